Source: an optimization exercise on an open RTL-to-GDS flow (aim: small area, a short achievable clock period and few clock cycles per item). Production flows keep margins and buffers that such runs may drop.
The RTL was checked by simulation tests, not by an equivalence proof against the original design.
Order is by start time. A run may have started before the one above it ended, and the first run may already hold edits.
Not every run is shown, and edits may drop behaviour that the tests do not exercise.

File: config.mk
export PLATFORM = sky130hd
export DESIGN_NAME = aes_slice
export DESIGN_NICKNAME = aes_slice
export VERILOG_FILES = /design/flow/design.v
export SDC_FILE = /design/flow/constraint.sdc
export NUM_CORES = 4
export LEC_CHECK = 0
export CAP_MARGIN = 20
export CORE_MARGIN = 2
export CORE_UTILIZATION = 40
export PLACE_DENSITY = 0.6
export SLEW_MARGIN = 20
File: constraint.sdc
create_clock -name core_clock -period 8.5 [get_ports {clk}]
set_input_delay 1.7000 -clock core_clock [delete_from_list [all_inputs] [get_ports {clk}]]
set_output_delay 1.7000 -clock core_clock [all_outputs]
set_load 0.01 [all_outputs]
File: design.v
module aes_slice (
    input  wire         clk,
    input  wire         rst,
    input  wire         key_load,
    input  wire         key256,
    input  wire [255:0] key_in,
    input  wire         start,
    input  wire         decrypt,
    input  wire [127:0] din,
    output wire         busy,
    output reg          done,
    output reg  [127:0] dout
);
    reg [255:0] win;         
    reg [255:0] kst;         
    reg [127:0] state;
    reg         k256;        
    reg         run;         
    reg         xp;          
    reg         dec;         
    reg         first;       
    reg         dvalid;      
    reg         wend;        
    reg [3:0]   round;
    function [7:0] sb_in_fwd;
        input [7:0] a;
        begin
            sb_in_fwd[0] = a[0] ^ a[5];
            sb_in_fwd[1] = a[2] ^ a[3] ^ a[5];
            sb_in_fwd[2] = a[1] ^ a[6] ^ a[7];
            sb_in_fwd[3] = a[1] ^ a[3] ^ a[6] ^ a[7];
            sb_in_fwd[4] = a[2] ^ a[3] ^ a[4] ^ a[6] ^ a[7];
            sb_in_fwd[5] = a[2] ^ a[3] ^ a[5] ^ a[7];
            sb_in_fwd[6] = a[1] ^ a[4] ^ a[5] ^ a[6];
            sb_in_fwd[7] = a[5] ^ a[7];
        end
    endfunction
    function [7:0] sb_in_inv;
        input [7:0] a;
        begin
            sb_in_inv[0] = ~(a[4] ^ a[5]);
            sb_in_inv[1] = ~(a[0] ^ a[1] ^ a[5]);
            sb_in_inv[2] = a[1] ^ a[4] ^ a[5];
            sb_in_inv[3] = a[0] ^ a[1] ^ a[2] ^ a[4];
            sb_in_inv[4] = ~(a[1] ^ a[2] ^ a[7]);
            sb_in_inv[5] = ~(a[0] ^ a[4] ^ a[5] ^ a[6]);
            sb_in_inv[6] = a[1] ^ a[2] ^ a[3] ^ a[4] ^ a[5] ^ a[7];
            sb_in_inv[7] = a[1] ^ a[2] ^ a[6] ^ a[7];
        end
    endfunction
    function [7:0] sb_out_fwd;
        input [7:0] a;
        begin
            sb_out_fwd[0] = ~(a[0] ^ a[4] ^ a[5] ^ a[7]);
            sb_out_fwd[1] = ~(a[0] ^ a[2]);
            sb_out_fwd[2] = a[0] ^ a[1] ^ a[3];
            sb_out_fwd[3] = a[0] ^ a[4] ^ a[6];
            sb_out_fwd[4] = a[0] ^ a[1] ^ a[2] ^ a[4] ^ a[5] ^ a[7];
            sb_out_fwd[5] = ~(a[1] ^ a[2] ^ a[4] ^ a[5] ^ a[7]);
            sb_out_fwd[6] = ~(a[4] ^ a[7]);
            sb_out_fwd[7] = a[1] ^ a[2] ^ a[3] ^ a[4];
        end
    endfunction
    function [7:0] sb_out_inv;
        input [7:0] a;
        begin
            sb_out_inv[0] = a[0] ^ a[1] ^ a[5] ^ a[7];
            sb_out_inv[1] = a[4] ^ a[5] ^ a[6];
            sb_out_inv[2] = a[2] ^ a[3] ^ a[5] ^ a[7];
            sb_out_inv[3] = a[2] ^ a[3];
            sb_out_inv[4] = a[2] ^ a[6] ^ a[7];
            sb_out_inv[5] = a[1] ^ a[5] ^ a[7];
            sb_out_inv[6] = a[1] ^ a[2] ^ a[4] ^ a[6];
            sb_out_inv[7] = a[1] ^ a[5];
        end
    endfunction
    function [3:0] g16_mul;
        input [3:0] a, b;
        reg [6:0] p;
        begin
            p = {3'b0, a & {4{b[0]}}} ^ {2'b0, a & {4{b[1]}}, 1'b0} ^
                {1'b0, a & {4{b[2]}}, 2'b0} ^ {a & {4{b[3]}}, 3'b0};
            g16_mul = p[3:0] ^ {p[6:4], 1'b0} ^ {1'b0, p[6:4]};
        end
    endfunction
    function [3:0] g16_inv;
        input [3:0] a;
        case (a)
            4'd0: g16_inv = 4'd0;
            4'd1: g16_inv = 4'd1;
            4'd2: g16_inv = 4'd9;
            4'd3: g16_inv = 4'd14;
            4'd4: g16_inv = 4'd13;
            4'd5: g16_inv = 4'd11;
            4'd6: g16_inv = 4'd7;
            4'd7: g16_inv = 4'd6;
            4'd8: g16_inv = 4'd15;
            4'd9: g16_inv = 4'd2;
            4'd10: g16_inv = 4'd12;
            4'd11: g16_inv = 4'd5;
            4'd12: g16_inv = 4'd10;
            4'd13: g16_inv = 4'd4;
            4'd14: g16_inv = 4'd3;
            4'd15: g16_inv = 4'd8;
            default: g16_inv = 4'd0;
        endcase
    endfunction
    function [3:0] g16_sqlam;
        input [3:0] a;
        begin
            g16_sqlam[0] = a[2] ^ a[3];
            g16_sqlam[1] = a[0] ^ a[1];
            g16_sqlam[2] = a[1] ^ a[2];
            g16_sqlam[3] = a[0] ^ a[1] ^ a[2];
        end
    endfunction
    function [3:0] g16_sq;
        input [3:0] a;
        begin
            g16_sq[0] = a[0] ^ a[2];
            g16_sq[1] = a[2];
            g16_sq[2] = a[1] ^ a[3];
            g16_sq[3] = a[3];
        end
    endfunction
    function [7:0] gf_inv8;
        input [7:0] a;
        reg [3:0] d, di;
        begin
            d  = g16_sqlam(a[7:4]) ^ g16_mul(a[7:4], a[3:0]) ^ g16_sq(a[3:0]);
            di = g16_inv(d);
            gf_inv8 = {g16_mul(a[7:4], di), g16_mul(a[7:4] ^ a[3:0], di)};
        end
    endfunction
    function [7:0] sbox_dp;
        input [7:0] a;
        input       inv;
        reg   [7:0] g;
        begin
            g = gf_inv8(inv ? sb_in_inv(a) : sb_in_fwd(a));
            sbox_dp = inv ? sb_out_inv(g) : sb_out_fwd(g);
        end
    endfunction
    function [7:0] sbox_f;
        input [7:0] a;
        sbox_f = sb_out_fwd(gf_inv8(sb_in_fwd(a)));
    endfunction
    function [31:0] sub_word;
        input [31:0] w;
        sub_word = {sbox_f(w[31:24]), sbox_f(w[23:16]), sbox_f(w[15:8]), sbox_f(w[7:0])};
    endfunction
    function [7:0] xtime;
        input [7:0] a;
        xtime = {a[6:0], 1'b0} ^ (a[7] ? 8'h1b : 8'h00);
    endfunction
    function [127:0] shift_rows;
        input [127:0] s;
        integer r, c;
        begin
            for (r = 0; r < 4; r = r + 1)
                for (c = 0; c < 4; c = c + 1)
                    shift_rows[127 - 8*(r + 4*c) -: 8] = s[127 - 8*(r + 4*((c + r) % 4)) -: 8];
        end
    endfunction
    function [127:0] inv_shift_rows;
        input [127:0] s;
        integer r, c;
        begin
            for (r = 0; r < 4; r = r + 1)
                for (c = 0; c < 4; c = c + 1)
                    inv_shift_rows[127 - 8*(r + 4*((c + r) % 4)) -: 8] = s[127 - 8*(r + 4*c) -: 8];
        end
    endfunction
    function [127:0] mix_columns;
        input [127:0] s;
        integer c;
        reg [7:0] a0, a1, a2, a3, t;
        begin
            for (c = 0; c < 4; c = c + 1) begin
                a0 = s[127 - 32*c -: 8];
                a1 = s[119 - 32*c -: 8];
                a2 = s[111 - 32*c -: 8];
                a3 = s[103 - 32*c -: 8];
                t  = a0 ^ a1 ^ a2 ^ a3;
                mix_columns[127 - 32*c -: 8] = a0 ^ t ^ xtime(a0 ^ a1);
                mix_columns[119 - 32*c -: 8] = a1 ^ t ^ xtime(a1 ^ a2);
                mix_columns[111 - 32*c -: 8] = a2 ^ t ^ xtime(a2 ^ a3);
                mix_columns[103 - 32*c -: 8] = a3 ^ t ^ xtime(a3 ^ a0);
            end
        end
    endfunction
    function [127:0] pre_inv_mix;
        input [127:0] s;
        integer c;
        reg [7:0] a0, a1, a2, a3, u, v;
        begin
            for (c = 0; c < 4; c = c + 1) begin
                a0 = s[127 - 32*c -: 8];
                a1 = s[119 - 32*c -: 8];
                a2 = s[111 - 32*c -: 8];
                a3 = s[103 - 32*c -: 8];
                u  = xtime(xtime(a0 ^ a2));
                v  = xtime(xtime(a1 ^ a3));
                pre_inv_mix[127 - 32*c -: 8] = a0 ^ u;
                pre_inv_mix[119 - 32*c -: 8] = a1 ^ v;
                pre_inv_mix[111 - 32*c -: 8] = a2 ^ u;
                pre_inv_mix[103 - 32*c -: 8] = a3 ^ v;
            end
        end
    endfunction
    wire [3:0] nr   = k256 ? 4'd14 : 4'd10;
    wire       back = run && dec;
    wire [31:0] x0 = win[255:224];
    wire [31:0] x1 = win[223:192];
    wire [31:0] x2 = win[191:160];
    wire [31:0] x3 = win[159:128];
    wire [31:0] x4 = win[127:96];
    wire [31:0] x5 = win[95:64];
    wire [31:0] x6 = win[63:32];
    wire [31:0] x7 = win[31:0];
    wire        type_a = !k256 || (back ? !round[0] : round[0]);
    wire [31:0] sw_src = back ? (k256 ? x3 : (x3 ^ x2)) : (k256 ? x7 : x3);
    wire [31:0] sw_in  = type_a ? {sw_src[23:0], sw_src[31:24]} : sw_src;
    reg [7:0] rcon;
    always @(*) begin
        case ({k256, back, round})
            {2'b00, 4'd1},  {2'b01, 4'd0},  {2'b10, 4'd1},  {2'b11, 4'd0}:  rcon = 8'h01;
            {2'b00, 4'd2},  {2'b01, 4'd1},  {2'b10, 4'd3},  {2'b11, 4'd2}:  rcon = 8'h02;
            {2'b00, 4'd3},  {2'b01, 4'd2},  {2'b10, 4'd5},  {2'b11, 4'd4}:  rcon = 8'h04;
            {2'b00, 4'd4},  {2'b01, 4'd3},  {2'b10, 4'd7},  {2'b11, 4'd6}:  rcon = 8'h08;
            {2'b00, 4'd5},  {2'b01, 4'd4},  {2'b10, 4'd9},  {2'b11, 4'd8}:  rcon = 8'h10;
            {2'b00, 4'd6},  {2'b01, 4'd5},  {2'b10, 4'd11}, {2'b11, 4'd10}: rcon = 8'h20;
            {2'b00, 4'd7},  {2'b01, 4'd6},  {2'b10, 4'd13}, {2'b11, 4'd12}: rcon = 8'h40;
            {2'b00, 4'd8},  {2'b01, 4'd7}:                                  rcon = 8'h80;
            {2'b00, 4'd9},  {2'b01, 4'd8}:                                  rcon = 8'h1b;
            {2'b00, 4'd10}, {2'b01, 4'd9}:                                  rcon = 8'h36;
            default:                                                        rcon = 8'h00;
        endcase
    end
    wire [31:0] t_word = sub_word(sw_in) ^ {(type_a ? rcon : 8'h00), 24'd0};
    wire [31:0] n0 = x0 ^ t_word;
    wire [31:0] n1 = x1 ^ n0;
    wire [31:0] n2 = x2 ^ n1;
    wire [31:0] n3 = x3 ^ n2;
    wire [31:0] y0 = k256 ? x4 : x0;
    wire [31:0] y1 = k256 ? x5 : x1;
    wire [31:0] y2 = k256 ? x6 : x2;
    wire [31:0] y3 = k256 ? x7 : x3;
    wire [31:0] p0 = y0 ^ t_word;
    wire [31:0] p1 = y1 ^ y0;
    wire [31:0] p2 = y2 ^ y1;
    wire [31:0] p3 = y3 ^ y2;
    wire [255:0] next_win = back ? {p0, p1, p2, p3, x0, x1, x2, x3}
                                 : {(k256 ? {x4, x5, x6, x7} : {n0, n1, n2, n3}), n0, n1, n2, n3};
    wire [127:0] rk = next_win[255:128];
    wire         last = dec ? (round == 4'd0) : (round == nr);
    wire [127:0] s_in = dec ? inv_shift_rows(state) : shift_rows(state);
    wire [127:0] sb;
    genvar gi;
    generate
        for (gi = 0; gi < 16; gi = gi + 1) begin : g_sb
            assign sb[8*gi +: 8] = sbox_dp(s_in[8*gi +: 8], dec);
        end
    endgenerate
    wire [127:0] mc   = mix_columns(dec ? pre_inv_mix(sb ^ rk) : sb);
    wire [127:0] base = xp ? state : (last ? sb : mc);
    wire [127:0] rout = base ^ ((dec && !last && !xp) ? 128'd0 : rk);
    wire lastc = run && last;
    assign busy = xp || (run && !last);
    wire acc_key = key_load && !busy;
    wire acc_blk = start && !busy;
    wire need_xp = decrypt && !dvalid;
    wire [255:0] win_now = lastc ? next_win : win;
    wire [255:0] src     = (wend == decrypt) ? win_now : kst;
    always @(posedge clk) begin
        done <= 1'b0;
        dout <= rout;
        if (rst) begin
            run    <= 1'b0;
            xp     <= 1'b0;
            first  <= 1'b0;
            dvalid <= 1'b0;
        end else begin
            if (run || xp) begin
                win   <= next_win;
                round <= back ? round - 4'd1 : round + 4'd1;
            end
            if (run || (xp && round == nr))
                state <= rout;
            if (first) begin
                kst   <= win;
                first <= 1'b0;
            end
            if (xp && round == nr) begin
                xp    <= 1'b0;
                run   <= 1'b1;
                first <= 1'b1;
                round <= nr - 4'd1;
            end
            if (lastc) begin
                run  <= 1'b0;
                done <= 1'b1;
            end
            if (acc_key) begin
                win    <= key_in;
                kst    <= key_in;
                k256   <= key256;
                dvalid <= 1'b0;
                wend   <= 1'b0;
            end else if (acc_blk) begin
                dec <= decrypt;
                if (need_xp) begin
                    state  <= din;
                    xp     <= 1'b1;
                    round  <= 4'd1;
                    dvalid <= 1'b1;
                    wend   <= 1'b0;
                end else begin
                    state  <= din ^ src[255:128];
                    win    <= src;
                    run    <= 1'b1;
                    first  <= 1'b1;
                    round  <= decrypt ? nr - 4'd1 : 4'd1;
                    dvalid <= 1'b1;
                    wend   <= !decrypt;
                end
            end
        end
    end
endmodule
File: run.sh
#!/bin/bash
# synth_recipe.tcl (not shown) runs the flow's synth.tcl, then flattens the netlist and writes it again
# the make line also repeats each setting of config.mk as NAME=value (left out here)
make -C /OpenROAD-flow-scripts/flow DESIGN_CONFIG=/design/flow/config.mk WORK_HOME=/design/flow/orfs CLKGATE_MAP_FILE= SYNTH_SCRIPT=/design/flow/synth_recipe.tcl finish
==> flow_summary_export.csv, run 1 <==
group,metric,value,unit
logic_synthesis,yosysMostFrequentCell,"nand2_1",
global_routing,use_met3,0.1191,
logic_synthesis,syn_inst,13815,
detailed_routing,route.detailed.drc,0,
timing,worst_slew_pin_slew,1283,ps
placement,portBuffers,519,
global_routing,grt_use_met1,0.5519,
timing,fin_crit,9958,ps
timing,setup_ws,-1458,ps
cts,cts.sinks,780,
logic_synthesis,synth_top_cells_by_area,"edfxtp_1 18%, xnor2_1 16%, nand2_1 7.9%",
critical_path,startpoint_type,"flip-flop",
global_routing,grt_start_max_net_pins,172,
floorplanning,ios,520,
critical_path,path_common_cell,"buf_4",
global_routing,gr-usage-all-layers,0.4318,
timing,max_freq,0.1004,GHz
hold_path,worstHoldPathType,"flip-flop to flip-flop",
cells_and_area,synthToLayoutAreaGrowth,42.65,%
logic_synthesis,synth-edff-count,647,
detailed_routing,post_drt_via_cell_ratio,5.790,
cts,cts_tree,"done",
logic_synthesis,synth_area_per_cell,7.858,um^2
logic_synthesis,synth-main-ff-cell,"edfxtp_1",
logic_synthesis,synth_area,108600,um^2
floorplanning,die_w,525.0,um
timing,relSlewSlack,0.1412,
global_routing,antenna_found_initial,45,
global_routing,grt_util_met2,0.6038,
placement,gp_congestion,1.093,
critical_path,slowest_stage,"xor3_2",
run_status,status,"failed layout checks",
floorplanning,core,270300,um^2
critical_path,cp.arrival,10460,ps
logic_synthesis,yosysSeqAreaShare,0.2035,
detailed_routing,drtAntennaViolNets,0,
detailed_routing,num_vias,120788,
floorplanning,die_h,525.0,um
floorplanning,rows,191,
critical_path,cp_max_fo,6,
timing,drv_slew,0,
logic_synthesis,synth_top_area_share,0.1790,
global_routing,grt_pass1_vias,110356,
critical_path,critical_path_class,"flip-flop to flip-flop",
floorplanning,start_util,0.4016,
logic_synthesis,ys_ff_latch,780,
placement,dp_slack,-1755,ps
cts,cts_inserted_buffers,107,
timing,setup_violations,262,
global_routing,grt_most_used_layer,"met2",
logic_synthesis,yosysUniqueCellTypes,141,
detailed_routing,first_pass_iters,9,
placement,dp_hpwl,497.0,mm
logic_synthesis,async_flop_share,0,
timing,hold_viol_final,0,
critical_path,required,9000,ps
cts,h-tree-depth,3,
cts,clk_pin_slew,70,ps
logic_synthesis,synth_nets,14387,
cts,clock_path_buffers,3,
detailed_routing,drt-initial-drc-count,16088,
timing,rsz0062_at_grt,"yes",
logic_synthesis,synth_top_area_cell,"edfxtp_1",
detailed_routing,avgRoutedWirePerCell,29.83,um
detailed_routing,wl,622.3,mm
logic_synthesis,synth.top_cells.by_count,"2290 x nand2_1, 1978 x xnor2_1, 1226 x nor2_1",
global_routing,overflow,0,
floorplanning,dieArea,275600,um^2
logic_synthesis,ys.warnings.count,1,
cts,holdBufCountCts,0,
cells_and_area,drive_gt1_frac,0.2958,
cts,worst_skew_pair.late_latency,840,ps
cts,cts_root_buf,"clkbuf_16",
timing,clock_skew,96.86,ps
flow_run,cap_violations,0,
critical_path,critPathMaxStageDelay,520,ps
timing,finalCritPeriodShare,1.172,
cells_and_area,nNetsFinal,17744,
critical_path,end_kind,"flip-flop",
global_routing,grt_first_pass_wirelength,849.0,mm
run_status,check-failures,"setup timing",
sequential cells by signal, summed over array words and instances (netlist names):
| name | cells |
|---|---|
| kst | 256 |
| win | 256 |
| dout | 128 |
| state | 128 |
| round | 4 |
| dec | 1 |
| done | 1 |
| dvalid | 1 |
| first | 1 |
| k256 | 1 |
| run | 1 |
| wend | 1 |
| xp | 1 |
logic make-up (layout without fill, tap and decap cells):
family,Yosys count,after routing,synth area share
other,0,27,0
adder cells (fa/ha/maj),183,183,0.02107
XOR/XNOR,3295,3295,0.3139
AO/OA/AOI/OAI,3138,3138,0.1834
buffers and inverters,1290,4739,0.04863
flip-flops,780,780,0.2035
multiplexers,444,444,0.04232
AND/OR/NAND/NOR,4685,4685,0.1871
cells in the final DEF, fill, tap and decap left out, drive strengths merged, types with 278 or more instances in the layout:
cell type | Yosys | layout
a21oi | 954 | 954
buf | 241 | 3761
clkdlybuf4s50 | 0 | 519
edfxtp | 647 | 647
mux2i | 361 | 361
nand2 | 2296 | 2296
nor2 | 1226 | 1226
o21ai | 829 | 829
xnor2 | 2012 | 2012
xnor3 | 278 | 278
xor2 | 937 | 937
metrics by stage:
step / hold WS, ps / cell area (um^2) / utilization / TNS [ps] / cells
2_1_floorplan: 488.9 / 112000 / - / -156850 / 13815
3_3_place_gp: 537.0 / 146700 / 0.5427 / -318730 / 20496
3_5_place_dp: 554.3 / 146700 / 0.5427 / -339050 / 20496
4_1_cts: 562.4 / 151600 / 0.5609 / -260320 / 20736
5_1_grt: 634.8 / 154800 / 0.5728 / -369090 / 20844
6_report: 565.5 / 154900 / 0.5729 / -294910 / 20861
metal layers:
| layer | vias to the layer above | wire (um) | share of wire |
|---|---|---|---|
| met2 | 7130 | 246900 | 0.40 |
| met5 | - | 391 | 0.00063 |
| met3 | 1425 | 74370 | 0.12 |
| met4 | 26 | 62060 | 0.10 |
| met1 | 57725 | 238600 | 0.38 |
| li1 | 54482 | - | - |
area by class of cell:
cell class | count | area, um^2
Fill cell | 25327 | 115400
Multi-Input combinational cell | 11745 | 87550
Timing Repair Buffer | 4285 | 36080
Sequential cell | 780 | 22100
Tap cell | 3570 | 4467
Clock buffer | 132 | 2927
Inverter | 253 | 973.4
Clock inverter | 69 | 686.9
Antenna cell | 27 | 67.56
final timing paths:
| kind | from | endpoint | slack (ps) | cells past startpoint |
|---|---|---|---|---|
| setup / recovery | dec$_DFFE_PP_ | state[100]$_DFFE_PN_ | -1460 | 43 |
| hold / removal | dvalid$_SDFFE_PP0P_ | dvalid$_SDFFE_PP0P_ | 570 | 2 |
| setup reg to reg | dec$_DFFE_PP_ | state[100]$_DFFE_PN_ | -1460 | 43 |
| hold reg to reg | dvalid$_SDFFE_PP0P_ | dvalid$_SDFFE_PP0P_ | 570 | 2 |
what timing repair did:
action | CTS | global route
gates cloned | 1 | 3
endpoints found under the hold margin | 0 | 0
resized for setup | 170 | 428
setup buffers | 38 | 94
pin swaps | 76 | 143
setup endpoints to repair | 268 | 313
critical path: cells and delay by family, from the launching register on:
family / cells / cell delay (ps)
xor gates and xnor gates: 11 / 2800
muxes: 1 / 260
adders and majority gates: 1 / 230
and+or+nand+nor: 5 / 1190
DFF: 1 / 380
AOI/OAI and AO/OA: 13 / 2890
buffers and inverters: 12 / 1850
Testbench counts, summed over its fixed seeds: cycles 4,884, blocks 384.
Power of run 1 is left out: the tool's default activity adds up to more than one toggle a clock period on the data nets, which glitch-free logic cannot reach.
==> run 2: changes to the inputs <==
--- a/design.v
+++ b/design.v
@@ -24,128 +24,396 @@
     reg [3:0]   round;
-    function [7:0] sb_in_fwd;
+    function [7:0] sbox_fwd_f;
         input [7:0] a;
+        reg t1, t2, t3, t4, t5, t6, t7, t8, t9, t10, t11, t12, t13, t14, t15, t16, t17, t18, t19, t20, t21, t22, t23, t24, t25, t26, t27, t28, t29, t30, t31, t32, t33, t34, t35, t36, t37, t38, t39, t40, t41, t42, t43, t44, t45, t46, t47, t48, t49, t50, t51, t52, t53, t54, t55, t56, t57, t58, t59, t60, t61, t62, t63, t64, t65, t66, t67, t68, t69, t70, t71, t72, t73, t74, t75, t76, t77, t78, t79, t80, t81, t82, t83, t84, t85, t86, t87, t88, t89, t90, t91, t92, t93, t94, t95, t96, t97, t98, t99, t100, t101, t102, t103, t104, t105, t106, t107, t108, t109, t110, t111, t112, t113, t114, t115, t116, t117, t118, t119, t120, t121, t122, t123, t124, t125, t126, t127, t128, t129, t130, t131, t132, t133, t134, t135, t136, t137, t138, t139, t140, t141, t142, t143, t144, t145, t146, t147, t148, t149, t150, t151, t152, t153, t154, t155, t156, t157, t158, t159, t160, t161;
         begin
-            sb_in_fwd[0] = a[0] ^ a[5];
-            sb_in_fwd[1] = a[2] ^ a[3] ^ a[5];
-            sb_in_fwd[2] = a[1] ^ a[6] ^ a[7];
-            sb_in_fwd[3] = a[1] ^ a[3] ^ a[6] ^ a[7];
-            sb_in_fwd[4] = a[2] ^ a[3] ^ a[4] ^ a[6] ^ a[7];
-            sb_in_fwd[5] = a[2] ^ a[3] ^ a[5] ^ a[7];
-            sb_in_fwd[6] = a[1] ^ a[4] ^ a[5] ^ a[6];
-            sb_in_fwd[7] = a[5] ^ a[7];
+            t1 = a[1] ^ a[5];
+            t2 = a[2] ^ a[3];
+            t3 = a[5] ^ a[7];
+            t4 = a[6] ^ t1;
+            t5 = a[0] ^ t4;
+            t6 = a[1] ^ a[7];
+            t7 = a[2] ^ a[7];
+            t8 = a[2] ^ a[4];
+            t9 = a[1];
+            t10 = t2 ^ t3;
+            t11 = a[4] ^ t2 ^ t4;
+            t12 = t3;
+            t13 = t6 ^ t7;
+            t14 = t8 ^ t9;
+            t15 = t5 ^ t10 ^ t13;
+            t16 = t13 ^ t14;
+            t17 = t7 ^ t8 ^ t10 ^ t11 ^ t12;
+            t18 = t12 ^ t14;
+            t19 = t9 & t5;
+            t20 = t10 & t6;
+            t21 = t10 ^ t9;
+            t22 = t6 ^ t5;
+            t23 = t21 & t22;
+            t24 = t23 ^ t19;
+            t25 = t20 ^ t19;
+            t26 = t11 & t7;
+            t27 = t12 & t8;
+            t28 = t12 ^ t11;
+            t29 = t8 ^ t7;
+            t30 = t28 & t29;
+            t31 = t30 ^ t26;
+            t32 = t27 ^ t26;
+            t33 = t11 ^ t9;
+            t34 = t12 ^ t10;
+            t35 = t7 ^ t5;
+            t36 = t8 ^ t6;
+            t37 = t33 & t35;
+            t38 = t34 & t36;
+            t39 = t34 ^ t33;
+            t40 = t36 ^ t35;
+            t41 = t39 & t40;
+            t42 = t41 ^ t37;
+            t43 = t38 ^ t37;
+            t44 = t32 ^ t31;
+            t45 = t32;
+            t46 = t43 ^ t25;
+            t47 = t42 ^ t24;
+            t48 = t44 ^ t25;
+            t49 = t45 ^ t24;
+            t50 = t15 ^ t48;
+            t51 = t16 ^ t49;
+            t52 = t17 ^ t46;
+            t53 = t18 ^ t47;
+            t54 = t51 ^ t52;
+            t55 = t50 ^ t54;
+            t56 = t53 ^ t54;
+            t57 = t52 & t50;
+            t58 = t53 & t51;
+            t59 = t53 ^ t52;
+            t60 = t51 ^ t50;
+            t61 = t59 & t60;
+            t62 = t61 ^ t57;
+            t63 = t58 ^ t57;
+            t64 = t55 ^ t63;
+            t65 = t56 ^ t62;
+            t66 = t64 ^ t65;
+            t67 = t52 ^ t50;
+            t68 = t53 ^ t51;
+            t69 = t52 & t66;
+            t70 = t53 & t65;
+            t71 = t53 ^ t52;
+            t72 = t65 ^ t66;
+            t73 = t71 & t72;
+            t74 = t73 ^ t69;
+            t75 = t70 ^ t69;
+            t76 = t67 & t66;
+            t77 = t68 & t65;
+            t78 = t68 ^ t67;
+            t79 = t65 ^ t66;
+            t80 = t78 & t79;
+            t81 = t80 ^ t76;
+            t82 = t77 ^ t76;
+            t83 = t9 ^ t5;
+            t84 = t10 ^ t6;
+            t85 = t11 ^ t7;
+            t86 = t12 ^ t8;
+            t87 = t9 & t82;
+            t88 = t10 & t81;
+            t89 = t10 ^ t9;
+            t90 = t81 ^ t82;
+            t91 = t89 & t90;
+            t92 = t91 ^ t87;
+            t93 = t88 ^ t87;
+            t94 = t11 & t75;
+            t95 = t12 & t74;
+            t96 = t12 ^ t11;
+            t97 = t74 ^ t75;
+            t98 = t96 & t97;
+            t99 = t98 ^ t94;
+            t100 = t95 ^ t94;
+            t101 = t11 ^ t9;
+            t102 = t12 ^ t10;
+            t103 = t75 ^ t82;
+            t104 = t74 ^ t81;
+            t105 = t101 & t103;
+            t106 = t102 & t104;
+            t107 = t102 ^ t101;
+            t108 = t104 ^ t103;
+            t109 = t107 & t108;
+            t110 = t109 ^ t105;
+            t111 = t106 ^ t105;
+            t112 = t100 ^ t99;
+            t113 = t100;
+            t114 = t111 ^ t93;
+            t115 = t110 ^ t92;
+            t116 = t112 ^ t93;
+            t117 = t113 ^ t92;
+            t118 = t83 & t82;
+            t119 = t84 & t81;
+            t120 = t84 ^ t83;
+            t121 = t81 ^ t82;
+            t122 = t120 & t121;
+            t123 = t122 ^ t118;
+            t124 = t119 ^ t118;
+            t125 = t85 & t75;
+            t126 = t86 & t74;
+            t127 = t86 ^ t85;
+            t128 = t74 ^ t75;
+            t129 = t127 & t128;
+            t130 = t129 ^ t125;
+            t131 = t126 ^ t125;
+            t132 = t85 ^ t83;
+            t133 = t86 ^ t84;
+            t134 = t75 ^ t82;
+            t135 = t74 ^ t81;
+            t136 = t132 & t134;
+            t137 = t133 & t135;
+            t138 = t133 ^ t132;
+            t139 = t135 ^ t134;
+            t140 = t138 & t139;
+            t141 = t140 ^ t136;
+            t142 = t137 ^ t136;
+            t143 = t131 ^ t130;
+            t144 = t131;
+            t145 = t142 ^ t124;
+            t146 = t141 ^ t123;
+            t147 = t143 ^ t124;
+            t148 = t144 ^ t123;
+            t149 = t147 ^ t116;
+            t150 = t145 ^ t146;
+            t151 = t148 ^ t149;
+            t152 = t116 ^ t114;
+            t153 = t114 ^ t149;
+            t154 = ~(t149 ^ t150);
+            t155 = ~(t151);
+            t156 = t145 ^ t115 ^ t151;
+            t157 = t150 ^ t153;
+            t158 = t153;
+            t159 = ~(t116 ^ t117 ^ t150);
+            t160 = ~(t152);
+            t161 = t145 ^ t152;
+            sbox_fwd_f[0] = t154;
+            sbox_fwd_f[1] = t155;
+            sbox_fwd_f[2] = t156;
+            sbox_fwd_f[3] = t157;
+            sbox_fwd_f[4] = t158;
+            sbox_fwd_f[5] = t159;
+            sbox_fwd_f[6] = t160;
+            sbox_fwd_f[7] = t161;
         end
     endfunction
-    function [7:0] sb_in_inv;
-        input [7:0] a;
-        begin
-            sb_in_inv[0] = ~(a[4] ^ a[5]);
-            sb_in_inv[1] = ~(a[0] ^ a[1] ^ a[5]);
-            sb_in_inv[2] = a[1] ^ a[4] ^ a[5];
-            sb_in_inv[3] = a[0] ^ a[1] ^ a[2] ^ a[4];
-            sb_in_inv[4] = ~(a[1] ^ a[2] ^ a[7]);
-            sb_in_inv[5] = ~(a[0] ^ a[4] ^ a[5] ^ a[6]);
-            sb_in_inv[6] = a[1] ^ a[2] ^ a[3] ^ a[4] ^ a[5] ^ a[7];
-            sb_in_inv[7] = a[1] ^ a[2] ^ a[6] ^ a[7];
-        end
-    endfunction
-    function [7:0] sb_out_fwd;
-        input [7:0] a;
-        begin
-            sb_out_fwd[0] = ~(a[0] ^ a[4] ^ a[5] ^ a[7]);
-            sb_out_fwd[1] = ~(a[0] ^ a[2]);
-            sb_out_fwd[2] = a[0] ^ a[1] ^ a[3];
-            sb_out_fwd[3] = a[0] ^ a[4] ^ a[6];
-            sb_out_fwd[4] = a[0] ^ a[1] ^ a[2] ^ a[4] ^ a[5] ^ a[7];
-            sb_out_fwd[5] = ~(a[1] ^ a[2] ^ a[4] ^ a[5] ^ a[7]);
-            sb_out_fwd[6] = ~(a[4] ^ a[7]);
-            sb_out_fwd[7] = a[1] ^ a[2] ^ a[3] ^ a[4];
-        end
-    endfunction
-    function [7:0] sb_out_inv;
-        input [7:0] a;
-        begin
-            sb_out_inv[0] = a[0] ^ a[1] ^ a[5] ^ a[7];
-            sb_out_inv[1] = a[4] ^ a[5] ^ a[6];
-            sb_out_inv[2] = a[2] ^ a[3] ^ a[5] ^ a[7];
-            sb_out_inv[3] = a[2] ^ a[3];
-            sb_out_inv[4] = a[2] ^ a[6] ^ a[7];
-            sb_out_inv[5] = a[1] ^ a[5] ^ a[7];
-            sb_out_inv[6] = a[1] ^ a[2] ^ a[4] ^ a[6];
-            sb_out_inv[7] = a[1] ^ a[5];
-        end
-    endfunction
-    function [3:0] g16_mul;
-        input [3:0] a, b;
-        reg [6:0] p;
-        begin
-            p = {3'b0, a & {4{b[0]}}} ^ {2'b0, a & {4{b[1]}}, 1'b0} ^
-                {1'b0, a & {4{b[2]}}, 2'b0} ^ {a & {4{b[3]}}, 3'b0};
-            g16_mul = p[3:0] ^ {p[6:4], 1'b0} ^ {1'b0, p[6:4]};
-        end
-    endfunction
-    function [3:0] g16_inv;
-        input [3:0] a;
-        case (a)
-            4'd0: g16_inv = 4'd0;
-            4'd1: g16_inv = 4'd1;
-            4'd2: g16_inv = 4'd9;
-            4'd3: g16_inv = 4'd14;
-            4'd4: g16_inv = 4'd13;
-            4'd5: g16_inv = 4'd11;
-            4'd6: g16_inv = 4'd7;
-            4'd7: g16_inv = 4'd6;
-            4'd8: g16_inv = 4'd15;
-            4'd9: g16_inv = 4'd2;
-            4'd10: g16_inv = 4'd12;
-            4'd11: g16_inv = 4'd5;
-            4'd12: g16_inv = 4'd10;
-            4'd13: g16_inv = 4'd4;
-            4'd14: g16_inv = 4'd3;
-            4'd15: g16_inv = 4'd8;
-            default: g16_inv = 4'd0;
-        endcase
-    endfunction
-    function [3:0] g16_sqlam;
-        input [3:0] a;
-        begin
-            g16_sqlam[0] = a[2] ^ a[3];
-            g16_sqlam[1] = a[0] ^ a[1];
-            g16_sqlam[2] = a[1] ^ a[2];
-            g16_sqlam[3] = a[0] ^ a[1] ^ a[2];
-        end
-    endfunction
-    function [3:0] g16_sq;
-        input [3:0] a;
-        begin
-            g16_sq[0] = a[0] ^ a[2];
-            g16_sq[1] = a[2];
-            g16_sq[2] = a[1] ^ a[3];
-            g16_sq[3] = a[3];
-        end
-    endfunction
-    function [7:0] gf_inv8;
-        input [7:0] a;
-        reg [3:0] d, di;
-        begin
-            d  = g16_sqlam(a[7:4]) ^ g16_mul(a[7:4], a[3:0]) ^ g16_sq(a[3:0]);
-            di = g16_inv(d);
-            gf_inv8 = {g16_mul(a[7:4], di), g16_mul(a[7:4] ^ a[3:0], di)};
-        end
-    endfunction
-    function [7:0] sbox_dp;
+    function [7:0] sbox_dp_f;
         input [7:0] a;
         input       inv;
-        reg   [7:0] g;
+        reg t1, t2, t3, t4, t5, t6, t7, t8, t9, t10, t11, t12, t13, t14, t15, t16, t17, t18, t19, t20, t21, t22, t23, t24, t25, t26, t27, t28, t29, t30, t31, t32, t33, t34, t35, t36, t37, t38, t39, t40, t41, t42, t43, t44, t45, t46, t47, t48, t49, t50, t51, t52, t53, t54, t55, t56, t57, t58, t59, t60, t61, t62, t63, t64, t65, t66, t67, t68, t69, t70, t71, t72, t73, t74, t75, t76, t77, t78, t79, t80, t81, t82, t83, t84, t85, t86, t87, t88, t89, t90, t91, t92, t93, t94, t95, t96, t97, t98, t99, t100, t101, t102, t103, t104, t105, t106, t107, t108, t109, t110, t111, t112, t113, t114, t115, t116, t117, t118, t119, t120, t121, t122, t123, t124, t125, t126, t127, t128, t129, t130, t131, t132, t133, t134, t135, t136, t137, t138, t139, t140, t141, t142, t143, t144, t145, t146, t147, t148, t149, t150, t151, t152, t153, t154, t155, t156, t157, t158, t159, t160, t161, t162, t163, t164, t165, t166, t167, t168, t169, t170, t171, t172, t173, t174, t175, t176, t177, t178, t179, t180, t181, t182, t183, t184, t185, t186, t187, t188, t189, t190, t191, t192, t193, t194, t195, t196, t197, t198, t199, t200, t201;
         begin
-            g = gf_inv8(inv ? sb_in_inv(a) : sb_in_fwd(a));
-            sbox_dp = inv ? sb_out_inv(g) : sb_out_fwd(g);
+            t1 = a[1] ^ a[5];
+            t2 = a[2] ^ a[3];
+            t3 = a[5] ^ a[7];
+            t4 = a[6] ^ t1;
+            t5 = a[0] ^ t4;
+            t6 = a[1] ^ a[7];
+            t7 = a[2] ^ a[7];
+            t8 = a[2] ^ a[4];
+            t9 = a[1];
+            t10 = t2 ^ t3;
+            t11 = a[4] ^ t2 ^ t4;
+            t12 = t3;
+            t13 = a[0] ^ a[3];
+            t14 = a[4] ^ a[6];
+            t15 = a[6] ^ a[7];
+            t16 = ~(t14);
+            t17 = a[1] ^ a[4] ^ t13;
+            t18 = ~(t15);
+            t19 = ~(a[3] ^ a[7] ^ t14);
+            t20 = a[6] ^ t13;
+            t21 = ~(a[0] ^ a[5] ^ t14);
+            t22 = ~(t13);
+            t23 = a[1] ^ a[2] ^ t15;
+            t24 = inv ? t16 : t5;
+            t25 = inv ? t17 : t6;
+            t26 = inv ? t18 : t7;
+            t27 = inv ? t19 : t8;
+            t28 = inv ? t20 : t9;
+            t29 = inv ? t21 : t10;
+            t30 = inv ? t22 : t11;
+            t31 = inv ? t23 : t12;
+            t32 = t25 ^ t26;
+            t33 = t27 ^ t28;
+            t34 = t24 ^ t29 ^ t32;
+            t35 = t32 ^ t33;
+            t36 = t26 ^ t27 ^ t29 ^ t30 ^ t31;
+            t37 = t31 ^ t33;
+            t38 = t28 & t24;
+            t39 = t29 & t25;
+            t40 = t29 ^ t28;
+            t41 = t25 ^ t24;
+            t42 = t40 & t41;
+            t43 = t42 ^ t38;
+            t44 = t39 ^ t38;
+            t45 = t30 & t26;
+            t46 = t31 & t27;
+            t47 = t31 ^ t30;
+            t48 = t27 ^ t26;
+            t49 = t47 & t48;
+            t50 = t49 ^ t45;
+            t51 = t46 ^ t45;
+            t52 = t30 ^ t28;
+            t53 = t31 ^ t29;
+            t54 = t26 ^ t24;
+            t55 = t27 ^ t25;
+            t56 = t52 & t54;
+            t57 = t53 & t55;
+            t58 = t53 ^ t52;
+            t59 = t55 ^ t54;
+            t60 = t58 & t59;
+            t61 = t60 ^ t56;
+            t62 = t57 ^ t56;
+            t63 = t51 ^ t50;
+            t64 = t51;
+            t65 = t62 ^ t44;
+            t66 = t61 ^ t43;
+            t67 = t63 ^ t44;
+            t68 = t64 ^ t43;
+            t69 = t34 ^ t67;
+            t70 = t35 ^ t68;
+            t71 = t36 ^ t65;
+            t72 = t37 ^ t66;
+            t73 = t70 ^ t71;
+            t74 = t69 ^ t73;
+            t75 = t72 ^ t73;
+            t76 = t71 & t69;
+            t77 = t72 & t70;
+            t78 = t72 ^ t71;
+            t79 = t70 ^ t69;
+            t80 = t78 & t79;
+            t81 = t80 ^ t76;
+            t82 = t77 ^ t76;
+            t83 = t74 ^ t82;
+            t84 = t75 ^ t81;
+            t85 = t83 ^ t84;
+            t86 = t71 ^ t69;
+            t87 = t72 ^ t70;
+            t88 = t71 & t85;
+            t89 = t72 & t84;
+            t90 = t72 ^ t71;
+            t91 = t84 ^ t85;
+            t92 = t90 & t91;
+            t93 = t92 ^ t88;
+            t94 = t89 ^ t88;
+            t95 = t86 & t85;
+            t96 = t87 & t84;
+            t97 = t87 ^ t86;
+            t98 = t84 ^ t85;
+            t99 = t97 & t98;
+            t100 = t99 ^ t95;
+            t101 = t96 ^ t95;
+            t102 = t28 ^ t24;
+            t103 = t29 ^ t25;
+            t104 = t30 ^ t26;
+            t105 = t31 ^ t27;
+            t106 = t28 & t101;
+            t107 = t29 & t100;
+            t108 = t29 ^ t28;
+            t109 = t100 ^ t101;
+            t110 = t108 & t109;
+            t111 = t110 ^ t106;
+            t112 = t107 ^ t106;
+            t113 = t30 & t94;
+            t114 = t31 & t93;
+            t115 = t31 ^ t30;
+            t116 = t93 ^ t94;
+            t117 = t115 & t116;
+            t118 = t117 ^ t113;
+            t119 = t114 ^ t113;
+            t120 = t30 ^ t28;
+            t121 = t31 ^ t29;
+            t122 = t94 ^ t101;
+            t123 = t93 ^ t100;
+            t124 = t120 & t122;
+            t125 = t121 & t123;
+            t126 = t121 ^ t120;
+            t127 = t123 ^ t122;
+            t128 = t126 & t127;
+            t129 = t128 ^ t124;
+            t130 = t125 ^ t124;
+            t131 = t119 ^ t118;
+            t132 = t119;
+            t133 = t130 ^ t112;
+            t134 = t129 ^ t111;
+            t135 = t131 ^ t112;
+            t136 = t132 ^ t111;
+            t137 = t102 & t101;
+            t138 = t103 & t100;
+            t139 = t103 ^ t102;
+            t140 = t100 ^ t101;
+            t141 = t139 & t140;
+            t142 = t141 ^ t137;
+            t143 = t138 ^ t137;
+            t144 = t104 & t94;
+            t145 = t105 & t93;
+            t146 = t105 ^ t104;
+            t147 = t93 ^ t94;
+            t148 = t146 & t147;
+            t149 = t148 ^ t144;
+            t150 = t145 ^ t144;
+            t151 = t104 ^ t102;
+            t152 = t105 ^ t103;
+            t153 = t94 ^ t101;
+            t154 = t93 ^ t100;
+            t155 = t151 & t153;
+            t156 = t152 & t154;
+            t157 = t152 ^ t151;
+            t158 = t154 ^ t153;
+            t159 = t157 & t158;
+            t160 = t159 ^ t155;
+            t161 = t156 ^ t155;
+            t162 = t150 ^ t149;
+            t163 = t150;
+            t164 = t161 ^ t143;
+            t165 = t160 ^ t142;
+            t166 = t162 ^ t143;
+            t167 = t163 ^ t142;
+            t168 = t166 ^ t135;
+            t169 = t164 ^ t165;
+            t170 = t167 ^ t168;
+            t171 = t135 ^ t133;
+            t172 = t133 ^ t168;
+            t173 = ~(t168 ^ t169);
+            t174 = ~(t170);
+            t175 = t164 ^ t134 ^ t170;
+            t176 = t169 ^ t172;
+            t177 = t172;
+            t178 = ~(t135 ^ t136 ^ t169);
+            t179 = ~(t171);
+            t180 = t164 ^ t171;
+            t181 = t167 ^ t135;
+            t182 = t164 ^ t181;
+            t183 = t165 ^ t136;
+            t184 = t133 ^ t183;
+            t185 = t134 ^ t182;
+            t186 = t166 ^ t184 ^ t185;
+            t187 = t135;
+            t188 = t182;
+            t189 = t136 ^ t185;
+            t190 = t165 ^ t182;
+            t191 = t134 ^ t181;
+            t192 = t164 ^ t135 ^ t184;
+            t193 = t181;
+            t194 = inv ? t186 : t173;
+            t195 = inv ? t187 : t174;
+            t196 = inv ? t188 : t175;
+            t197 = inv ? t189 : t176;
+            t198 = inv ? t190 : t177;
+            t199 = inv ? t191 : t178;
+            t200 = inv ? t192 : t179;
+            t201 = inv ? t193 : t180;
+            sbox_dp_f[0] = t194;
+            sbox_dp_f[1] = t195;
+            sbox_dp_f[2] = t196;
+            sbox_dp_f[3] = t197;
+            sbox_dp_f[4] = t198;
+            sbox_dp_f[5] = t199;
+            sbox_dp_f[6] = t200;
+            sbox_dp_f[7] = t201;
         end
     endfunction
-    function [7:0] sbox_f;
-        input [7:0] a;
-        sbox_f = sb_out_fwd(gf_inv8(sb_in_fwd(a)));
-    endfunction
     function [31:0] sub_word;
         input [31:0] w;
-        sub_word = {sbox_f(w[31:24]), sbox_f(w[23:16]), sbox_f(w[15:8]), sbox_f(w[7:0])};
+        sub_word = {sbox_fwd_f(w[31:24]), sbox_fwd_f(w[23:16]), sbox_fwd_f(w[15:8]), sbox_fwd_f(w[7:0])};
     endfunction
@@ -261,3 +529,3 @@
         for (gi = 0; gi < 16; gi = gi + 1) begin : g_sb
-            assign sb[8*gi +: 8] = sbox_dp(s_in[8*gi +: 8], dec);
+            assign sb[8*gi +: 8] = sbox_dp_f(s_in[8*gi +: 8], dec);
         end
--- a/config.mk
+++ b/config.mk
@@ -7,2 +7,3 @@
 export LEC_CHECK = 0
+export ABC_AREA = 1
 export CAP_MARGIN = 20
==> run 2 against run 1 <==
Fails layout checks on capacitance limit, slew limit, setup timing; die area down 0.47%; sequential share of layout area fell by 0.92 points; via count up 20%; clock skew is 5.3 ps higher; global-route usage grew 1.4 points; critical path depth is 32 higher; cell count is 24% higher; highest routed layer unchanged.
==> flow_summary_export.csv, run 2 <==
group,metric,value,unit
timing,rsz0062_at_grt,"yes",
logic_synthesis,synth_area_per_cell,5.971,um^2
floorplanning,dieArea,274300,um^2
cts,cts_inserted_buffers,110,
logic_synthesis,syn_inst,18095,
critical_path,critical_path_class,"flip-flop to flip-flop",
global_routing,gr-usage-all-layers,0.4461,
placement,portBuffers,519,
timing,drv_slew,4,
logic_synthesis,synth_top_area_share,0.2408,
timing,finalCritPeriodShare,1.112,
global_routing,overflow,0,
detailed_routing,wl,648.0,mm
global_routing,antenna_found_initial,48,
critical_path,rr_worst_depth,75,
cts,cts_tree,"done",
logic_synthesis,async_flop_share,0,
timing,fin_crit,9455,ps
run_status,check-failures,"capacitance limit, slew limit, setup timing",
critical_path,startpoint_type,"flip-flop",
placement,dp_hpwl,509.2,mm
logic_synthesis,synth_top_area_cell,"nand2_1",
logic_synthesis,yosysMostFrequentCell,"nand2_1",
floorplanning,start_util,0.4025,
logic_synthesis,synth.top_cells.by_count,"6932 x nand2_1, 2420 x nand3_1, 1639 x inv_1",
logic_synthesis,ys.warnings.count,1,
cells_and_area,layout_common_cells,"5650 x nand2_1, 3710 x buf_4, 1797 x nand3_1",
timing,tns,-152640,ps
floorplanning,die_w,523.7,um
logic_synthesis,yosysUniqueCellTypes,82,
cells_and_area,synthToLayoutAreaGrowth,53.22,%
cts,clk_pin_slew,60,ps
critical_path,cp_max_fo,8,
timing,worst_slew_pin_slew,1525,ps
timing,setup_violations,260,
cells_and_area,postLayoutCellArea,165500,um^2
cts,worst_skew_pair.late_latency,920,ps
critical_path,critPathMaxStageDelay,410,ps
detailed_routing,drt-initial-drc-count,18840,
cts,cts_root_buf,"clkbuf_16",
logic_synthesis,synth_top_cells_by_area,"nand2_1 24%, edfxtp_1 18%, nand3_1 11%",
logic_synthesis,yosysSeqAreaShare,0.2045,
timing,setup_ws,-955.4,ps
floorplanning,ios,520,
critical_path,path_depth,75,
cells_and_area,top_regs,"kst: 256 flops, win: 256 flops",
detailed_routing,first_pass_iters,9,
timing,clock_skew,102.1,ps
critical_path,cp.arrival,10040,ps
critical_path,end_kind,"flip-flop",
logic_synthesis,ys_ff_latch,780,
floorplanning,rows,190,
logic_synthesis,synth_nets,18610,
critical_path,path_common_cell,"nand2_4",
timing,relSlewSlack,-0.02755,
cts,holdBufCountCts,0,
cts,cts.sinks,780,
placement,gp_congestion,1.126,
detailed_routing,post_drt_via_cell_ratio,5.620,
hold_path,worstHoldPathType,"flip-flop to flip-flop",
cells_and_area,drive_gt1_frac,0.3377,
cts,h-tree-depth,3,
cells_and_area,nNetsFinal,22683,
detailed_routing,avgRoutedWirePerCell,25.08,um
global_routing,grt_pass1_vias,127783,
cells_and_area,fin_util,0.6168,
global_routing,grt_first_pass_wirelength,885.4,mm
logic_synthesis,synth-main-ff-cell,"edfxtp_1",
detailed_routing,route.detailed.drc,0,
detailed_routing,drtAntennaViolNets,0,
critical_path,required,9080,ps
detailed_routing,num_vias,145208,
floorplanning,core,268400,um^2
critical_path,crit_family,"simple AND/OR/NAND/NOR gates",
critical_path,slowest_stage,"edfxtp_1",
cells_and_area,final_cells,25840,
cells_and_area,layout_commonest_cell,"nand2_1",
logic_synthesis,synth-edff-count,647,
cts,clock_path_buffers,4,
floorplanning,die_h,523.7,um
placement,placed_cells,25161,
logic_synthesis,synth_area,108000,um^2
timing,hold_viol_final,0,
hold_path,min_path_cells,2,
flow_run,cap_violations,1,
global_routing,grt_start_max_net_pins,173,
run_status,status,"failed layout checks",
timing,max_freq,0.1058,GHz
critical_path,crit_buf_inv,17,
placement,dpl-instance-area,143800,um^2
-- run 2: logic make-up after synthesis --
group | after synthesis | synth area share
mux | 5 | 0.0004980
xor+xnor | 1447 | 0.1254
simple gates | 10677 | 0.4195
fa+ha+maj | 125 | 0.01448
flops | 780 | 0.2045
buf+inv | 2478 | 0.09457
compound gates | 2583 | 0.1411
-- run 2: routing by layer --
metal  track usage  wire length (um)
met1        0.5670            244000
met2        0.6377            259700
met3        0.1227             81330
met4        0.3412             62870
met5             0               108
-- run 2: path summary, 6_finish.rpt --
check | from | to | slack (ps)
setup / recovery | dec$_DFFE_PP_ | state[102]$_DFFE_PN_ | -960
hold / removal | dvalid$_SDFFE_PP0P_ | dvalid$_SDFFE_PP0P_ | 530
setup reg to reg | dec$_DFFE_PP_ | state[102]$_DFFE_PN_ | -960
hold reg to reg | dvalid$_SDFFE_PP0P_ | dvalid$_SDFFE_PP0P_ | 530
-- run 2: what timing repair did --
action                                  in CTS  in global routing
pin swaps                                  546                718
endpoints found under the setup margin     272                277
setup buffers                              301                146
gates cloned                                14                  2
gates resized for setup                   1885               1569
-- run 2: cell type report --
type	count	area [um^2]
repair inverters	1	8.758
well taps	3552	4444
repair buffers	4626	39360
clock inverters	73	905.9
multi-input cells	14838	88660
flip-flops and latches	780	22100
inverters	1811	7023
fillers	25457	102900
diodes	31	77.57
clock buffers	128	2967
-- run 2: per-stage QoR --
stage	setup WS [ps]	hold WS [ps]
CTS	-404.4	516.7
global route	-1264	548.1
floorplan	-2235	439.3
detailed placement	-1648	507.2
global placement	-1683	492.1
finish	-955.4	527.4
-- run 2: worst reg2reg max path, delay by kind of cell (launching register included) --
| kind | cells | cell delay [ps] |
|---|---|---|
| adder cells (fa/ha/maj) | 2 | 320 |
| AO/OA/AOI/OAI | 4 | 620 |
| AND/OR/NAND/NOR | 47 | 4440 |
| XOR/XNOR | 5 | 1130 |
| flip-flops | 1 | 410 |
| buffers and inverters | 17 | 2190 |
Testbench counts for the RTL of run 2, summed over its fixed seeds: cycles 4,884, blocks 384.
Power of run 2 is left out for the same reason.
==> run 3: changes to the inputs <==
==> design.v (replaced) <==
module aes_slice (
    input  wire         clk,
    input  wire         rst,
    input  wire         key_load,
    input  wire         key256,
    input  wire [255:0] key_in,
    input  wire         start,
    input  wire         decrypt,
    input  wire [127:0] din,
    output wire         busy,
    output reg          done,
    output reg  [127:0] dout
);
    reg [255:0] ke;          
    reg [255:0] kd;          
    reg         k256;        
    reg         dvalid;      
    reg         xp_on;       
    reg         xp_ph;       
    reg [3:0]   xp_r;        
    reg [47:0]  xp_t;        
    reg [127:0] s;
    reg [191:0] m;
    reg [255:0] ws, wm;      
    reg [47:0]  tk;          
    reg         vs, vm;      
    reg         ds, dm;      
    reg         ks, km;      
    reg [3:0]   rs, rm;      
    reg         pv;
    reg         pd;
    reg [127:0] pdin;
    function [11:0] sbf_a;
        input [7:0] a;
        reg t1, t2, t3, t4, t5, t6, t7, t8, t9, t10, t11, t12, t13, t14, t15, t16, t17, t18, t19, t20, t21, t22, t23, t24, t25, t26, t27, t28, t29, t30, t31, t32, t33, t34, t35, t36, t37, t38, t39, t40, t41, t42, t43, t44, t45, t46, t47, t48, t49, t50, t51, t52, t53, t54, t55, t56, t57, t58, t59, t60, t61, t62, t63, t64, t65, t66, t67, t68, t69, t70, t71, t72, t73, t74, t75, t76, t77, t78, t79, t80, t81, t82;
        begin
            t1 = a[1] ^ a[5];
            t2 = a[2] ^ a[3];
            t3 = a[5] ^ a[7];
            t4 = a[6] ^ t1;
            t5 = a[0] ^ t4;
            t6 = a[1] ^ a[7];
            t7 = a[2] ^ a[7];
            t8 = a[2] ^ a[4];
            t9 = a[1];
            t10 = t2 ^ t3;
            t11 = a[4] ^ t2 ^ t4;
            t12 = t3;
            t13 = t6 ^ t7;
            t14 = t8 ^ t9;
            t15 = t5 ^ t10 ^ t13;
            t16 = t13 ^ t14;
            t17 = t7 ^ t8 ^ t10 ^ t11 ^ t12;
            t18 = t12 ^ t14;
            t19 = t9 & t5;
            t20 = t10 & t6;
            t21 = t10 ^ t9;
            t22 = t6 ^ t5;
            t23 = t21 & t22;
            t24 = t23 ^ t19;
            t25 = t20 ^ t19;
            t26 = t11 & t7;
            t27 = t12 & t8;
            t28 = t12 ^ t11;
            t29 = t8 ^ t7;
            t30 = t28 & t29;
            t31 = t30 ^ t26;
            t32 = t27 ^ t26;
            t33 = t11 ^ t9;
            t34 = t12 ^ t10;
            t35 = t7 ^ t5;
            t36 = t8 ^ t6;
            t37 = t33 & t35;
            t38 = t34 & t36;
            t39 = t34 ^ t33;
            t40 = t36 ^ t35;
            t41 = t39 & t40;
            t42 = t41 ^ t37;
            t43 = t38 ^ t37;
            t44 = t32 ^ t31;
            t45 = t32;
            t46 = t43 ^ t25;
            t47 = t42 ^ t24;
            t48 = t44 ^ t25;
            t49 = t45 ^ t24;
            t50 = t15 ^ t48;
            t51 = t16 ^ t49;
            t52 = t17 ^ t46;
            t53 = t18 ^ t47;
            t54 = t51 ^ t52;
            t55 = t50 ^ t54;
            t56 = t53 ^ t54;
            t57 = t52 & t50;
            t58 = t53 & t51;
            t59 = t53 ^ t52;
            t60 = t51 ^ t50;
            t61 = t59 & t60;
            t62 = t61 ^ t57;
            t63 = t58 ^ t57;
            t64 = t55 ^ t63;
            t65 = t56 ^ t62;
            t66 = t64 ^ t65;
            t67 = t52 ^ t50;
            t68 = t53 ^ t51;
            t69 = t52 & t66;
            t70 = t53 & t65;
            t71 = t53 ^ t52;
            t72 = t65 ^ t66;
            t73 = t71 & t72;
            t74 = t73 ^ t69;
            t75 = t70 ^ t69;
            t76 = t67 & t66;
            t77 = t68 & t65;
            t78 = t68 ^ t67;
            t79 = t65 ^ t66;
            t80 = t78 & t79;
            t81 = t80 ^ t76;
            t82 = t77 ^ t76;
            sbf_a[0] = t5;
            sbf_a[1] = t6;
            sbf_a[2] = t7;
            sbf_a[3] = t8;
            sbf_a[4] = t9;
            sbf_a[5] = t10;
            sbf_a[6] = t11;
            sbf_a[7] = t12;
            sbf_a[8] = t82;
            sbf_a[9] = t81;
            sbf_a[10] = t75;
            sbf_a[11] = t74;
        end
    endfunction
    function [7:0] sbf_b;
        input [11:0] a;
        reg t1, t2, t3, t4, t5, t6, t7, t8, t9, t10, t11, t12, t13, t14, t15, t16, t17, t18, t19, t20, t21, t22, t23, t24, t25, t26, t27, t28, t29, t30, t31, t32, t33, t34, t35, t36, t37, t38, t39, t40, t41, t42, t43, t44, t45, t46, t47, t48, t49, t50, t51, t52, t53, t54, t55, t56, t57, t58, t59, t60, t61, t62, t63, t64, t65, t66, t67, t68, t69, t70, t71, t72, t73, t74, t75, t76, t77, t78, t79;
        begin
            t1 = a[4] ^ a[0];
            t2 = a[5] ^ a[1];
            t3 = a[6] ^ a[2];
            t4 = a[7] ^ a[3];
            t5 = a[4] & a[8];
            t6 = a[5] & a[9];
            t7 = a[5] ^ a[4];
            t8 = a[9] ^ a[8];
            t9 = t7 & t8;
            t10 = t9 ^ t5;
            t11 = t6 ^ t5;
            t12 = a[6] & a[10];
            t13 = a[7] & a[11];
            t14 = a[7] ^ a[6];
            t15 = a[11] ^ a[10];
            t16 = t14 & t15;
            t17 = t16 ^ t12;
            t18 = t13 ^ t12;
            t19 = a[6] ^ a[4];
            t20 = a[7] ^ a[5];
            t21 = a[10] ^ a[8];
            t22 = a[11] ^ a[9];
            t23 = t19 & t21;
            t24 = t20 & t22;
            t25 = t20 ^ t19;
            t26 = t22 ^ t21;
            t27 = t25 & t26;
            t28 = t27 ^ t23;
            t29 = t24 ^ t23;
            t30 = t18 ^ t17;
            t31 = t18;
            t32 = t29 ^ t11;
            t33 = t28 ^ t10;
            t34 = t30 ^ t11;
            t35 = t31 ^ t10;
            t36 = t1 & a[8];
            t37 = t2 & a[9];
            t38 = t2 ^ t1;
            t39 = a[9] ^ a[8];
            t40 = t38 & t39;
            t41 = t40 ^ t36;
            t42 = t37 ^ t36;
            t43 = t3 & a[10];
            t44 = t4 & a[11];
            t45 = t4 ^ t3;
            t46 = a[11] ^ a[10];
            t47 = t45 & t46;
            t48 = t47 ^ t43;
            t49 = t44 ^ t43;
            t50 = t3 ^ t1;
            t51 = t4 ^ t2;
            t52 = a[10] ^ a[8];
            t53 = a[11] ^ a[9];
            t54 = t50 & t52;
            t55 = t51 & t53;
            t56 = t51 ^ t50;
            t57 = t53 ^ t52;
            t58 = t56 & t57;
            t59 = t58 ^ t54;
            t60 = t55 ^ t54;
            t61 = t49 ^ t48;
            t62 = t49;
            t63 = t60 ^ t42;
            t64 = t59 ^ t41;
            t65 = t61 ^ t42;
            t66 = t62 ^ t41;
            t67 = t65 ^ t34;
            t68 = t63 ^ t64;
            t69 = t66 ^ t67;
            t70 = t34 ^ t32;
            t71 = t32 ^ t67;
            t72 = ~(t67 ^ t68);
            t73 = ~(t69);
            t74 = t63 ^ t33 ^ t69;
            t75 = t68 ^ t71;
            t76 = t71;
            t77 = ~(t34 ^ t35 ^ t68);
            t78 = ~(t70);
            t79 = t63 ^ t70;
            sbf_b[0] = t72;
            sbf_b[1] = t73;
            sbf_b[2] = t74;
            sbf_b[3] = t75;
            sbf_b[4] = t76;
            sbf_b[5] = t77;
            sbf_b[6] = t78;
            sbf_b[7] = t79;
        end
    endfunction
    function [11:0] sbd_a;
        input [7:0] a;
        input        inv;
        reg t1, t2, t3, t4, t5, t6, t7, t8, t9, t10, t11, t12, t13, t14, t15, t16, t17, t18, t19, t20, t21, t22, t23, t24, t25, t26, t27, t28, t29, t30, t31, t32, t33, t34, t35, t36, t37, t38, t39, t40, t41, t42, t43, t44, t45, t46, t47, t48, t49, t50, t51, t52, t53, t54, t55, t56, t57, t58, t59, t60, t61, t62, t63, t64, t65, t66, t67, t68, t69, t70, t71, t72, t73, t74, t75, t76, t77, t78, t79, t80, t81, t82, t83, t84, t85, t86, t87, t88, t89, t90, t91, t92, t93, t94, t95, t96, t97, t98, t99, t100, t101;
        begin
            t1 = a[1] ^ a[5];
            t2 = a[2] ^ a[3];
            t3 = a[5] ^ a[7];
            t4 = a[6] ^ t1;
            t5 = a[0] ^ t4;
            t6 = a[1] ^ a[7];
            t7 = a[2] ^ a[7];
            t8 = a[2] ^ a[4];
            t9 = a[1];
            t10 = t2 ^ t3;
            t11 = a[4] ^ t2 ^ t4;
            t12 = t3;
            t13 = a[0] ^ a[3];
            t14 = a[4] ^ a[6];
            t15 = a[6] ^ a[7];
            t16 = ~(t14);
            t17 = a[1] ^ a[4] ^ t13;
            t18 = ~(t15);
            t19 = ~(a[3] ^ a[7] ^ t14);
            t20 = a[6] ^ t13;
            t21 = ~(a[0] ^ a[5] ^ t14);
            t22 = ~(t13);
            t23 = a[1] ^ a[2] ^ t15;
            t24 = inv ? t16 : t5;
            t25 = inv ? t17 : t6;
            t26 = inv ? t18 : t7;
            t27 = inv ? t19 : t8;
            t28 = inv ? t20 : t9;
            t29 = inv ? t21 : t10;
            t30 = inv ? t22 : t11;
            t31 = inv ? t23 : t12;
            t32 = t25 ^ t26;
            t33 = t27 ^ t28;
            t34 = t24 ^ t29 ^ t32;
            t35 = t32 ^ t33;
            t36 = t26 ^ t27 ^ t29 ^ t30 ^ t31;
            t37 = t31 ^ t33;
            t38 = t28 & t24;
            t39 = t29 & t25;
            t40 = t29 ^ t28;
            t41 = t25 ^ t24;
            t42 = t40 & t41;
            t43 = t42 ^ t38;
            t44 = t39 ^ t38;
            t45 = t30 & t26;
            t46 = t31 & t27;
            t47 = t31 ^ t30;
            t48 = t27 ^ t26;
            t49 = t47 & t48;
            t50 = t49 ^ t45;
            t51 = t46 ^ t45;
            t52 = t30 ^ t28;
            t53 = t31 ^ t29;
            t54 = t26 ^ t24;
            t55 = t27 ^ t25;
            t56 = t52 & t54;
            t57 = t53 & t55;
            t58 = t53 ^ t52;
            t59 = t55 ^ t54;
            t60 = t58 & t59;
            t61 = t60 ^ t56;
            t62 = t57 ^ t56;
            t63 = t51 ^ t50;
            t64 = t51;
            t65 = t62 ^ t44;
            t66 = t61 ^ t43;
            t67 = t63 ^ t44;
            t68 = t64 ^ t43;
            t69 = t34 ^ t67;
            t70 = t35 ^ t68;
            t71 = t36 ^ t65;
            t72 = t37 ^ t66;
            t73 = t70 ^ t71;
            t74 = t69 ^ t73;
            t75 = t72 ^ t73;
            t76 = t71 & t69;
            t77 = t72 & t70;
            t78 = t72 ^ t71;
            t79 = t70 ^ t69;
            t80 = t78 & t79;
            t81 = t80 ^ t76;
            t82 = t77 ^ t76;
            t83 = t74 ^ t82;
            t84 = t75 ^ t81;
            t85 = t83 ^ t84;
            t86 = t71 ^ t69;
            t87 = t72 ^ t70;
            t88 = t71 & t85;
            t89 = t72 & t84;
            t90 = t72 ^ t71;
            t91 = t84 ^ t85;
            t92 = t90 & t91;
            t93 = t92 ^ t88;
            t94 = t89 ^ t88;
            t95 = t86 & t85;
            t96 = t87 & t84;
            t97 = t87 ^ t86;
            t98 = t84 ^ t85;
            t99 = t97 & t98;
            t100 = t99 ^ t95;
            t101 = t96 ^ t95;
            sbd_a[0] = t24;
            sbd_a[1] = t25;
            sbd_a[2] = t26;
            sbd_a[3] = t27;
            sbd_a[4] = t28;
            sbd_a[5] = t29;
            sbd_a[6] = t30;
            sbd_a[7] = t31;
            sbd_a[8] = t101;
            sbd_a[9] = t100;
            sbd_a[10] = t94;
            sbd_a[11] = t93;
        end
    endfunction
    function [7:0] sbd_b;
        input [11:0] a;
        input        inv;
        reg t1, t2, t3, t4, t5, t6, t7, t8, t9, t10, t11, t12, t13, t14, t15, t16, t17, t18, t19, t20, t21, t22, t23, t24, t25, t26, t27, t28, t29, t30, t31, t32, t33, t34, t35, t36, t37, t38, t39, t40, t41, t42, t43, t44, t45, t46, t47, t48, t49, t50, t51, t52, t53, t54, t55, t56, t57, t58, t59, t60, t61, t62, t63, t64, t65, t66, t67, t68, t69, t70, t71, t72, t73, t74, t75, t76, t77, t78, t79, t80, t81, t82, t83, t84, t85, t86, t87, t88, t89, t90, t91, t92, t93, t94, t95, t96, t97, t98, t99, t100;
        begin
            t1 = a[4] ^ a[0];
            t2 = a[5] ^ a[1];
            t3 = a[6] ^ a[2];
            t4 = a[7] ^ a[3];
            t5 = a[4] & a[8];
            t6 = a[5] & a[9];
            t7 = a[5] ^ a[4];
            t8 = a[9] ^ a[8];
            t9 = t7 & t8;
            t10 = t9 ^ t5;
            t11 = t6 ^ t5;
            t12 = a[6] & a[10];
            t13 = a[7] & a[11];
            t14 = a[7] ^ a[6];
            t15 = a[11] ^ a[10];
            t16 = t14 & t15;
            t17 = t16 ^ t12;
            t18 = t13 ^ t12;
            t19 = a[6] ^ a[4];
            t20 = a[7] ^ a[5];
            t21 = a[10] ^ a[8];
            t22 = a[11] ^ a[9];
            t23 = t19 & t21;
            t24 = t20 & t22;
            t25 = t20 ^ t19;
            t26 = t22 ^ t21;
            t27 = t25 & t26;
            t28 = t27 ^ t23;
            t29 = t24 ^ t23;
            t30 = t18 ^ t17;
            t31 = t18;
            t32 = t29 ^ t11;
            t33 = t28 ^ t10;
            t34 = t30 ^ t11;
            t35 = t31 ^ t10;
            t36 = t1 & a[8];
            t37 = t2 & a[9];
            t38 = t2 ^ t1;
            t39 = a[9] ^ a[8];
            t40 = t38 & t39;
            t41 = t40 ^ t36;
            t42 = t37 ^ t36;
            t43 = t3 & a[10];
            t44 = t4 & a[11];
            t45 = t4 ^ t3;
            t46 = a[11] ^ a[10];
            t47 = t45 & t46;
            t48 = t47 ^ t43;
            t49 = t44 ^ t43;
            t50 = t3 ^ t1;
            t51 = t4 ^ t2;
            t52 = a[10] ^ a[8];
            t53 = a[11] ^ a[9];
            t54 = t50 & t52;
            t55 = t51 & t53;
            t56 = t51 ^ t50;
            t57 = t53 ^ t52;
            t58 = t56 & t57;
            t59 = t58 ^ t54;
            t60 = t55 ^ t54;
            t61 = t49 ^ t48;
            t62 = t49;
            t63 = t60 ^ t42;
            t64 = t59 ^ t41;
            t65 = t61 ^ t42;
            t66 = t62 ^ t41;
            t67 = t65 ^ t34;
            t68 = t63 ^ t64;
            t69 = t66 ^ t67;
            t70 = t34 ^ t32;
            t71 = t32 ^ t67;
            t72 = ~(t67 ^ t68);
            t73 = ~(t69);
            t74 = t63 ^ t33 ^ t69;
            t75 = t68 ^ t71;
            t76 = t71;
            t77 = ~(t34 ^ t35 ^ t68);
            t78 = ~(t70);
            t79 = t63 ^ t70;
            t80 = t66 ^ t34;
            t81 = t63 ^ t80;
            t82 = t64 ^ t35;
            t83 = t32 ^ t82;
            t84 = t33 ^ t81;
            t85 = t65 ^ t83 ^ t84;
            t86 = t34;
            t87 = t81;
            t88 = t35 ^ t84;
            t89 = t64 ^ t81;
            t90 = t33 ^ t80;
            t91 = t63 ^ t34 ^ t83;
            t92 = t80;
            t93 = inv ? t85 : t72;
            t94 = inv ? t86 : t73;
            t95 = inv ? t87 : t74;
            t96 = inv ? t88 : t75;
            t97 = inv ? t89 : t76;
            t98 = inv ? t90 : t77;
            t99 = inv ? t91 : t78;
            t100 = inv ? t92 : t79;
            sbd_b[0] = t93;
            sbd_b[1] = t94;
            sbd_b[2] = t95;
            sbd_b[3] = t96;
            sbd_b[4] = t97;
            sbd_b[5] = t98;
            sbd_b[6] = t99;
            sbd_b[7] = t100;
        end
    endfunction
    function [7:0] xtime;
        input [7:0] a;
        xtime = {a[6:0], 1'b0} ^ (a[7] ? 8'h1b : 8'h00);
    endfunction
    function [127:0] shift_rows;
        input [127:0] x;
        integer r, c;
        begin
            for (r = 0; r < 4; r = r + 1)
                for (c = 0; c < 4; c = c + 1)
                    shift_rows[127 - 8*(r + 4*c) -: 8] = x[127 - 8*(r + 4*((c + r) % 4)) -: 8];
        end
    endfunction
    function [127:0] inv_shift_rows;
        input [127:0] x;
        integer r, c;
        begin
            for (r = 0; r < 4; r = r + 1)
                for (c = 0; c < 4; c = c + 1)
                    inv_shift_rows[127 - 8*(r + 4*((c + r) % 4)) -: 8] = x[127 - 8*(r + 4*c) -: 8];
        end
    endfunction
    function [127:0] mix_columns;
        input [127:0] x;
        integer c;
        reg [7:0] a0, a1, a2, a3, t;
        begin
            for (c = 0; c < 4; c = c + 1) begin
                a0 = x[127 - 32*c -: 8];
                a1 = x[119 - 32*c -: 8];
                a2 = x[111 - 32*c -: 8];
                a3 = x[103 - 32*c -: 8];
                t  = a0 ^ a1 ^ a2 ^ a3;
                mix_columns[127 - 32*c -: 8] = a0 ^ t ^ xtime(a0 ^ a1);
                mix_columns[119 - 32*c -: 8] = a1 ^ t ^ xtime(a1 ^ a2);
                mix_columns[111 - 32*c -: 8] = a2 ^ t ^ xtime(a2 ^ a3);
                mix_columns[103 - 32*c -: 8] = a3 ^ t ^ xtime(a3 ^ a0);
            end
        end
    endfunction
    function [127:0] pre_inv_mix;
        input [127:0] x;
        integer c;
        reg [7:0] a0, a1, a2, a3, u, v;
        begin
            for (c = 0; c < 4; c = c + 1) begin
                a0 = x[127 - 32*c -: 8];
                a1 = x[119 - 32*c -: 8];
                a2 = x[111 - 32*c -: 8];
                a3 = x[103 - 32*c -: 8];
                u  = xtime(xtime(a0 ^ a2));
                v  = xtime(xtime(a1 ^ a3));
                pre_inv_mix[127 - 32*c -: 8] = a0 ^ u;
                pre_inv_mix[119 - 32*c -: 8] = a1 ^ v;
                pre_inv_mix[111 - 32*c -: 8] = a2 ^ u;
                pre_inv_mix[103 - 32*c -: 8] = a3 ^ v;
            end
        end
    endfunction
    function [31:0] sw_sel;
        input [255:0] w;
        input         k2;
        input         back;
        begin
            if (back)
                sw_sel = k2 ? w[159:128] : (w[159:128] ^ w[191:160]);
            else
                sw_sel = k2 ? w[31:0] : w[159:128];
        end
    endfunction
    function [47:0] key_sb_a;
        input [31:0] x;
        key_sb_a = {sbf_a(x[31:24]), sbf_a(x[23:16]), sbf_a(x[15:8]), sbf_a(x[7:0])};
    endfunction
    function [31:0] key_sb_b;
        input [47:0] x;
        key_sb_b = {sbf_b(x[47:36]), sbf_b(x[35:24]), sbf_b(x[23:12]), sbf_b(x[11:0])};
    endfunction
    function [7:0] rcon;
        input       k2;
        input       back;
        input [3:0] r;
        begin
            case ({k2, back, r})
                {2'b00, 4'd1},  {2'b01, 4'd0},  {2'b10, 4'd1},  {2'b11, 4'd0}:  rcon = 8'h01;
                {2'b00, 4'd2},  {2'b01, 4'd1},  {2'b10, 4'd3},  {2'b11, 4'd2}:  rcon = 8'h02;
                {2'b00, 4'd3},  {2'b01, 4'd2},  {2'b10, 4'd5},  {2'b11, 4'd4}:  rcon = 8'h04;
                {2'b00, 4'd4},  {2'b01, 4'd3},  {2'b10, 4'd7},  {2'b11, 4'd6}:  rcon = 8'h08;
                {2'b00, 4'd5},  {2'b01, 4'd4},  {2'b10, 4'd9},  {2'b11, 4'd8}:  rcon = 8'h10;
                {2'b00, 4'd6},  {2'b01, 4'd5},  {2'b10, 4'd11}, {2'b11, 4'd10}: rcon = 8'h20;
                {2'b00, 4'd7},  {2'b01, 4'd6},  {2'b10, 4'd13}, {2'b11, 4'd12}: rcon = 8'h40;
                {2'b00, 4'd8},  {2'b01, 4'd7}:                                  rcon = 8'h80;
                {2'b00, 4'd9},  {2'b01, 4'd8}:                                  rcon = 8'h1b;
                {2'b00, 4'd10}, {2'b01, 4'd9}:                                  rcon = 8'h36;
                default:                                                        rcon = 8'h00;
            endcase
        end
    endfunction
    function [255:0] key_step;
        input [255:0] w;
        input [31:0]  sw;
        input         k2;
        input         back;
        input [3:0]   r;
        reg           type_a;
        reg [31:0]    t, n0, n1, n2, n3, y0, y1, y2, y3;
        begin
            type_a = !k2 || (back ? !r[0] : r[0]);
            t = (type_a ? {sw[23:0], sw[31:24]} : sw) ^ {(type_a ? rcon(k2, back, r) : 8'h00), 24'd0};
            if (back) begin
                y0 = k2 ? w[127:96] : w[255:224];
                y1 = k2 ? w[95:64]  : w[223:192];
                y2 = k2 ? w[63:32]  : w[191:160];
                y3 = k2 ? w[31:0]   : w[159:128];
                key_step = {y0 ^ t, y1 ^ y0, y2 ^ y1, y3 ^ y2, w[255:128]};
            end else begin
                n0 = w[255:224] ^ t;
                n1 = w[223:192] ^ n0;
                n2 = w[191:160] ^ n1;
                n3 = w[159:128] ^ n2;
                key_step = {(k2 ? w[127:0] : {n0, n1, n2, n3}), n0, n1, n2, n3};
            end
        end
    endfunction
    wire [127:0] s_in = ds ? inv_shift_rows(s) : shift_rows(s);
    wire [191:0] m_next;
    genvar gi;
    generate
        for (gi = 0; gi < 16; gi = gi + 1) begin : g_sa
            assign m_next[12*gi +: 12] = sbd_a(s_in[8*gi +: 8], ds);
        end
    endgenerate
    wire [255:0] wm_next = key_step(ws, key_sb_b(tk), ks, ds, rs);
    wire [3:0]   nrm   = km ? 4'd14 : 4'd10;
    wire         lastm = dm ? (rm == 4'd0) : (rm == nrm);
    wire [127:0] rk    = wm[255:128];
    wire [127:0] sb;
    generate
        for (gi = 0; gi < 16; gi = gi + 1) begin : g_sb
            assign sb[8*gi +: 8] = sbd_b(m[12*gi +: 12], dm);
        end
    endgenerate
    wire [127:0] mc   = mix_columns(dm ? pre_inv_mix(sb ^ rk) : sb);
    wire [127:0] rout = (lastm ? sb : mc) ^ ((dm && !lastm) ? 128'd0 : rk);
    wire [3:0] nr = k256 ? 4'd14 : 4'd10;
    wire slot_free = !vm || lastm;
    wire order_ok  = !vs || !ks || k256;
    wire dispatch  = pv && slot_free && order_ok && (!pd || dvalid);
    assign busy = pv && !dispatch;
    wire acc_key = key_load && !busy;
    wire acc_blk = start && !busy;
    wire [255:0] src = pd ? kd : ke;
    always @(posedge clk) begin
        done <= vm && lastm;
        dout <= rout;
        m  <= m_next;
        wm <= wm_next;
        vm <= vs;
        dm <= ds;
        km <= ks;
        rm <= rs;
        if (dispatch) begin
            s  <= pdin ^ src[255:128];
            ws <= src;
            tk <= key_sb_a(sw_sel(src, k256, pd));
            vs <= 1'b1;
            ds <= pd;
            ks <= k256;
            rs <= pd ? nr - 4'd1 : 4'd1;
        end else begin
            s  <= rout;
            ws <= wm;
            tk <= key_sb_a(sw_sel(wm, km, dm));
            vs <= vm && !lastm;
            ds <= dm;
            ks <= km;
            rs <= dm ? rm - 4'd1 : rm + 4'd1;
        end
        if (xp_on) begin
            xp_ph <= !xp_ph;
            if (!xp_ph) begin
                xp_t <= key_sb_a(sw_sel(kd, k256, 1'b0));
            end else begin
                kd   <= key_step(kd, key_sb_b(xp_t), k256, 1'b0, xp_r);
                xp_r <= xp_r + 4'd1;
                if (xp_r == nr) begin
                    xp_on  <= 1'b0;
                    dvalid <= 1'b1;
                end
            end
        end
        if (dispatch)
            pv <= 1'b0;
        if (acc_blk) begin
            pv   <= 1'b1;
            pd   <= decrypt;
            pdin <= din;
        end
        if (acc_key) begin
            ke     <= key_in;
            kd     <= key_in;
            k256   <= key256;
            dvalid <= 1'b0;
            xp_on  <= 1'b1;
            xp_ph  <= 1'b0;
            xp_r   <= 4'd1;
        end
        if (rst) begin
            done   <= 1'b0;
            vs     <= 1'b0;
            vm     <= 1'b0;
            pv     <= 1'b0;
            xp_on  <= 1'b0;
            dvalid <= 1'b0;
        end
    end
endmodule
==> run 3 against run 2 <==
Clock skew down 35 ps; worst hold slack lost 200 ps; highest routed layer unchanged; area after synthesis is 20% higher; non-clock buffer count decreased by 3971; now clean on timing, DRC and antenna.
==> flow_summary_export.csv, run 3 <==
group,metric,value,unit
cells_and_area,seq_area,41530,um^2
timing,rsz0062_at_grt,"no",
placement,gp_congestion,1.073,
global_routing,overflow,0,
global_routing,grt_most_used_layer,"met2",
logic_synthesis,yosysUniqueCellTypes,79,
critical_path,end_kind,"output pin",
cts,clock_path_buffers,4,
logic_synthesis,synth_top_area_cell,"nand2_1",
floorplanning,ios,520,
logic_synthesis,synth_area_per_cell,6.591,um^2
logic_synthesis,ys_ff_latch,1729,
timing,setup_violations,0,
logic_synthesis,synth_nets,20195,
cells_and_area,nNetsFinal,20438,
detailed_routing,wl,595.1,mm
critical_path,startpoint_type,"flip-flop",
floorplanning,dieArea,329800,um^2
global_routing,antenna_found_initial,114,
logic_synthesis,syn_inst,19736,
logic_synthesis,synth-compound-area-share,0.09230,
global_routing,grt_util_met2,0.4916,
timing,clock_skew,66.66,ps
floorplanning,die_h,574.3,um
cts,cts_resized,0,
timing,max_freq,0.1450,GHz
timing,hold_viol_final,0,
critical_path,critPathMaxStageDelay,800,ps
hold_path,min_path_cells,0,
cells_and_area,drive_gt1_frac,0.04218,
placement,dp_hpwl,488.2,mm
timing,tns,0,ps
detailed_routing,first_pass_iters,21,
detailed_routing,drtAntennaViolNets,0,
floorplanning,die_w,574.3,um
logic_synthesis,async_flop_share,0,
critical_path,crit_chain,"buf_4 -> o21ai_0 -> o211ai_1 -> a221oi_4 -> buf_4 -> inv_4 -> nand2_1 -> nand2_4 -> nand2_1 -> inv_1 -> clkdlybuf4s50_1",
detailed_routing,drt-initial-drc-count,17278,
floorplanning,start_util,0.4015,
detailed_routing,avgRoutedWirePerCell,24.17,um
floorplanning,rows,209,
detailed_routing,route.detailed.drc,0,
critical_path,required,6800,ps
cts,cts.sinks,1729,
cts,worst_skew_pair.late_latency,930,ps
logic_synthesis,synth-simple-area-share,0.3503,
timing,relSlewSlack,0.05136,
critical_path,critical_path_class,"flip-flop to output pin",
cells_and_area,n_fill_cell,33554,
hold_path,worstHoldPathType,"flip-flop to flip-flop",
logic_synthesis,synth_mux_area_frac,0.002385,
critical_path,slowest_stage,"buf_4",
detailed_routing,post_drt_via_cell_ratio,5.376,
logic_synthesis,synth-edff-count,690,
global_routing,grt_use_met1,0.4775,
logic_synthesis,synth-main-ff-cell,"dfxtp_1",
flow_run,cap_violations,0,
cells_and_area,multi_input_area,79280,um^2
cells_and_area,layout_common_cells,"7912 x nand2_1, 2041 x nand3_1, 1724 x inv_1",
cts,cts_tree,"done",
placement,portBuffers,519,
logic_synthesis,synth-adder-area-share,0.006694,
global_routing,grt_pass1_vias,114284,
floorplanning,core,324000,um^2
global_routing,grt_start_max_net_pins,221,
critical_path,rr_worst_depth,27,
timing,fin_crit,6896,ps
cells_and_area,synthToLayoutAreaGrowth,12.91,%
cts,cts_setup_buffers,0,
logic_synthesis,yosysSeqAreaShare,0.3192,
cts,clk_pin_slew,60,ps
logic_synthesis,synth_top_cells_by_area,"nand2_1 23%, dfxtp_1 16%, edfxtp_1 16%",
critical_path,cp_max_fo,60,
critical_path,cp.arrival,5200,ps
cts,cts_inserted_buffers,207,
timing,finalCritPeriodShare,0.8113,
logic_synthesis,synth_top_area_share,0.2284,
timing,drv_slew,0,
logic_synthesis,ys.warnings.count,1,
logic_synthesis,synth.top_cells.by_count,"7915 x nand2_1, 2041 x nand3_1, 1725 x inv_1",
logic_synthesis,synth-xor-area-share,0.1569,
cts,holdBufCountCts,0,
global_routing,grt_first_pass_wirelength,821.3,mm
logic_synthesis,yosysMostFrequentCell,"nand2_1",
logic_synthesis,synth_comb_area_leader,"simple AND/OR/NAND/NOR gates",
cts,cts_root_buf,"clkbuf_16",
detailed_routing,num_vias,132368,
run_status,status,"complete, no violations",
cts,h-tree-depth,4,
logic_synthesis,synth_area,130100,um^2
cells_and_area,layout_commonest_cell,"nand2_1",
global_routing,gr-usage-all-layers,0.3450,
global_routing,use_met3,0.07203,
timing,worst_slew_pin_slew,1408,ps
==> run 3: cell count changes after synthesis, moves of 86 or more <==
cell,previous run,this run
inv_2,155,25
xor2_1,818,1409
a31oi_1,71,173
inv_1,1639,1725
o211ai_1,203,39
nand2_1,6932,7915
xnor2_1,523,797
dfxtp_1,133,1039
a21oi_1,515,272
nand2_2,284,31
o22ai_1,107,8
o21ai_0,1132,1235
nand3_1,2420,2041
nor2_1,572,771
==> run 3: final cells by class <==
type / count / share of cell area
Multi-Input combinational cell: 15629 / 0.5397
Sequential cell: 1729 / 0.2828
Inverter: 1757 / 0.04535
Timing Repair Buffer: 655 / 0.04385
Clock buffer: 286 / 0.04027
Tap cell: 4325 / 0.03684
Clock inverter: 95 / 0.008723
Antenna cell: 144 / 0.002453
==> run 3: routing by layer <==
layer | vias up | share of wire
li1 | 63628 | -
met4 | 18 | 0.067
met2 | 6277 | 0.40
met1 | 61580 | 0.42
met5 | - | 0.00021
met3 | 865 | 0.10
==> run 3: worst max-delay path, delay by kind of cell, from the launching register on <==
kind,cells,cell delay [ps]
buf+inv,5,2080
flops,1,710
simple gates,3,960
compound gates,3,470
==> run 3: metrics by stage <==
step | hold WS (ps) | utilization | std cells | worst slack (ps) | cell area, um^2
6_report | 326.9 | 0.4533 | 24620 | 1604 | 146900
5_1_grt | 331.5 | 0.4531 | 24590 | 1495 | 146800
4_1_cts | 327.3 | 0.4521 | 24476 | 1618 | 146500
3_5_place_dp | 313.6 | 0.4299 | 24095 | 2595 | 139300
3_3_place_gp | 311.3 | 0.4299 | 24095 | 2606 | 139300
2_1_floorplan | 309.6 | - | 19736 | 58.42 | 130100
==> run 3: worst paths after layout <==
path | from | to | slack, ps
setup / recovery | dm$_DFF_P_ | busy | 1600
hold / removal | rs[1]$_DFF_P_ | rm[1]$_DFF_P_ | 330
setup reg to reg | pd$_DFFE_PP_ | tk[23]$_DFF_P_ | 2530
hold reg to reg | rs[1]$_DFF_P_ | rm[1]$_DFF_P_ | 330
==> run 3: cells by family after synthesis <==
group / after synthesis
compound gates: 2105
xor+xnor: 2273
fa+ha+maj: 69
buf+inv: 2378
flops: 1729
mux: 29
simple gates: 11153
Testbench counts for the RTL of run 3, summed over its fixed seeds: cycles 4,861, blocks 384.
Power of run 3 is left out for the same reason.
==> run 4: changes to the inputs <==
--- a/design.v
+++ b/design.v
@@ -29,3 +29,6 @@
     reg [3:0]   rs, rm;      
+    reg         lastm;       
     reg         pv;
+    reg         busy_q;      
+    reg         dispatch_q;  
     reg         pd;
@@ -542,16 +545,13 @@
         input [3:0] r;
+        reg   [3:0] i;
         begin
-            case ({k2, back, r})
-                {2'b00, 4'd1},  {2'b01, 4'd0},  {2'b10, 4'd1},  {2'b11, 4'd0}:  rcon = 8'h01;
-                {2'b00, 4'd2},  {2'b01, 4'd1},  {2'b10, 4'd3},  {2'b11, 4'd2}:  rcon = 8'h02;
-                {2'b00, 4'd3},  {2'b01, 4'd2},  {2'b10, 4'd5},  {2'b11, 4'd4}:  rcon = 8'h04;
-                {2'b00, 4'd4},  {2'b01, 4'd3},  {2'b10, 4'd7},  {2'b11, 4'd6}:  rcon = 8'h08;
-                {2'b00, 4'd5},  {2'b01, 4'd4},  {2'b10, 4'd9},  {2'b11, 4'd8}:  rcon = 8'h10;
-                {2'b00, 4'd6},  {2'b01, 4'd5},  {2'b10, 4'd11}, {2'b11, 4'd10}: rcon = 8'h20;
-                {2'b00, 4'd7},  {2'b01, 4'd6},  {2'b10, 4'd13}, {2'b11, 4'd12}: rcon = 8'h40;
-                {2'b00, 4'd8},  {2'b01, 4'd7}:                                  rcon = 8'h80;
-                {2'b00, 4'd9},  {2'b01, 4'd8}:                                  rcon = 8'h1b;
-                {2'b00, 4'd10}, {2'b01, 4'd9}:                                  rcon = 8'h36;
-                default:                                                        rcon = 8'h00;
-            endcase
+            i = k2 ? ((back ? r + 4'd2 : r + 4'd1) >> 1) : (back ? r + 4'd1 : r);
+            rcon[0] = (i == 4'd1) || (i == 4'd9);
+            rcon[1] = (i == 4'd2) || (i == 4'd9) || (i == 4'd10);
+            rcon[2] = (i == 4'd3) || (i == 4'd10);
+            rcon[3] = (i == 4'd4) || (i == 4'd9);
+            rcon[4] = (i == 4'd5) || (i == 4'd9) || (i == 4'd10);
+            rcon[5] = (i == 4'd6) || (i == 4'd10);
+            rcon[6] = (i == 4'd7);
+            rcon[7] = (i == 4'd8);
         end
@@ -593,5 +593,3 @@
     wire [255:0] wm_next = key_step(ws, key_sb_b(tk), ks, ds, rs);
-    wire [3:0]   nrm   = km ? 4'd14 : 4'd10;
-    wire         lastm = dm ? (rm == 4'd0) : (rm == nrm);
-    wire [127:0] rk    = wm[255:128];
+    wire [127:0] rk = wm[255:128];
     wire [127:0] sb;
@@ -605,9 +603,17 @@
     wire [3:0] nr = k256 ? 4'd14 : 4'd10;
-    wire slot_free = !vm || lastm;
-    wire order_ok  = !vs || !ks || k256;
-    wire dispatch  = pv && slot_free && order_ok && (!pd || dvalid);
-    assign busy = pv && !dispatch;
-    wire acc_key = key_load && !busy;
-    wire acc_blk = start && !busy;
+    wire acc_key = key_load && !busy_q;
+    wire acc_blk = start && !busy_q;
     wire [255:0] src = pd ? kd : ke;
+    wire       xp_end   = xp_on && xp_ph && (xp_r == nr);
+    wire       pv_n     = acc_blk || (pv && !dispatch_q);
+    wire       pd_n     = acc_blk ? decrypt : pd;
+    wire       k256_n   = acc_key ? key256 : k256;
+    wire       dvalid_n = !acc_key && (dvalid || xp_end);
+    wire       vs_n     = dispatch_q || (vm && !lastm);
+    wire       ks_n     = dispatch_q ? k256 : km;
+    wire       vm_n     = vs;
+    wire       lastm_n  = ds ? (rs == 4'd0) : (rs == (ks ? 4'd14 : 4'd10));
+    wire       disp_n   = pv_n && (!vm_n || lastm_n) && (!vs_n || !ks_n || k256_n)
+                          && (!pd_n || dvalid_n);
+    assign busy = busy_q;
     always @(posedge clk) begin
@@ -615,2 +621,6 @@
         dout <= rout;
+        dispatch_q <= disp_n;
+        busy_q     <= pv_n && !disp_n;
+        lastm      <= lastm_n;
+        pv         <= pv_n;
         m  <= m_next;
@@ -621,3 +631,3 @@
         rm <= rs;
-        if (dispatch) begin
+        if (dispatch_q) begin
             s  <= pdin ^ src[255:128];
@@ -651,6 +661,3 @@
         end
-        if (dispatch)
-            pv <= 1'b0;
         if (acc_blk) begin
-            pv   <= 1'b1;
             pd   <= decrypt;
@@ -668,8 +675,10 @@
         if (rst) begin
-            done   <= 1'b0;
-            vs     <= 1'b0;
-            vm     <= 1'b0;
-            pv     <= 1'b0;
-            xp_on  <= 1'b0;
-            dvalid <= 1'b0;
+            done       <= 1'b0;
+            vs         <= 1'b0;
+            vm         <= 1'b0;
+            pv         <= 1'b0;
+            busy_q     <= 1'b0;
+            dispatch_q <= 1'b0;
+            xp_on      <= 1'b0;
+            dvalid     <= 1'b0;
         end
==> flow/run.sh (new file) <==
#!/bin/bash
# Layout flow: the standard layout (standard.sh, ORFS synthesis to
# final layout, unchanged), except that Yosys's extraction of full and half
# adders is turned off (ADDER_MAP_FILE empty). The AES logic is almost all
# XOR, and the extracted ha/fa cells map it slower and larger than plain
# gates. Registers and their names are those of the standard synthesis.
# ORFS writes each step's full log under orfs/logs/; make's own output goes
# to flow_make.log here.
set -euo pipefail
bash standard.sh ADDER_MAP_FILE= finish > flow_make.log 2>&1
==> standard.sh (new file) <==
#!/bin/bash
# synth_recipe.tcl (not shown) runs the flow's synth.tcl, then flattens the netlist and writes it again
# the make line also repeats each setting of config.mk as NAME=value (left out here)
make -C /OpenROAD-flow-scripts/flow DESIGN_CONFIG=/design/flow/config.mk WORK_HOME=/design/flow/orfs CLKGATE_MAP_FILE= SYNTH_SCRIPT=/design/flow/synth_recipe.tcl "${@:-finish}"
--- a/config.mk
+++ b/config.mk
@@ -10,4 +10,5 @@
 export CORE_MARGIN = 2
-export CORE_UTILIZATION = 40
-export PLACE_DENSITY = 0.6
+export CORE_UTILIZATION = 55
+export PLACE_DENSITY = 0.7
+export SETUP_SLACK_MARGIN = 5.0
 export SLEW_MARGIN = 20
removed: run.sh
==> run 4 against run 3 <==
The flow now stops in global routing; synthesized cell count decreased by 4.8%; area after synthesis decreased by 2.9%.
==> flow_summary_export.csv, run 4 <==
group,metric,value,unit
floorplanning,die_h,483.1,um
logic_synthesis,synth_top_cells_by_area,"nand2_1 21%, dfxtp_1 16%, edfxtp_1 16%",
global_routing,grt_start_max_net_pins,184,
placement,portBuffers,519,
logic_synthesis,async_flop_share,0,
logic_synthesis,synth_nets,19177,
global_routing,gr-usage-all-layers,0.8458,
run_status,status,"did not finish",
logic_synthesis,synth_area,126300,um^2
cts,cts_inserted_buffers,191,
logic_synthesis,yosysSeqAreaShare,0.3279,
logic_synthesis,yosysMostFrequentCell,"nand2_1",
logic_synthesis,synth_top_area_cell,"nand2_1",
timing,worst_endpoint_kind,"register data pin",
logic_synthesis,syn_inst,18787,
floorplanning,ios,520,
logic_synthesis,yosysUniqueCellTypes,80,
floorplanning,rows,175,
floorplanning,die_w,483.1,um
cts,cts.sinks,1724,
logic_synthesis,ys.warnings.count,1,
placement,gp_congestion,1.116,
run_status,stop_stage,"global routing",
cts,clock_path_buffers,3,
logic_synthesis,synth.top_cells.by_count,"7005 x nand2_1, 1857 x nand3_1, 1621 x inv_1",
logic_synthesis,synth-edff-count,688,
global_routing,overflow,1862,
logic_synthesis,synth_area_per_cell,6.721,um^2
placement,dp_hpwl,404.0,mm
cts,cts_root_buf,"clkbuf_16",
cts,holdBufCountCts,0,
logic_synthesis,synth-main-ff-cell,"dfxtp_1",
logic_synthesis,ys_ff_latch,1724,
placement,dp_slack,3049,ps
cts,h-tree-depth,4,
floorplanning,start_util,0.5545,
logic_synthesis,synth_top_area_share,0.2082,
run_status,error,"[ERROR GRT-0232] Routing congestion too high. Check the congestion heatmap in the GUI.",
timing,postGrtWorstEndpoint,"dout[65]$_DFF_P_/D",
==> run 4: cell count changes after synthesis, moves of 104 or more <==
cell / delta
nand2_1: -910
nand3_1: -184
inv_1: -104
a31oi_1: -135
o21ai_0: +241
xor2_1: -140
==> run 4: worst min-delay path by stage <==
stage	start	endpoint	slack, ps
after floorplan	ks$_DFF_P_	km$_DFF_P_	330
after global placement	rs[2]$_DFF_P_	rm[2]$_DFF_P_	390
after detailed placement	rs[2]$_DFF_P_	rm[2]$_DFF_P_	390
after CTS	rs[2]$_DFF_P_	rm[2]$_DFF_P_	400
==> run 4: timing repair <==
action,in CTS
pin swaps,1940
setup buffers,1375
hold endpoints to repair,0
resized for setup,6014
endpoints found under the setup margin,946
cloned,49
==> run 4: layer usage <==
| metal | overflow | track usage |
|---|---|---|
| met4 | 501 | 0.8414 |
| met3 | 189 | 0.7392 |
| met5 | 15 | 0.5148 |
| met2 | 996 | 0.9660 |
| met1 | 161 | 0.8432 |
==> run 4: through the flow <==
stage | hold slack (ps) | utilization | cells | cell area (um^2)
after floorplan | 329.0 | - | 18787 | 126300
after global placement | 386.3 | 0.5860 | 21823 | 133400
after detailed placement | 386.9 | 0.5861 | 21824 | 133500
after CTS | 395.5 | 0.7781 | 23609 | 177200
==> run 4: cells by family after synthesis <==
kind of cell / Yosys count / synth area share
XOR/XNOR: 2175 / 0.1565
AO/OA/AOI/OAI: 2326 / 0.1025
flip-flops: 1724 / 0.3279
buffers and inverters: 2324 / 0.07429
AND/OR/NAND/NOR: 10140 / 0.3308
multiplexers: 98 / 0.007997
Testbench counts for the RTL of run 4, summed over its fixed seeds: cycles 4,861, blocks 384.
==> run 5: changes to the inputs <==
--- a/config.mk
+++ b/config.mk
@@ -10,5 +10,5 @@
 export CORE_MARGIN = 2
-export CORE_UTILIZATION = 55
-export PLACE_DENSITY = 0.7
-export SETUP_SLACK_MARGIN = 5.0
+export CORE_UTILIZATION = 40
+export PLACE_DENSITY = 0.6
+export SETUP_SLACK_MARGIN = 4.5
 export SLEW_MARGIN = 20
==> run 5 against run 4 <==
Now clean on timing, DRC and antenna; area after synthesis stayed put; synthesized cell count stayed put.
==> flow_summary_export.csv, run 5 <==
group,metric,value,unit
timing,finalCritPeriodShare,0.4829,
cells_and_area,n_fill_cell,29529,
critical_path,cp_max_fo,23,
logic_synthesis,yosysSeqAreaShare,0.3279,
timing,relSlewSlack,0.1271,
cts,cts_root_buf,"clkbuf_16",
cts,cts.sinks,1724,
floorplanning,die_h,565.8,um
detailed_routing,avgRoutedWirePerCell,23.90,um
cells_and_area,layout_commonest_cell,"nand2_1",
timing,rsz0062_at_grt,"yes",
cts,clk_pin_slew,60,ps
cts,h-tree-depth,4,
floorplanning,rows,206,
floorplanning,core,314500,um^2
critical_path,cp.arrival,4920,ps
logic_synthesis,ys_ff_latch,1724,
timing,hold_slack,393.6,ps
global_routing,antenna_found_initial,59,
cts,cts_inserted_buffers,200,
cells_and_area,multi_input_area,93650,um^2
cells_and_area,nNetsFinal,20243,
critical_path,rr_endpoint,"tk[8]$_DFF_P_",
critical_path,crit_chain,"buf_12 -> buf_16 -> mux2i_1 -> a21oi_1 -> a21oi_2 -> xor2_2 -> xnor2_1 -> nand2_1 -> o21a_1 -> o21ai_2 -> xor2_2 -> xor2_2 -> nand2_1 -> o31ai_1 -> nand2_1 -> nand2_1",
logic_synthesis,yosysUniqueCellTypes,80,
detailed_routing,wl,578.8,mm
critical_path,path_common_cell,"nand2_1",
timing,setup_violations,0,
global_routing,grt_first_pass_wirelength,777.0,mm
cells_and_area,layout_common_cells,"5412 x nand2_1, 1431 x inv_1, 1356 x nand2_2",
detailed_routing,num_vias,133532,
global_routing,grt_pass1_vias,113226,
cells_and_area,drive_gt1_frac,0.2606,
cells_and_area,fin_util,0.5359,
critical_path,timing.reg2reg.setup_slack,4400,ps
logic_synthesis,synth-main-ff-cell,"dfxtp_1",
floorplanning,ios,520,
critical_path,startpoint_type,"flip-flop",
hold_path,min_from,"rs[0]$_SDFF_PP1_",
critical_path,end_kind,"flip-flop",
cts,cts_tree,"done",
run_status,status,"complete, no violations",
flow_run,cap_violations,0,
global_routing,grt_start_max_net_pins,195,
placement,dp_hpwl,436.0,mm
critical_path,rr_worst_depth,16,
cells_and_area,synthToLayoutAreaGrowth,33.46,%
cts,worst_skew_pair.late_latency,950,ps
logic_synthesis,yosysMostFrequentCell,"nand2_1",
logic_synthesis,synth_top_area_share,0.2082,
floorplanning,dieArea,320200,um^2
floorplanning,die_w,565.8,um
critical_path,slowest_stage,"mux2i_1",
placement,gp_congestion,1.076,
hold_path,min_path_cells,0,
logic_synthesis,synth_nets,19177,
logic_synthesis,synth_area_per_cell,6.721,um^2
timing,fin_crit,4104,ps
critical_path,rr_startpoint,"pd$_DFF_P_",
logic_synthesis,synth_area,126300,um^2
timing,clock_skew,89.17,ps
timing,tns,0,ps
timing,drv_slew,0,
timing,worst_slew_pin_slew,1273,ps
logic_synthesis,ys.warnings.count,1,
global_routing,overflow,0,
critical_path,required,9320,ps
critical_path,critical_path_class,"flip-flop to flip-flop",
logic_synthesis,synth-edff-count,688,
detailed_routing,drtAntennaViolNets,0,
logic_synthesis,async_flop_share,0,
hold_path,worstHoldPathType,"flip-flop to flip-flop",
hold_path,min_to,"rm[0]$_DFF_P_",
logic_synthesis,synth_top_cells_by_area,"nand2_1 21%, dfxtp_1 16%, edfxtp_1 16%",
placement,portBuffers,519,
detailed_routing,route.detailed.drc,0,
global_routing,gr-usage-all-layers,0.3306,
floorplanning,start_util,0.4015,
cts,clock_path_buffers,4,
logic_synthesis,synth.top_cells.by_count,"7005 x nand2_1, 1857 x nand3_1, 1621 x inv_1",
cells_and_area,seq_area,41920,um^2
detailed_routing,drt-initial-drc-count,15884,
logic_synthesis,syn_inst,18787,
timing,hold_viol_final,0,
timing,max_freq,0.2436,GHz
detailed_routing,post_drt_via_cell_ratio,5.513,
detailed_routing,first_pass_iters,10,
critical_path,critPathMaxStageDelay,750,ps
logic_synthesis,synth_top_area_cell,"nand2_1",
## run 5: metal layers
layer | part of all wire | vias to the layer above | global-route usage | wire [um]
met2 | 0.41 | 7107 | 0.4688 | 235500
met4 | 0.081 | 16 | 0.2167 | 46610
met3 | 0.11 | 1292 | 0.06830 | 65130
li1 | - | 62174 | - | -
met1 | 0.40 | 62943 | 0.4521 | 231500
met5 | 0.00017 | - | 0 | 101
## run 5: critical path, delay by kind of cell, from the launching register on
kind	cells	cell delay (ps)
AO/OA/AOI/OAI	5	1080
XOR/XNOR	4	1020
multiplexers	1	750
AND/OR/NAND/NOR	4	380
flip-flops	1	380
buffers and inverters	2	370
## run 5: how the worst max path moves through the flow
stage / from / end / slack (ps) / cells past startpoint
2_1_floorplan: start / dispatch_q$_SDFF_PP0_ / 4300 / 6
3_3_place_gp: xp_t[21]$_DFFE_PP_ / kd[151]$_DFFE_PP_ / 3340 / 16
3_5_place_dp: key_load / kd[243]$_DFFE_PP_ / 3330 / 9
4_1_cts: m[54]$_DFF_P_ / s[54]$_DFF_P_ / 4380 / 38
5_1_grt: m[55]$_DFF_P_ / s[44]$_DFF_P_ / 4290 / 37
6_report: pd$_DFF_P_ / tk[8]$_DFF_P_ / 4400 / 16
## run 5: cell families (layout without fill, tap and decap cells)
logic type	Yosys count	in the layout	share of synthesized area
muxes	98	98	0.007997
buffers and inverters	2324	3554	0.07429
other	0	43	0
DFF	1724	1724	0.3279
xor gates and xnor gates	2175	2175	0.1565
and+or+nand+nor	10140	10140	0.3308
AOI/OAI and AO/OA	2326	2326	0.1025
## run 5: final cells by class
| cell class | instances | area share |
|---|---|---|
| inverters | 1707 | 0.03956 |
| clock inverters | 94 | 0.006163 |
| flip-flops and latches | 1724 | 0.2488 |
| repair buffers | 1476 | 0.08451 |
| diodes | 43 | 0.0006386 |
| multi-input cells | 14739 | 0.5558 |
| clock buffers | 272 | 0.03341 |
| repair inverters | 5 | 0.0002673 |
| well taps | 4160 | 0.03089 |
## run 5: what timing repair did
| item | in CTS | in global routing |
|---|---|---|
| hold buffers | 0 | 0 |
| cloned | 12 | 14 |
| resized for setup | 1181 | 3464 |
| pin swaps | 128 | 1029 |
| endpoints found under the setup margin | 615 | 543 |
| setup buffers | 170 | 624 |
## run 5: metrics by stage
stage,setup slack [ps],instances,cell area [um^2]
6_report,4396,24220,168500
5_1_grt,4295,24191,168400
4_1_cts,4383,23538,149100
3_5_place_dp,3334,22990,135100
3_3_place_gp,3344,22990,135100
2_1_floorplan,4298,18787,126300
Power of run 5 is left out for the same reason.
==> run 6: changes to the inputs <==
--- a/config.mk
+++ b/config.mk
@@ -12,3 +12,3 @@
 export PLACE_DENSITY = 0.6
-export SETUP_SLACK_MARGIN = 4.5
+export SETUP_SLACK_MARGIN = 4.0
 export SLEW_MARGIN = 20
==> run 6 against run 5 <==
Still clean; flip-flop and latch count unchanged; clock skew decreased by 13 ps; clock-buffer cell count decreased by 7; via count decreased by 4.9%; die area unchanged; synthesized cell count unchanged; worst hold slack got worse by 6.9 ps; highest routed layer unchanged.
==> flow_summary_export.csv, run 6 <==
group,metric,value,unit
logic_synthesis,synth_top_cells_by_area,"nand2_1 21%, dfxtp_1 16%, edfxtp_1 16%",
cells_and_area,nNetsFinal,19530,
cts,clock_path_buffers,4,
floorplanning,dieArea,320200,um^2
logic_synthesis,synth-compound-area-share,0.1025,
placement,dp_hpwl,436.1,mm
cells_and_area,synthToLayoutAreaGrowth,16.46,%
critical_path,path_depth,14,
floorplanning,ios,520,
critical_path,crit_buf_inv,1,
logic_synthesis,synth_nets,19177,
run_status,status,"complete, no violations",
detailed_routing,post_drt_via_cell_ratio,5.409,
critical_path,crit_end,"wm[159]$_DFF_P_",
cts,worst_skew_pair.late_latency,940,ps
cells_and_area,multi_input_area,79350,um^2
logic_synthesis,synth_comb_area_leader,"simple AND/OR/NAND/NOR gates",
critical_path,cp.arrival,5360,ps
logic_synthesis,async_flop_share,0,
critical_path,path_common_cell,"xor2_1",
critical_path,end_kind,"flip-flop",
global_routing,antenna_found_initial,50,
hold_path,worstHoldPathType,"flip-flop to flip-flop",
global_routing,grt_start_max_net_pins,198,
placement,portBuffers,519,
critical_path,crit_family,"XOR/XNOR gates",
critical_path,rr_worst_depth,14,
logic_synthesis,ys.warnings.count,1,
cts,cts_root_buf,"clkbuf_16",
logic_synthesis,synth_top_area_share,0.2082,
logic_synthesis,syn_inst,18787,
global_routing,grt_first_pass_wirelength,762.7,mm
timing,hold_viol_final,0,
cts,cts.sinks,1724,
floorplanning,die_h,565.8,um
critical_path,required,9320,ps
floorplanning,core,314500,um^2
logic_synthesis,synth_area_per_cell,6.721,um^2
critical_path,cp-startpoint,"tk[29]$_DFF_P_",
placement,placed_cells,23011,
timing,drv_slew,0,
detailed_routing,route.detailed.drc,0,
critical_path,critPathMaxStageDelay,660,ps
floorplanning,rows,206,
cells_and_area,final_cells,23483,
cells_and_area,postLayoutCellArea,147000,um^2
detailed_routing,avgRoutedWirePerCell,23.24,um
logic_synthesis,ys_ff_latch,1724,
cts,cts_tree,"done",
cells_and_area,drive_gt1_frac,0.09509,
timing,finalCritPeriodShare,0.5335,
detailed_routing,first_pass_iters,8,
critical_path,startpoint_type,"flip-flop",
logic_synthesis,synth.top_cells.by_count,"7005 x nand2_1, 1857 x nand3_1, 1621 x inv_1",
detailed_routing,drtAntennaViolNets,0,
critical_path,rr_startpoint,"tk[29]$_DFF_P_",
critical_path,cp_max_fo,6,
timing,clock_skew,76.54,ps
logic_synthesis,synth_top_area_cell,"nand2_1",
critical_path,rr_endpoint,"wm[159]$_DFF_P_",
cells_and_area,n_fill_cell,32018,
detailed_routing,wl,545.8,mm
logic_synthesis,synth_area,126300,um^2
cells_and_area,seq_area,41680,um^2
logic_synthesis,yosysSeqAreaShare,0.3279,
cts,holdBufCountCts,0,
detailed_routing,drt-initial-drc-count,16571,
timing,rsz0062_at_grt,"yes",
floorplanning,start_util,0.4015,
timing,relSlewSlack,0.1109,
logic_synthesis,synth-xor-area-share,0.1565,
floorplanning,die_w,565.8,um
global_routing,gr-usage-all-layers,0.3240,
timing,max_freq,0.2205,GHz
detailed_routing,num_vias,127014,
logic_synthesis,synth-adder-area-share,0,
global_routing,grt_pass1_vias,110664,
cells_and_area,layout_common_cells,"6753 x nand2_1, 1790 x nand3_1, 1602 x inv_1",
critical_path,critical_path_class,"flip-flop to flip-flop",
timing,setup_violations,0,
logic_synthesis,synth-edff-count,688,
critical_path,timing.reg2reg.setup_slack,3970,ps
critical_path,slowest_stage,"xor2_1",
critical_path,crit_chain,"nand2_1 -> xnor2_1 -> xor2_1 -> xor2_2 -> xnor2_2 -> xnor2_1 -> inv_1 -> o21ai_1 -> xor2_1 -> xor2_1 -> xor2_1 -> xor2_1 -> nand2_1 -> o221ai_1",
logic_synthesis,yosysUniqueCellTypes,80,
cts,h-tree-depth,4,
cells_and_area,layout_commonest_cell,"nand2_1",
logic_synthesis,synth-simple-area-share,0.3308,
global_routing,overflow,0,
timing,tns,0,ps
cts,cts_inserted_buffers,202,
timing,fin_crit,4535,ps
cts,clk_pin_slew,60,ps
timing,worst_slew_pin_slew,1297,ps
logic_synthesis,synth-main-ff-cell,"dfxtp_1",
logic_synthesis,yosysMostFrequentCell,"nand2_1",
logic_synthesis,synth_mux_area_frac,0.007997,
flow_run,cap_violations,0,
placement,gp_congestion,1.072,
placement,dpl-instance-area,135200,um^2
## run 6: cell counts after synthesis
Identical to the previous run, type by type.
## run 6: area by class of cell
type / count / area share
Inverter: 1707 / 0.04431
Clock inverter: 107 / 0.007811
Tap cell: 4160 / 0.03540
Multi-Input combinational cell: 14739 / 0.5396
Sequential cell: 1724 / 0.2834
Clock buffer: 265 / 0.03814
Timing Repair Buffer: 766 / 0.05105
Antenna cell: 15 / 0.0002553
## run 6: cells by family (layout without fill, tap and decap cells)
kind of cell              Yosys count  in the layout
AOI/OAI and AO/OA                2326           2326
xor gates and xnor gates         2175           2175
buffers and inverters            2324           2845
DFF                              1724           1724
muxes                              98             98
other                               0             15
and+or+nand+nor                 10140          10140
## run 6: routing by layer
metal / wire (um) / share of wire / GRT usage / up-vias
met5: 91 / 0.00017 / 0 / -
met4: 39150 / 0.072 / 0.1935 / 12
met3: 59220 / 0.11 / 0.05668 / 884
met2: 220400 / 0.40 / 0.4655 / 6263
met1: 227000 / 0.42 / 0.4512 / 59097
li1: - / - / - / 60758
## run 6: worst min path at each step
stage | startpoint | end | slack [ps] | cells after the start
2_1_floorplan | ks$_DFF_P_ | km$_DFF_P_ | 330 | 0
3_3_place_gp | rs[0]$_SDFF_PP1_ | rm[0]$_DFF_P_ | 380 | 0
3_5_place_dp | rs[0]$_SDFF_PP1_ | rm[0]$_DFF_P_ | 380 | 0
4_1_cts | rs[0]$_SDFF_PP1_ | rm[0]$_DFF_P_ | 380 | 0
5_1_grt | rs[0]$_SDFF_PP1_ | rm[0]$_DFF_P_ | 400 | 0
6_report | rs[0]$_SDFF_PP1_ | rm[0]$_DFF_P_ | 390 | 0
## run 6: stage by stage
stage / setup slack [ps] / hold WS (ps) / utilization
6_report: 3965 / 386.7 / 0.4676
5_1_grt: 3860 / 399.1 / 0.4675
4_1_cts: 3923 / 384.7 / 0.4540
3_5_place_dp: 3279 / 376.3 / 0.4299
3_3_place_gp: 3279 / 377.6 / 0.4298
2_1_floorplan: 4165 / 329.0 / -
## run 6: timing repair
| action | CTS | global route |
|---|---|---|
| resized for setup | 133 | 881 |
| endpoints found under the setup margin | 324 | 435 |
| gates cloned | 0 | 2 |
| setup buffers | 11 | 72 |
| pin swaps | 3 | 81 |
Power of run 6 is left out for the same reason.
==> run 7: changes to the inputs <==
--- a/design.v
+++ b/design.v
@@ -21,2 +21,4 @@
     reg [47:0]  xp_t;        
+    reg [47:0]  tke, tkd;    
+    reg         tkev;        
     reg [127:0] s;
@@ -25,2 +27,3 @@
     reg [47:0]  tk;          
+    reg [31:0]  swm;         
     reg         vs, vm;      
@@ -565,6 +568,7 @@
         reg           type_a;
-        reg [31:0]    t, n0, n1, n2, n3, y0, y1, y2, y3;
+        reg [31:0]    t, c, y0, y1, y2, y3;
         begin
             type_a = !k2 || (back ? !r[0] : r[0]);
-            t = (type_a ? {sw[23:0], sw[31:24]} : sw) ^ {(type_a ? rcon(k2, back, r) : 8'h00), 24'd0};
+            t = type_a ? {sw[23:0], sw[31:24]} : sw;
+            c = {(type_a ? rcon(k2, back, r) : 8'h00), 24'd0};
             if (back) begin
@@ -574,9 +578,10 @@
                 y3 = k2 ? w[31:0]   : w[159:128];
-                key_step = {y0 ^ t, y1 ^ y0, y2 ^ y1, y3 ^ y2, w[255:128]};
+                key_step = {(y0 ^ c) ^ t, y1 ^ y0, y2 ^ y1, y3 ^ y2, w[255:128]};
             end else begin
-                n0 = w[255:224] ^ t;
-                n1 = w[223:192] ^ n0;
-                n2 = w[191:160] ^ n1;
-                n3 = w[159:128] ^ n2;
-                key_step = {(k2 ? w[127:0] : {n0, n1, n2, n3}), n0, n1, n2, n3};
+                y0 = w[255:224] ^ c;
+                y1 = y0 ^ w[223:192];
+                y2 = y1 ^ w[191:160];
+                y3 = y2 ^ w[159:128];
+                key_step = {(k2 ? w[127:0] : {y0 ^ t, y1 ^ t, y2 ^ t, y3 ^ t}),
+                            y0 ^ t, y1 ^ t, y2 ^ t, y3 ^ t};
             end
@@ -593,2 +598,4 @@
     wire [255:0] wm_next = key_step(ws, key_sb_b(tk), ks, ds, rs);
+    wire [31:0]  swm_next = ds ? (ks ? (ws[31:0] ^ ws[63:32]) : (ws[159:128] ^ ws[223:192]))
+                               : wm_next[31:0];
     wire [127:0] rk = wm[255:128];
@@ -615,4 +622,5 @@
     wire       lastm_n  = ds ? (rs == 4'd0) : (rs == (ks ? 4'd14 : 4'd10));
+    wire       tkev_n   = !acc_key && (tkev || (xp_on && xp_ph && xp_r == 4'd1));
     wire       disp_n   = pv_n && (!vm_n || lastm_n) && (!vs_n || !ks_n || k256_n)
-                          && (!pd_n || dvalid_n);
+                          && (pd_n ? dvalid_n : tkev_n);
     assign busy = busy_q;
@@ -627,2 +635,3 @@
         wm <= wm_next;
+        swm <= swm_next;
         vm <= vs;
@@ -634,3 +643,3 @@
             ws <= src;
-            tk <= key_sb_a(sw_sel(src, k256, pd));
+            tk <= pd ? tkd : tke;
             vs <= 1'b1;
@@ -642,3 +651,3 @@
             ws <= wm;
-            tk <= key_sb_a(sw_sel(wm, km, dm));
+            tk <= key_sb_a(swm);
             vs <= vm && !lastm;
@@ -653,2 +662,8 @@
             end else begin
+                if (xp_r == 4'd1) begin
+                    tke  <= xp_t;
+                    tkev <= 1'b1;
+                end
+                if (xp_r == nr)
+                    tkd <= xp_t;
                 kd   <= key_step(kd, key_sb_b(xp_t), k256, 1'b0, xp_r);
@@ -670,2 +685,3 @@
             dvalid <= 1'b0;
+            tkev   <= 1'b0;
             xp_on  <= 1'b1;
@@ -683,2 +699,3 @@
             dvalid     <= 1'b0;
+            tkev       <= 1'b0;
         end
==> run 7 against run 6 <==
Worst hold slack worse by 40 ps; final area increased by 0.24%; maximum frequency rose by 1.9%; synthesized cell count fell by 2.9%; global-route usage up 1.1 points; wire length increased by 1.9%; critical path type unchanged; setup slack improved by 84 ps; still clean; cell count fell by 2.1%; critical endpoint is now wm[157]$_DFF_P_.
==> flow_summary_export.csv, run 7 <==
group,metric,value,unit
run_status,status,"complete, no violations",
logic_synthesis,synth-edff-count,784,
floorplanning,core,314200,um^2
cells_and_area,multi_input_area,75800,um^2
cells_and_area,drive_gt1_frac,0.09022,
detailed_routing,avgRoutedWirePerCell,24.19,um
logic_synthesis,synth_area,126000,um^2
timing,clock_skew,134.7,ps
logic_synthesis,syn_inst,18238,
floorplanning,start_util,0.4011,
cts,clk_pin_slew,70,ps
floorplanning,die_w,565.3,um
critical_path,critical_path_class,"flip-flop to flip-flop",
global_routing,grt_first_pass_wirelength,769.8,mm
cells_and_area,n_fill_cell,31708,
logic_synthesis,synth_top_cells_by_area,"nand2_1 20%, edfxtp_1 19%, dfxtp_1 17%",
detailed_routing,num_vias,124034,
placement,gp_congestion,1.042,
cells_and_area,layout_common_cells,"6423 x nand2_1, 1876 x nand3_1, 1556 x inv_1",
detailed_routing,drtAntennaViolNets,0,
critical_path,timing.reg2reg.setup_slack,4050,ps
cells_and_area,synthToLayoutAreaGrowth,16.97,%
logic_synthesis,synth_area_per_cell,6.909,um^2
timing,relSlewSlack,0.06799,
cts,cts_tree,"done",
critical_path,cp_max_fo,5,
timing,drv_slew,0,
timing,tns,0,ps
critical_path,cp.arrival,5330,ps
timing,worst_slew_pin_slew,1383,ps
flow_run,cap_violations,0,
logic_synthesis,synth.top_cells.by_count,"6628 x nand2_1, 1961 x nand3_1, 1568 x inv_1",
timing,hold_viol_final,0,
timing,max_freq,0.2247,GHz
detailed_routing,drt-initial-drc-count,14749,
global_routing,antenna_found_initial,51,
timing,rsz0062_at_grt,"yes",
cells_and_area,seq_area,45220,um^2
cts,h-tree-depth,4,
logic_synthesis,ys_ff_latch,1853,
logic_synthesis,yosysUniqueCellTypes,64,
logic_synthesis,synth_nets,18628,
floorplanning,rows,206,
placement,dp_hpwl,444.5,mm
logic_synthesis,yosysSeqAreaShare,0.3566,
detailed_routing,wl,556.1,mm
global_routing,gr-usage-all-layers,0.3345,
timing,setup_violations,0,
floorplanning,dieArea,319500,um^2
cts,worst_skew_pair.late_latency,980,ps
critical_path,startpoint_type,"flip-flop",
critical_path,end_kind,"flip-flop",
global_routing,overflow,0,
cts,cts.sinks,1853,
detailed_routing,first_pass_iters,6,
logic_synthesis,async_flop_share,0,
floorplanning,ios,520,
hold_path,worstHoldPathType,"flip-flop to flip-flop",
cts,cts_root_buf,"clkbuf_16",
logic_synthesis,synth_top_area_share,0.1974,
cells_and_area,layout_commonest_cell,"nand2_1",
timing,finalCritPeriodShare,0.5236,
detailed_routing,route.detailed.drc,0,
logic_synthesis,synth-main-ff-cell,"dfxtp_1",
floorplanning,die_h,565.3,um
placement,portBuffers,519,
logic_synthesis,ys.warnings.count,1,
logic_synthesis,yosysMostFrequentCell,"nand2_1",
critical_path,required,9380,ps
cells_and_area,nNetsFinal,19005,
logic_synthesis,synth_top_area_cell,"nand2_1",
global_routing,grt_start_max_net_pins,180,
global_routing,grt_pass1_vias,109066,
timing,fin_crit,4451,ps
cts,clock_path_buffers,4,
cts,cts_inserted_buffers,215,
detailed_routing,post_drt_via_cell_ratio,5.396,
## run 7: final cells by class
class | count | share of cell area
Sequential cell | 1853 | 0.3068
Tap cell | 4160 | 0.03531
Clock inverter | 128 | 0.01059
Antenna cell | 27 | 0.0004584
Multi-Input combinational cell | 14146 | 0.5142
Clock buffer | 272 | 0.04007
Timing Repair Buffer | 746 | 0.04990
Inverter | 1653 | 0.04264
## run 7: final timing paths
check	start	to	cells past startpoint
min	wm[20]$_DFF_P_	ws[20]$_DFF_P_	2
max reg2reg	tk[45]$_DFF_P_	wm[157]$_DFF_P_	12
min reg2reg	wm[20]$_DFF_P_	ws[20]$_DFF_P_	2
max	tk[45]$_DFF_P_	wm[157]$_DFF_P_	12
## run 7: cell families after synthesis
group | count (synthesis) | share of synthesized area
xor+xnor | 2096 | 0.1492
flops | 1853 | 0.3566
compound gates | 2077 | 0.09136
buf+inv | 2239 | 0.06925
mux | 116 | 0.009472
simple gates | 9857 | 0.3240
## run 7: through the flow
stage / instances / utilization / setup WS (ps) / area, um^2 / hold WS, ps
global route: 22968 / 0.4690 / 3780 / 147400 / 402.7
floorplan: 18238 / - / 4378 / 126000 / 364.0
detailed placement: 22479 / 0.4307 / 2864 / 135300 / 389.8
global placement: 22478 / 0.4306 / 2836 / 135300 / 392.4
finish: 22985 / 0.4691 / 4049 / 147400 / 347.0
CTS: 22895 / 0.4573 / 3851 / 143700 / 342.4
## run 7: what timing repair did
action | in CTS | in global routing
setup buffers | 15 | 61
hold buffers | 0 | 0
cloned | 1 | 1
resized for setup | 125 | 736
pin swaps | 6 | 69
endpoints found under the setup margin | 381 | 394
## run 7: layer usage
| layer | GRT usage | share of wire | up-vias | wire [um] |
|---|---|---|---|---|
| li1 | - | - | 59377 | - |
| met1 | 0.4528 | 0.42 | 58027 | 231100 |
| met2 | 0.4875 | 0.41 | 5730 | 229400 |
| met3 | 0.05393 | 0.091 | 890 | 50810 |
| met4 | 0.2287 | 0.080 | 10 | 44730 |
| met5 | 0 | 0.00013 | - | 75 |
## run 7: worst max-delay path: stages, from the launching register on
cell and delay, ps:
dfxtp_1 400, inv_1 100, or2_2 280, o21ai_0 380, xor2_1 860, xnor2_1 280
xor2_1 240, o21ai_0 660, xnor2_2 390, xor2_1 300, o21ai_0 110, a21o_1 230
o221ai_1 180
Testbench counts for the RTL of run 7, summed over its fixed seeds: cycles 4,864, blocks 384.
Power of run 7 is left out for the same reason.
==> run 8: changes to the inputs <==
==> design.v: back to that of run 4 <==
--- a/config.mk
+++ b/config.mk
@@ -10,4 +10,4 @@
 export CORE_MARGIN = 2
-export CORE_UTILIZATION = 40
-export PLACE_DENSITY = 0.6
+export CORE_UTILIZATION = 50
+export PLACE_DENSITY = 0.65
 export SETUP_SLACK_MARGIN = 4.0
==> run 8 against run 7 <==
Wire length decreased by 5.2%; non-clock buffer count decreased by 13; clock skew decreased by 64 ps; first-iteration DRC count increased by 7.1%; clock-buffer cell count increased by 2; setup slack got worse by 82 ps; global-route usage increased by 5.7 points.
==> flow_summary_export.csv, run 8 <==
group,metric,value,unit
cells_and_area,final_cells,22649,
floorplanning,die_w,506.5,um
detailed_routing,wl,527.3,mm
cells_and_area,layout_common_cells,"6774 x nand2_1, 1782 x nand3_1, 1604 x inv_1",
run_status,status,"complete, no violations",
placement,placed_cells,22165,
placement,portBuffers,519,
logic_synthesis,synth.top_cells.by_count,"7005 x nand2_1, 1857 x nand3_1, 1621 x inv_1",
detailed_routing,avgRoutedWirePerCell,23.28,um
timing,hold_viol_final,0,
timing,finalCritPeriodShare,0.5333,
timing,fin_crit,4533,ps
cts,holdBufCountCts,0,
critical_path,required,9290,ps
logic_synthesis,synth-main-ff-cell,"dfxtp_1",
cells_and_area,multi_input_area,79400,um^2
timing,worst_slew_pin_slew,1326,ps
timing,rsz0062_at_grt,"yes",
cells_and_area,n_fill_cell,23941,
placement,dpl-instance-area,133900,um^2
cells_and_area,drive_gt1_frac,0.09258,
placement,dp_hpwl,418.3,mm
critical_path,rr_worst_depth,16,
logic_synthesis,yosysSeqAreaShare,0.3279,
cts,cts_root_buf,"clkbuf_16",
floorplanning,core,251200,um^2
critical_path,cp.arrival,5320,ps
critical_path,cp-startpoint,"tk[10]$_DFF_P_",
cells_and_area,nNetsFinal,19492,
hold_path,min_path_cells,0,
critical_path,cp_max_fo,6,
cts,clock_path_buffers,3,
flow_run,cap_violations,0,
cts,h-tree-depth,4,
logic_synthesis,yosysUniqueCellTypes,80,
logic_synthesis,syn_inst,18787,
detailed_routing,drtAntennaViolNets,0,
critical_path,critical_path_class,"flip-flop to flip-flop",
logic_synthesis,synth_top_cells_by_area,"nand2_1 21%, dfxtp_1 16%, edfxtp_1 16%",
global_routing,gr-usage-all-layers,0.3914,
timing,max_freq,0.2206,GHz
critical_path,startpoint_type,"flip-flop",
cts,cts_tree,"done",
global_routing,antenna_found_initial,45,
logic_synthesis,ys.warnings.count,1,
global_routing,grt_first_pass_wirelength,738.1,mm
logic_synthesis,synth_area,126300,um^2
timing,tns,0,ps
logic_synthesis,synth_area_per_cell,6.721,um^2
critical_path,timing.reg2reg.setup_slack,3970,ps
hold_path,worstHoldPathType,"flip-flop to flip-flop",
logic_synthesis,async_flop_share,0,
cts,cts_inserted_buffers,195,
floorplanning,rows,184,
cts,cts.sinks,1724,
detailed_routing,route.detailed.drc,0,
timing,clock_skew,70.26,ps
detailed_routing,post_drt_via_cell_ratio,5.604,
critical_path,end_kind,"flip-flop",
placement,gp_congestion,1.108,
cells_and_area,layout_commonest_cell,"nand2_1",
global_routing,grt_start_max_net_pins,155,
detailed_routing,num_vias,126918,
logic_synthesis,ys_ff_latch,1724,
cts,clk_pin_slew,60,ps
logic_synthesis,synth_nets,19177,
global_routing,grt_pass1_vias,110778,
critical_path,rr_startpoint,"tk[10]$_DFF_P_",
floorplanning,dieArea,256600,um^2
detailed_routing,drt-initial-drc-count,15795,
detailed_routing,first_pass_iters,8,
critical_path,crit_end,"wm[139]$_DFF_P_",
logic_synthesis,synth_top_area_share,0.2082,
cells_and_area,postLayoutCellArea,145800,um^2
cells_and_area,fin_util,0.5807,
cts,worst_skew_pair.late_latency,880,ps
timing,setup_violations,0,
timing,relSlewSlack,0.1067,
cells_and_area,seq_area,41670,um^2
global_routing,overflow,0,
floorplanning,ios,520,
critical_path,rr_endpoint,"wm[139]$_DFF_P_",
timing,drv_slew,0,
cells_and_area,synthToLayoutAreaGrowth,15.51,%
floorplanning,die_h,506.5,um
floorplanning,start_util,0.5027,
logic_synthesis,yosysMostFrequentCell,"nand2_1",
logic_synthesis,synth-edff-count,688,
logic_synthesis,synth_top_area_cell,"nand2_1",
run 8: cell type report:
| type | instances | share of cell area |
|---|---|---|
| Antenna cell | 31 | 0.0005319 |
| Clock buffer | 274 | 0.03818 |
| Clock inverter | 91 | 0.007764 |
| Inverter | 1707 | 0.04467 |
| Multi-Input combinational cell | 14739 | 0.5444 |
| Sequential cell | 1724 | 0.2857 |
| Tap cell | 3348 | 0.02872 |
| Timing Repair Buffer | 733 | 0.04985 |
| Timing Repair inverter | 2 | 0.0001544 |
run 8: worst max-delay path, cell delays in order (launching register included):
cell,delay [ps]
dfxtp_1,450
inv_1,100
or2_0,220
mux2_2,300
xor2_2,180
or2_2,300
nand2_1,170
xor2_1,410
xnor2_1,300
nand2_1,100
nand2_1,270
xor2_2,410
xor2_2,530
xor2_1,280
xor2_1,170
nand2_1,80
o221ai_1,160
run 8: how the worst min path moves through the flow:
| stage | endpoint | slack [ps] | from |
|---|---|---|---|
| 2_1_floorplan | km$_DFF_P_ | 330 | ks$_DFF_P_ |
| 3_3_place_gp | rm[2]$_DFF_P_ | 380 | rs[2]$_DFF_P_ |
| 3_5_place_dp | rm[2]$_DFF_P_ | 380 | rs[2]$_DFF_P_ |
| 4_1_cts | rm[2]$_DFF_P_ | 390 | rs[2]$_DFF_P_ |
| 5_1_grt | rm[2]$_DFF_P_ | 410 | rs[2]$_DFF_P_ |
| 6_report | rm[2]$_DFF_P_ | 400 | rs[2]$_DFF_P_ |
run 8: routing by layer:
layer | vias up | GRT usage | part of all wire | wire, um
li1 | 60682 | - | - | -
met1 | 58911 | 0.5347 | 0.41 | 214500
met2 | 6266 | 0.5508 | 0.40 | 212300
met3 | 1051 | 0.07951 | 0.11 | 57110
met4 | 8 | 0.2730 | 0.082 | 43350
met5 | - | 0 | 0.00011 | 58
run 8: timing repair:
action / in CTS / in global routing
gates cloned: 0 / 4
setup endpoints to repair: 439 / 449
setup buffers: 7 / 74
gates resized for setup: 198 / 788
pin swaps: 2 / 59
run 8: through the flow:
step	worst slack [ps]	hold WS, ps
floorplan	4165	329.0
global placement	3375	378.1
detailed placement	3363	382.5
CTS	3929	387.5
global route	3862	412.9
finish	3967	395.3
run 8: kinds of logic after synthesis:
| kind of cell | count (synthesis) | synth area share |
|---|---|---|
| AND/OR/NAND/NOR | 10140 | 0.3308 |
| buffers and inverters | 2324 | 0.07429 |
| AO/OA/AOI/OAI | 2326 | 0.1025 |
| flip-flops | 1724 | 0.3279 |
| multiplexers | 98 | 0.007997 |
| XOR/XNOR | 2175 | 0.1565 |
Testbench counts for the RTL of run 8, summed over its fixed seeds: cycles 4,861, blocks 384.
Power of run 8 is left out for the same reason.
==> run 9: changes to the inputs <==
--- a/design.v
+++ b/design.v
@@ -21,2 +21,4 @@
     reg [47:0]  xp_t;        
+    reg [47:0]  tke, tkd;    
+    reg         tkev;        
     reg [127:0] s;
@@ -25,2 +27,3 @@
     reg [47:0]  tk;          
+    reg [31:0]  swm;         
     reg         vs, vm;      
@@ -30,7 +33,3 @@
     reg         lastm;       
-    reg         pv;
-    reg         busy_q;      
-    reg         dispatch_q;  
-    reg         pd;
-    reg [127:0] pdin;
+    reg         rdy_e, rdy_d;
     function [11:0] sbf_a;
@@ -565,6 +564,7 @@
         reg           type_a;
-        reg [31:0]    t, n0, n1, n2, n3, y0, y1, y2, y3;
+        reg [31:0]    t, c, y0, y1, y2, y3;
         begin
             type_a = !k2 || (back ? !r[0] : r[0]);
-            t = (type_a ? {sw[23:0], sw[31:24]} : sw) ^ {(type_a ? rcon(k2, back, r) : 8'h00), 24'd0};
+            t = type_a ? {sw[23:0], sw[31:24]} : sw;
+            c = {(type_a ? rcon(k2, back, r) : 8'h00), 24'd0};
             if (back) begin
@@ -574,9 +574,10 @@
                 y3 = k2 ? w[31:0]   : w[159:128];
-                key_step = {y0 ^ t, y1 ^ y0, y2 ^ y1, y3 ^ y2, w[255:128]};
+                key_step = {(y0 ^ c) ^ t, y1 ^ y0, y2 ^ y1, y3 ^ y2, w[255:128]};
             end else begin
-                n0 = w[255:224] ^ t;
-                n1 = w[223:192] ^ n0;
-                n2 = w[191:160] ^ n1;
-                n3 = w[159:128] ^ n2;
-                key_step = {(k2 ? w[127:0] : {n0, n1, n2, n3}), n0, n1, n2, n3};
+                y0 = w[255:224] ^ c;
+                y1 = y0 ^ w[223:192];
+                y2 = y1 ^ w[191:160];
+                y3 = y2 ^ w[159:128];
+                key_step = {(k2 ? w[127:0] : {y0 ^ t, y1 ^ t, y2 ^ t, y3 ^ t}),
+                            y0 ^ t, y1 ^ t, y2 ^ t, y3 ^ t};
             end
@@ -593,2 +594,4 @@
     wire [255:0] wm_next = key_step(ws, key_sb_b(tk), ks, ds, rs);
+    wire [31:0]  swm_next = ds ? (ks ? (ws[31:0] ^ ws[63:32]) : (ws[159:128] ^ ws[223:192]))
+                               : wm_next[31:0];
     wire [127:0] rk = wm[255:128];
@@ -603,17 +606,14 @@
     wire [3:0] nr = k256 ? 4'd14 : 4'd10;
-    wire acc_key = key_load && !busy_q;
-    wire acc_blk = start && !busy_q;
-    wire [255:0] src = pd ? kd : ke;
+    assign busy = start && !(decrypt ? rdy_d : rdy_e);
+    wire acc_key = key_load;
+    wire acc_blk = start && !busy;
+    wire [255:0] src = decrypt ? kd : ke;
     wire       xp_end   = xp_on && xp_ph && (xp_r == nr);
-    wire       pv_n     = acc_blk || (pv && !dispatch_q);
-    wire       pd_n     = acc_blk ? decrypt : pd;
     wire       k256_n   = acc_key ? key256 : k256;
     wire       dvalid_n = !acc_key && (dvalid || xp_end);
-    wire       vs_n     = dispatch_q || (vm && !lastm);
-    wire       ks_n     = dispatch_q ? k256 : km;
-    wire       vm_n     = vs;
+    wire       tkev_n   = !acc_key && (tkev || (xp_on && xp_ph && xp_r == 4'd1));
+    wire       vs_n     = acc_blk || (vm && !lastm);
+    wire       ks_n     = acc_blk ? k256 : km;
     wire       lastm_n  = ds ? (rs == 4'd0) : (rs == (ks ? 4'd14 : 4'd10));
-    wire       disp_n   = pv_n && (!vm_n || lastm_n) && (!vs_n || !ks_n || k256_n)
-                          && (!pd_n || dvalid_n);
-    assign busy = busy_q;
+    wire       slot_n   = (!vs || lastm_n) && (!vs_n || !ks_n || k256_n);
     always @(posedge clk) begin
@@ -621,8 +621,8 @@
         dout <= rout;
-        dispatch_q <= disp_n;
-        busy_q     <= pv_n && !disp_n;
+        rdy_e      <= slot_n && tkev_n;
+        rdy_d      <= slot_n && dvalid_n;
         lastm      <= lastm_n;
-        pv         <= pv_n;
         m  <= m_next;
         wm <= wm_next;
+        swm <= swm_next;
         vm <= vs;
@@ -631,10 +631,10 @@
         rm <= rs;
-        if (dispatch_q) begin
-            s  <= pdin ^ src[255:128];
+        if (acc_blk) begin
+            s  <= din ^ src[255:128];
             ws <= src;
-            tk <= key_sb_a(sw_sel(src, k256, pd));
+            tk <= decrypt ? tkd : tke;
             vs <= 1'b1;
-            ds <= pd;
+            ds <= decrypt;
             ks <= k256;
-            rs <= pd ? nr - 4'd1 : 4'd1;
+            rs <= decrypt ? nr - 4'd1 : 4'd1;
         end else begin
@@ -642,3 +642,3 @@
             ws <= wm;
-            tk <= key_sb_a(sw_sel(wm, km, dm));
+            tk <= key_sb_a(swm);
             vs <= vm && !lastm;
@@ -653,2 +653,8 @@
             end else begin
+                if (xp_r == 4'd1) begin
+                    tke  <= xp_t;
+                    tkev <= 1'b1;
+                end
+                if (xp_r == nr)
+                    tkd <= xp_t;
                 kd   <= key_step(kd, key_sb_b(xp_t), k256, 1'b0, xp_r);
@@ -661,6 +667,2 @@
         end
-        if (acc_blk) begin
-            pd   <= decrypt;
-            pdin <= din;
-        end
         if (acc_key) begin
@@ -670,2 +672,3 @@
             dvalid <= 1'b0;
+            tkev   <= 1'b0;
             xp_on  <= 1'b1;
@@ -678,7 +681,7 @@
             vm         <= 1'b0;
-            pv         <= 1'b0;
-            busy_q     <= 1'b0;
-            dispatch_q <= 1'b0;
+            rdy_e      <= 1'b0;
+            rdy_d      <= 1'b0;
             xp_on      <= 1'b0;
             dvalid     <= 1'b0;
+            tkev       <= 1'b0;
         end
--- a/config.mk
+++ b/config.mk
@@ -10,4 +10,4 @@
 export CORE_MARGIN = 2
-export CORE_UTILIZATION = 50
-export PLACE_DENSITY = 0.65
+export CORE_UTILIZATION = 40
+export PLACE_DENSITY = 0.6
 export SETUP_SLACK_MARGIN = 4.0
==> run 9 against run 8 <==
Final area is 1.4% lower; largest cell class unchanged; critical path type unchanged; cell count up 3.1%; die area grew 23%.
==> flow_summary_export.csv, run 9 <==
group,metric,value,unit
run_status,status,"complete, no violations",
logic_synthesis,async_flop_share,0,
placement,gp_congestion,1.097,
cells_and_area,final_cells,23353,
hold_path,worstHoldPathType,"flip-flop to flip-flop",
critical_path,rr_startpoint,"tk[29]$_DFF_P_",
critical_path,timing.reg2reg.setup_slack,3980,ps
cts,cts_root_buf,"clkbuf_16",
critical_path,crit_chain,"or2_0 -> nand2_1 -> xnor2_1 -> clkinv_1 -> nand2_1 -> xnor2_1 -> xor2_1 -> xor2_1 -> xor2_1 -> o21ai_2 -> xnor2_4 -> nand2_1 -> o221ai_1",
timing,hold_viol_final,0,
logic_synthesis,ys_ff_latch,1723,
timing,relSlewSlack,0.09302,
critical_path,cp_max_fo,6,
cts,holdBufCountCts,0,
timing,setup_violations,0,
cells_and_area,drive_gt1_frac,0.08832,
floorplanning,rows,204,
timing,fin_crit,4518,ps
timing,max_freq,0.2214,GHz
placement,dpl-instance-area,133400,um^2
detailed_routing,num_vias,127236,
timing,drv_slew,0,
cells_and_area,seq_area,41320,um^2
cells_and_area,fin_util,0.4648,
logic_synthesis,synth-main-ff-cell,"dfxtp_1",
logic_synthesis,ys.warnings.count,1,
global_routing,overflow,0,
critical_path,crit_end,"wm[216]$_DFF_P_",
floorplanning,ios,520,
floorplanning,start_util,0.4025,
critical_path,cp-startpoint,"tk[29]$_DFF_P_",
cts,h-tree-depth,4,
cts,worst_skew_pair.late_latency,940,ps
cells_and_area,layout_commonest_cell,"nand2_1",
placement,portBuffers,519,
detailed_routing,wl,582.9,mm
logic_synthesis,synth_top_cells_by_area,"nand2_1 22%, dfxtp_1 17%, edfxtp_1 16%",
critical_path,critPathMaxStageDelay,790,ps
logic_synthesis,synth_area,124500,um^2
global_routing,gr-usage-all-layers,0.3515,
global_routing,grt_start_max_net_pins,174,
logic_synthesis,yosysMostFrequentCell,"nand2_1",
placement,placed_cells,22866,
cts,cts_tree,"done",
logic_synthesis,synth_area_per_cell,6.658,um^2
logic_synthesis,synth_top_area_share,0.2186,
cts,clock_path_buffers,4,
logic_synthesis,yosysUniqueCellTypes,64,
timing,rsz0062_at_grt,"yes",
critical_path,critical_path_class,"flip-flop to flip-flop",
cts,cts_inserted_buffers,202,
critical_path,slowest_stage,"o221ai_1",
global_routing,antenna_found_initial,63,
critical_path,startpoint_type,"flip-flop",
placement,dp_hpwl,472.4,mm
detailed_routing,avgRoutedWirePerCell,24.96,um
logic_synthesis,syn_inst,18701,
cts,cts.sinks,1723,
cells_and_area,nNetsFinal,19413,
detailed_routing,drt-initial-drc-count,16281,
critical_path,required,9160,ps
timing,tns,0,ps
detailed_routing,drtAntennaViolNets,0,
detailed_routing,route.detailed.drc,0,
logic_synthesis,yosysSeqAreaShare,0.3298,
cells_and_area,multi_input_area,76610,um^2
logic_synthesis,synth.top_cells.by_count,"7250 x nand2_1, 2072 x nand3_1, 1608 x inv_1",
critical_path,end_kind,"flip-flop",
global_routing,grt_first_pass_wirelength,796.4,mm
critical_path,rr_endpoint,"wm[216]$_DFF_P_",
logic_synthesis,synth_nets,19091,
timing,worst_slew_pin_slew,1346,ps
cells_and_area,layout_common_cells,"7117 x nand2_1, 2020 x nand3_1, 1600 x inv_1",
floorplanning,dieArea,315700,um^2
cells_and_area,postLayoutCellArea,143800,um^2
floorplanning,core,309400,um^2
cells_and_area,n_fill_cell,31737,
detailed_routing,post_drt_via_cell_ratio,5.448,
logic_synthesis,synth-edff-count,656,
floorplanning,die_w,561.9,um
timing,clock_skew,86.93,ps
floorplanning,die_h,561.9,um
cells_and_area,synthToLayoutAreaGrowth,15.49,%
cts,clk_pin_slew,70,ps
global_routing,grt_pass1_vias,110336,
detailed_routing,first_pass_iters,7,
logic_synthesis,synth_top_area_cell,"nand2_1",
critical_path,cp.arrival,5180,ps
critical_path,rr_worst_depth,13,
timing,finalCritPeriodShare,0.5315,
flow_run,cap_violations,0,
## run 9: how the worst min path moves through the flow
stage                    endpoint  cells past startpoint  slack, ps              from
detailed placement  rm[1]$_DFF_P_                      0        380  rs[1]$_SDFF_PP0_
global route        rm[1]$_DFF_P_                      0        390  rs[1]$_SDFF_PP0_
floorplan           rm[2]$_DFF_P_                      0        360     rs[2]$_DFF_P_
global placement    rm[1]$_DFF_P_                      0        380  rs[1]$_SDFF_PP0_
CTS                 rm[1]$_DFF_P_                      0        370  rs[1]$_SDFF_PP0_
finish              rm[1]$_DFF_P_                      0        370  rs[1]$_SDFF_PP0_
## run 9: metrics by stage
stage	hold slack [ps]	setup slack, ps
floorplan	357.2	4077
global placement	375.3	3264
CTS	372.3	3706
detailed placement	377.5	3253
finish	374.3	3982
global route	393.6	3884
## run 9: what timing repair did
item                                    4_1_cts  5_1_grt
endpoints found under the setup margin      336      363
setup buffers                                 5       58
pin swaps                                     1       46
cloned                                        1        7
endpoints found under the hold margin         0        0
gates resized for setup                      66      565
## run 9: logic make-up (layout without fill, tap and decap cells)
| kind of cell | Yosys count | after routing | synth area share |
|---|---|---|---|
| and+or+nand+nor | 10724 | 10724 | 0.3594 |
| xor gates and xnor gates | 2000 | 2000 | 0.1464 |
| muxes | 44 | 44 | 0.003748 |
| AOI/OAI and AO/OA | 1881 | 1881 | 0.08685 |
| other | 0 | 42 | 0 |
| buffers and inverters | 2329 | 2819 | 0.07376 |
| DFF | 1723 | 1723 | 0.3298 |
## run 9: routing by layer
metal / share of wire / vias up / global-route usage
met3: 0.11 / 1089 / 0.07664
li1: - / 60389 / -
met5: 0.000062 / - / 0
met4: 0.082 / 6 / 0.2392
met2: 0.40 / 6602 / 0.4928
met1: 0.41 / 59150 / 0.4794
## run 9: final cells by class
type	instances	share of cell area
Antenna cell	42	0.0007309
Clock buffer	261	0.03910
Clock inverter	111	0.008554
Inverter	1735	0.04603
Multi-Input combinational cell	14649	0.5328
Sequential cell	1723	0.2873
Tap cell	4120	0.03585
Timing Repair Buffer	709	0.04934
Timing Repair inverter	3	0.0002349
## run 9: worst max-delay path, delay by kind of cell (launching register included)
family / cells / cell delay, ps
AO/OA/AOI/OAI: 2 / 1060
XOR/XNOR: 6 / 2040
buffers and inverters: 1 / 160
flip-flops: 1 / 470
AND/OR/NAND/NOR: 4 / 510
Testbench counts for the RTL of run 9, summed over its fixed seeds: cycles 4,875, blocks 384.
Power of run 9 is left out for the same reason.
==> run 10: changes to the inputs <==
==> design.v: back to that of run 7 <==
--- a/config.mk
+++ b/config.mk
@@ -12,3 +12,3 @@
 export PLACE_DENSITY = 0.6
-export SETUP_SLACK_MARGIN = 4.0
+export SETUP_SLACK_MARGIN = 4.25
 export SLEW_MARGIN = 20
==> run 10 against run 9 <==
Cell count decreased by 0.71%; non-clock buffer count increased by 236; via count decreased by 1.4%; critical path depth increased by 4; register-to-register slack improved by 300 ps; setup slack improved by 300 ps; final area increased by 6.8%; wire length decreased by 3.1%; area after synthesis increased by 1.2%; worst hold slack got worse by 17 ps; sequential share of layout area increased by 0.81 points; first-iteration DRC count decreased by 9.0%; critical endpoint is now kd[152]$_DFFE_PP_.
==> flow_summary_export.csv, run 10 <==
group,metric,value,unit
floorplanning,die_w,565.3,um
timing,clock_skew,122.7,ps
critical_path,cp_max_fo,6,
timing,relSlewSlack,0.08329,
floorplanning,ios,520,
cts,h-tree-depth,4,
critical_path,rr_startpoint,"xp_t[31]$_DFFE_PP_",
logic_synthesis,ys_ff_latch,1853,
cts,worst_skew_pair.late_latency,970,ps
cells_and_area,layout_common_cells,"6043 x nand2_1, 1715 x nand3_1, 1519 x inv_1",
critical_path,rr_endpoint,"kd[152]$_DFFE_PP_",
detailed_routing,route.detailed.drc,0,
timing,tns,0,ps
timing,drv_slew,0,
cts,cts_tree,"done",
logic_synthesis,synth_top_area_cell,"nand2_1",
timing,fin_crit,4217,ps
logic_synthesis,synth_area,126000,um^2
cells_and_area,nNetsFinal,19207,
timing,hold_slack,357.5,ps
timing,worst_slew_pin_slew,1361,ps
cts,holdBufCountCts,0,
logic_synthesis,synth_area_per_cell,6.909,um^2
critical_path,required,9250,ps
critical_path,crit_chain,"xnor2_2 -> xor2_2 -> nand2_1 -> o21ai_2 -> xor2_4 -> xor2_4 -> buf_4 -> xor2_4 -> nand2_1 -> o21ai_2 -> xor2_2 -> xor2_4 -> buf_12 -> xor2_2 -> xor2_1 -> nand2_1 -> a31oi_1",
placement,portBuffers,519,
critical_path,cp.arrival,4970,ps
logic_synthesis,synth-edff-count,784,
cells_and_area,n_fill_cell,31147,
detailed_routing,first_pass_iters,7,
cells_and_area,layout_commonest_cell,"nand2_1",
detailed_routing,drt-initial-drc-count,14822,
hold_path,worstHoldPathType,"flip-flop to flip-flop",
cts,clock_path_buffers,4,
global_routing,grt_first_pass_wirelength,773.5,mm
cells_and_area,synthToLayoutAreaGrowth,21.88,%
detailed_routing,num_vias,125513,
run_status,status,"complete, no violations",
critical_path,startpoint_type,"flip-flop",
critical_path,critPathMaxStageDelay,510,ps
timing,setup_ws,4283,ps
detailed_routing,post_drt_via_cell_ratio,5.413,
logic_synthesis,async_flop_share,0,
global_routing,overflow,0,
critical_path,timing.reg2reg.setup_slack,4280,ps
logic_synthesis,synth_top_area_share,0.1974,
cts,cts_root_buf,"clkbuf_16",
timing,rsz0062_at_grt,"yes",
global_routing,gr-usage-all-layers,0.3361,
detailed_routing,drtAntennaViolNets,0,
detailed_routing,avgRoutedWirePerCell,24.37,um
timing,finalCritPeriodShare,0.4962,
cts,clk_pin_slew,70,ps
logic_synthesis,yosysUniqueCellTypes,64,
logic_synthesis,yosysSeqAreaShare,0.3566,
critical_path,slowest_stage,"edfxtp_1",
logic_synthesis,yosysMostFrequentCell,"nand2_1",
logic_synthesis,ys.warnings.count,1,
hold_path,min_path_cells,2,
timing,setup_violations,0,
logic_synthesis,synth_top_cells_by_area,"nand2_1 20%, edfxtp_1 19%, dfxtp_1 17%",
timing,hold_viol_final,0,
placement,dp_slack,2864,ps
critical_path,rr_worst_depth,17,
floorplanning,die_h,565.3,um
critical_path,critical_path_class,"flip-flop to flip-flop",
cts,cts_inserted_buffers,215,
floorplanning,rows,206,
logic_synthesis,synth_nets,18628,
detailed_routing,wl,565.1,mm
cells_and_area,drive_gt1_frac,0.1413,
flow_run,cap_violations,0,
placement,placed_cells,22479,
placement,gp_congestion,1.042,
hold_path,min_from,"wm[20]$_DFF_P_",
placement,dp_hpwl,444.5,mm
floorplanning,dieArea,319500,um^2
global_routing,grt_start_max_net_pins,180,
logic_synthesis,syn_inst,18238,
cells_and_area,final_cells,23188,
timing,max_freq,0.2371,GHz
cts,cts.sinks,1853,
floorplanning,core,314200,um^2
global_routing,grt_pass1_vias,109605,
global_routing,antenna_found_initial,53,
hold_path,min_to,"ws[20]$_DFF_P_",
critical_path,path_common_cell,"xor2_4",
logic_synthesis,synth-main-ff-cell,"dfxtp_1",
logic_synthesis,synth.top_cells.by_count,"6628 x nand2_1, 1961 x nand3_1, 1568 x inv_1",
floorplanning,start_util,0.4011,
critical_path,end_kind,"flip-flop",
## run 10: cell count changes after synthesis, moves of 111 or more
cell | previous run | this run
edfxtp_1 | 656 | 784
nand3_1 | 2072 | 1961
o21ai_0 | 971 | 1345
xnor2_1 | 738 | 878
nand2_1 | 7250 | 6628
a31oi_1 | 171 | 14
nand2_2 | 231 | 111
## run 10: what timing repair did
action,4_1_cts,5_1_grt
pin swaps,27,280
setup buffers,47,224
cloned,2,6
resized for setup,415,1524
endpoints found under the setup margin,579,470
## run 10: kinds of logic (layout without fill, tap and decap cells)
logic type                Yosys count  count (layout)  synth area share
xor gates and xnor gates         2096            2096            0.1492
other                               0              28                 0
and+or+nand+nor                  9857            9858            0.3240
AOI/OAI and AO/OA                2077            2077           0.09136
DFF                              1853            1853            0.3566
buffers and inverters            2239            3000           0.06925
muxes                             116             116          0.009472
## run 10: worst max path at each step
stage               slack [ps]                 to  cells after the start          startpoint
floorplan                 4380  pdin[0]$_DFFE_PP_                      2               start
global placement          2840  kd[159]$_DFFE_PP_                     14  xp_t[44]$_DFFE_PP_
detailed placement        2860  kd[159]$_DFFE_PP_                     14  xp_t[44]$_DFFE_PP_
CTS                       4140  kd[146]$_DFFE_PP_                     18  xp_t[18]$_DFFE_PP_
global route              4110   dout[52]$_DFF_P_                     27       m[80]$_DFF_P_
finish                    4280  kd[152]$_DFFE_PP_                     17  xp_t[31]$_DFFE_PP_
## run 10: final cells by class
type,instances,area [um^2],area share
timing repair inverter,2,22.52,0.0001466
inverter,1653,6321,0.04116
timing repair buffer,945,9090,0.05918
clock buffer,272,5907,0.03846
tap,4160,5205,0.03389
clock inverter,128,1560,0.01016
multi-input combinational,14147,80040,0.5211
antenna,28,70.07,0.0004562
sequential,1853,45370,0.2954
## run 10: per-stage QoR
stage / utilization / cell area, um^2
2_1_floorplan: - / 126000
3_3_place_gp: 0.4306 / 135300
3_5_place_dp: 0.4307 / 135300
4_1_cts: 0.4628 / 145400
5_1_grt: 0.4887 / 153500
6_report: 0.4888 / 153600
## run 10: per-layer routing
layer	share of wire	track usage	up-vias
met3	0.095	0.05693	985
met2	0.41	0.4870	5956
met5	0.00012	0	-
met4	0.085	0.2374	10
met1	0.41	0.4529	58827
li1	-	-	59735
## run 10: worst max-delay path: cells and delay by family, from the launching register on
family                    cells  cell delay [ps]
DFF                           1              510
xor gates and xnor gates      9             2330
AOI/OAI and AO/OA             3              500
buffers and inverters         2              360
and+or+nand+nor               3              330
Testbench counts for the RTL of run 10, summed over its fixed seeds: cycles 4,864, blocks 384.
Power of run 10 is left out for the same reason.
==> run 11: changes to the inputs <==
--- a/design.v
+++ b/design.v
@@ -33,7 +33,3 @@
     reg         lastm;       
-    reg         pv;
-    reg         busy_q;      
-    reg         dispatch_q;  
-    reg         pd;
-    reg [127:0] pdin;
+    reg         rdy_e, rdy_d;
     function [11:0] sbf_a;
@@ -536,2 +532,6 @@
     endfunction
+    function [31:0] rot_word;
+        input [31:0] x;
+        rot_word = {x[23:0], x[31:24]};
+    endfunction
     function [47:0] key_sb_a;
@@ -571,3 +571,3 @@
             type_a = !k2 || (back ? !r[0] : r[0]);
-            t = type_a ? {sw[23:0], sw[31:24]} : sw;
+            t = sw;
             c = {(type_a ? rcon(k2, back, r) : 8'h00), 24'd0};
@@ -598,2 +598,3 @@
     wire [255:0] wm_next = key_step(ws, key_sb_b(tk), ks, ds, rs);
+    wire         ta_m = !km || (dm ? rm[0] : !rm[0]);
     wire [31:0]  swm_next = ds ? (ks ? (ws[31:0] ^ ws[63:32]) : (ws[159:128] ^ ws[223:192]))
@@ -610,18 +611,14 @@
     wire [3:0] nr = k256 ? 4'd14 : 4'd10;
-    wire acc_key = key_load && !busy_q;
-    wire acc_blk = start && !busy_q;
-    wire [255:0] src = pd ? kd : ke;
+    assign busy = start && !(decrypt ? rdy_d : rdy_e);
+    wire acc_key = key_load;
+    wire acc_blk = start && !busy;
+    wire [255:0] src = decrypt ? kd : ke;
     wire       xp_end   = xp_on && xp_ph && (xp_r == nr);
-    wire       pv_n     = acc_blk || (pv && !dispatch_q);
-    wire       pd_n     = acc_blk ? decrypt : pd;
     wire       k256_n   = acc_key ? key256 : k256;
     wire       dvalid_n = !acc_key && (dvalid || xp_end);
-    wire       vs_n     = dispatch_q || (vm && !lastm);
-    wire       ks_n     = dispatch_q ? k256 : km;
-    wire       vm_n     = vs;
-    wire       lastm_n  = ds ? (rs == 4'd0) : (rs == (ks ? 4'd14 : 4'd10));
     wire       tkev_n   = !acc_key && (tkev || (xp_on && xp_ph && xp_r == 4'd1));
-    wire       disp_n   = pv_n && (!vm_n || lastm_n) && (!vs_n || !ks_n || k256_n)
-                          && (pd_n ? dvalid_n : tkev_n);
-    assign busy = busy_q;
+    wire       vs_n     = acc_blk || (vm && !lastm);
+    wire       ks_n     = acc_blk ? k256 : km;
+    wire       lastm_n  = ds ? (rs == 4'd0) : (rs == (ks ? 4'd14 : 4'd10));
+    wire       slot_n   = (!vs || lastm_n) && (!vs_n || !ks_n || k256_n);
     always @(posedge clk) begin
@@ -629,6 +626,5 @@
         dout <= rout;
-        dispatch_q <= disp_n;
-        busy_q     <= pv_n && !disp_n;
+        rdy_e      <= slot_n && tkev_n;
+        rdy_d      <= slot_n && dvalid_n;
         lastm      <= lastm_n;
-        pv         <= pv_n;
         m  <= m_next;
@@ -640,10 +636,10 @@
         rm <= rs;
-        if (dispatch_q) begin
-            s  <= pdin ^ src[255:128];
+        if (acc_blk) begin
+            s  <= din ^ src[255:128];
             ws <= src;
-            tk <= pd ? tkd : tke;
+            tk <= decrypt ? tkd : tke;
             vs <= 1'b1;
-            ds <= pd;
+            ds <= decrypt;
             ks <= k256;
-            rs <= pd ? nr - 4'd1 : 4'd1;
+            rs <= decrypt ? nr - 4'd1 : 4'd1;
         end else begin
@@ -651,3 +647,3 @@
             ws <= wm;
-            tk <= key_sb_a(swm);
+            tk <= key_sb_a(ta_m ? rot_word(swm) : swm);
             vs <= vm && !lastm;
@@ -660,3 +656,4 @@
             if (!xp_ph) begin
-                xp_t <= key_sb_a(sw_sel(kd, k256, 1'b0));
+                xp_t <= key_sb_a((!k256 || xp_r[0]) ? rot_word(sw_sel(kd, k256, 1'b0))
+                                                     : sw_sel(kd, k256, 1'b0));
             end else begin
@@ -676,6 +673,2 @@
         end
-        if (acc_blk) begin
-            pd   <= decrypt;
-            pdin <= din;
-        end
         if (acc_key) begin
@@ -694,5 +687,4 @@
             vm         <= 1'b0;
-            pv         <= 1'b0;
-            busy_q     <= 1'b0;
-            dispatch_q <= 1'b0;
+            rdy_e      <= 1'b0;
+            rdy_d      <= 1'b0;
             xp_on      <= 1'b0;
--- a/config.mk
+++ b/config.mk
@@ -12,3 +12,3 @@
 export PLACE_DENSITY = 0.6
-export SETUP_SLACK_MARGIN = 4.25
+export SETUP_SLACK_MARGIN = 4.0
 export SLEW_MARGIN = 20
==> run 11 against run 10 <==
Final area fell by 6.7%; utilization is 2.5 points lower; critical endpoint is now wm[217]$_DFF_P_; flip-flop and latch count is 130 lower; setup slack lost 430 ps; register-to-register slack got worse by 430 ps; clock skew fell by 41 ps; worst hold slack gained 24 ps; via count up 0.91%; non-clock buffer count down 250; wire length grew 1.9%.
==> flow_summary_export.csv, run 11 <==
group,metric,value,unit
run_status,status,"complete, no violations",
detailed_routing,wl,575.9,mm
logic_synthesis,synth-main-ff-cell,"dfxtp_1",
timing,drv_slew,0,
logic_synthesis,synth_top_cells_by_area,"nand2_1 22%, dfxtp_1 17%, edfxtp_1 16%",
placement,dp_hpwl,465.5,mm
critical_path,cp.arrival,5290,ps
cells_and_area,drive_gt1_frac,0.08909,
critical_path,rr_startpoint,"ds$_DFF_P_",
timing,clock_skew,81.24,ps
cts,worst_skew_pair.late_latency,940,ps
logic_synthesis,synth_area,124200,um^2
cts,cts.sinks,1723,
critical_path,cp-startpoint,"ds$_DFF_P_",
critical_path,startpoint_type,"flip-flop",
timing,fin_crit,4647,ps
cells_and_area,layout_common_cells,"7050 x nand2_1, 1983 x nand3_1, 1595 x inv_1",
global_routing,grt_use_met1,0.4819,
flow_run,cap_violations,0,
detailed_routing,post_drt_via_cell_ratio,5.442,
timing,setup_violations,0,
cells_and_area,postLayoutCellArea,143200,um^2
global_routing,grt_most_used_layer,"met2",
cells_and_area,synthToLayoutAreaGrowth,15.34,%
placement,dpl-instance-area,133100,um^2
global_routing,gr-usage-all-layers,0.3491,
timing,max_freq,0.2152,GHz
cts,clock_path_buffers,4,
cts,clk_pin_slew,60,ps
global_routing,grt_util_met2,0.4972,
detailed_routing,first_pass_iters,9,
logic_synthesis,yosysUniqueCellTypes,70,
global_routing,grt_start_max_net_pins,196,
timing,setup_ws,3853,ps
cells_and_area,layout_commonest_cell,"nand2_1",
detailed_routing,drtAntennaViolNets,0,
detailed_routing,num_vias,126652,
critical_path,critical_path_class,"flip-flop to flip-flop",
global_routing,grt_pass1_vias,109687,
cts,cts_inserted_buffers,205,
logic_synthesis,synth_top_area_cell,"nand2_1",
timing,worst_slew_pin_slew,1378,ps
logic_synthesis,yosysMostFrequentCell,"nand2_1",
floorplanning,start_util,0.4021,
timing,hold_slack,381.0,ps
timing,finalCritPeriodShare,0.5467,
detailed_routing,drt-initial-drc-count,16990,
logic_synthesis,synth_area_per_cell,6.660,um^2
logic_synthesis,ys.warnings.count,1,
global_routing,grt_first_pass_wirelength,791.3,mm
floorplanning,dieArea,315000,um^2
global_routing,overflow,0,
timing,rsz0062_at_grt,"yes",
placement,gp_congestion,1.070,
logic_synthesis,synth_top_area_share,0.2178,
timing,tns,0,ps
cells_and_area,nNetsFinal,19349,
cts,h-tree-depth,4,
cts,cts_root_buf,"clkbuf_16",
detailed_routing,route.detailed.drc,0,
placement,portBuffers,519,
logic_synthesis,synth_nets,19038,
logic_synthesis,async_flop_share,0,
critical_path,cp_max_fo,7,
timing,hold_viol_final,0,
critical_path,end_kind,"flip-flop",
hold_path,worstHoldPathType,"flip-flop to flip-flop",
logic_synthesis,yosysSeqAreaShare,0.3306,
global_routing,antenna_found_initial,54,
cts,cts_tree,"done",
placement,dp_slack,3367,ps
floorplanning,core,308800,um^2
floorplanning,ios,520,
timing,relSlewSlack,0.07151,
logic_synthesis,synth.top_cells.by_count,"7207 x nand2_1, 2049 x nand3_1, 1609 x inv_1",
floorplanning,rows,204,
logic_synthesis,synth-edff-count,656,
critical_path,required,9140,ps
global_routing,use_met3,0.06789,
logic_synthesis,syn_inst,18648,
floorplanning,die_h,561.2,um
hold_path,min_from,"rs[2]$_DFF_P_",
cts,holdBufCountCts,0,
floorplanning,die_w,561.2,um
logic_synthesis,ys_ff_latch,1723,
detailed_routing,avgRoutedWirePerCell,24.75,um
[run 11: what timing repair did]
action / in CTS / in global routing
endpoints found under the setup margin: 199 / 330
pin swaps: 1 / 49
resized for setup: 67 / 606
setup buffers: 9 / 47
gates cloned: 4 / 3
endpoints found under the hold margin: 0 / 0
[run 11: final timing paths]
check	endpoint	slack [ps]	cells after the start
hold / removal	rm[2]$_DFF_P_	380	0
hold reg to reg	rm[2]$_DFF_P_	380	0
setup / recovery	wm[217]$_DFF_P_	3850	16
setup reg to reg	wm[217]$_DFF_P_	3850	16
[run 11: final cells by class]
class | count | area [um^2]
repair inverters | 1 | 11.26
inverters | 1749 | 6650
diodes | 25 | 62.56
multi-input cells | 14584 | 76220
repair buffers | 695 | 6948
clock inverters | 80 | 878.3
flip-flops and latches | 1723 | 41300
fillers | 31725 | 165600
clock buffers | 294 | 6020
well taps | 4120 | 5155
[run 11: cells by family after synthesis]
kind of cell,share of synthesized area
compound gates,0.08772
buf+inv,0.07406
mux,0.004402
simple gates,0.3582
flops,0.3306
xor+xnor,0.1450
[run 11: worst max-delay path: stages, from the launching register on]
cell	delay, ps
dfxtp_4	520
nand2_1	130
nor2_1	100
inv_1	70
nor2_1	120
nor2_1	50
nor3_1	280
inv_1	120
nor2_1	160
nand3_1	100
nand2_1	70
nand2_1	90
xor2_1	860
xor2_1	400
xor2_1	190
nand2_1	80
o221ai_1	1020
[run 11: stage by stage]
| stage | cells | utilization |
|---|---|---|
| after floorplan | 18648 | - |
| after global placement | 22808 | 0.4309 |
| after detailed placement | 22808 | 0.4309 |
| after CTS | 23195 | 0.4548 |
| after global routing | 23258 | 0.4637 |
| final | 23271 | 0.4638 |
[run 11: layer usage]
layer | wire length (um) | share of wire | vias to the layer above
met5 | 66 | 0.00011 | -
met4 | 44090 | 0.077 | 12
met3 | 61470 | 0.11 | 1006
met2 | 231000 | 0.40 | 6436
met1 | 239300 | 0.42 | 58951
li1 | - | - | 60247
Testbench counts for the RTL of run 11, summed over its fixed seeds: cycles 4,875, blocks 384.
Power of run 11 is left out for the same reason.
==> run 12: changes to the inputs <==
--- a/design.v
+++ b/design.v
@@ -36,3 +36,3 @@
         input [7:0] a;
-        reg t1, t2, t3, t4, t5, t6, t7, t8, t9, t10, t11, t12, t13, t14, t15, t16, t17, t18, t19, t20, t21, t22, t23, t24, t25, t26, t27, t28, t29, t30, t31, t32, t33, t34, t35, t36, t37, t38, t39, t40, t41, t42, t43, t44, t45, t46, t47, t48, t49, t50, t51, t52, t53, t54, t55, t56, t57, t58, t59, t60, t61, t62, t63, t64, t65, t66, t67, t68, t69, t70, t71, t72, t73, t74, t75, t76, t77, t78, t79, t80, t81, t82;
+        reg t1, t2, t3, t4, t5, t6, t7, t8, t9, t10, t11, t12, t13, t14, t15, t16, t17, t18, t19, t20, t21, t22, t23, t24, t25, t26, t27, t28, t29, t30, t31, t32, t33, t34, t35, t36, t37, t38, t39, t40, t41, t42, t43, t44, t45, t46, t47, t48, t49, t50, t51, t52, t53, t54, t55, t56, t57, t58, t59, t60, t61, t62, t63, t64, t65, t66, t67, t68, t69, t70, t71, t72, t73, t74, t75, t76, t77, t78, t79, t80, t81, t82, t83, t84, t85, t86;
         begin
@@ -120,6 +120,10 @@
             t82 = t77 ^ t76;
-            sbf_a[0] = t5;
-            sbf_a[1] = t6;
-            sbf_a[2] = t7;
-            sbf_a[3] = t8;
+            t83 = t9 ^ t5;
+            t84 = t10 ^ t6;
+            t85 = t11 ^ t7;
+            t86 = t12 ^ t8;
+            sbf_a[0] = t83;
+            sbf_a[1] = t84;
+            sbf_a[2] = t85;
+            sbf_a[3] = t86;
             sbf_a[4] = t9;
@@ -136,91 +140,87 @@
         input [11:0] a;
-        reg t1, t2, t3, t4, t5, t6, t7, t8, t9, t10, t11, t12, t13, t14, t15, t16, t17, t18, t19, t20, t21, t22, t23, t24, t25, t26, t27, t28, t29, t30, t31, t32, t33, t34, t35, t36, t37, t38, t39, t40, t41, t42, t43, t44, t45, t46, t47, t48, t49, t50, t51, t52, t53, t54, t55, t56, t57, t58, t59, t60, t61, t62, t63, t64, t65, t66, t67, t68, t69, t70, t71, t72, t73, t74, t75, t76, t77, t78, t79;
+        reg t1, t2, t3, t4, t5, t6, t7, t8, t9, t10, t11, t12, t13, t14, t15, t16, t17, t18, t19, t20, t21, t22, t23, t24, t25, t26, t27, t28, t29, t30, t31, t32, t33, t34, t35, t36, t37, t38, t39, t40, t41, t42, t43, t44, t45, t46, t47, t48, t49, t50, t51, t52, t53, t54, t55, t56, t57, t58, t59, t60, t61, t62, t63, t64, t65, t66, t67, t68, t69, t70, t71, t72, t73, t74, t75;
         begin
-            t1 = a[4] ^ a[0];
-            t2 = a[5] ^ a[1];
-            t3 = a[6] ^ a[2];
-            t4 = a[7] ^ a[3];
-            t5 = a[4] & a[8];
-            t6 = a[5] & a[9];
-            t7 = a[5] ^ a[4];
-            t8 = a[9] ^ a[8];
-            t9 = t7 & t8;
-            t10 = t9 ^ t5;
-            t11 = t6 ^ t5;
-            t12 = a[6] & a[10];
-            t13 = a[7] & a[11];
-            t14 = a[7] ^ a[6];
-            t15 = a[11] ^ a[10];
-            t16 = t14 & t15;
-            t17 = t16 ^ t12;
-            t18 = t13 ^ t12;
-            t19 = a[6] ^ a[4];
-            t20 = a[7] ^ a[5];
-            t21 = a[10] ^ a[8];
-            t22 = a[11] ^ a[9];
-            t23 = t19 & t21;
-            t24 = t20 & t22;
+            t1 = a[4] & a[8];
+            t2 = a[5] & a[9];
+            t3 = a[5] ^ a[4];
+            t4 = a[9] ^ a[8];
+            t5 = t3 & t4;
+            t6 = t5 ^ t1;
+            t7 = t2 ^ t1;
+            t8 = a[6] & a[10];
+            t9 = a[7] & a[11];
+            t10 = a[7] ^ a[6];
+            t11 = a[11] ^ a[10];
+            t12 = t10 & t11;
+            t13 = t12 ^ t8;
+            t14 = t9 ^ t8;
+            t15 = a[6] ^ a[4];
+            t16 = a[7] ^ a[5];
+            t17 = a[10] ^ a[8];
+            t18 = a[11] ^ a[9];
+            t19 = t15 & t17;
+            t20 = t16 & t18;
+            t21 = t16 ^ t15;
+            t22 = t18 ^ t17;
+            t23 = t21 & t22;
+            t24 = t23 ^ t19;
             t25 = t20 ^ t19;
-            t26 = t22 ^ t21;
-            t27 = t25 & t26;
-            t28 = t27 ^ t23;
-            t29 = t24 ^ t23;
-            t30 = t18 ^ t17;
-            t31 = t18;
-            t32 = t29 ^ t11;
-            t33 = t28 ^ t10;
-            t34 = t30 ^ t11;
-            t35 = t31 ^ t10;
-            t36 = t1 & a[8];
-            t37 = t2 & a[9];
-            t38 = t2 ^ t1;
-            t39 = a[9] ^ a[8];
-            t40 = t38 & t39;
-            t41 = t40 ^ t36;
-            t42 = t37 ^ t36;
-            t43 = t3 & a[10];
-            t44 = t4 & a[11];
-            t45 = t4 ^ t3;
-            t46 = a[11] ^ a[10];
-            t47 = t45 & t46;
-            t48 = t47 ^ t43;
-            t49 = t44 ^ t43;
-            t50 = t3 ^ t1;
-            t51 = t4 ^ t2;
-            t52 = a[10] ^ a[8];
-            t53 = a[11] ^ a[9];
-            t54 = t50 & t52;
-            t55 = t51 & t53;
+            t26 = t14 ^ t13;
+            t27 = t14;
+            t28 = t25 ^ t7;
+            t29 = t24 ^ t6;
+            t30 = t26 ^ t7;
+            t31 = t27 ^ t6;
+            t32 = a[0] & a[8];
+            t33 = a[1] & a[9];
+            t34 = a[1] ^ a[0];
+            t35 = a[9] ^ a[8];
+            t36 = t34 & t35;
+            t37 = t36 ^ t32;
+            t38 = t33 ^ t32;
+            t39 = a[2] & a[10];
+            t40 = a[3] & a[11];
+            t41 = a[3] ^ a[2];
+            t42 = a[11] ^ a[10];
+            t43 = t41 & t42;
+            t44 = t43 ^ t39;
+            t45 = t40 ^ t39;
+            t46 = a[2] ^ a[0];
+            t47 = a[3] ^ a[1];
+            t48 = a[10] ^ a[8];
+            t49 = a[11] ^ a[9];
+            t50 = t46 & t48;
+            t51 = t47 & t49;
+            t52 = t47 ^ t46;
+            t53 = t49 ^ t48;
+            t54 = t52 & t53;
+            t55 = t54 ^ t50;
             t56 = t51 ^ t50;
-            t57 = t53 ^ t52;
-            t58 = t56 & t57;
-            t59 = t58 ^ t54;
-            t60 = t55 ^ t54;
-            t61 = t49 ^ t48;
-            t62 = t49;
-            t63 = t60 ^ t42;
-            t64 = t59 ^ t41;
-            t65 = t61 ^ t42;
-            t66 = t62 ^ t41;
-            t67 = t65 ^ t34;
-            t68 = t63 ^ t64;
-            t69 = t66 ^ t67;
-            t70 = t34 ^ t32;
-            t71 = t32 ^ t67;
-            t72 = ~(t67 ^ t68);
-            t73 = ~(t69);
-            t74 = t63 ^ t33 ^ t69;
-            t75 = t68 ^ t71;
-            t76 = t71;
-            t77 = ~(t34 ^ t35 ^ t68);
-            t78 = ~(t70);
-            t79 = t63 ^ t70;
-            sbf_b[0] = t72;
-            sbf_b[1] = t73;
-            sbf_b[2] = t74;
-            sbf_b[3] = t75;
-            sbf_b[4] = t76;
-            sbf_b[5] = t77;
-            sbf_b[6] = t78;
-            sbf_b[7] = t79;
+            t57 = t45 ^ t44;
+            t58 = t45;
+            t59 = t56 ^ t38;
+            t60 = t55 ^ t37;
+            t61 = t57 ^ t38;
+            t62 = t58 ^ t37;
+            t63 = t61 ^ t30;
+            t64 = t59 ^ t60;
+            t65 = t62 ^ t63;
+            t66 = t30 ^ t28;
+            t67 = t28 ^ t63;
+            t68 = ~(t63 ^ t64);
+            t69 = ~(t65);
+            t70 = t59 ^ t29 ^ t65;
+            t71 = t64 ^ t67;
+            t72 = t67;
+            t73 = ~(t30 ^ t31 ^ t64);
+            t74 = ~(t66);
+            t75 = t59 ^ t66;
+            sbf_b[0] = t68;
+            sbf_b[1] = t69;
+            sbf_b[2] = t70;
+            sbf_b[3] = t71;
+            sbf_b[4] = t72;
+            sbf_b[5] = t73;
+            sbf_b[6] = t74;
+            sbf_b[7] = t75;
         end
@@ -230,3 +230,3 @@
         input        inv;
-        reg t1, t2, t3, t4, t5, t6, t7, t8, t9, t10, t11, t12, t13, t14, t15, t16, t17, t18, t19, t20, t21, t22, t23, t24, t25, t26, t27, t28, t29, t30, t31, t32, t33, t34, t35, t36, t37, t38, t39, t40, t41, t42, t43, t44, t45, t46, t47, t48, t49, t50, t51, t52, t53, t54, t55, t56, t57, t58, t59, t60, t61, t62, t63, t64, t65, t66, t67, t68, t69, t70, t71, t72, t73, t74, t75, t76, t77, t78, t79, t80, t81, t82, t83, t84, t85, t86, t87, t88, t89, t90, t91, t92, t93, t94, t95, t96, t97, t98, t99, t100, t101;
+        reg t1, t2, t3, t4, t5, t6, t7, t8, t9, t10, t11, t12, t13, t14, t15, t16, t17, t18, t19, t20, t21, t22, t23, t24, t25, t26, t27, t28, t29, t30, t31, t32, t33, t34, t35, t36, t37, t38, t39, t40, t41, t42, t43, t44, t45, t46, t47, t48, t49, t50, t51, t52, t53, t54, t55, t56, t57, t58, t59, t60, t61, t62, t63, t64, t65, t66, t67, t68, t69, t70, t71, t72, t73, t74, t75, t76, t77, t78, t79, t80, t81, t82, t83, t84, t85, t86, t87, t88, t89, t90, t91, t92, t93, t94, t95, t96, t97, t98, t99, t100, t101, t102, t103, t104, t105;
         begin
@@ -333,6 +333,10 @@
             t101 = t96 ^ t95;
-            sbd_a[0] = t24;
-            sbd_a[1] = t25;
-            sbd_a[2] = t26;
-            sbd_a[3] = t27;
+            t102 = t28 ^ t24;
+            t103 = t29 ^ t25;
+            t104 = t30 ^ t26;
+            t105 = t31 ^ t27;
+            sbd_a[0] = t102;
+            sbd_a[1] = t103;
+            sbd_a[2] = t104;
+            sbd_a[3] = t105;
             sbd_a[4] = t28;
@@ -350,96 +354,96 @@
         input        inv;
-        reg t1, t2, t3, t4, t5, t6, t7, t8, t9, t10, t11, t12, t13, t14, t15, t16, t17, t18, t19, t20, t21, t22, t23, t24, t25, t26, t27, t28, t29, t30, t31, t32, t33, t34, t35, t36, t37, t38, t39, t40, t41, t42, t43, t44, t45, t46, t47, t48, t49, t50, t51, t52, t53, t54, t55, t56, t57, t58, t59, t60, t61, t62, t63, t64, t65, t66, t67, t68, t69, t70, t71, t72, t73, t74, t75, t76, t77, t78, t79, t80, t81, t82, t83, t84, t85, t86, t87, t88, t89, t90, t91, t92, t93, t94, t95, t96, t97, t98, t99, t100;
+        reg t1, t2, t3, t4, t5, t6, t7, t8, t9, t10, t11, t12, t13, t14, t15, t16, t17, t18, t19, t20, t21, t22, t23, t24, t25, t26, t27, t28, t29, t30, t31, t32, t33, t34, t35, t36, t37, t38, t39, t40, t41, t42, t43, t44, t45, t46, t47, t48, t49, t50, t51, t52, t53, t54, t55, t56, t57, t58, t59, t60, t61, t62, t63, t64, t65, t66, t67, t68, t69, t70, t71, t72, t73, t74, t75, t76, t77, t78, t79, t80, t81, t82, t83, t84, t85, t86, t87, t88, t89, t90, t91, t92, t93, t94, t95, t96;
         begin
-            t1 = a[4] ^ a[0];
-            t2 = a[5] ^ a[1];
-            t3 = a[6] ^ a[2];
-            t4 = a[7] ^ a[3];
-            t5 = a[4] & a[8];
-            t6 = a[5] & a[9];
-            t7 = a[5] ^ a[4];
-            t8 = a[9] ^ a[8];
-            t9 = t7 & t8;
-            t10 = t9 ^ t5;
-            t11 = t6 ^ t5;
-            t12 = a[6] & a[10];
-            t13 = a[7] & a[11];
-            t14 = a[7] ^ a[6];
-            t15 = a[11] ^ a[10];
-            t16 = t14 & t15;
-            t17 = t16 ^ t12;
-            t18 = t13 ^ t12;
-            t19 = a[6] ^ a[4];
-            t20 = a[7] ^ a[5];
-            t21 = a[10] ^ a[8];
-            t22 = a[11] ^ a[9];
-            t23 = t19 & t21;
-            t24 = t20 & t22;
+            t1 = a[4] & a[8];
+            t2 = a[5] & a[9];
+            t3 = a[5] ^ a[4];
+            t4 = a[9] ^ a[8];
+            t5 = t3 & t4;
+            t6 = t5 ^ t1;
+            t7 = t2 ^ t1;
+            t8 = a[6] & a[10];
+            t9 = a[7] & a[11];
+            t10 = a[7] ^ a[6];
+            t11 = a[11] ^ a[10];
+            t12 = t10 & t11;
+            t13 = t12 ^ t8;
+            t14 = t9 ^ t8;
+            t15 = a[6] ^ a[4];
+            t16 = a[7] ^ a[5];
+            t17 = a[10] ^ a[8];
+            t18 = a[11] ^ a[9];
+            t19 = t15 & t17;
+            t20 = t16 & t18;
+            t21 = t16 ^ t15;
+            t22 = t18 ^ t17;
+            t23 = t21 & t22;
+            t24 = t23 ^ t19;
             t25 = t20 ^ t19;
-            t26 = t22 ^ t21;
-            t27 = t25 & t26;
-            t28 = t27 ^ t23;
-            t29 = t24 ^ t23;
-            t30 = t18 ^ t17;
-            t31 = t18;
-            t32 = t29 ^ t11;
-            t33 = t28 ^ t10;
-            t34 = t30 ^ t11;
-            t35 = t31 ^ t10;
-            t36 = t1 & a[8];
-            t37 = t2 & a[9];
-            t38 = t2 ^ t1;
-            t39 = a[9] ^ a[8];
-            t40 = t38 & t39;
-            t41 = t40 ^ t36;
-            t42 = t37 ^ t36;
-            t43 = t3 & a[10];
-            t44 = t4 & a[11];
-            t45 = t4 ^ t3;
-            t46 = a[11] ^ a[10];
-            t47 = t45 & t46;
-            t48 = t47 ^ t43;
-            t49 = t44 ^ t43;
-            t50 = t3 ^ t1;
-            t51 = t4 ^ t2;
-            t52 = a[10] ^ a[8];
-            t53 = a[11] ^ a[9];
-            t54 = t50 & t52;
-            t55 = t51 & t53;
+            t26 = t14 ^ t13;
+            t27 = t14;
+            t28 = t25 ^ t7;
+            t29 = t24 ^ t6;
+            t30 = t26 ^ t7;
+            t31 = t27 ^ t6;
+            t32 = a[0] & a[8];
+            t33 = a[1] & a[9];
+            t34 = a[1] ^ a[0];
+            t35 = a[9] ^ a[8];
+            t36 = t34 & t35;
+            t37 = t36 ^ t32;
+            t38 = t33 ^ t32;
+            t39 = a[2] & a[10];
+            t40 = a[3] & a[11];
+            t41 = a[3] ^ a[2];
+            t42 = a[11] ^ a[10];
+            t43 = t41 & t42;
+            t44 = t43 ^ t39;
+            t45 = t40 ^ t39;
+            t46 = a[2] ^ a[0];
+            t47 = a[3] ^ a[1];
+            t48 = a[10] ^ a[8];
+            t49 = a[11] ^ a[9];
+            t50 = t46 & t48;
+            t51 = t47 & t49;
+            t52 = t47 ^ t46;
+            t53 = t49 ^ t48;
+            t54 = t52 & t53;
+            t55 = t54 ^ t50;
             t56 = t51 ^ t50;
-            t57 = t53 ^ t52;
-            t58 = t56 & t57;
-            t59 = t58 ^ t54;
-            t60 = t55 ^ t54;
-            t61 = t49 ^ t48;
-            t62 = t49;
-            t63 = t60 ^ t42;
-            t64 = t59 ^ t41;
-            t65 = t61 ^ t42;
-            t66 = t62 ^ t41;
-            t67 = t65 ^ t34;
-            t68 = t63 ^ t64;
-            t69 = t66 ^ t67;
-            t70 = t34 ^ t32;
-            t71 = t32 ^ t67;
-            t72 = ~(t67 ^ t68);
-            t73 = ~(t69);
-            t74 = t63 ^ t33 ^ t69;
-            t75 = t68 ^ t71;
-            t76 = t71;
-            t77 = ~(t34 ^ t35 ^ t68);
-            t78 = ~(t70);
-            t79 = t63 ^ t70;
-            t80 = t66 ^ t34;
-            t81 = t63 ^ t80;
-            t82 = t64 ^ t35;
-            t83 = t32 ^ t82;
-            t84 = t33 ^ t81;
-            t85 = t65 ^ t83 ^ t84;
-            t86 = t34;
-            t87 = t81;
-            t88 = t35 ^ t84;
-            t89 = t64 ^ t81;
-            t90 = t33 ^ t80;
-            t91 = t63 ^ t34 ^ t83;
-            t92 = t80;
+            t57 = t45 ^ t44;
+            t58 = t45;
+            t59 = t56 ^ t38;
+            t60 = t55 ^ t37;
+            t61 = t57 ^ t38;
+            t62 = t58 ^ t37;
+            t63 = t61 ^ t30;
+            t64 = t59 ^ t60;
+            t65 = t62 ^ t63;
+            t66 = t30 ^ t28;
+            t67 = t28 ^ t63;
+            t68 = ~(t63 ^ t64);
+            t69 = ~(t65);
+            t70 = t59 ^ t29 ^ t65;
+            t71 = t64 ^ t67;
+            t72 = t67;
+            t73 = ~(t30 ^ t31 ^ t64);
+            t74 = ~(t66);
+            t75 = t59 ^ t66;
+            t76 = t62 ^ t30;
+            t77 = t59 ^ t76;
+            t78 = t60 ^ t31;
+            t79 = t28 ^ t78;
+            t80 = t29 ^ t77;
+            t81 = t61 ^ t79 ^ t80;
+            t82 = t30;
+            t83 = t77;
+            t84 = t31 ^ t80;
+            t85 = t60 ^ t77;
+            t86 = t29 ^ t76;
+            t87 = t59 ^ t30 ^ t79;
+            t88 = t76;
+            t89 = inv ? t81 : t68;
+            t90 = inv ? t82 : t69;
+            t91 = inv ? t83 : t70;
+            t92 = inv ? t84 : t71;
             t93 = inv ? t85 : t72;
@@ -448,14 +452,10 @@
             t96 = inv ? t88 : t75;
-            t97 = inv ? t89 : t76;
-            t98 = inv ? t90 : t77;
-            t99 = inv ? t91 : t78;
-            t100 = inv ? t92 : t79;
-            sbd_b[0] = t93;
-            sbd_b[1] = t94;
-            sbd_b[2] = t95;
-            sbd_b[3] = t96;
-            sbd_b[4] = t97;
-            sbd_b[5] = t98;
-            sbd_b[6] = t99;
-            sbd_b[7] = t100;
+            sbd_b[0] = t89;
+            sbd_b[1] = t90;
+            sbd_b[2] = t91;
+            sbd_b[3] = t92;
+            sbd_b[4] = t93;
+            sbd_b[5] = t94;
+            sbd_b[6] = t95;
+            sbd_b[7] = t96;
         end
--- a/config.mk
+++ b/config.mk
@@ -12,3 +12,3 @@
 export PLACE_DENSITY = 0.6
-export SETUP_SLACK_MARGIN = 4.0
+export SETUP_SLACK_MARGIN = 4.25
 export SLEW_MARGIN = 20
==> run 12 against run 11 <==
Cell count down 3.7%; maximum frequency grew 8.3%; non-clock buffer count increased by 93; setup slack improved by 360 ps; worst hold slack improved by 10 ps; area after synthesis down 1.9%; largest cell class unchanged.
==> flow_summary_export.csv, run 12 <==
group,metric,value,unit
global_routing,grt_pass1_vias,106377,
cells_and_area,synthToLayoutAreaGrowth,18.40,%
logic_synthesis,synth_area_per_cell,6.844,um^2
detailed_routing,avgRoutedWirePerCell,25.85,um
timing,tns,0,ps
floorplanning,die_h,555.8,um
timing,relSlewSlack,0.09157,
placement,dp_hpwl,467.5,mm
logic_synthesis,yosysUniqueCellTypes,68,
detailed_routing,route.detailed.drc,0,
cells_and_area,layout_common_cells,"6404 x nand2_1, 1598 x nand3_1, 1374 x inv_1",
timing,setup_violations,0,
cts,clock_path_buffers,4,
critical_path,critPathMaxStageDelay,930,ps
cells_and_area,multi_input_area,77530,um^2
flow_run,cap_violations,0,
logic_synthesis,synth.top_cells.by_count,"6696 x nand2_1, 1699 x nand3_1, 1399 x inv_1",
cells_and_area,layout_commonest_cell,"nand2_1",
logic_synthesis,yosysMostFrequentCell,"nand2_1",
detailed_routing,num_vias,123104,
critical_path,end_kind,"flip-flop",
critical_path,cp_max_fo,8,
logic_synthesis,ys.warnings.count,1,
cells_and_area,seq_area,41380,um^2
floorplanning,ios,520,
cts,cts_inserted_buffers,200,
cts,cts.sinks,1723,
logic_synthesis,synth_top_area_share,0.2064,
global_routing,overflow,0,
timing,fin_crit,4290,ps
cells_and_area,nNetsFinal,18631,
floorplanning,rows,202,
logic_synthesis,synth-edff-count,656,
cts,cts_root_buf,"clkbuf_16",
critical_path,crit_buf_inv,1,
floorplanning,start_util,0.4023,
timing,drv_slew,0,
detailed_routing,drt-initial-drc-count,16356,
run_status,status,"complete, no violations",
cells_and_area,n_fill_cell,30598,
critical_path,startpoint_type,"flip-flop",
critical_path,cp.arrival,4930,ps
floorplanning,core,302800,um^2
placement,dpl-instance-area,130800,um^2
timing,rsz0062_at_grt,"yes",
logic_synthesis,ys_ff_latch,1723,
detailed_routing,wl,579.5,mm
critical_path,crit_family,"XOR/XNOR gates",
detailed_routing,first_pass_iters,7,
placement,gp_congestion,1.072,
logic_synthesis,synth_top_cells_by_area,"nand2_1 21%, dfxtp_1 18%, edfxtp_1 16%",
logic_synthesis,synth-main-ff-cell,"dfxtp_1",
hold_path,worstHoldPathType,"flip-flop to flip-flop",
timing,finalCritPeriodShare,0.5047,
cts,worst_skew_pair.late_latency,940,ps
floorplanning,dieArea,308900,um^2
global_routing,antenna_found_initial,57,
logic_synthesis,synth_nets,18186,
logic_synthesis,async_flop_share,0,
critical_path,slowest_stage,"xor2_2",
critical_path,crit_chain,"xnor2_1 -> inv_1 -> nand2_1 -> xnor2_1 -> xor2_1 -> xor2_2 -> xor2_2 -> xor2_1 -> o21ai_0 -> a21oi_1",
global_routing,gr-usage-all-layers,0.3577,
logic_synthesis,synth_top_area_cell,"nand2_1",
cells_and_area,postLayoutCellArea,144200,um^2
critical_path,required,9140,ps
floorplanning,die_w,555.8,um
timing,max_freq,0.2331,GHz
critical_path,timing.reg2reg.setup_slack,4210,ps
detailed_routing,post_drt_via_cell_ratio,5.491,
timing,hold_viol_final,0,
global_routing,grt_first_pass_wirelength,785.9,mm
placement,portBuffers,519,
logic_synthesis,syn_inst,17796,
cts,h-tree-depth,4,
critical_path,critical_path_class,"flip-flop to flip-flop",
detailed_routing,drtAntennaViolNets,0,
global_routing,grt_start_max_net_pins,181,
timing,clock_skew,77.04,ps
cells_and_area,drive_gt1_frac,0.1222,
cts,clk_pin_slew,60,ps
timing,worst_slew_pin_slew,1348,ps
cts,cts_tree,"done",
logic_synthesis,synth_area,121800,um^2
logic_synthesis,yosysSeqAreaShare,0.3371,
[run 12: cell count changes after synthesis, sizes merged, moves of 16 or more]
cell | before | now
nor2 | 775 | 745
a21oi | 289 | 339
buf | 226 | 165
xor2 | 1185 | 1331
nand3 | 2092 | 1756
or2 | 155 | 134
nand2 | 7416 | 6913
inv | 1744 | 1528
clkbuf | 367 | 383
xnor2 | 794 | 823
o21ai | 1093 | 1144
[run 12: logic make-up (layout without fill, tap and decap cells)]
kind of cell              after synthesis  in the layout  share of synthesized area
and+or+nand+nor                      9798           9800                     0.3359
xor gates and xnor gates             2154           2154                     0.1621
buffers and inverters                2086           2697                    0.06661
AOI/OAI and AO/OA                    1985           1985                    0.09378
DFF                                  1723           1723                     0.3371
muxes                                  50             50                   0.004448
other                                   0             31                          0
[run 12: final timing paths]
| kind | from | to | cells past startpoint |
|---|---|---|---|
| worst min register to register | rs[1]$_SDFF_PP0_ | rm[1]$_DFF_P_ | 0 |
| worst min-delay path | rs[1]$_SDFF_PP0_ | rm[1]$_DFF_P_ | 0 |
| worst max-delay path | xp_t[9]$_DFFE_PP_ | kd[135]$_DFFE_PP_ | 10 |
| worst max register to register | xp_t[9]$_DFFE_PP_ | kd[135]$_DFFE_PP_ | 10 |
[run 12: final cells by class]
type	count	share of cell area
Inverter	1538	0.04060
Tap cell	3978	0.03451
Clock buffer	268	0.03831
Multi-Input combinational cell	13989	0.5376
Timing Repair inverter	1	0.00006073
Antenna cell	31	0.0005379
Clock inverter	102	0.007652
Sequential cell	1723	0.2869
Timing Repair Buffer	788	0.05375
[run 12: per-layer routing]
layer,share of wire,global-route usage
met1,0.40,0.4812
met2,0.41,0.5120
met3,0.10,0.06940
met4,0.087,0.2513
met5,0.00010,0
[run 12: what timing repair did]
item,CTS,global route
resized for setup,195,1055
pin swaps,10,127
endpoints found under the setup margin,328,399
setup buffers,17,129
hold buffers,0,0
gates cloned,3,6
[run 12: stage by stage]
| step | utilization | hold WS, ps | cells | setup WS, ps |
|---|---|---|---|---|
| 3_3_place_gp | 0.4321 | 373.2 | 21860 | 3483 |
| 4_1_cts | 0.4576 | 384.0 | 22250 | 4040 |
| 3_5_place_dp | 0.4321 | 375.1 | 21860 | 3465 |
| 5_1_grt | 0.4761 | 398.4 | 22393 | 4123 |
| 2_1_floorplan | - | 329.0 | 17796 | 4612 |
| 6_report | 0.4763 | 391.1 | 22418 | 4210 |
Testbench counts for the RTL of run 12, summed over its fixed seeds: cycles 4,875, blocks 384.
Power of run 12 is left out for the same reason.
==> run 13: changes to the inputs <==
--- a/design.v
+++ b/design.v
@@ -21,3 +21,3 @@
     reg [47:0]  xp_t;        
-    reg [47:0]  tke, tkd;    
+    reg [47:0]  tke;         
     reg         tkev;        
@@ -639,3 +639,3 @@
             ws <= src;
-            tk <= decrypt ? tkd : tke;
+            tk <= decrypt ? xp_t : tke;
             vs <= 1'b1;
@@ -663,4 +663,2 @@
                 end
-                if (xp_r == nr)
-                    tkd <= xp_t;
                 kd   <= key_step(kd, key_sb_b(xp_t), k256, 1'b0, xp_r);
==> run 13 against run 12 <==
Still clean on timing, DRC and antenna; synthesized cell count rose by 2.8%; area after synthesis fell by 0.61%; non-clock buffer count rose by 10; via count rose by 2.9%; utilization rose by 0.43 points; clock skew rose by 12 ps; wire length barely moved; flip-flop and latch count fell by 48; register-to-register slack improved by 90 ps; setup slack improved by 64 ps; maximum frequency rose by 1.5%; clock-buffer cell count fell by 13; critical path type is now input port to output pin; critical endpoint is now busy; highest routed layer unchanged.
==> flow_summary_export.csv, run 13 <==
group,metric,value,unit
run_status,status,"complete, no violations",
detailed_routing,num_vias,126686,
critical_path,timing.reg2reg.setup_slack,4300,ps
cts,cts_inserted_buffers,197,
logic_synthesis,ys_ff_latch,1675,
timing,rsz0062_at_grt,"yes",
critical_path,required,6800,ps
cts,cts_root_buf,"clkbuf_16",
global_routing,overflow,0,
cts,worst_skew_pair.late_latency,950,ps
cts,clock_path_buffers,4,
logic_synthesis,synth_top_area_share,0.2270,
placement,placed_cells,22325,
logic_synthesis,synth_area,121100,um^2
detailed_routing,drt-initial-drc-count,16311,
cells_and_area,final_cells,22863,
detailed_routing,avgRoutedWirePerCell,25.36,um
cts,cts.sinks,1675,
flow_run,cap_violations,0,
floorplanning,die_w,554.1,um
cts,holdBufCountCts,0,
logic_synthesis,yosysUniqueCellTypes,78,
logic_synthesis,synth-main-ff-cell,"dfxtp_1",
hold_path,min_to,"rm[2]$_DFF_P_",
detailed_routing,wl,579.9,mm
floorplanning,ios,520,
logic_synthesis,yosysSeqAreaShare,0.3273,
timing,fin_crit,4226,ps
cells_and_area,layout_commonest_cell,"nand2_1",
logic_synthesis,synth_top_cells_by_area,"nand2_1 23%, dfxtp_1 18%, edfxtp_1 15%",
floorplanning,dieArea,307100,um^2
logic_synthesis,synth.top_cells.by_count,"7321 x nand2_1, 2027 x nand3_1, 1463 x inv_1",
hold_path,worstHoldPathType,"flip-flop to flip-flop",
detailed_routing,route.detailed.drc,0,
logic_synthesis,async_flop_share,0,
critical_path,rr_startpoint,"xp_t[21]$_DFFE_PP_",
timing,hold_viol_final,0,
logic_synthesis,syn_inst,18287,
timing,tns,0,ps
critical_path,startpoint_type,"input port",
critical_path,cp_max_fo,11,
cts,clk_pin_slew,60,ps
detailed_routing,drtAntennaViolNets,0,
critical_path,end_kind,"output pin",
timing,worst_slew_pin_slew,1313,ps
global_routing,gr-usage-all-layers,0.3575,
cts,cts_tree,"done",
detailed_routing,highest_layer,"met5",
timing,setup_violations,0,
cells_and_area,nNetsFinal,19118,
global_routing,grt_first_pass_wirelength,790.6,mm
cells_and_area,layout_common_cells,"6913 x nand2_1, 1889 x nand3_1, 1429 x inv_1",
critical_path,rr_endpoint,"kd[141]$_DFFE_PP_",
logic_synthesis,ys.warnings.count,1,
detailed_routing,post_drt_via_cell_ratio,5.541,
hold_path,min_path_cells,0,
global_routing,grt_pass1_vias,109701,
logic_synthesis,synth_nets,18677,
floorplanning,core,300500,um^2
logic_synthesis,synth_top_area_cell,"nand2_1",
logic_synthesis,yosysMostFrequentCell,"nand2_1",
logic_synthesis,synth-edff-count,608,
floorplanning,rows,201,
logic_synthesis,synth_area_per_cell,6.620,um^2
detailed_routing,wl_met2,230.8,mm
critical_path,cp.arrival,2530,ps
global_routing,grt_start_max_net_pins,206,
cts,h-tree-depth,4,
timing,finalCritPeriodShare,0.4972,
cells_and_area,synthToLayoutAreaGrowth,19.31,%
cells_and_area,drive_gt1_frac,0.1150,
critical_path,rr_worst_depth,14,
placement,dp_hpwl,460.1,mm
timing,relSlewSlack,0.1151,
detailed_routing,wl_met3,63.98,mm
global_routing,antenna_found_initial,50,
timing,clock_skew,89.24,ps
floorplanning,start_util,0.4028,
floorplanning,die_h,554.1,um
detailed_routing,first_pass_iters,7,
timing,max_freq,0.2366,GHz
timing,drv_slew,0,
critical_path,critical_path_class,"input port to output pin",
placement,gp_congestion,1.069,
detailed_routing,met1Wirelength,236.5,mm
hold_path,min_from,"rs[2]$_DFF_P_",
placement,portBuffers,519,
cells_and_area,fin_util,0.4806,
## run 13: changes by cell type after synthesis, sizes merged, moves of 46 or more
cell    previous run  this run
nand2           6913      7407
xor2            1331      1250
nand3           1756      2035
a21oi            339       280
edfxtp           656       608
o21ai           1144      1098
## run 13: worst max path at each step
stage | start | endpoint | depth (start not counted)
3_3_place_gp | k256$_DFF_P_ | xp_t[44]$_DFFE_PP_ | 14
4_1_cts | xp_t[22]$_DFFE_PP_ | kd[139]$_DFFE_PP_ | 13
5_1_grt | m[83]$_DFF_P_ | dout[45]$_DFF_P_ | 27
3_5_place_dp | k256$_DFF_P_ | xp_t[20]$_DFFE_PP_ | 18
6_report | decrypt | busy | 6
2_1_floorplan | key_load | kd[0]$_DFFE_PP_ | 4
## run 13: per-stage QoR
stage	worst slack, ps	area (um^2)	hold WS (ps)
2_1_floorplan	4772	121100	325.8
3_3_place_gp	2526	130200	372.5
3_5_place_dp	2736	130200	374.7
4_1_cts	4152	138800	383.1
5_1_grt	4157	144400	394.6
6_report	4274	144400	390.4
## run 13: per-layer routing
metal,global-route usage,vias up
met2,0.5056,6809
met3,0.07042,1177
li1,-,59479
met1,0.4878,59209
met4,0.2438,12
met5,0,-
## run 13: timing repair
item / CTS / global route
pin swaps: 17 / 119
setup endpoints to repair: 409 / 403
setup buffers: 30 / 118
gates cloned: 8 / 6
resized for setup: 345 / 1121
## run 13: cells by family after synthesis
| family | after synthesis | share of synthesized area |
|---|---|---|
| AO/OA/AOI/OAI | 1880 | 0.09018 |
| XOR/XNOR | 2068 | 0.1544 |
| adder cells (fa/ha/maj) | 1 | 0.00009301 |
| buffers and inverters | 2114 | 0.06738 |
| flip-flops | 1675 | 0.3273 |
| multiplexers | 45 | 0.004083 |
| AND/OR/NAND/NOR | 10504 | 0.3566 |
## run 13: worst max-delay path, stage by stage
cell and delay, ps:
clkbuf_16 170, inv_16 90, nand2_2 90, nand2_2 90
nor2_2 120, clkdlybuf4s15_2 230
## run 13: area by class of cell
| type | count | area, um^2 |
|---|---|---|
| repair buffers | 798 | 8113 |
| multi-input cells | 14499 | 78900 |
| inverters | 1554 | 5913 |
| flip-flops and latches | 1675 | 39930 |
| clock buffers | 255 | 5528 |
| repair inverters | 3 | 26.28 |
| well taps | 3958 | 4952 |
| fillers | 30334 | 156100 |
| diodes | 16 | 40.04 |
| clock inverters | 105 | 1033 |
Testbench counts for the RTL of run 13, summed over its fixed seeds: cycles 4,875, blocks 384.
Power of run 13 is left out for the same reason.
==> run 14: changes to the inputs <==
--- a/config.mk
+++ b/config.mk
@@ -12,3 +12,3 @@
 export PLACE_DENSITY = 0.6
-export SETUP_SLACK_MARGIN = 4.25
+export SETUP_SLACK_MARGIN = 4.4
 export SLEW_MARGIN = 20
==> run 14 against run 13 <==
Clock skew increased by 4.0 ps; setup slack improved by 36 ps; flip-flop and latch count unchanged; synthesized cell count unchanged; register-to-register slack about the same; first-iteration DRC count increased by 0.66%; global-route usage increased by 0.16 points; clock-buffer cell count unchanged; utilization increased by 1.2 points; critical path type is now flip-flop to flip-flop.
==> flow_summary_export.csv, run 14 <==
group,metric,value,unit
floorplanning,ios,520,
floorplanning,dieArea,307100,um^2
detailed_routing,avgRoutedWirePerCell,25.45,um
logic_synthesis,synth_nets,18677,
placement,gp_congestion,1.069,
cells_and_area,synthToLayoutAreaGrowth,22.23,%
cells_and_area,drive_gt1_frac,0.1442,
logic_synthesis,yosysUniqueCellTypes,78,
logic_synthesis,synth_top_area_cell,"nand2_1",
logic_synthesis,synth.top_cells.by_count,"7321 x nand2_1, 2027 x nand3_1, 1463 x inv_1",
logic_synthesis,synth_top_area_share,0.2270,
run_status,status,"complete, no violations",
critical_path,cp_max_fo,5,
logic_synthesis,ys_ff_latch,1675,
detailed_routing,num_vias,127571,
floorplanning,start_util,0.4028,
timing,hold_viol_final,0,
timing,finalCritPeriodShare,0.4930,
logic_synthesis,syn_inst,18287,
cts,clock_path_buffers,4,
detailed_routing,first_pass_iters,7,
logic_synthesis,yosysMostFrequentCell,"nand2_1",
detailed_routing,drt-initial-drc-count,16418,
global_routing,grt_first_pass_wirelength,794.1,mm
logic_synthesis,yosysSeqAreaShare,0.3273,
timing,max_freq,0.2386,GHz
detailed_routing,drtAntennaViolNets,0,
critical_path,end_kind,"flip-flop",
global_routing,overflow,0,
cells_and_area,nNetsFinal,19255,
logic_synthesis,ys.warnings.count,1,
cts,cts_inserted_buffers,197,
logic_synthesis,synth_area,121100,um^2
placement,portBuffers,519,
cells_and_area,layout_common_cells,"6723 x nand2_1, 1821 x nand3_1, 1404 x inv_1",
global_routing,grt_pass1_vias,110179,
cts,cts_root_buf,"clkbuf_16",
floorplanning,core,300500,um^2
detailed_routing,post_drt_via_cell_ratio,5.546,
flow_run,cap_violations,0,
cts,cts.sinks,1675,
global_routing,grt_start_max_net_pins,206,
timing,setup_violations,0,
cts,cts_tree,"done",
timing,drv_slew,0,
detailed_routing,wl,585.4,mm
logic_synthesis,async_flop_share,0,
cts,holdBufCountCts,0,
timing,clock_skew,93.19,ps
placement,dp_hpwl,460.1,mm
cts,worst_skew_pair.late_latency,950,ps
timing,relSlewSlack,0.09965,
logic_synthesis,synth_area_per_cell,6.620,um^2
timing,tns,0,ps
floorplanning,die_w,554.1,um
critical_path,required,9170,ps
global_routing,gr-usage-all-layers,0.3591,
logic_synthesis,synth_top_cells_by_area,"nand2_1 23%, dfxtp_1 18%, edfxtp_1 15%",
cells_and_area,layout_commonest_cell,"nand2_1",
timing,fin_crit,4191,ps
timing,rsz0062_at_grt,"yes",
critical_path,critical_path_class,"flip-flop to flip-flop",
detailed_routing,route.detailed.drc,0,
cts,h-tree-depth,4,
timing,worst_slew_pin_slew,1336,ps
critical_path,cp.arrival,4860,ps
floorplanning,die_h,554.1,um
cts,clk_pin_slew,60,ps
logic_synthesis,synth-edff-count,608,
global_routing,antenna_found_initial,54,
floorplanning,rows,201,
hold_path,worstHoldPathType,"flip-flop to flip-flop",
logic_synthesis,synth-main-ff-cell,"dfxtp_1",
critical_path,startpoint_type,"flip-flop",
[run 14: area by class of cell]
type | instances | area [um^2]
Antenna cell | 17 | 42.54
Clock buffer | 255 | 5528
Clock inverter | 105 | 1033
Fill cell | 30087 | 152600
Inverter | 1554 | 5914
Multi-Input combinational cell | 14499 | 81220
Sequential cell | 1675 | 40000
Tap cell | 3958 | 4952
Timing Repair Buffer | 935 | 9250
Timing Repair inverter | 3 | 26.28
[run 14: path summary, 6_finish.rpt]
path,startpoint,to,slack (ps),depth (start not counted)
worst min-delay path,rs[0]$_SDFF_PP1_,rm[0]$_DFF_P_,390,0
worst max-delay path,tk[35]$_DFF_P_,wm[148]$_DFF_P_,4310,12
worst max register to register,tk[35]$_DFF_P_,wm[148]$_DFF_P_,4310,12
worst min register to register,rs[0]$_SDFF_PP1_,rm[0]$_DFF_P_,390,0
[run 14: cells by family (layout without fill, tap and decap cells)]
logic type	after synthesis	count (layout)	share of synthesized area
and+or+nand+nor	10504	10505	0.3566
buffers and inverters	2114	2852	0.06738
xor gates and xnor gates	2068	2068	0.1544
AOI/OAI and AO/OA	1880	1880	0.09018
DFF	1675	1675	0.3273
muxes	45	45	0.004083
adders and majority gates	1	1	0.00009301
other	0	17	0
[run 14: per-stage QoR]
stage | area (um^2) | worst slack [ps] | utilization | cells | hold WS (ps)
finish | 148000 | 4309 | 0.4924 | 23001 | 387.2
global route | 147900 | 4199 | 0.4922 | 22987 | 394.6
CTS | 140100 | 4337 | 0.4662 | 22757 | 383.1
detailed placement | 130200 | 2736 | 0.4331 | 22325 | 374.7
global placement | 130200 | 2526 | 0.4331 | 22323 | 372.5
floorplan | 121100 | 4772 | - | 18287 | 325.8
[run 14: metal layers]
metal  global-route usage  up-vias  share of wire
met4               0.2513       10          0.087
li1                     -    59725              -
met3              0.07290     1277           0.11
met2               0.5053     6821           0.40
met5                    0        -        0.00013
met1               0.4883    59738           0.41
[run 14: what timing repair did]
action                     4_1_cts  5_1_grt
setup endpoints to repair      490      426
setup buffers                   63      218
resized for setup              583     1498
gates cloned                     9        8
pin swaps                       51      227
[run 14: worst max-delay path, stage by stage, from the launching register on]
cell and delay [ps]:
dfxtp_1 460, inv_1 90, nand2_1 80, mux2_2 380
xor2_4 210, xnor2_2 180, or2_2 280, nand2_1 210
xor2_2 570, xor2_1 260, xor2_1 230, a21oi_1 90
o21ai_0 880
Power of run 14 is left out for the same reason.
==> run 15: changes to the inputs <==
--- a/config.mk
+++ b/config.mk
@@ -12,3 +12,3 @@
 export PLACE_DENSITY = 0.6
-export SETUP_SLACK_MARGIN = 4.4
+export SETUP_SLACK_MARGIN = 4.35
 export SLEW_MARGIN = 20
==> run 15 against run 14 <==
Area after synthesis is the same; final area shrank 0.91%; register-to-register slack is essentially flat; utilization shrank 0.45 points; flip-flop and latch count is the same; global-route usage is essentially flat; sequential share of layout area grew 0.24 points; clock skew grew 4.3 ps; synthesized cell count is the same; critical endpoint unchanged; largest cell class unchanged.
==> flow_summary_export.csv, run 15 <==
group,metric,value,unit
cts,h-tree-depth,4,
critical_path,cp-startpoint,"tk[32]$_DFF_P_",
critical_path,required,9170,ps
cts,clock_path_buffers,4,
flow_run,cap_violations,0,
logic_synthesis,synth-edff-count,608,
timing,worst_slew_pin_slew,1266,ps
critical_path,end_kind,"flip-flop",
floorplanning,rows,201,
timing,clock_skew,97.52,ps
detailed_routing,drtAntennaViolNets,0,
logic_synthesis,synth_top_area_cell,"nand2_1",
global_routing,overflow,0,
run_status,status,"complete, no violations",
logic_synthesis,async_flop_share,0,
logic_synthesis,synth.top_cells.by_count,"7321 x nand2_1, 2027 x nand3_1, 1463 x inv_1",
logic_synthesis,synth-simple-area-share,0.3566,
cts,cts_inserted_buffers,197,
cells_and_area,layout_common_cells,"6793 x nand2_1, 1840 x nand3_1, 1414 x inv_1",
detailed_routing,drt-initial-drc-count,16315,
logic_synthesis,synth-compound-area-share,0.09018,
floorplanning,start_util,0.4028,
critical_path,cp_max_fo,5,
cts,cts.sinks,1675,
logic_synthesis,yosysMostFrequentCell,"nand2_1",
critical_path,rr_startpoint,"tk[32]$_DFF_P_",
global_routing,grt_start_max_net_pins,206,
cts,cts_root_buf,"clkbuf_16",
detailed_routing,num_vias,127253,
logic_synthesis,synth_comb_area_leader,"simple AND/OR/NAND/NOR gates",
floorplanning,core,300500,um^2
logic_synthesis,ys_ff_latch,1675,
cells_and_area,final_cells,22957,
global_routing,gr-usage-all-layers,0.3589,
floorplanning,die_h,554.1,um
global_routing,grt_pass1_vias,109983,
timing,hold_viol_final,0,
timing,fin_crit,4179,ps
logic_synthesis,synth-main-ff-cell,"dfxtp_1",
cells_and_area,drive_gt1_frac,0.1333,
timing,max_freq,0.2393,GHz
critical_path,crit_chain,"nand2_1 -> xnor2_2 -> xor2_1 -> xnor2_2 -> or2_2 -> nand2_1 -> xor2_2 -> xor2_1 -> xor2_1 -> a21oi_1 -> o21ai_0",
global_routing,grt_first_pass_wirelength,793.5,mm
logic_synthesis,yosysUniqueCellTypes,78,
critical_path,slowest_stage,"o21ai_0",
timing,relSlewSlack,0.1469,
logic_synthesis,synth_area_per_cell,6.620,um^2
logic_synthesis,synth_top_cells_by_area,"nand2_1 23%, dfxtp_1 18%, edfxtp_1 15%",
detailed_routing,wl,585.1,mm
timing,setup_violations,0,
timing,tns,0,ps
logic_synthesis,synth-xor-area-share,0.1544,
cells_and_area,layout_commonest_cell,"nand2_1",
floorplanning,dieArea,307100,um^2
critical_path,path_common_cell,"xor2_1",
critical_path,cp.arrival,4850,ps
critical_path,timing.reg2reg.setup_slack,4320,ps
timing,finalCritPeriodShare,0.4917,
detailed_routing,post_drt_via_cell_ratio,5.543,
logic_synthesis,syn_inst,18287,
critical_path,rr_worst_depth,11,
logic_synthesis,synth_nets,18677,
logic_synthesis,synth-adder-area-share,0.00009302,
hold_path,min_from,"rs[0]$_SDFF_PP1_",
cts,worst_skew_pair.late_latency,960,ps
logic_synthesis,ys.warnings.count,1,
placement,placed_cells,22325,
timing,rsz0062_at_grt,"yes",
logic_synthesis,yosysSeqAreaShare,0.3273,
placement,gp_congestion,1.069,
placement,dp_hpwl,460.1,mm
detailed_routing,route.detailed.drc,0,
logic_synthesis,synth_mux_area_frac,0.004083,
logic_synthesis,synth_top_area_share,0.2270,
floorplanning,die_w,554.1,um
critical_path,crit_family,"XOR/XNOR gates",
global_routing,antenna_found_initial,53,
detailed_routing,first_pass_iters,8,
critical_path,critical_path_class,"flip-flop to flip-flop",
hold_path,min_to,"rm[0]$_DFF_P_",
timing,drv_slew,0,
critical_path,crit_buf_inv,0,
critical_path,startpoint_type,"flip-flop",
critical_path,path_depth,11,
cells_and_area,nNetsFinal,19209,
floorplanning,ios,520,
logic_synthesis,synth_area,121100,um^2
critical_path,critPathMaxStageDelay,900,ps
hold_path,worstHoldPathType,"flip-flop to flip-flop",
cts,cts_tree,"done",
detailed_routing,avgRoutedWirePerCell,25.49,um
hold_path,min_path_cells,0,
cts,clk_pin_slew,60,ps
critical_path,rr_endpoint,"wm[148]$_DFF_P_",
placement,portBuffers,519,
cells_and_area,fin_util,0.4879,
cells_and_area,synthToLayoutAreaGrowth,21.12,%
cts,holdBufCountCts,0,
-- run 15: cell counts after synthesis --
Identical to the previous run, type by type.
-- run 15: final cells by class --
type                       instances  area [um^2]
tap                             3958         4952
clock buffer                     255         5528
fill                           30243       153900
multi-input combinational      14499        80210
antenna                           19        47.55
inverter                        1554         5918
timing repair buffer             889         8925
clock inverter                   105         1033
sequential                      1675        39980
timing repair inverter             3        26.28
-- run 15: cell families (layout without fill, tap and decap cells) --
family,after synthesis,after routing
buf+inv,2114,2806
compound gates,1880,1880
simple gates,10504,10505
other cells,0,19
flops,1675,1675
xor+xnor,2068,2068
mux,45,45
fa+ha+maj,1,1
-- run 15: per-stage QoR --
stage	setup slack (ps)	hold WS, ps	cell area (um^2)
2_1_floorplan	4772	325.8	121100
3_3_place_gp	2526	372.5	130200
3_5_place_dp	2736	374.7	130200
4_1_cts	4286	383.1	139600
5_1_grt	4214	394.6	146600
6_report	4321	387.1	146600
-- run 15: worst max-delay path by stage --
stage / end / slack (ps)
2_1_floorplan: kd[0]$_DFFE_PP_ / 4770
3_3_place_gp: xp_t[44]$_DFFE_PP_ / 2530
3_5_place_dp: xp_t[20]$_DFFE_PP_ / 2740
4_1_cts: s[24]$_DFF_P_ / 4290
5_1_grt: s[46]$_DFF_P_ / 4210
6_report: wm[148]$_DFF_P_ / 4320
-- run 15: routing by layer --
layer | up-vias | track usage | part of all wire
met5 | - | 0 | 0.00018
met4 | 14 | 0.2483 | 0.087
met3 | 1320 | 0.07227 | 0.11
met2 | 6899 | 0.5059 | 0.40
met1 | 59415 | 0.4888 | 0.41
li1 | 59605 | - | -
-- run 15: what timing repair did --
action | 4_1_cts | 5_1_grt
pin swaps | 45 | 189
gates resized for setup | 483 | 1356
gates cloned | 9 | 9
setup endpoints to repair | 458 | 413
setup buffers | 58 | 176
-- run 15: worst reg2reg max path, cell delays in order (launching register included) --
cell and delay, ps:
dfxtp_1 470, nand2_1 180, xnor2_2 280, xor2_1 310, xnor2_2 140, or2_2 280, nand2_1 210, xor2_2 570
xor2_1 260, xor2_1 230, a21oi_1 90, o21ai_0 900
Power of run 15 is left out for the same reason.

## static timing again, ports no longer ideal
In the flow no input, the clock included, has a driving cell. The finished layouts below were timed again as built, in two steps.
Step 1, drivers: a clkbuf_16 drives clk and a buf_2 each remaining input, both assumed.
Step 2 adds t to the input delays and takes it off the output delays; t is the mean of the earliest and latest rising clock arrival at the registers after step 1. Input paths then give back, and output paths get back, about the clock's delay inside the block.
Slacks: ideal ports / drivers / drivers and shift; pairs: ideal ports / drivers.
run | t (ns) | setup slack, ns | clock arrival spread, ns | slew at the worst register clock pin (ns)
run 1 | 0.899 | -1.458 / -1.458 / -1.458 | 0.097 / 0.097 | 0.08 / 0.08
run 2 | 0.978 | -0.955 / -0.955 / -0.955 | 0.102 / 0.102 | 0.07 / 0.07
run 3 | 1.012 | 1.604 / 1.488 / 2.499 | 0.070 / 0.069 | 0.07 / 0.07
run 5 | 1.014 | 4.396 / 4.396 / 3.586 | 0.098 / 0.097 | 0.07 / 0.07
run 6 | 1.007 | 3.965 / 3.965 / 3.263 | 0.087 / 0.088 | 0.08 / 0.08
run 7 | 1.024 | 4.049 / 4.049 / 3.873 | 0.144 / 0.143 | 0.08 / 0.08
run 8 | 0.961 | 3.967 / 3.967 / 3.397 | 0.076 / 0.076 | 0.07 / 0.07
run 9 | 1.007 | 3.982 / 3.882 / 3.502 | 0.098 / 0.098 | 0.08 / 0.08
run 10 | 1.022 | 4.283 / 4.283 / 3.843 | 0.130 / 0.130 | 0.08 / 0.08
run 11 | 1.020 | 3.853 / 3.853 / 3.686 | 0.085 / 0.084 | 0.07 / 0.07
run 12 | 1.018 | 4.210 / 4.078 / 3.597 | 0.087 / 0.088 | 0.07 / 0.07
run 13 | 1.018 | 4.274 / 4.213 / 3.723 | 0.094 / 0.095 | 0.08 / 0.08
run 14 | 1.021 | 4.309 / 4.309 / 3.535 | 0.099 / 0.098 | 0.08 / 0.08
run 15 | 1.024 | 4.321 / 4.321 / 3.696 | 0.102 / 0.102 | 0.08 / 0.08
For run 5, which loses most, drivers alone change the setup slack by 0.000 ns; drivers and shift together by -0.810 ns.
